This design comes from an exercise in tuning for small area, a short achievable clock period and few clock cycles per item on the open sky130 flow, not from production work. Where RTL was checked, it was by simulation tests only, not by an equivalence proof against the original. The runs stand in the order in which they began. Some may have run side by side, so a run need not build on the results above it, and the first need not be the original design. The series may have gaps, and a smaller design here may also do less where the tests do not look. Only the layout flow was run in runs 3 to 9, 14, 15, 17 to 20, 22 to 24 and 27; the RTL was not checked for function there. Power and IR drop assume default switching activity.

**design/flow/design.v**
```verilog
module cdt_builder (
    input  wire        clk,
    input  wire        rst,             
    input  wire [4:0]  cfg_k,
    input  wire [10:0] cfg_min_used,
    input  wire [10:0] cfg_max_used,
    input  wire [15:0] cfg_max_width,
    input  wire [2:0]  cfg_interp,
    input  wire        in_valid,
    output wire        in_ready,
    input  wire [24:0] in_count,
    output reg         out_valid,
    output reg  [9:0]  out_code,
    output reg  [15:0] out_entry,
    output reg  [9:0]  out_fine,
    output reg         out_wrap,
    output reg         res_valid,
    output wire [2:0]  res_interp,
    output reg         res_accept,
    output wire [10:0] res_used,
    output wire [24:0] res_widest,
    output reg         res_event,
    output wire [7:0]  res_acc_mask
);
    reg  [9:0]  cprev;          
    reg  [1:0]  st;             
    assign in_ready = (st == 2'd0);
    wire        take  = in_valid & in_ready & ~rst;
    wire        first = &cprev;
    wire        last  = (cprev == 10'd1022);
    reg  [2:0]  d_q;            
    reg  [10:0] min_used_q;
    reg  [10:0] max_used_q;
    reg  [15:0] max_width_q;
    reg  [2:0]  interp_q;
    wire [2:0]  d_in = {~cfg_k[2], cfg_k[1:0]};
    reg  [24:0] h0;             
    reg         v0;
    always @(posedge clk) begin
        h0 <= take ? in_count : 25'd0;
        if (rst) begin
            cprev <= 10'h3FF;
            st    <= 2'd0;
            v0    <= 1'b0;
        end else begin
            v0 <= take;
            if (take)
                cprev <= cprev + 10'd1;
            if (take & last)
                st <= 2'd2;
            else if (st != 2'd0)
                st <= st - 2'd1;
        end
        if (take & first) begin
            d_q         <= d_in;
            min_used_q  <= cfg_min_used;
            max_used_q  <= cfg_max_used;
            max_width_q <= cfg_max_width;
            interp_q    <= cfg_interp;
        end
    end
    reg  [25:1] a;              
    reg  [10:0] used;
    reg  [24:0] widest;
    wire        init = take & first;
    wire [25:1] half_in = 25'd1 << (d_in + 3'd3);    
    wire [25:0] s_sum = {a, 1'b0} + {1'b0, h0};
    always @(posedge clk) begin
        a      <= init ? half_in : (a + h0);
        used   <= init ? 11'd0 : (used + {10'd0, |h0});
        widest <= init ? 25'd0 : ((h0 > widest) ? h0 : widest);
    end
    reg  [16:0] e17;
    always @(*) begin
        case (d_q)
            3'd0:    e17 = s_sum[21:5];
            3'd1:    e17 = s_sum[22:6];
            3'd2:    e17 = s_sum[23:7];
            3'd3:    e17 = s_sum[24:8];
            default: e17 = s_sum[25:9];
        endcase
    end
    wire [15:0] entry     = e17[15:0] | {16{e17[16]}};
    wire [10:0] fine_full = {1'b0, entry[15:6]} + {10'd0, entry[5]};
    always @(posedge clk) begin
        if (rst)
            out_valid <= 1'b0;
        else
            out_valid <= v0;
        out_code  <= cprev;
        out_entry <= entry;
        out_fine  <= fine_full[9:0];
        out_wrap  <= fine_full[10];
    end
    wire [24:0] width_limit = {9'd0, max_width_q} << ({1'b0, d_q} + 4'd4);
    wire        accept = (used >= min_used_q) && (used <= max_used_q) &&
                         (widest <= width_limit);
    reg  [3:0]  run [0:7];
    reg  [7:0]  acc_mask;
    integer     i;
    wire        judge = (st == 2'd1);
    wire [3:0]  run_sel = run[interp_q];
    always @(posedge clk) begin
        res_accept <= accept;
        res_event  <= ~accept & (run_sel == 4'd7);
        if (rst) begin
            res_valid <= 1'b0;
            acc_mask  <= 8'd0;
            for (i = 0; i < 8; i = i + 1)
                run[i] <= 4'd0;
        end else begin
            res_valid <= judge;
            if (judge) begin
                if (accept) begin
                    run[interp_q]      <= 4'd0;
                    acc_mask[interp_q] <= 1'b1;
                end else if (run_sel != 4'd8) begin
                    run[interp_q]      <= run_sel + 4'd1;
                end
            end
        end
    end
    assign res_interp   = interp_q;
    assign res_used     = used;
    assign res_widest   = widest;
    assign res_acc_mask = acc_mask;
endmodule
```
**design/flow/run.sh**
```bash
#!/bin/bash
# synth_recipe.tcl (not shown) runs the flow's synth.tcl, then flattens the netlist and writes it again
# the make line also repeats each setting of config.mk as NAME=value (left out here)
make -C /OpenROAD-flow-scripts/flow DESIGN_CONFIG=/design/flow/config.mk WORK_HOME=/design/flow/orfs CLKGATE_MAP_FILE= SYNTH_SCRIPT=/design/flow/synth_recipe.tcl finish
```
**design/flow/config.mk**
```make
export PLATFORM = sky130hd
export DESIGN_NAME = cdt_builder
export DESIGN_NICKNAME = cdt_builder
export VERILOG_FILES = /design/flow/design.v
export SDC_FILE = /design/flow/constraint.sdc
export NUM_CORES = 4
export LEC_CHECK = 0
export CAP_MARGIN = 20
export CORE_MARGIN = 2
export CORE_UTILIZATION = 40
export SLEW_MARGIN = 20
```
**design/flow/constraint.sdc**
```tcl
create_clock -name core_clock -period 6.0 [get_ports {clk}]
set_input_delay 1.2000 -clock core_clock [delete_from_list [all_inputs] [get_ports {clk}]]
set_output_delay 1.2000 -clock core_clock [all_outputs]
set_load 0.01 [all_outputs]
```
==> results of run 1 <==
-- routing by layer --
layer / GRT usage, % / vias to the layer above / share of wire (%)
met5: 0 / - / 0
met4: 6.27 / 0 / 3.1
met3: 4.48 / 60 / 6.7
met2: 32.1 / 282 / 44
met1: 26.5 / 4957 / 46
li1: - / 5325 / -
-- flip-flops by register name (all words and copies together) (netlist names), 2 cells and up, named ones only --
signal       flops
acc_mask         8
out_fine        10
run             32
out_code        10
a               25
cprev           10
max_width_q     16
d_q              3
h0              25
used            11
max_used_q      11
interp_q         3
widest          25
out_entry       16
min_used_q      11
st               2
-- path summary, 6_finish.rpt --
kind	start	slack, ps	to
max	d_q[0]	1090	run[1][2]
min	cprev[9]	380	out_code[9]
max reg2reg	d_q[0]	1090	run[1][2]
min reg2reg	cprev[9]	380	out_code[9]
-- logic make-up after synthesis --
family | count (synthesis) | share of synthesized area (%)
AOI/OAI and AO/OA | 305 | 15.9
xor gates and xnor gates | 50 | 3.30
adders and majority gates | 130 | 12.3
buffers and inverters | 135 | 3.96
DFF | 227 | 40.0
muxes | 74 | 6.94
other | 1 | 0.0283
and+or+nand+nor | 455 | 17.5
-- worst max-delay path: stages (launching register included) --
cell and delay (ps):
edfxtp_1 660, buf_4 290, nor2b_1 60, a211oi_1 280
a211oi_1 100, a21oi_1 170, ha_1 270, a21o_1 160
a21o_1 160, a21o_1 170, a21o_1 170, a21o_1 170
a221o_1 280, a21oi_1 120, a31o_2 210, nand3_1 620
a21oi_1 630
-- power by group through the flow --
stage / Combinational [mW] / Clock (mW) / Sequential, mW
final: 3.08 / 1.69 / 2.24
after global routing: 3.45 / 1.79 / 2.28
after CTS: 3.08 / 1.73 / 2.24
after detailed placement: 3.05 / 0 / 2.27
after global placement: 3.01 / 0 / 2.27
after floorplan: 2.04 / 0 / 2.26
-- metrics by stage --
step	area (um^2)	hold WS (ps)	std cells	setup slack, ps
after floorplan	13300	331	1377	1240
after global placement	15400	373	1949	1090
after detailed placement	15400	360	1949	1050
after CTS	16300	381	2001	1030
after global routing	16300	385	2001	679
final	16300	379	2002	1090
-- cell type report --
type                       count  area, um^2  area share (%)
antenna                        1        2.50          0.0153
clock buffer                  39         845            5.17
clock inverter                13         111           0.682
inverter                      90         340            2.08
multi-input combinational   1015        7440            45.6
sequential                   227        5310            32.5
tap                          442         553            3.39
timing repair buffer         175        1730            10.6
-- placed cells by master (no fill, tap or decap), types with 51 or more instances in the layout --
cell,count
and2_1,73
nand2_1,90
a21oi_1,69
inv_1,88
nor2_1,123
edfxtp_1,76
dfxtp_1,151
clkdlybuf4s50_1,160
ha_1,129
mux2i_1,51
==> impl_results.md, run 1 <==
- Sw Ratio: 37.4%
- Power share of the clock group: 24.1%
- Hold depth: 0
- Maximum fanout along the worst path: 18
- I/O pin count: 163
- Setup_tns: 0 ps
- Reg2reg path depth: 16
- Cell Area, Synth: 0.0133 mm^2
- Final setup violation count: 0
- Max frequency: 204 MHz
- Hold Fails Final Rpt: 0
- Total CTS buffers: 28
- Crit start category: flop
- Setup CP Type: flop to flop
- Worst rel slew slack: 27.5%
- Net Sw Power: 2.62 mW
- DRT iter0 DRCs: 556
- Largest net degree at the start of global routing: 69
- Pre-antenna DRT Iters: 5
- Slew Viols, Final: 0
- Clk sinks: 227
- Synth area leader: dfxtp_1
- Unrepaired setup endpoints after global routing: false
- Post-synthesis register bit count: 227
- Post-CTS sizing: 0
- Worst-path clk slew: 60 ps
- Worst-skew pair later-pin latency: 580 ps
- Final #Nets: 1741
- Layout fillers: 3041
- Cell variety after synth: 87
- Power, Total: 7.00 mW
- Hold-fix buffers, CTS: 0
- Combinational power share: 44.0%
- Power Density: 429 mW/mm^2
- Setup bufs post-CTS: 0
- Crit path DAT: 5130 ps
- Period utilization: 81.8%
- Area grow syn2layout: 23.1%
- Clock tree buffer depth: 3
- Post-synth top area share: 22.8%
- Area contributors post-synth: dfxtp_1 23%, edfxtp_1 17%, ha_1 12%, mux2i_1 3.9%, nor2_1 3.5%
- Status: complete, no violations
- Antenna Nets Post-Route: 0
- Core Region: 0.0326 mm^2
- Total number of vias: 10600
- Seq/Total Area, Yosys: 40.0%
- Placer Congestion: 0.887
- Hold Crit Class: flop to flop
- Die ar.: 0.0346 mm^2
- Drt wl/cell: 17.1 um
- Commonest cells in the netlist: 151 x dfxtp_1, 129 x ha_1, 123 x nor2_1
- Initial Util: 40.6%
- TritonCTS clock tree: done
- Die Width: 186 um
- Maxcap violations: 0
- Vias in the first global route: 10300
- Worst IR drop on VDD: 0.000242 V
- Root Buffer: clkbuf_16
- Die H: 186 um
- Standby leakage power: 6.95 nW
- Layout cell share with drive strength beyond 1: 7.25%
- Grt ovf: 0
- Total track usage: 19.9%
- PortBufs: 160
- Clock Skew: 29.8 ps
- H-tree depth: 1
- Placed wire-length estimate: 25.3 mm
- Synth Warn #: 1
- Synthesized instance count: 1377
- Worst Max-Slew Pin Slew: 1090 ps
- Worst Setup End Kind: flop
- Row count: 66
- Syn_nets: 1581
- Synthesized area per cell: 9.63 um^2
- Most common cell in the synthesized netlist: dfxtp_1
- Worst Path Required: 6230 ps
- Synth Flop Type: dfxtp_1
- Flop pwr share: 32.0%
- Final wirelength: 34.1 mm
- Utilization after layout: 50.0%
- Crit path time final: 4910 ps
- First-pass GRT wire length: 54.6 mm
- P_int: 4.38 mW
- EDFF count, synth: 76
- Vias/cell: 5.31
- Async SR Flop Fraction: 0%
- DRC Markers: 0
- Initial antenna violation count: 2
Testbench counts, summed over its fixed seeds: cycles 65,672, items 65,536.
==> run 2: changes to the inputs <==
--- a/design/flow/config.mk
+++ b/design/flow/config.mk
@@ -8,4 +8,5 @@
 export CAP_MARGIN = 20
 export CORE_MARGIN = 2
 export CORE_UTILIZATION = 40
+export SETUP_SLACK_MARGIN = 3.7
 export SLEW_MARGIN = 20
==> run 2 against run 1 <==
  * Synthesized cell count stayed put
  * Clock skew shrank 20 ps
  * Global-route usage grew 2.5 points
  * Area after synthesis stayed put
  * Clock-buffer cell count up 1
  * Non-clock buffer count increased by 138
  * Combinational power increased by 41%
  * First-iteration DRC count up 24%
  * Routed wire length is 14% higher
  * Sequential power barely moved
  * Setup slack better by 990 ps
  * Still clean
  * Highest routed layer unchanged
==> impl_results.md, run 2 <==
- Hold Crit Class: flop to flop
- Seq/Total Area, Yosys: 40.0%
- Core Region: 0.0326 mm^2
- Final wirelength: 39.0 mm
- Pre-antenna DRT Iters: 5
- EDFF count, synth: 76
- Most frequent cells in the layout: 118 x nor2_1, 107 x ha_1, 92 x buf_4
- Largest net degree at the start of global routing: 42
- Worst IR drop on VDD: 0.000277 V
- Worst-path clk slew: 60 ps
- Worst Max-Slew Pin Slew: 754 ps
- Unrepaired setup endpoints after global routing: true
- Synth area leader: dfxtp_1
- FF+latch area: 0.00549 mm^2
- Vias/cell: 5.37
- Die H: 186 um
- H-tree depth: 1
- Area contributors post-synth: dfxtp_1 23%, edfxtp_1 17%, ha_1 12%, mux2i_1 3.9%, nor2_1 3.5%
- Total track usage: 22.4%
- Final setup violation count: 0
- Syn_nets: 1581
- Row count: 66
- Area grow syn2layout: 42.6%
- Layout fillers: 2792
- Drt wl/cell: 18.2 um
- Commonest non-fill, non-tap cell in the layout: nor2_1
- Clock tree buffer depth: 3
- Synth Warn #: 1
- Power Density: 440 mW/mm^2
- Synth Flop Type: dfxtp_1
- I/O pin count: 163
- Most common cell in the synthesized netlist: dfxtp_1
- Cell Area, Synth: 0.0133 mm^2
- Vias in the first global route: 11500
- Antenna Nets Post-Route: 0
- Placer Congestion: 0.857
- Max frequency: 256 MHz
- Cell variety after synth: 87
- Hold Fails Final Rpt: 0
- Number of flip-flops in the largest register: 32
- Async SR Flop Fraction: 0%
- Total CTS buffers: 27
- Synthesized instance count: 1377
- Power, Total: 8.32 mW
- Worst rel slew slack: 49.7%
- Commonest cells in the netlist: 151 x dfxtp_1, 129 x ha_1, 123 x nor2_1
- PortBufs: 160
- Status: complete, no violations
- Synthesized area per cell: 9.63 um^2
- Placed wire-length estimate: 25.7 mm
- Worst Setup End Kind: flop
- Clock Skew: 10.2 ps
- Die ar.: 0.0346 mm^2
- Worst Path Required: 6250 ps
- Initial Util: 40.6%
- Maxcap violations: 0
- Slew Viols, Final: 0
- Reg with most FFs: run
- Maximum fanout along the worst path: 6
- Clk sinks: 227
- Total number of vias: 11500
- DRC Markers: 0
- Grt ovf: 0
- Layout cell share with drive strength beyond 1: 32.7%
- Number of diodes: 0
- Post-synthesis register bit count: 227
- Die Width: 186 um
- First-pass GRT wire length: 60.7 mm
- TritonCTS clock tree: done
- Crit path time final: 3910 ps
- Final #Nets: 1883
- Post-synth top area share: 22.8%
- Standby leakage power: 8.11 nW
- Crit start category: flop
- Initial antenna violation count: 0
- Worst-skew pair later-pin latency: 560 ps
- Root Buffer: clkbuf_16
- Setup CP Type: flop to flop
- Setup_tns: 0 ps
- Period utilization: 65.2%
- Multi-input logic area: 0.00866 mm^2
- Crit path DAT: 4160 ps
- DRT iter0 DRCs: 692
## run 2: kinds of logic (layout without fill, tap and decap cells)
| logic type | count (synthesis) | after routing | share of synthesized area, % |
|---|---|---|---|
| compound gates | 305 | 307 | 15.9 |
| xor+xnor | 50 | 50 | 3.30 |
| fa+ha+maj | 130 | 130 | 12.3 |
| buf+inv | 135 | 455 | 3.96 |
| flops | 227 | 227 | 40.0 |
| mux | 74 | 74 | 6.94 |
| other cells | 1 | 1 | 0.0283 |
| simple gates | 455 | 456 | 17.5 |
## run 2: per-stage QoR
step	instances	util (%)	hold WS [ps]	setup slack, ps	cell area, um^2
after floorplan	1377	-	331	2000	13900
after global placement	1944	48.2	338	1470	15700
after detailed placement	1944	48.2	340	1400	15700
after CTS	2115	56.6	346	2060	18500
after global routing	2142	58.0	360	1940	18900
final	2142	58.0	349	2090	18900
## run 2: metal layers
metal | vias to the layer above | wire length [um] | global-route usage (%)
met5 | - | 0 | 0
met4 | 0 | 1290 | 8.35
met3 | 85 | 2000 | 3.83
met2 | 285 | 18400 | 37.6
met1 | 5521 | 17300 | 28.7
li1 | 5617 | - | -
## run 2: worst paths after layout
check,depth (start not counted),startpoint,slack [ps],end
setup / recovery,18,d_q[0],2090,run[0][1]
hold / removal,0,cprev[9],350,out_code[9]
setup reg to reg,18,d_q[0],2090,run[0][1]
hold reg to reg,0,cprev[9],350,out_code[9]
## run 2: final cells by class
class / count / area share, %
multi-input combinational: 1018 / 45.8
inverter: 90 / 1.94
timing repair inverter: 2 / 0.0927
sequential: 227 / 29.0
tap: 442 / 2.93
clock buffer: 40 / 4.11
timing repair buffer: 313 / 15.3
clock inverter: 10 / 0.807
## run 2: power by group
part	internal [mW]	leakage [nW]	switching [mW]
Clock	1.03	0.447	0.676
Sequential	1.99	2.01	0.264
Combinational	2.14	5.65	2.21
Total	5.17	8.11	3.15
## run 2: worst max-delay path: stages, from the launching register on
cell and delay, ps:
edfxtp_1 450, buf_12 170, mux2_4 310, nor2_4 110
a21oi_2 40, mux2i_1 160, ha_1 260, a21o_1 160
a21o_1 150, a21o_1 160, a21o_1 160, a21o_1 170
a21o_1 160, a221o_1 310, a21oi_2 150, a31o_4 190
nand3_4 110, buf_6 180, a21oi_4 210
## run 2: timing repair
| item | CTS | global route |
|---|---|---|
| setup buffers | 111 | 26 |
| pin swaps | 84 | 43 |
| hold buffers | 0 | 0 |
| endpoints found under the setup margin | 300 | 191 |
| cloned | 10 | 1 |
| gates resized for setup | 609 | 91 |
==> run 3: changes to the inputs <==
--- a/design/flow/design.v
+++ b/design/flow/design.v
@@ -47,7 +47,7 @@
             if (take)
                 cprev <= cprev + 10'd1;
             if (take & last)
-                st <= 2'd2;
+                st <= 2'd3;
             else if (st != 2'd0)
                 st <= st - 2'd1;
         end
@@ -81,7 +81,7 @@
         endcase
     end
     wire [15:0] entry     = e17[15:0] | {16{e17[16]}};
-    wire [10:0] fine_full = {1'b0, entry[15:6]} + {10'd0, entry[5]};
+    wire [10:0] fine_full = e17[16:6] + {10'd0, e17[5]};
     always @(posedge clk) begin
         if (rst)
             out_valid <= 1'b0;
@@ -102,7 +102,7 @@
     wire [3:0]  run_sel = run[interp_q];
     always @(posedge clk) begin
         res_accept <= accept;
-        res_event  <= ~accept & (run_sel == 4'd7);
+        res_event  <= ~res_accept & (run_sel == 4'd7);
         if (rst) begin
             res_valid <= 1'b0;
             acc_mask  <= 8'd0;
@@ -111,7 +111,7 @@
         end else begin
             res_valid <= judge;
             if (judge) begin
-                if (accept) begin
+                if (res_accept) begin
                     run[interp_q]      <= 4'd0;
                     acc_mask[interp_q] <= 1'b1;
                 end else if (run_sel != 4'd8) begin
==> run 3 against run 2 <==
  * Still clean
  * Maximum frequency up 21%
  * Global-route usage up 0.45 points
  * Non-clock buffer count up 8
  * Critical path depth down 3
  * Register-to-register slack better by 690 ps
  * Sequential cell count unchanged
  * Area after synthesis down 2.1%
  * Sequential share of layout area about the same
  * Total power up 19%
  * Clock skew up 32 ps
  * Critical endpoint is now out_wrap
  * Highest routed layer is now met5
==> impl_results.md, run 3 <==
- H-tree depth: 1
- Most used cell, CP: ha_4
- Setup CP Type: flop to flop
- Layout fillers: 2680
- Row count: 65
- Post-synth top area share: 23.3%
- Status: complete, no violations
- Worst Max-Slew Pin Slew: 915 ps
- Maximum fanout along the worst path: 4
- Synth Warn #: 1
- Worst rel slew slack: 38.7%
- Reg2reg path depth: 15
- Max frequency: 310 MHz
- Period utilization: 53.7%
- Maxcap violations: 0
- Synth Flop Type: dfxtp_1
- Hold wc startpoint: cprev[6]
- Die Width: 184 um
- Worst-path clk slew: 60 ps
- Most frequent cells in the layout: 115 x buf_4, 100 x ha_1, 97 x nor2_1
- Layout cell share with drive strength beyond 1: 37.7%
- Antenna Nets Post-Route: 0
- Area contributors post-synth: dfxtp_1 23%, edfxtp_1 18%, ha_1 13%, a21oi_1 3.5%, nor2_1 3.5%
- Final wirelength: 39.5 mm
- Initial Util: 40.9%
- Synthesized area per cell: 9.67 um^2
- Synthesized instance count: 1342
- Slowest cell on crit path: or4_4
- Worst Setup End Kind: flop
- Hold depth: 0
- Final setup margin: 2780 ps
- Worst-skew pair later-pin latency: 570 ps
- Pre-antenna DRT Iters: 5
- Power Density: 521 mW/mm^2
- Hold Crit Class: flop to flop
- EDFF count, synth: 76
- WP buf/inv: 0
- Number of flip-flops in the largest register: 32
- Unrepaired setup endpoints after global routing: true
- Grt ovf: 0
- Clk sinks: 227
- Hold Path Sink: out_code[6]
- Worst reg2reg endpoint: out_wrap
- Die ar.: 0.0339 mm^2
- Worst Path Required: 6410 ps
- Worst Setup SP: a[3]
- Commonest cells in the netlist: 151 x dfxtp_1, 131 x ha_1, 121 x nor2_1
- Cell family with most CP delay: simple AND/OR/NAND/NOR gates
- Crit path time final: 3220 ps
- Clock tree buffer depth: 3
- Reg with most FFs: run
- Critical Path Max Stage Delay: 520 ps
- Place WS: 1660 ps
- Most common cell in the synthesized netlist: dfxtp_1
- Critical R2R Launch: a[3]
- Post-synthesis register bit count: 227
- Hold Fails Final Rpt: 0
- Placer Congestion: 0.861
- First-pass GRT wire length: 60.7 mm
- Utilization after layout: 60.0%
- Die H: 184 um
- Cell Area, Synth: 0.0130 mm^2
- Standby leakage power: 7.92 nW
- Final #Nets: 1852
- Crit start category: flop
- Cell variety after synth: 87
- Core Region: 0.0317 mm^2
- TritonCTS clock tree: done
- Final setup violation count: 0
- Setup_tns: 0 ps
- Total track usage: 22.8%
- Async SR Flop Fraction: 0%
- Largest net degree at the start of global routing: 54
- Area grow syn2layout: 46.7%
- Root Buffer: clkbuf_16
- Total CTS buffers: 26
- DRC Markers: 0
- Synth area leader: dfxtp_1
- Total number of vias: 11300
- Syn_nets: 1548
- DRT iter0 DRCs: 820
- Clock Skew: 42.4 ps
- DP Area: 0.0154 mm^2
- Vias/cell: 5.47
- Placed wire-length estimate: 25.8 mm
- Crit path DAT: 3630 ps
- Hold-fix buffers, CTS: 0
- Worst IR drop on VDD: 0.000346 V
- Commonest non-fill, non-tap cell in the layout: buf_4
- Power, Total: 9.91 mW
- PortBufs: 160
- Worst path cell trace: ha_4 -> nand4_1 -> a21oi_4 -> or4_4 -> a21oi_4 -> xnor2_4 -> mux2i_2 -> mux2_4 -> o21ai_4 -> ha_4 -> ha_4 -> nand2_4 -> nor3_4 -> nand3b_1 -> xor2_1
- Design Area, Final: 0.0190 mm^2
- Drt wl/cell: 19.1 um
- Seq/Total Area, Yosys: 40.9%
- Vias in the first global route: 11200
- I/O pin count: 163
- Slew Viols, Final: 0
- Initial antenna violation count: 3
- Critical path depth in cells: 15
- Flop-to-flop setup slack: 2780 ps
==> run 3: power by group <==
group	internal [mW]	switching (mW)	leakage (nW)	total, mW
logic	2.72	2.95	5.47	5.67
registers	2.14	0.449	2.02	2.59
clock network	0.986	0.669	0.429	1.66
==> run 3: worst max path at each step <==
stage                                end
after floorplan               res_accept
after global placement    max_width_q[4]
after detailed placement   max_used_q[7]
after CTS                     res_accept
after global routing            out_wrap
final                           out_wrap
==> run 3: logic make-up (layout without fill, tap and decap cells) <==
family                     after synthesis  after routing  share of synthesized area, %
AOI/OAI and AO/OA                      308            308                          15.5
xor gates and xnor gates                64             64                          4.32
adders and majority gates              132            132                          12.8
buffers and inverters                  120            443                          4.06
DFF                                    227            227                          40.9
muxes                                   53             53                          5.33
other                                    1              2                        0.0289
and+or+nand+nor                        437            438                          17.1
==> run 3: through the flow <==
stage / hold slack, ps / std cells
CTS: 390 / 2023
finish: 390 / 2069
global route: 403 / 2068
floorplan: 357 / 1342
detailed placement: 377 / 1866
global placement: 382 / 1866
==> run 3: what timing repair did <==
item / in CTS / in global routing
setup endpoints to repair: 297 / 181
pin swaps: 89 / 112
setup buffers: 99 / 45
resized for setup: 636 / 136
endpoints found under the hold margin: 0 / 0
gates cloned: 10 / 0
==> run 3: layout make-up <==
type,instances,area [um^2],share of cell area [%]
antenna,1,2.50,0.0131
clock buffer,34,723,3.80
clock inverter,14,180,0.946
inverter,73,305,1.60
multi-input combinational,996,8830,46.4
sequential,227,5520,29.0
tap,402,503,2.64
timing repair buffer,321,2960,15.5
timing repair inverter,1,16.3,0.0854
==> run 3: worst register-to-register path, cell delays in order, from the launching register on <==
cell	delay [ps]
dfxtp_4	350
ha_4	250
nand4_1	160
a21oi_4	110
or4_4	520
a21oi_4	200
xnor2_4	160
mux2i_2	110
mux2_4	290
o21ai_4	140
ha_4	160
ha_4	140
nand2_4	50
nor3_4	160
nand3b_1	120
xor2_1	150
==> run 3: routing by layer <==
layer | up-vias | share of wire, % | global-route usage, %
met5 | - | 0.033 | 0
met4 | 2 | 3.0 | 6.88
met3 | 82 | 6.8 | 4.68
met2 | 345 | 46 | 37.3
met1 | 5421 | 45 | 30.5
li1 | 5477 | - | -
==> run 4: changes to the inputs <==
--- a/design/flow/design.v
+++ b/design/flow/design.v
@@ -23,35 +23,64 @@
     output wire [7:0]  res_acc_mask
 );
     reg  [9:0]  cprev;          
-    reg  [1:0]  st;             
-    assign in_ready = (st == 2'd0);
+    reg  [2:0]  st;             
+    assign in_ready = (st == 3'd0);
     wire        take  = in_valid & in_ready & ~rst;
     wire        first = &cprev;
     wire        last  = (cprev == 10'd1022);
+    wire        init  = take & first;
     reg  [2:0]  d_q;            
     reg  [10:0] min_used_q;
     reg  [10:0] max_used_q;
     reg  [15:0] max_width_q;
     reg  [2:0]  interp_q;
-    wire [2:0]  d_in = {~cfg_k[2], cfg_k[1:0]};
+    wire [2:0]  d_in  = {~cfg_k[2], cfg_k[1:0]};
+    wire [2:0]  d_now = first ? d_in : d_q;
     reg  [24:0] h0;             
     reg         v0;
+    reg         chk;            
+    wire        fin = v0 & first;           
+    reg  [2:0]  hold;
+    always @(*) begin
+        case (d_q)
+            3'd0:    hold = 3'd5;
+            3'd1:    hold = 3'd4;
+            default: hold = 3'd3;
+        endcase
+    end
+    always @(*) begin
+        h0_d = 25'd0;
+        if (take) begin
+            case (d_now)
+                3'd0:    h0_d = in_count << 4;
+                3'd1:    h0_d = in_count << 3;
+                3'd2:    h0_d = in_count << 2;
+                3'd3:    h0_d = in_count << 1;
+                default: h0_d = in_count;
+            endcase
+        end else if (fin) begin
+            h0_d = {1'b0, max_width_q, 8'd1};
+        end
+    end
+    reg  [24:0] h0_d;
     always @(posedge clk) begin
-        h0 <= take ? in_count : 25'd0;
+        h0 <= h0_d;
         if (rst) begin
             cprev <= 10'h3FF;
-            st    <= 2'd0;
+            st    <= 3'd0;
             v0    <= 1'b0;
+            chk   <= 1'b0;
         end else begin
-            v0 <= take;
+            v0  <= take;
+            chk <= fin;
             if (take)
                 cprev <= cprev + 10'd1;
             if (take & last)
-                st <= 2'd3;
-            else if (st != 2'd0)
-                st <= st - 2'd1;
+                st <= hold;
+            else if (st != 3'd0)
+                st <= st - 3'd1;
         end
-        if (take & first) begin
+        if (init) begin
             d_q         <= d_in;
             min_used_q  <= cfg_min_used;
             max_used_q  <= cfg_max_used;
@@ -61,27 +90,37 @@
     end
     reg  [25:1] a;              
     reg  [10:0] used;
-    reg  [24:0] widest;
-    wire        init = take & first;
-    wire [25:1] half_in = 25'd1 << (d_in + 3'd3);    
+    reg  [24:0] widest;         
+    reg         ge_min;         
+    reg         over_max;       
     wire [25:0] s_sum = {a, 1'b0} + {1'b0, h0};
-    always @(posedge clk) begin
-        a      <= init ? half_in : (a + h0);
-        used   <= init ? 11'd0 : (used + {10'd0, |h0});
-        widest <= init ? 25'd0 : ((h0 > widest) ? h0 : widest);
-    end
-    reg  [16:0] e17;
+    wire        nz    = v0 & (|h0);
+    wire        gt    = h0 > widest;
+    reg         shift;
     always @(*) begin
         case (d_q)
-            3'd0:    e17 = s_sum[21:5];
-            3'd1:    e17 = s_sum[22:6];
-            3'd2:    e17 = s_sum[23:7];
-            3'd3:    e17 = s_sum[24:8];
-            default: e17 = s_sum[25:9];
+            3'd0:    shift = (st >= 3'd1) && (st <= 3'd4);
+            3'd1:    shift = (st >= 3'd1) && (st <= 3'd3);
+            3'd2:    shift = (st >= 3'd1) && (st <= 3'd2);
+            3'd3:    shift = (st == 3'd2);
+            default: shift = 1'b0;
         endcase
     end
+    always @(posedge clk) begin
+        a <= init ? 25'd128 : (a + h0);
+        used <= init ? 11'd0 : (used + {10'd0, nz});
+        if (init)
+            widest <= 25'd0;
+        else if (shift)
+            widest <= widest >> 1;
+        else if (gt & ~chk)
+            widest <= h0;
+        ge_min   <= ~init & (ge_min | (used == min_used_q));
+        over_max <= ~init & (over_max | (nz & (used == max_used_q)));
+    end
+    wire [16:0] e17       = s_sum[25:9];
     wire [15:0] entry     = e17[15:0] | {16{e17[16]}};
-    wire [10:0] fine_full = e17[16:6] + {10'd0, e17[5]};
+    wire [10:0] fine_full = e17[16:6] + {10'd0, e17[5]};    
     always @(posedge clk) begin
         if (rst)
             out_valid <= 1'b0;
@@ -92,17 +131,16 @@
         out_fine  <= fine_full[9:0];
         out_wrap  <= fine_full[10];
     end
-    wire [24:0] width_limit = {9'd0, max_width_q} << ({1'b0, d_q} + 4'd4);
-    wire        accept = (used >= min_used_q) && (used <= max_used_q) &&
-                         (widest <= width_limit);
+    wire        used_ok = (ge_min | (used == min_used_q)) & ~over_max;
     reg  [3:0]  run [0:7];
     reg  [7:0]  acc_mask;
     integer     i;
-    wire        judge = (st == 2'd1);
+    wire        judge = (st == 3'd1);
     wire [3:0]  run_sel = run[interp_q];
     always @(posedge clk) begin
-        res_accept <= accept;
-        res_event  <= ~res_accept & (run_sel == 4'd7);
+        if (chk)
+            res_accept <= gt & used_ok;
+        res_event <= ~res_accept & (run_sel == 4'd7);
         if (rst) begin
             res_valid <= 1'b0;
             acc_mask  <= 8'd0;
--- a/design/flow/config.mk
+++ b/design/flow/config.mk
@@ -8,5 +8,5 @@
 export CAP_MARGIN = 20
 export CORE_MARGIN = 2
 export CORE_UTILIZATION = 40
-export SETUP_SLACK_MARGIN = 3.7
+export SETUP_SLACK_MARGIN = 3.4
 export SLEW_MARGIN = 20
==> run 4 against run 3 <==
  * Setup slack gained 440 ps
  * Total power decreased by 5.8%
  * Cell count fell by 14%
  * Hold slack got worse by 1.4 ps
  * Highest routed layer is now met4
  * Clock power is 5% lower
  * Maximum frequency rose by 16%
==> impl_results.md, run 4 <==
- Status: complete, no violations
- Reg with most FFs: run
- Core Region: 0.0287 mm^2
- Commonest cells in the netlist: 154 x dfxtp_1, 108 x nor2_1, 88 x ha_1
- Row count: 62
- Total track usage: 19.9%
- Hold Crit Class: flop to flop
- Worst-path clk slew: 60 ps
- Dpl cells: 1666
- Syn_nets: 1321
- Post-synth top area share: 26.5%
- Clk sinks: 231
- TritonCTS clock tree: done
- Synthesized area per cell: 10.1 um^2
- Crit path time final: 2790 ps
- Worst Max-Slew Pin Slew: 702 ps
- Crit path DAT: 3210 ps
- Maximum fanout along the worst path: 7
- Area grow syn2layout: 36.9%
- Place WS: 2070 ps
- Setup CP Type: flop to flop
- Worst Path Required: 6420 ps
- Power, Total: 9.34 mW
- Area contributors post-synth: dfxtp_1 26%, edfxtp_1 20%, ha_1 9.5%, xor2_1 3.8%, nor2_1 3.5%
- Total CTS buffers: 27
- Pre-antenna DRT Iters: 8
- Total number of vias: 9573
- Hold slack final: 388 ps
- Placed wire-length estimate: 20.3 mm
- Layout cell share with drive strength beyond 1: 22.0%
- Vias/cell: 5.37
- Drt wl/cell: 17.6 um
- Power Density: 586 mW/mm^2
- PortBufs: 160
- Initial antenna violation count: 2
- Most frequent cells in the layout: 107 x dfxtp_1, 105 x nor2_1, 79 x clkdlybuf4s50_1
- Final std cells w/o fill: 1782
- Unrepaired setup endpoints after global routing: true
- Final setup violation count: 0
- EDFF count, synth: 77
- Maxcap violations: 0
- DRC Markers: 0
- Async SR Flop Fraction: 0%
- Critical R2R Launch: h0[3]
- Synth area leader: dfxtp_1
- Worst Setup SP: h0[3]
- Root Buffer: clkbuf_16
- Reg2reg path depth: 12
- Design Area, Final: 0.0159 mm^2
- Layout fillers: 2555
- Clock Skew: 37.4 ps
- Hold wc startpoint: cprev[7]
- Slew Viols, Final: 0
- Vias in the first global route: 9205
- Seq/Total Area, Yosys: 46.4%
- Final #Nets: 1538
- DP Area: 0.0138 mm^2
- Cell variety after synth: 66
- Worst Setup End Kind: flop
- Worst IR drop on VDD: 0.000280 V
- Worst reg2reg endpoint: out_fine[9]
- Final setup margin: 3210 ps
- DRT iter0 DRCs: 656
- I/O pin count: 163
- Most common cell in the synthesized netlist: dfxtp_1
- Commonest non-fill, non-tap cell in the layout: dfxtp_1
- Synth Flop Type: dfxtp_1
- Final wirelength: 31.3 mm
- Hold depth: 0
- Grt ovf: 0
- Worst rel slew slack: 52.6%
- Setup_tns: 0 ps
- Hold Path Sink: out_code[7]
- Synth Warn #: 1
- Hold-fix buffers, CTS: 0
- Cell Area, Synth: 0.0116 mm^2
- Clock tree buffer depth: 3
- Largest net degree at the start of global routing: 43
- Period utilization: 46.5%
- Placer Congestion: 0.833
- Standby leakage power: 6.76 nW
- Hold Fails Final Rpt: 0
- Initial Util: 40.6%
- Die ar.: 0.0305 mm^2
- Die Width: 175 um
- Antenna Nets Post-Route: 0
- Crit start category: flop
- Max frequency: 359 MHz
- Post-synthesis register bit count: 231
- Synthesized instance count: 1158
- First-pass GRT wire length: 48.8 mm
- Utilization after layout: 55.5%
- H-tree depth: 1
- Flop-to-flop setup slack: 3210 ps
- Number of flip-flops in the largest register: 32
- Die H: 175 um
- Worst-skew pair later-pin latency: 560 ps
## run 4: cell types whose count changed after synthesis, moves of 18 or more
| cell | change |
|---|---|
| xor2_1 | +18 |
| nand3_1 | -26 |
| and2_1 | -24 |
| o21a_1 | -18 |
| a22oi_1 | +24 |
| ha_1 | -43 |
| a222oi_1 | +22 |
## run 4: worst max-delay path by stage
stage | to | slack, ps
after global routing | out_fine[9] | 3050
after detailed placement | widest[1] | 2070
after floorplan | d_q[0] | 3370
after global placement | widest[23] | 2110
after CTS | out_wrap | 3210
final | out_fine[9] | 3210
## run 4: critical path, stage by stage (launching register included)
cell,delay (ps)
dfxtp_4,360
ha_4,280
nand4_1,210
a211oi_2,300
nor3_2,90
buf_4,150
o31ai_4,170
buf_6,200
a41oi_4,140
xnor2_2,250
nand3_4,120
nor4b_4,280
xnor2_1,100
## run 4: repair_timing
| action | in CTS | in global routing |
|---|---|---|
| gates resized for setup | 204 | 103 |
| setup buffers | 39 | 15 |
| gates cloned | 8 | 2 |
| pin swaps | 36 | 39 |
| setup endpoints to repair | 290 | 185 |
| endpoints found under the hold margin | 0 | 0 |
## run 4: report_power, final
group,internal [mW],switching [mW]
clock network,0.904,0.675
logic,2.45,2.74
registers,2.13,0.431
## run 4: layout make-up
cell class / instances / area, um^2 / share of cell area (%)
Antenna cell: 2 / 5.00 / 0.0314
Clock buffer: 38 / 769 / 4.83
Clock inverter: 12 / 85.1 / 0.534
Inverter: 55 / 223 / 1.40
Multi-Input combinational cell: 833 / 6710 / 42.1
Sequential cell: 231 / 5500 / 34.5
Tap cell: 384 / 480 / 3.02
Timing Repair Buffer: 224 / 2120 / 13.3
Timing Repair inverter: 3 / 31.3 / 0.196
## run 4: kinds of logic after synthesis
| logic type | after synthesis | synth area share, % |
|---|---|---|
| muxes | 38 | 4.15 |
| xor gates and xnor gates | 86 | 6.47 |
| DFF | 231 | 46.4 |
| buffers and inverters | 99 | 3.22 |
| and+or+nand+nor | 334 | 14.1 |
| adders and majority gates | 89 | 9.63 |
| AOI/OAI and AO/OA | 281 | 16.1 |
## run 4: layer usage
metal | share of wire [%] | routed length (um) | track usage (%)
met1 | 45 | 14000 | 27.2
met2 | 45 | 14200 | 31.7
met3 | 6.9 | 2170 | 4.24
met4 | 2.8 | 889 | 5.94
met5 | 0 | 0 | 0
==> run 5: changes to the inputs <==
--- a/design/flow/config.mk
+++ b/design/flow/config.mk
@@ -8,5 +8,4 @@
 export CAP_MARGIN = 20
 export CORE_MARGIN = 2
 export CORE_UTILIZATION = 40
-export SETUP_SLACK_MARGIN = 3.4
 export SLEW_MARGIN = 20
==> run 5 against run 4 <==
  * Hold slack got worse by 7.2 ps
  * Area after synthesis stayed put
  * First-iteration DRC count grew 11%
  * Sequential share of layout area rose by 2.6 points
  * Total power is 12% lower
  * Utilization decreased by 4.8 points
  * Non-clock buffer count decreased by 57
  * Synthesized cell count stayed put
  * Largest cell class unchanged
  * Largest power group unchanged
  * Highest routed layer unchanged
==> impl_results.md, run 5 <==
- Initial Util: 40.6%
- Synthesized instance count: 1158
- I/O pin count: 163
- Hold Fails Final Rpt: 0
- Status: complete, no violations
- Synth Flop Type: dfxtp_1
- Pre-antenna DRT Iters: 5
- Core Region: 0.0287 mm^2
- Synth area leader: dfxtp_1
- Worst-skew pair later-pin latency: 540 ps
- Number of diodes: 0
- GR peak layer: met2
- Total number of vias: 9053
- Setup_tns: 0 ps
- Slowest cell on crit path: inv_2
- DP Area: 0.0136 mm^2
- Clock tree buffer depth: 3
- Met1 usage: 25.1%
- Area grow syn2layout: 24.9%
- Commonest cells in the netlist: 154 x dfxtp_1, 108 x nor2_1, 88 x ha_1
- Worst-path clk slew: 60 ps
- Utilization after layout: 50.7%
- Hold Crit Class: flop to flop
- Final setup margin: 2340 ps
- Largest net degree at the start of global routing: 47
- Root Buffer: clkbuf_16
- Clock Skew: 13.2 ps
- Period utilization: 61.0%
- Layout cell share with drive strength beyond 1: 7.06%
- Syn_nets: 1321
- Crit path time final: 3660 ps
- Drt wl/cell: 16.1 um
- Vias in the first global route: 8560
- Hold-fix buffers, CTS: 0
- Cell Area, Synth: 0.0116 mm^2
- Placed wire-length estimate: 20.7 mm
- Final std cells w/o fill: 1715
- EDFF count, synth: 77
- Worst rel slew slack: 41.8%
- Slew Viols, Final: 0
- Most common cell in the synthesized netlist: dfxtp_1
- TritonCTS clock tree: done
- Die Width: 175 um
- Worst Setup End Kind: flop
- Setup CP Type: input port to flop
- Final wirelength: 27.7 mm
- Worst Setup SP: rst
- Worst IR drop on VDD: 0.000462 V
- Post-synth top area share: 26.5%
- Cell variety after synth: 66
- Vias/cell: 5.28
- Max frequency: 273 MHz
- Post-synthesis register bit count: 231
- Standby leakage power: 5.92 nW
- Worst path cell trace: clkdlybuf4s50_1 -> buf_4 -> or2_2 -> or2_2 -> inv_2 -> nor2_1 -> buf_4 -> nand2_1 -> o21ai_0
- Maxcap violations: 0
- Initial antenna violation count: 0
- Die ar.: 0.0305 mm^2
- Power Density: 568 mW/mm^2
- Critical Path Max Stage Delay: 640 ps
- Met3 usage in global routing: 4.05%
- Final #Nets: 1473
- Total track usage: 17.8%
- Antenna Nets Post-Route: 0
- Most frequent cells in the layout: 160 x clkdlybuf4s50_1, 154 x dfxtp_1, 106 x nor2_1
- Row count: 62
- DRT iter0 DRCs: 731
- Crit path DAT: 4040 ps
- Die H: 175 um
- Worst Path Required: 6380 ps
- Clk sinks: 231
- Dpl cells: 1665
- Hold slack final: 381 ps
- Design Area, Final: 0.0145 mm^2
- Final setup violation count: 0
- Area contributors post-synth: dfxtp_1 26%, edfxtp_1 20%, ha_1 9.5%, xor2_1 3.8%, nor2_1 3.5%
- Grt ovf: 0
- Commonest non-fill, non-tap cell in the layout: clkdlybuf4s50_1
- GR Util met2: 27.5%
- Power, Total: 8.26 mW
- DRC Markers: 0
- Number of flip-flops in the largest register: 32
- H-tree depth: 1
- Unrepaired setup endpoints after global routing: false
- Placer Congestion: 0.834
- Synthesized area per cell: 10.1 um^2
- First-pass GRT wire length: 44.4 mm
- Async SR Flop Fraction: 0%
- Reg with most FFs: run
- Hold wc startpoint: cprev[9]
- Worst Max-Slew Pin Slew: 872 ps
- Seq/Total Area, Yosys: 46.4%
- Place WS: 1760 ps
- Layout fillers: 2645
- PortBufs: 160
- Synth Warn #: 1
- Crit start category: input port
- Maximum fanout along the worst path: 39
- Total CTS buffers: 27
- Post-CTS sizing: 0
- Setup bufs post-CTS: 0
- Critical R2R Launch: st[0]
[run 5: worst paths after layout]
| check | endpoint | cells past startpoint | slack [ps] |
|---|---|---|---|
| worst min register to register | out_code[9] | 0 | 380 |
| worst max register to register | widest[0] | 11 | 2420 |
| worst max-delay path | widest[0] | 9 | 2340 |
| worst min-delay path | out_code[9] | 0 | 380 |
[run 5: where the power goes]
group | switching (mW) | internal, mW | leakage (nW)
clock network | 0.662 | 0.967 | 0.443
logic | 2.23 | 1.90 | 3.47
registers | 0.413 | 2.09 | 2.01
[run 5: final cells by class]
type	instances	area, um^2	share of cell area [%]
Clock inverter	15	129	0.886
Tap cell	384	480	3.30
Sequential cell	231	5400	37.1
Inverter	55	206	1.42
Timing Repair Buffer	167	1670	11.5
Clock buffer	35	779	5.36
Multi-Input combinational cell	828	5890	40.5
[run 5: per-layer routing]
metal	share of wire (%)	up-vias	wire length [um]
met3	7.2	45	2000
met2	43	287	12000
li1	-	4520	-
met1	47	4201	13000
met4	2.4	0	672
met5	0	-	0
[run 5: cell families after synthesis]
family / after synthesis / share of synthesized area [%]
simple gates: 334 / 14.1
compound gates: 281 / 16.1
flops: 231 / 46.4
buf+inv: 99 / 3.22
fa+ha+maj: 89 / 9.63
xor+xnor: 86 / 6.47
mux: 38 / 4.15
[run 5: worst max-delay path, delay by kind of cell]
family | cells | cell delay [ps]
buffers and inverters | 4 | 1510
AO/OA/AOI/OAI | 1 | 90
AND/OR/NAND/NOR | 4 | 1220
==> run 6: changes to the inputs <==
--- a/design/flow/design.v
+++ b/design/flow/design.v
@@ -22,13 +22,17 @@
     output reg         res_event,
     output wire [7:0]  res_acc_mask
 );
-    reg  [9:0]  cprev;          
+    reg         v1;
+    wire [9:0]  cprev = out_code + {8'd0, v0 & v1, v0 ^ v1};
     reg  [2:0]  st;             
-    assign in_ready = (st == 3'd0);
-    wire        take  = in_valid & in_ready & ~rst;
+    reg         rdy;            
+    assign in_ready = rdy;
+    wire        take  = in_valid & in_ready;       
     wire        first = &cprev;
     wire        last  = (cprev == 10'd1022);
-    wire        init  = take & first;
+    wire        clr   = first & in_ready;
+    reg  [24:0] h0;             
+    reg         v0;
     reg  [2:0]  d_q;            
     reg  [10:0] min_used_q;
     reg  [10:0] max_used_q;
@@ -36,8 +40,6 @@
     reg  [2:0]  interp_q;
     wire [2:0]  d_in  = {~cfg_k[2], cfg_k[1:0]};
     wire [2:0]  d_now = first ? d_in : d_q;
-    reg  [24:0] h0;             
-    reg         v0;
     reg         chk;            
     wire        fin = v0 & first;           
     reg  [2:0]  hold;
@@ -66,21 +68,22 @@
     always @(posedge clk) begin
         h0 <= h0_d;
         if (rst) begin
-            cprev <= 10'h3FF;
             st    <= 3'd0;
+            rdy   <= 1'b1;
             v0    <= 1'b0;
             chk   <= 1'b0;
         end else begin
             v0  <= take;
             chk <= fin;
-            if (take)
-                cprev <= cprev + 10'd1;
-            if (take & last)
-                st <= hold;
-            else if (st != 3'd0)
-                st <= st - 3'd1;
+            if (take & last) begin
+                st  <= hold;
+                rdy <= 1'b0;
+            end else if (st != 3'd0) begin
+                st  <= st - 3'd1;
+                rdy <= (st == 3'd1);
+            end
         end
-        if (init) begin
+        if (clr) begin
             d_q         <= d_in;
             min_used_q  <= cfg_min_used;
             max_used_q  <= cfg_max_used;
@@ -107,26 +110,31 @@
         endcase
     end
     always @(posedge clk) begin
-        a <= init ? 25'd128 : (a + h0);
-        used <= init ? 11'd0 : (used + {10'd0, nz});
-        if (init)
+        a <= clr ? 25'd128 : (a + h0);
+        used <= clr ? 11'd0 : (used + {10'd0, nz});
+        if (clr)
             widest <= 25'd0;
         else if (shift)
             widest <= widest >> 1;
         else if (gt & ~chk)
             widest <= h0;
-        ge_min   <= ~init & (ge_min | (used == min_used_q));
-        over_max <= ~init & (over_max | (nz & (used == max_used_q)));
+        ge_min   <= ~clr & (ge_min | (used == min_used_q));
+        over_max <= ~clr & (over_max | (nz & (used == max_used_q)));
     end
-    wire [16:0] e17       = s_sum[25:9];
+    reg  [16:0] e17;            
     wire [15:0] entry     = e17[15:0] | {16{e17[16]}};
-    wire [10:0] fine_full = e17[16:6] + {10'd0, e17[5]};    
+    wire [10:0] fine_full = e17[16:6] + {10'd0, e17[5]};
     always @(posedge clk) begin
-        if (rst)
+        e17 <= s_sum[25:9];
+        if (rst) begin
+            v1        <= 1'b0;
             out_valid <= 1'b0;
-        else
-            out_valid <= v0;
-        out_code  <= cprev;
+            out_code  <= 10'h3FF;
+        end else begin
+            v1        <= v0;
+            out_valid <= v1;
+            out_code  <= out_code + {9'd0, v1};
+        end
         out_entry <= entry;
         out_fine  <= fine_full[9:0];
         out_wrap  <= fine_full[10];
@@ -137,10 +145,11 @@
     integer     i;
     wire        judge = (st == 3'd1);
     wire [3:0]  run_sel = run[interp_q];
+    wire [3:0]  run_nx  = {run_sel[2:0], ~(run_sel[3] ^ run_sel[2])};
     always @(posedge clk) begin
         if (chk)
             res_accept <= gt & used_ok;
-        res_event <= ~res_accept & (run_sel == 4'd7);
+        res_event <= ~res_accept & (run_sel == 4'b0110);
         if (rst) begin
             res_valid <= 1'b0;
             acc_mask  <= 8'd0;
@@ -152,8 +161,8 @@
                 if (res_accept) begin
                     run[interp_q]      <= 4'd0;
                     acc_mask[interp_q] <= 1'b1;
-                end else if (run_sel != 4'd8) begin
-                    run[interp_q]      <= run_sel + 4'd1;
+                end else if (run_sel != 4'b1100) begin
+                    run[interp_q]      <= run_nx;
                 end
             end
         end
--- a/design/flow/config.mk
+++ b/design/flow/config.mk
@@ -8,4 +8,5 @@
 export CAP_MARGIN = 20
 export CORE_MARGIN = 2
 export CORE_UTILIZATION = 40
+export SETUP_SLACK_MARGIN = 3.5
 export SLEW_MARGIN = 20
==> run 6 against run 5 <==
  * Total power up 2.2%
  * First-iteration DRC count is 28% higher
  * Die area rose by 4.8%
  * Area after synthesis grew 5.0%
  * Clock skew grew 4.3 ps
  * Sequential share of layout area shrank 2.7 points
  * Utilization grew 4.5 points
  * Register-to-register slack improved by 690 ps
  * Clock-buffer cell count is 3 higher
  * Via count up 11%
  * Combinational power about the same
  * Critical endpoint is now h0[11]
  * Highest routed layer unchanged
==> impl_results.md, run 6 <==
- Status: complete, no violations
- Vias/cell: 5.44
- Hold Fails Final Rpt: 0
- XOR/XNOR share of the synthesized area: 5.52%
- Largest family of logic cells by synthesized area: compound AO/OA/AOI/OAI gates
- Initial antenna violation count: 0
- Crit path time final: 2890 ps
- H-tree depth: 1
- Standby leakage power: 7.00 nW
- Worst Path Required: 6420 ps
- I/O pin count: 163
- Period utilization: 48.2%
- Worst-skew pair later-pin latency: 550 ps
- Synth area leader: dfxtp_1
- Maximum fanout along the worst path: 7
- Clk sinks: 240
- Hold wc startpoint: e17[4]
- Worst Setup SP: v0
- Post-synth top area share: 26.7%
- Worst rel slew slack: 63.6%
- Final wirelength: 32.4 mm
- Hold Crit Class: flop to flop
- Synth Warn #: 1
- Vias in the first global route: 9286
- Total number of vias: 10100
- Worst Max-Slew Pin Slew: 544 ps
- Worst IR drop on VDD: 0.000256 V
- Hold-fix buffers, CTS: 0
- Maxcap violations: 0
- Number of diodes: 0
- Largest net degree at the start of global routing: 50
- Commonest non-fill, non-tap cell in the layout: nor2_1
- Synth Flop Type: dfxtp_1
- Core Region: 0.0299 mm^2
- Power, Total: 8.45 mW
- Layout fillers: 2624
- Initial Util: 40.9%
- First-pass GRT wire length: 49.0 mm
- Syn_nets: 1374
- Placed wire-length estimate: 21.2 mm
- Clock Skew: 17.5 ps
- Row count: 63
- Final #Nets: 1608
- Power Density: 512 mW/mm^2
- Async SR Flop Fraction: 0%
- Drt wl/cell: 17.5 um
- Simple-gate share of the synthesized area: 13.8%
- Root Buffer: clkbuf_16
- Reg with most FFs: run
- Worst Setup End Kind: flop
- Die ar.: 0.0320 mm^2
- Crit path DAT: 3320 ps
- Antenna Nets Post-Route: 0
- Max frequency: 346 MHz
- Grt ovf: 0
- PortBufs: 160
- DRT iter0 DRCs: 939
- Cell variety after synth: 77
- Die H: 179 um
- EDFF count, synth: 77
- Compound-Gate Fraction of Synth Area: 17.2%
- Crit start category: flop
- Worst-path clk slew: 70 ps
- Post-synthesis register bit count: 240
- Most common cell in the synthesized netlist: dfxtp_1
- Critical R2R Launch: v0
- Synthesized area per cell: 10.1 um^2
- Hold slack final: 406 ps
- Layout cell share with drive strength beyond 1: 21.9%
- Clock tree buffer depth: 3
- Total CTS buffers: 27
- Cell Area, Synth: 0.0122 mm^2
- Area contributors post-synth: dfxtp_1 27%, edfxtp_1 19%, ha_1 9.3%, nor2_1 3.4%, xor2_1 3.2%
- Die Width: 179 um
- Final setup violation count: 0
- Placer Congestion: 0.858
- Setup CP Type: flop to flop
- Number of flip-flops in the largest register: 32
- Post-synthesis mux area share: 4.21%
- Seq/Total Area, Yosys: 45.6%
- Pre-antenna DRT Iters: 8
- TritonCTS clock tree: done
- Total track usage: 19.2%
- Area grow syn2layout: 35.0%
- Unrepaired setup endpoints after global routing: true
- Slew Viols, Final: 0
- Most frequent cells in the layout: 107 x nor2_1, 106 x dfxtp_1, 86 x dlygate4sd2_1
- Synthesized instance count: 1207
- Post-synthesis adder-cell area fraction: 9.65%
- DRC Markers: 0
- Setup_tns: 0 ps
- Commonest cells in the netlist: 163 x dfxtp_1, 112 x nor2_1, 91 x ha_1
[run 6: cell count changes after synthesis, sizes merged, moves of 7 or more]
cell / previous run / this run
o31ai: 9 / 2
and3: 6 / 14
a21o: 46 / 27
o21bai: 3 / 10
buf: 3 / 16
clkbuf: 41 / 26
dfxtp: 154 / 163
o211ai: 1 / 23
or2: 8 / 22
nand2: 84 / 70
a21boi: 4 / 33
a22oi: 24 / 8
o21ai: 60 / 69
[run 6: per-layer routing]
metal	track usage, %	share of wire [%]	up-vias
met2	31.7	46	343
met3	3.35	6.1	79
met4	5.52	3.1	0
met5	0	0	-
li1	-	-	4887
met1	25.9	45	4749
[run 6: worst paths after layout]
path,end,slack [ps],cells past startpoint
setup reg to reg,h0[11],3110,12
hold reg to reg,out_entry[4],410,1
hold / removal,out_entry[4],410,1
setup / recovery,h0[11],3110,12
[run 6: area by class of cell]
cell class | instances | area [um^2] | share of cell area (%)
multi-input cells | 876 | 6840 | 41.5
flip-flops and latches | 240 | 5680 | 34.4
repair buffers | 243 | 2440 | 14.8
clock buffers | 38 | 788 | 4.78
well taps | 390 | 488 | 2.96
inverters | 53 | 199 | 1.21
clock inverters | 10 | 57.6 | 0.349
[run 6: timing repair]
action                                  4_1_cts  5_1_grt
endpoints found under the setup margin      303      200
setup buffers                                33       38
gates resized for setup                     201       91
pin swaps                                    28       46
cloned                                        9        5
[run 6: report_power, final]
part           internal (mW)  switching [mW]  leakage, nW
sequential              2.26           0.458         2.11
combinational           2.05            2.11         4.46
clock                  0.912           0.664        0.423
[run 6: cell families (layout without fill, tap and decap cells)]
logic type | after synthesis | count (layout)
XOR/XNOR | 77 | 77
flip-flops | 240 | 240
AND/OR/NAND/NOR | 344 | 348
adder cells (fa/ha/maj) | 93 | 93
buffers and inverters | 98 | 344
multiplexers | 41 | 41
AO/OA/AOI/OAI | 314 | 317
[run 6: worst max-delay path, stage by stage (launching register included)]
cell and delay (ps):
dfxtp_4 360, ha_4 270, ha_4 130, inv_2 30
fa_2 390, nor2_2 120, nand2_2 80, o21ai_4 80
nand3_4 160, or4b_4 650, nand2_8 130, a222oi_1 70
o211ai_1 290
[run 6: per-stage QoR]
step / utilization [%] / setup slack [ps] / instance area, um^2 / std cells
floorplan: - / 3390 / 12300 / 1207
global placement: 47.3 / 2470 / 14100 / 1716
detailed placement: 47.3 / 2450 / 14100 / 1717
CTS: 52.6 / 3190 / 15700 / 1807
global route: 55.2 / 3030 / 16500 / 1850
finish: 55.2 / 3110 / 16500 / 1850
==> run 7: changes to the inputs <==
--- a/design/flow/config.mk
+++ b/design/flow/config.mk
@@ -8,5 +8,5 @@
 export CAP_MARGIN = 20
 export CORE_MARGIN = 2
 export CORE_UTILIZATION = 40
-export SETUP_SLACK_MARGIN = 3.5
+export SETUP_SLACK_MARGIN = 3.8
 export SLEW_MARGIN = 20
==> run 7 against run 6 <==
  * Maximum frequency fell by 1.1%
  * Total power up 5.7%
  * Critical path depth rose by 2
  * Still clean
  * Area after synthesis did not move
  * Largest cell class unchanged
  * Largest power group unchanged
==> impl_results.md, run 7 <==
- Status: complete, no violations
- Total number of vias: 10300
- Final wirelength: 33.9 mm
- DRC Markers: 0
- Power share of the clock group: 18.9%
- Antenna Nets Post-Route: 0
- Area grow syn2layout: 43.9%
- Standby leakage power: 7.32 nW
- Power Density: 508 mW/mm^2
- Synth area leader: dfxtp_1
- Die ar.: 0.0320 mm^2
- Layout cell share with drive strength beyond 1: 35.9%
- Pre-antenna DRT Iters: 8
- Final std cells w/o fill: 1907
- Multi-input logic area: 0.00718 mm^2
- H-tree depth: 1
- Total track usage: 20.6%
- Slew Viols, Final: 0
- Critical Path Max Stage Delay: 390 ps
- Crit path DAT: 3180 ps
- DRT iter0 DRCs: 834
- Cell Area, Synth: 0.0122 mm^2
- Vias/cell: 5.38
- Combinational power share: 50.2%
- Clock tree buffer depth: 3
- Reg with most FFs: run
- Dpl cells: 1718
- Seq/Total Area, Yosys: 45.6%
- Clock Skew: 17.9 ps
- Number of flip-flops in the largest register: 32
- Largest net degree at the start of global routing: 50
- Hold-fix buffers, CTS: 0
- First-pass GRT wire length: 52.6 mm
- Async SR Flop Fraction: 0%
- Worst Path Required: 6250 ps
- Number of diodes: 0
- Most common cell in the synthesized netlist: dfxtp_1
- Post-synthesis register bit count: 240
- Initial Util: 40.9%
- Setup_tns: 0 ps
- Area contributors post-synth: dfxtp_1 27%, edfxtp_1 19%, ha_1 9.3%, nor2_1 3.4%, xor2_1 3.2%
- I/O pin count: 163
- Placer Congestion: 0.866
- Vias in the first global route: 9978
- Hold Fails Final Rpt: 0
- Max frequency: 342 MHz
- Hold Crit Class: flop to flop
- Most used cell, CP: buf_6
- Die Width: 179 um
- Maximum fanout along the worst path: 6
- Commonest cells in the netlist: 163 x dfxtp_1, 112 x nor2_1, 91 x ha_1
- Most frequent cells in the layout: 92 x buf_6, 82 x buf_4, 79 x ha_1
- P_int: 5.57 mW
- Unrepaired setup endpoints after global routing: true
- Flop pwr share: 30.8%
- Commonest non-fill, non-tap cell in the layout: buf_6
- Synthesized instance count: 1207
- Syn_nets: 1374
- Sw Ratio: 37.7%
- Final #Nets: 1664
- Final setup violation count: 0
- PortBufs: 160
- Root Buffer: clkbuf_16
- Layout fillers: 2470
- Grt ovf: 0
- Worst Max-Slew Pin Slew: 758 ps
- Setup CP Type: flop to flop
- Slowest cell on crit path: fa_2
- Drt wl/cell: 17.8 um
- Clk sinks: 240
- Crit start category: flop
- Net Sw Power: 3.36 mW
- Maxcap violations: 0
- Initial antenna violation count: 0
- TritonCTS clock tree: done
- Row count: 63
- Synth Flop Type: dfxtp_1
- Worst IR drop on VDD: 0.000251 V
- FF+latch area: 0.00579 mm^2
- Cell variety after synth: 77
- Core Region: 0.0299 mm^2
- Placed wire-length estimate: 21.3 mm
- Die H: 179 um
- Crit path time final: 2930 ps
- Worst Setup End Kind: flop
- Total CTS buffers: 27
- Post-synth top area share: 26.7%
- Worst rel slew slack: 49.3%
- Synthesized area per cell: 10.1 um^2
- Worst-skew pair later-pin latency: 540 ps
- EDFF count, synth: 77
- Worst-path clk slew: 60 ps
- Worst path cell trace: ha_4 -> ha_4 -> inv_2 -> fa_2 -> buf_6 -> nor2_4 -> buf_4 -> a32o_2 -> buf_6 -> nand2_4 -> nor3_4 -> buf_6 -> buf_6 -> clkbuf_16
- Synth Warn #: 1
- Period utilization: 48.8%
run 7: stage by stage:
step                      setup slack, ps  utilization [%]  power (mW)  hold WS (ps)  cell area, um^2
after floorplan                      3390                -        5.18           389            12600
after global placement               2530             48.1        6.13           392            14400
after detailed placement             2580             48.1        6.20           395            14400
after CTS                            3200             56.6        8.68           409            16900
after global routing                 2980             58.8        9.53           423            17600
final                                3070             58.8        8.93           405            17600
run 7: metal layers:
metal	share of wire [%]	vias up	track usage (%)
li1	-	5012	-
met2	47	381	33.7
met5	0	-	0
met1	44	4801	27.8
met3	6.2	69	3.29
met4	2.9	0	6.64
run 7: area by class of cell:
| class | count | share of cell area, % |
|---|---|---|
| sequential | 240 | 32.9 |
| multi-input combinational | 876 | 40.8 |
| clock buffer | 39 | 4.64 |
| tap | 390 | 2.78 |
| clock inverter | 10 | 0.612 |
| inverter | 53 | 1.15 |
| timing repair buffer | 299 | 17.1 |
run 7: cell families (layout without fill, tap and decap cells):
logic type | count (synthesis) | count (layout) | synth area share, %
AOI/OAI and AO/OA | 314 | 316 | 17.2
xor gates and xnor gates | 77 | 77 | 5.52
adders and majority gates | 93 | 93 | 9.65
buffers and inverters | 98 | 401 | 3.97
DFF | 240 | 240 | 45.6
muxes | 41 | 41 | 4.21
and+or+nand+nor | 344 | 349 | 13.8
run 7: power groups by stage:
stage / sequential (mW) / combinational [mW] / clock [mW]
2_1_floorplan: 2.64 / 2.54 / 0
3_3_place_gp: 2.74 / 3.39 / 0
3_5_place_dp: 2.75 / 3.45 / 0
4_1_cts: 2.73 / 4.22 / 1.73
5_1_grt: 2.82 / 4.91 / 1.79
6_report: 2.75 / 4.49 / 1.69
run 7: critical path, delay by kind of cell, from the launching register on:
family          cells  cell delay (ps)
simple gates        3              380
flops               1              360
fa+ha+maj           3              780
compound gates      1              210
buf+inv             7              900
run 7: worst paths after layout:
check / cells past startpoint / end / start / slack [ps]
hold reg to reg: 1 / out_entry[4] / e17[4] / 410
setup reg to reg: 14 / max_width_q[9] / v0 / 3070
setup / recovery: 14 / max_width_q[9] / v0 / 3070
hold / removal: 1 / out_entry[4] / e17[4] / 410
run 7: timing repair:
| action | in CTS | in global routing |
|---|---|---|
| cloned | 13 | 3 |
| setup buffers | 97 | 27 |
| pin swaps | 94 | 46 |
| setup endpoints to repair | 307 | 271 |
| gates resized for setup | 626 | 112 |
| endpoints found under the hold margin | 0 | 0 |
==> run 8: changes to the inputs <==
--- a/design/flow/design.v
+++ b/design/flow/design.v
@@ -24,57 +24,58 @@
 );
     reg         v1;
     wire [9:0]  cprev = out_code + {8'd0, v0 & v1, v0 ^ v1};
+    reg         first;
+    reg         last;
     reg  [2:0]  st;             
     reg         rdy;            
-    assign in_ready = rdy;
+    reg         armed;          
+    reg  [4:0]  k_nx;           
+    assign in_ready = rdy & (~first | armed);
     wire        take  = in_valid & in_ready;       
-    wire        first = &cprev;
-    wire        last  = (cprev == 10'd1022);
     wire        clr   = first & in_ready;
     reg  [24:0] h0;             
     reg         v0;
-    reg  [2:0]  d_q;            
+    reg  [4:0]  k_q;            
     reg  [10:0] min_used_q;
     reg  [10:0] max_used_q;
     reg  [15:0] max_width_q;
     reg  [2:0]  interp_q;
-    wire [2:0]  d_in  = {~cfg_k[2], cfg_k[1:0]};
-    wire [2:0]  d_now = first ? d_in : d_q;
+    wire [4:0]  k_in  = {cfg_k[3], cfg_k[2:0] == 3'd7, cfg_k[2:0] == 3'd6,
+                         cfg_k[2:0] == 3'd5, cfg_k[2:0] == 3'd4};
+    wire [4:0]  k_now = first ? k_nx : k_q;
     reg         chk;            
     wire        fin = v0 & first;           
     reg  [2:0]  hold;
     always @(*) begin
-        case (d_q)
-            3'd0:    hold = 3'd5;
-            3'd1:    hold = 3'd4;
-            default: hold = 3'd3;
-        endcase
+        hold = k_q[0] ? 3'd5 : k_q[1] ? 3'd4 : 3'd3;
     end
     always @(*) begin
-        h0_d = 25'd0;
-        if (take) begin
-            case (d_now)
-                3'd0:    h0_d = in_count << 4;
-                3'd1:    h0_d = in_count << 3;
-                3'd2:    h0_d = in_count << 2;
-                3'd3:    h0_d = in_count << 1;
-                default: h0_d = in_count;
-            endcase
-        end else if (fin) begin
-            h0_d = {1'b0, max_width_q, 8'd1};
-        end
+        h0_d = ({25{take & k_now[0]}} & (in_count << 4)) |
+               ({25{take & k_now[1]}} & (in_count << 3)) |
+               ({25{take & k_now[2]}} & (in_count << 2)) |
+               ({25{take & k_now[3]}} & (in_count << 1)) |
+               ({25{take & k_now[4]}} & in_count) |
+               ({25{fin}} & {1'b0, max_width_q, 8'd1});
     end
     reg  [24:0] h0_d;
     always @(posedge clk) begin
-        h0 <= h0_d;
+        h0    <= h0_d;
+        armed <= in_valid;
+        k_nx  <= k_in;
         if (rst) begin
             st    <= 3'd0;
             rdy   <= 1'b1;
+            first <= 1'b1;
+            last  <= 1'b0;
             v0    <= 1'b0;
             chk   <= 1'b0;
         end else begin
             v0  <= take;
             chk <= fin;
+            if (take) begin
+                first <= last;
+                last  <= (cprev == 10'd1021);
+            end
             if (take & last) begin
                 st  <= hold;
                 rdy <= 1'b0;
@@ -84,7 +85,7 @@
             end
         end
         if (clr) begin
-            d_q         <= d_in;
+            k_q         <= k_in;
             min_used_q  <= cfg_min_used;
             max_used_q  <= cfg_max_used;
             max_width_q <= cfg_max_width;
@@ -101,13 +102,10 @@
     wire        gt    = h0 > widest;
     reg         shift;
     always @(*) begin
-        case (d_q)
-            3'd0:    shift = (st >= 3'd1) && (st <= 3'd4);
-            3'd1:    shift = (st >= 3'd1) && (st <= 3'd3);
-            3'd2:    shift = (st >= 3'd1) && (st <= 3'd2);
-            3'd3:    shift = (st == 3'd2);
-            default: shift = 1'b0;
-        endcase
+        shift = (k_q[0] & (st >= 3'd1) & (st <= 3'd4)) |
+                (k_q[1] & (st >= 3'd1) & (st <= 3'd3)) |
+                (k_q[2] & (st >= 3'd1) & (st <= 3'd2)) |
+                (k_q[3] & (st == 3'd2));
     end
     always @(posedge clk) begin
         a <= clr ? 25'd128 : (a + h0);
--- a/design/flow/config.mk
+++ b/design/flow/config.mk
@@ -8,5 +8,5 @@
 export CAP_MARGIN = 20
 export CORE_MARGIN = 2
 export CORE_UTILIZATION = 40
-export SETUP_SLACK_MARGIN = 3.8
+export SETUP_SLACK_MARGIN = 3.7
 export SLEW_MARGIN = 20
==> run 8 against run 7 <==
  * Register-to-register slack better by 420 ps
  * Setup slack better by 420 ps
  * Die area decreased by 0.97%
  * Non-clock buffer count shrank 61
  * Global-route usage down 1.5 points
  * Largest power group unchanged
  * Sequential share of layout area up 3.8 points
  * Synthesized cell count decreased by 3.3%
  * Maximum frequency grew 17%
  * Clock-buffer cell count rose by 2
  * Hold slack improved by 2.3 ps
  * Area after synthesis fell by 0.99%
  * Total power down 19%
==> impl_results.md, run 8 <==
- Status: complete, no violations
- Post-synthesis register bit count: 250
- Power Density: 444 mW/mm^2
- Vias/cell: 5.22
- PortBufs: 161
- Unrepaired setup endpoints after global routing: true
- Area grow syn2layout: 34.9%
- Synth Warn #: 1
- Grt ovf: 0
- Commonest non-fill, non-tap cell in the layout: dfxtp_1
- Worst Setup End Kind: flop
- Most frequent cells in the layout: 92 x dfxtp_1, 79 x nor2_1, 79 x edfxtp_1
- Synth Flop Type: dfxtp_1
- Core Region: 0.0297 mm^2
- Net Sw Power: 2.56 mW
- Total CTS buffers: 28
- Setup CP Type: flop to flop
- Die H: 178 um
- Commonest cells in the netlist: 171 x dfxtp_1, 93 x nor2_1, 91 x ha_1
- Async SR Flop Fraction: 0%
- Worst Max-Slew Pin Slew: 609 ps
- Cell variety after synth: 65
- Layout cell share with drive strength beyond 1: 31.2%
- Hold-fix buffers, CTS: 0
- DRC Markers: 0
- Die ar.: 0.0316 mm^2
- Clock tree buffer depth: 3
- Final wirelength: 30.0 mm
- Initial Util: 40.7%
- Maxcap violations: 0
- Synth area leader: dfxtp_1
- Initial antenna violation count: 0
- Utilization after layout: 54.9%
- Standby leakage power: 6.94 nW
- Hold Fails Final Rpt: 0
- Largest net degree at the start of global routing: 50
- Reg with most FFs: run
- Flop pwr share: 36.2%
- Max frequency: 399 MHz
- Synthesized area per cell: 10.4 um^2
- Total track usage: 19.1%
- Drt wl/cell: 16.6 um
- Root Buffer: clkbuf_16
- Maximum fanout along the worst path: 5
- Crit start category: flop
- Crit path DAT: 2760 ps
- Worst IR drop on VDD: 0.000279 V
- Crit path time final: 2510 ps
- Worst rel slew slack: 59.2%
- Sw Ratio: 35.3%
- Cell Area, Synth: 0.0121 mm^2
- DRT iter0 DRCs: 571
- H-tree depth: 1
- Pre-antenna DRT Iters: 6
- Layout fillers: 2588
- Clock Skew: 20.1 ps
- Row count: 63
- Power, Total: 7.24 mW
- Syn_nets: 1334
- Synthesized instance count: 1167
- Worst-path clk slew: 60 ps
- I/O pin count: 163
- EDFF count, synth: 79
- Slew Viols, Final: 0
- Final setup violation count: 0
- Number of diodes: 0
- Final #Nets: 1562
- Combinational power share: 40.0%
- Most common cell in the synthesized netlist: dfxtp_1
- First-pass GRT wire length: 48.7 mm
- Area contributors post-synth: dfxtp_1 28%, edfxtp_1 20%, ha_1 9.4%, xor2_1 3.8%, a22oi_1 3.4%
- Period utilization: 41.8%
- Hold Crit Class: flop to flop
- P_int: 4.68 mW
- Clk sinks: 250
- Antenna Nets Post-Route: 0
- Worst-skew pair later-pin latency: 550 ps
- Placed wire-length estimate: 20.9 mm
- Die Width: 178 um
- Placer Congestion: 0.849
- Setup_tns: 0 ps
- TritonCTS clock tree: done
- Worst Path Required: 6250 ps
- Total number of vias: 9438
- Seq/Total Area, Yosys: 47.9%
- Number of flip-flops in the largest register: 32
- Hold wc startpoint: e17[4]
- Power share of the clock group: 23.8%
- Post-synth top area share: 28.3%
- Vias in the first global route: 9454
- Hold slack final: 408 ps
==> run 8: cell types whose count changed in the layout (fill, tap and decap cells not counted), sizes merged, moves of 9 or more <==
| cell | before | now |
|---|---|---|
| a21boi | 33 | 2 |
| buf | 225 | 139 |
| clkbuf | 41 | 56 |
| nor3 | 19 | 28 |
| inv | 54 | 44 |
| nand3 | 21 | 37 |
| o211ai | 23 | 6 |
| a222oi | 22 | 6 |
| o21ai | 71 | 50 |
| clkdlybuf4s15 | 0 | 12 |
| nand2 | 74 | 59 |
| a22oi | 8 | 55 |
| nor2 | 112 | 93 |
==> run 8: power groups by stage <==
stage	clock network [mW]	logic, mW	registers, mW
floorplan	0	1.71	2.55
global placement	0	2.46	2.61
detailed placement	0	2.50	2.62
CTS	1.76	2.80	2.61
global route	1.83	3.22	2.68
finish	1.72	2.90	2.62
==> run 8: final cells by class <==
cell class                      count  area, um^2  area share, %
Sequential cell                   250        5990           36.7
Clock inverter                     11         144          0.882
Inverter                           44         173           1.06
Timing Repair Buffer              238        1910           11.7
Multi-Input combinational cell    833        6820           41.8
Tap cell                          390         488           2.99
Clock buffer                       41         793           4.86
==> run 8: layer usage <==
metal / up-vias / share of wire [%] / track usage [%]
met5: - / 0 / 0
met2: 219 / 47 / 31.9
met4: 0 / 3.0 / 6.28
met1: 4413 / 45 / 24.6
met3: 59 / 5.4 / 4.16
li1: 4747 / - / -
==> run 8: through the flow <==
stage	instances	area [um^2]	worst slack (ps)
floorplan	1167	12300	3580
global placement	1683	14300	2820
detailed placement	1683	14300	2820
CTS	1795	16100	3460
global route	1807	16300	3430
finish	1807	16300	3490
==> run 8: worst max-delay path, cell delays in order (launching register included) <==
cell	delay [ps]
dfxtp_4	400
mux4_2	520
mux2_4	310
ha_4	170
o21ai_4	80
o21ai_4	90
buf_6	130
or3_4	400
nand2b_4	110
==> run 8: repair_timing <==
action	4_1_cts	5_1_grt
endpoints found under the setup margin	274	170
gates resized for setup	519	68
cloned	4	0
pin swaps	75	59
setup buffers	56	12
==> run 8: cells by family after synthesis <==
logic type / Yosys count / share of synthesized area (%)
AO/OA/AOI/OAI: 286 / 15.8
XOR/XNOR: 87 / 6.30
adder cells (fa/ha/maj): 93 / 9.74
buffers and inverters: 88 / 2.90
flip-flops: 250 / 47.9
multiplexers: 43 / 4.41
AND/OR/NAND/NOR: 320 / 12.9
==> run 8: path summary, 6_finish.rpt <==
kind / to / slack (ps) / cells after the start
hold / removal: out_entry[4] / 410 / 1
hold reg to reg: out_entry[4] / 410 / 1
setup reg to reg: run[0][3] / 3490 / 8
setup / recovery: run[0][3] / 3490 / 8
==> run 9: changes to the inputs <==
--- a/design/flow/config.mk
+++ b/design/flow/config.mk
@@ -8,5 +8,7 @@
 export CAP_MARGIN = 20
 export CORE_MARGIN = 2
 export CORE_UTILIZATION = 40
+export CTS_CLUSTER_DIAMETER = 150
+export CTS_CLUSTER_SIZE = 30
 export SETUP_SLACK_MARGIN = 3.7
 export SLEW_MARGIN = 20
==> run 9 against run 8 <==
  * Still clean on timing, DRC and antenna
  * Design area decreased by 2.1%
  * Hold slack improved by 12 ps
  * Maximum frequency increased by 0.16%
  * Cell count decreased by 0.44%
  * Clock-buffer cell count decreased by 23
  * Largest cell class unchanged
==> impl_results.md, run 9 <==
- Status: complete, no violations
- Power Density: 414 mW/mm^2
- Clk sinks: 250
- Worst Setup End Kind: flop
- Flop-to-flop setup slack: 3500 ps
- Number of flip-flops in the largest register: 32
- Placed wire-length estimate: 20.9 mm
- Final std cells w/o fill: 1799
- Worst Path Required: 6370 ps
- DRC Markers: 0
- Setup_tns: 0 ps
- Hold slack final: 419 ps
- Clock tree buffer depth: 3
- PortBufs: 161
- Die H: 178 um
- Antenna Nets Post-Route: 0
- Crit path time final: 2500 ps
- Most common cell in the synthesized netlist: dfxtp_1
- DP Area: 0.0143 mm^2
- Design Area, Final: 0.0160 mm^2
- Commonest cells in the netlist: 171 x dfxtp_1, 93 x nor2_1, 91 x ha_1
- Worst-skew pair later-pin latency: 500 ps
- Placer Congestion: 0.849
- Commonest non-fill, non-tap cell in the layout: nor2_1
- Unrepaired setup endpoints after global routing: true
- Initial antenna violation count: 0
- Synth area leader: dfxtp_1
- Utilization after layout: 53.8%
- Grt ovf: 0
- Crit start category: flop
- Reg with most FFs: run
- Hold-fix buffers, CTS: 0
- Most frequent cells in the layout: 89 x nor2_1, 86 x buf_4, 82 x dfxtp_1
- Post-synth top area share: 28.3%
- Worst-path clk slew: 120 ps
- Final wirelength: 30.0 mm
- Worst IR drop on VDD: 0.000185 V
- Root Buffer: clkbuf_16
- Row count: 63
- EDFF count, synth: 79
- Drt wl/cell: 16.7 um
- Final setup margin: 3500 ps
- Clock Skew: 32.4 ps
- Crit path DAT: 2880 ps
- Cell Area, Synth: 0.0121 mm^2
- Synthesized area per cell: 10.4 um^2
- Area contributors post-synth: dfxtp_1 28%, edfxtp_1 20%, ha_1 9.4%, xor2_1 3.8%, a22oi_1 3.4%
- Final setup violation count: 0
- Max frequency: 399 MHz
- Seq/Total Area, Yosys: 47.9%
- Largest net degree at the start of global routing: 50
- Total track usage: 19.0%
- Pre-antenna DRT Iters: 5
- Die Width: 178 um
- Worst Max-Slew Pin Slew: 613 ps
- Core Region: 0.0297 mm^2
- Worst rel slew slack: 59.0%
- Total number of vias: 9465
- Syn_nets: 1334
- Power, Total: 6.61 mW
- Hold Crit Class: flop to flop
- Place WS: 2820 ps
- Number of diodes: 0
- I/O pin count: 163
- Period utilization: 41.7%
- Async SR Flop Fraction: 0%
- Standby leakage power: 6.82 nW
- TritonCTS clock tree: done
- Slew Viols, Final: 0
- Maxcap violations: 0
- Maximum fanout along the worst path: 5
- First-pass GRT wire length: 48.4 mm
- Initial Util: 40.7%
- Cell variety after synth: 65
- H-tree depth: 1
- Post-synthesis register bit count: 250
- Final #Nets: 1571
- Synth Flop Type: dfxtp_1
- Vias/cell: 5.26
- Vias in the first global route: 9315
- Setup CP Type: flop to flop
- Layout cell share with drive strength beyond 1: 29.2%
- Hold Fails Final Rpt: 0
- Area grow syn2layout: 32.1%
- Synth Warn #: 1
- Dpl cells: 1683
- DRT iter0 DRCs: 692
- Die ar.: 0.0316 mm^2
- Total CTS buffers: 12
- Synthesized instance count: 1167
## run 9: repair_timing
item	4_1_cts	5_1_grt
endpoints found under the setup margin	273	201
gates resized for setup	443	92
setup buffers	65	27
gates cloned	5	0
pin swaps	59	45
## run 9: final cells by class
cell class,instances,area (um^2)
timing repair buffer,263,2220
inverter,44,175
clock inverter,1,20.0
multi-input combinational,833,6730
fill,2624,13700
clock buffer,18,344
tap,390,488
sequential,250,6000
## run 9: path summary, 6_finish.rpt
kind / from / cells past startpoint / end
worst max-delay path: widest[20] / 11 / widest[18]
worst min-delay path: e17[4] / 1 / out_entry[4]
worst max register to register: widest[20] / 11 / widest[18]
worst min register to register: e17[4] / 1 / out_entry[4]
## run 9: cells by family (layout without fill, tap and decap cells)
group | after synthesis | in the layout | synth area share, %
simple gates | 320 | 323 | 12.9
compound gates | 286 | 287 | 15.8
flops | 250 | 250 | 47.9
fa+ha+maj | 93 | 93 | 9.74
buf+inv | 88 | 326 | 2.90
xor+xnor | 87 | 87 | 6.30
mux | 43 | 43 | 4.41
## run 9: metal layers
layer  routed length, um  up-vias  track usage (%)
met5                   0        -                0
met4                 588        0             4.54
met3                1560       31             3.62
met2               14400      222             32.3
met1               13500     4470             24.9
li1                    -     4742                -
## run 9: worst max-delay path, cell delays in order, from the launching register on
cell and delay (ps):
dfxtp_2 360, inv_1 70, ha_4 250, a21oi_1 260, a21oi_4 100, a2111oi_4 390, o211ai_1 180, buf_4 180
o211ai_4 150, buf_12 170, mux2i_1 180, a21oi_1 80
## run 9: power by group
group | switching, mW | total [mW] | internal (mW)
Combinational | 1.54 | 3.04 | 1.50
Clock | 0.556 | 0.970 | 0.414
Sequential | 0.357 | 2.60 | 2.24
Total | 2.45 | 6.61 | 4.16
==> run 10: changes to the inputs <==
--- a/design/flow/design.v
+++ b/design/flow/design.v
@@ -28,9 +28,8 @@
     reg         last;
     reg  [2:0]  st;             
     reg         rdy;            
-    reg         armed;          
     reg  [4:0]  k_nx;           
-    assign in_ready = rdy & (~first | armed);
+    assign in_ready = rdy;
     wire        take  = in_valid & in_ready;       
     wire        clr   = first & in_ready;
     reg  [24:0] h0;             
@@ -60,11 +59,10 @@
     reg  [24:0] h0_d;
     always @(posedge clk) begin
         h0    <= h0_d;
-        armed <= in_valid;
         k_nx  <= k_in;
         if (rst) begin
             st    <= 3'd0;
-            rdy   <= 1'b1;
+            rdy   <= 1'b0;
             first <= 1'b1;
             last  <= 1'b0;
             v0    <= 1'b0;
@@ -76,13 +74,12 @@
                 first <= last;
                 last  <= (cprev == 10'd1021);
             end
-            if (take & last) begin
-                st  <= hold;
-                rdy <= 1'b0;
-            end else if (st != 3'd0) begin
-                st  <= st - 3'd1;
-                rdy <= (st == 3'd1);
-            end
+            if (take & last)
+                st <= hold;
+            else if (st != 3'd0)
+                st <= st - 3'd1;
+            rdy <= ~(take & last) & ((st == 3'd0) | (st == 3'd1)) &
+                   (~(take ? last : first) | in_valid);
         end
         if (clr) begin
             k_q         <= k_in;
@@ -142,12 +139,14 @@
     reg  [7:0]  acc_mask;
     integer     i;
     wire        judge = (st == 3'd1);
-    wire [3:0]  run_sel = run[interp_q];
-    wire [3:0]  run_nx  = {run_sel[2:0], ~(run_sel[3] ^ run_sel[2])};
+    reg  [7:0]  is7;
+    always @(*)
+        for (i = 0; i < 8; i = i + 1)
+            is7[i] = (run[i] == 4'b0110);
     always @(posedge clk) begin
         if (chk)
             res_accept <= gt & used_ok;
-        res_event <= ~res_accept & (run_sel == 4'b0110);
+        res_event <= ~res_accept & is7[interp_q];
         if (rst) begin
             res_valid <= 1'b0;
             acc_mask  <= 8'd0;
@@ -155,14 +154,15 @@
                 run[i] <= 4'd0;
         end else begin
             res_valid <= judge;
-            if (judge) begin
-                if (res_accept) begin
-                    run[interp_q]      <= 4'd0;
-                    acc_mask[interp_q] <= 1'b1;
-                end else if (run_sel != 4'b1100) begin
-                    run[interp_q]      <= run_nx;
+            for (i = 0; i < 8; i = i + 1)
+                if (judge && interp_q == i) begin
+                    if (res_accept) begin
+                        run[i]      <= 4'd0;
+                        acc_mask[i] <= 1'b1;
+                    end else if (run[i] != 4'b1100) begin
+                        run[i]      <= {run[i][2:0], ~(run[i][3] ^ run[i][2])};
+                    end
                 end
-            end
         end
     end
     assign res_interp   = interp_q;
--- a/design/flow/config.mk
+++ b/design/flow/config.mk
@@ -8,7 +8,5 @@
 export CAP_MARGIN = 20
 export CORE_MARGIN = 2
 export CORE_UTILIZATION = 40
-export CTS_CLUSTER_DIAMETER = 150
-export CTS_CLUSTER_SIZE = 30
-export SETUP_SLACK_MARGIN = 3.7
+export SETUP_SLACK_MARGIN = 3.75
 export SLEW_MARGIN = 20
==> run 10 against run 9 <==
  * Still clean
  * Die area rose by 1.3%
  * Clock skew fell by 17 ps
  * Via count rose by 8.8%
  * Sequential power fell by 7%
  * Design area rose by 3.2%
  * Clock power rose by 77%
  * Cell count rose by 6.9%
  * Global-route usage fell by 0.27 points
  * Maximum frequency rose by 1.7%
  * Combinational power fell by 18%
  * Register-to-register slack improved by 40 ps
  * Setup slack improved by 42 ps
  * Critical path type unchanged
  * Largest cell class unchanged
  * Largest power group unchanged
==> impl_results.md, run 10 <==
- EDFF count, synth: 47
- Hold-fix buffers, CTS: 0
- Die Width: 179 um
- Utilization after layout: 54.3%
- Final setup margin: 3540 ps
- Crit start category: flop
- Area contributors post-synth: dfxtp_1 32%, edfxtp_1 12%, ha_1 10%, a21oi_1 4.4%, a22oi_1 3.4%
- Synthesized instance count: 1280
- Status: complete, no violations
- DRC Markers: 0
- Pre-antenna DRT Iters: 10
- Maxcap violations: 0
- Cell Area, Synth: 0.0123 mm^2
- Grt ovf: 0
- Synthesized area per cell: 9.58 um^2
- Async SR Flop Fraction: 0%
- Hold Fails Final Rpt: 0
- Hold Crit Class: flop to flop
- PortBufs: 161
- Clock tree buffer depth: 3
- Commonest non-fill, non-tap cell in the layout: dfxtp_1
- Total number of vias: 10300
- Hold slack final: 407 ps
- Standby leakage power: 6.92 nW
- Cell family with most CP delay: compound AO/OA/AOI/OAI gates
- Vias/cell: 5.35
- Worst Setup End Kind: flop
- Antenna Nets Post-Route: 0
- Layout cell share with drive strength beyond 1: 27.0%
- Most common cell in the synthesized netlist: dfxtp_1
- Clock Skew: 15.3 ps
- Placer Congestion: 0.834
- Design Area, Final: 0.0165 mm^2
- GR peak layer: met2
- Period utilization: 41.0%
- Setup_tns: 0 ps
- Final setup violation count: 0
- Total track usage: 18.7%
- First-pass GRT wire length: 48.7 mm
- TritonCTS clock tree: done
- Area grow syn2layout: 34.5%
- Cell variety after synth: 70
- Worst Path Required: 6420 ps
- Initial Util: 40.4%
- Final std cells w/o fill: 1924
- Power, Total: 6.64 mW
- Place WS: 2920 ps
- Total CTS buffers: 28
- Met3 usage in global routing: 3.07%
- Synth Warn #: 2
- I/O pin count: 163
- Crit path time final: 2460 ps
- Number of diodes: 0
- Synth Flop Type: dfxtp_1
- H-tree depth: 1
- Slew Viols, Final: 0
- Worst IR drop on VDD: 0.000221 V
- Commonest cells in the netlist: 199 x dfxtp_1, 108 x a21oi_1, 102 x ha_1
- Final wirelength: 31.0 mm
- WP buf/inv: 3
- Root Buffer: clkbuf_16
- Unrepaired setup endpoints after global routing: true
- Crit path DAT: 2880 ps
- Maximum fanout along the worst path: 6
- Met1 usage: 25.8%
- Initial antenna violation count: 0
- Most frequent cells in the layout: 118 x dfxtp_1, 98 x a21oi_1, 92 x nor2_1
- Setup CP Type: flop to flop
- Synth area leader: dfxtp_1
- Vias in the first global route: 9612
- Post-synthesis register bit count: 246
- Largest net degree at the start of global routing: 61
- Seq/Total Area, Yosys: 44.0%
- Critical Path Max Stage Delay: 380 ps
- Worst Max-Slew Pin Slew: 1100 ps
- Worst-skew pair later-pin latency: 560 ps
- Final #Nets: 1684
- Dpl cells: 1790
- DRT iter0 DRCs: 555
- Number of flip-flops in the largest register: 32
- Reg with most FFs: run
- Die ar.: 0.0321 mm^2
- Placed wire-length estimate: 20.6 mm
- Syn_nets: 1458
- Drt wl/cell: 16.1 um
- Post-synth top area share: 32.5%
- GR Util met2: 30.4%
- Worst-path clk slew: 60 ps
- Row count: 64
- Slowest cell on crit path: dfxtp_4
- Power Density: 403 mW/mm^2
- Worst rel slew slack: 26.7%
- DP Area: 0.0143 mm^2
- Max frequency: 406 MHz
- Die H: 179 um
- Worst path cell trace: inv_2 -> ha_4 -> nand4_1 -> nor4_4 -> o21ai_1 -> a21o_2 -> buf_6 -> a31oi_4 -> buf_12 -> mux2i_1 -> a21oi_1
- Core Region: 0.0303 mm^2
- Clk sinks: 246
run 10: report_power, final:
group          switching [mW]  internal, mW
clock                   0.690          1.03
combinational            1.28          1.20
sequential              0.297          2.14
run 10: cell families after synthesis:
kind of cell / after synthesis / synth area share (%)
adders and majority gates: 104 / 10.7
xor gates and xnor gates: 79 / 5.64
DFF: 246 / 44.0
and+or+nand+nor: 369 / 15.7
buffers and inverters: 115 / 3.58
AOI/OAI and AO/OA: 336 / 17.8
muxes: 31 / 2.53
run 10: worst paths after layout:
check	from	end	slack, ps	depth (start not counted)
worst min register to register	e17[2]	out_entry[2]	410	1
worst max-delay path	widest[11]	widest[23]	3540	11
worst max register to register	widest[11]	widest[23]	3540	11
worst min-delay path	e17[2]	out_entry[2]	410	1
run 10: layout make-up:
class                   instances  area (um^2)
fillers                      2708        13900
repair buffers                249         2250
flip-flops and latches        246         5590
multi-input cells             920         6960
repair inverters                1         5.00
clock inverters                 9          126
inverters                      60          234
well taps                     396          495
clock buffers                  43          818
run 10: routing by layer:
metal	part of all wire (%)	up-vias	wire length, um
met5	0	-	0
met4	2.2	0	688
met3	5.2	39	1600
met2	46	248	14200
met1	47	4864	14500
li1	-	5147	-
run 10: repair_timing:
item                       CTS  global route
gates resized for setup    544            80
pin swaps                   32            35
setup buffers               54            23
setup endpoints to repair  193           136
cloned                       3             2
Testbench counts for the RTL of run 10, summed over its fixed seeds: cycles 65,753, items 65,536.
==> run 11: changes to the inputs <==
==> design/flow/flow/run.sh (new file) <==
#!/bin/bash
# The standard layout, with buf_1 (rather than the default buffer) on the
# input and output ports; every port still gets its own buffer.
set -o pipefail
bash standard.sh "BUFFER_PORTS_ARGS=-buffer_cell sky130_fd_sc_hd__buf_1" finish > standard_make.log 2>&1
==> design/flow/standard.sh (new file) <==
#!/bin/bash
# synth_recipe.tcl (not shown) runs the flow's synth.tcl, then flattens the netlist and writes it again
# the make line also repeats each setting of config.mk as NAME=value (left out here)
make -C /OpenROAD-flow-scripts/flow DESIGN_CONFIG=/design/flow/config.mk WORK_HOME=/design/flow/orfs CLKGATE_MAP_FILE= SYNTH_SCRIPT=/design/flow/synth_recipe.tcl "${@:-finish}"
removed: design/flow/run.sh
==> run 11 against run 10 <==
  * Largest cell class unchanged
  * Area after synthesis did not move
  * Design area fell by 4.0%
  * Register-to-register slack improved by 20 ps
  * Total power fell by 2.0%
  * Critical endpoint is now res_accept
  * Via count fell by 0.84%
==> impl_results.md, run 11 <==
- Status: complete, no violations
- Most frequent cells in the layout: 121 x dfxtp_1, 99 x a21oi_1, 92 x nor2_1
- Area contributors post-synth: dfxtp_1 32%, edfxtp_1 12%, ha_1 10%, a21oi_1 4.4%, a22oi_1 3.4%
- Synthesized instance count: 1280
- Reg2reg path depth: 10
- Commonest cells in the netlist: 199 x dfxtp_1, 108 x a21oi_1, 102 x ha_1
- Slew Viols, Final: 0
- PortBufs: 161
- Die ar.: 0.0321 mm^2
- Worst-skew pair later-pin latency: 570 ps
- Critical Path Max Stage Delay: 430 ps
- Hold slack final: 412 ps
- Synthesized area per cell: 9.58 um^2
- Crit path time final: 2460 ps
- Crit start category: flop
- Standby leakage power: 6.62 nW
- Clock tree buffer depth: 3
- Power Density: 411 mW/mm^2
- Most common cell in the synthesized netlist: dfxtp_1
- XOR/XNOR share of the synthesized area: 5.64%
- Simple-gate share of the synthesized area: 15.7%
- Cell Area, Synth: 0.0123 mm^2
- Worst Max-Slew Pin Slew: 624 ps
- Syn_nets: 1458
- Worst Setup End Kind: output port
- Number of flip-flops in the largest register: 32
- Worst-path clk slew: 60 ps
- Hold-fix buffers, CTS: 0
- Worst Path Required: 4800 ps
- Antenna Nets Post-Route: 0
- Seq/Total Area, Yosys: 44.0%
- WP buf/inv: 2
- H-tree depth: 1
- Core Region: 0.0303 mm^2
- Hold Crit Class: flop to flop
- Synth Warn #: 2
- First-pass GRT wire length: 48.2 mm
- Post-synthesis adder-cell area fraction: 10.7%
- Final #Nets: 1676
- EDFF count, synth: 47
- Area grow syn2layout: 29.2%
- Slowest cell on crit path: edfxtp_1
- Commonest non-fill, non-tap cell in the layout: dfxtp_1
- Reg with most FFs: run
- Setup_tns: 0 ps
- Max frequency: 407 MHz
- Worst IR drop on VDD: 0.000217 V
- Maximum fanout along the worst path: 2
- Worst rel slew slack: 57.8%
- TritonCTS clock tree: done
- DRT iter0 DRCs: 474
- Maxcap violations: 0
- Hold depth: 1
- Final setup violation count: 0
- Drt wl/cell: 15.9 um
- Setup CP Type: flop to output port
- DRC Markers: 0
- Grt ovf: 0
- Post-synthesis register bit count: 246
- Synth area leader: dfxtp_1
- Layout cell share with drive strength beyond 1: 24.4%
- DP Area: 0.0133 mm^2
- Initial antenna violation count: 0
- Pre-antenna DRT Iters: 8
- Placer Congestion: 0.842
- Number of diodes: 0
- I/O pin count: 163
- Period utilization: 40.9%
- Cell family with most CP delay: flip-flops
- Crit path DAT: 1260 ps
- Worst path cell trace: buf_12 -> buf_6
- Hold wc startpoint: e17[3]
- Design Area, Final: 0.0158 mm^2
- Total CTS buffers: 29
- Compound-Gate Fraction of Synth Area: 17.8%
- Synth Flop Type: dfxtp_1
- Initial Util: 40.4%
- Critical R2R Launch: widest[11]
- Worst reg2reg endpoint: widest[17]
- Utilization after layout: 52.2%
- Hold Fails Final Rpt: 0
- Post-synthesis mux area share: 2.53%
- Critical path depth in cells: 2
- Total number of vias: 10200
- Vias/cell: 5.33
- Die Width: 179 um
- Hold Path Sink: out_entry[3]
- Placed wire-length estimate: 20.4 mm
- Largest net degree at the start of global routing: 61
- Row count: 64
- Unrepaired setup endpoints after global routing: true
- Final wirelength: 30.5 mm
- Clock Skew: 18.5 ps
- Total track usage: 18.5%
- Largest family of logic cells by synthesized area: compound AO/OA/AOI/OAI gates
- Root Buffer: clkbuf_16
- Power, Total: 6.51 mW
- Clk sinks: 246
- Post-synth top area share: 32.5%
- Die H: 179 um
- Vias in the first global route: 9468
- Async SR Flop Fraction: 0%
- Cell variety after synth: 70
- Flop-to-flop setup slack: 3560 ps
-- run 11: cell counts after synthesis --
No cell type changed its count.
-- run 11: metal layers --
metal | up-vias | part of all wire, % | global-route usage (%)
met5 | - | 0 | 0
met4 | 0 | 2.9 | 5.79
met3 | 54 | 5.1 | 3.14
met2 | 259 | 45 | 29.4
met1 | 4764 | 47 | 25.6
li1 | 5135 | - | -
-- run 11: cells by family after synthesis --
family	after synthesis
buffers and inverters	115
XOR/XNOR	79
multiplexers	31
flip-flops	246
AND/OR/NAND/NOR	369
adder cells (fa/ha/maj)	104
AO/OA/AOI/OAI	336
-- run 11: layout make-up --
cell class / count / area [um^2]
fill: 2730 / 14500
clock buffer: 42 / 868
timing repair buffer: 240 / 1690
clock inverter: 10 / 104
timing repair inverter: 1 / 5.00
tap: 396 / 495
inverter: 60 / 236
sequential: 246 / 5590
multi-input combinational: 920 / 6840
-- run 11: what timing repair did --
| item | 4_1_cts | 5_1_grt |
|---|---|---|
| endpoints found under the setup margin | 145 | 162 |
| resized for setup | 240 | 86 |
| pin swaps | 46 | 25 |
| setup buffers | 52 | 16 |
| gates cloned | 3 | 1 |
-- run 11: through the flow --
stage,worst slack (ps),cells
floorplan,3700,1280
global route,3440,1915
detailed placement,2920,1791
CTS,3510,1898
finish,3540,1915
global placement,2880,1791
-- run 11: how the worst max path moves through the flow --
stage	start	end	slack [ps]
after floorplan	h0[5]	e17[13]	3700
after global placement	in_valid	h0[11]	2880
after detailed placement	h0[18]	widest[3]	2920
after CTS	res_accept	res_accept	3510
after global routing	h0[22]	widest[6]	3440
final	res_accept	res_accept	3540
-- run 11: power breakdown --
part / total (mW) / switching (mW) / internal, mW
combinational: 2.30 / 1.23 / 1.08
sequential: 2.44 / 0.301 / 2.14
clock: 1.76 / 0.712 / 1.05
==> run 12: changes to the inputs <==
--- a/design/flow/config.mk
+++ b/design/flow/config.mk
@@ -7,6 +7,8 @@
 export LEC_CHECK = 0
 export CAP_MARGIN = 20
 export CORE_MARGIN = 2
-export CORE_UTILIZATION = 40
+export CORE_UTILIZATION = 50
+export CTS_CLUSTER_DIAMETER = 100
+export CTS_CLUSTER_SIZE = 20
 export SETUP_SLACK_MARGIN = 3.75
 export SLEW_MARGIN = 20
==> run 12 against run 11 <==
  * Routed wire length shrank 5.4%
  * Combinational power shrank 6%
  * Total power shrank 13%
  * Via count shrank 2.7%
  * Hold slack gained 0.51 ps
  * Critical path type is now flop to flop
  * Clock-buffer cell count shrank 17
  * Cell count shrank 6.0%
  * Synthesized cell count is the same
==> impl_results.md, run 12 <==
- Worst rel slew slack: 49.8%
- Worst-path clk slew: 80 ps
- Maximum fanout along the worst path: 5
- Largest net degree at the start of global routing: 61
- Flop pwr share: 42.4%
- Met1 usage: 30.0%
- Die ar.: 0.0258 mm^2
- Combinational power share: 38.0%
- Met3 usage in global routing: 3.64%
- Synth Warn #: 2
- Root Buffer: clkbuf_16
- GR Util met2: 34.3%
- Setup_tns: 0 ps
- Period utilization: 40.8%
- Grt ovf: 0
- Placer Congestion: 0.843
- Total number of vias: 9939
- Hold-fix buffers, CTS: 0
- Total CTS buffers: 16
- Setup CP Type: flop to flop
- Standby leakage power: 6.18 nW
- Die Width: 161 um
- Commonest non-fill, non-tap cell in the layout: dfxtp_1
- Hold Crit Class: flop to flop
- I/O pin count: 163
- Critical Path Max Stage Delay: 430 ps
- GR peak layer: met2
- Number of diodes: 0
- First-pass GRT wire length: 45.6 mm
- Clk sinks: 246
- Area contributors post-synth: dfxtp_1 32%, edfxtp_1 12%, ha_1 10%, a21oi_1 4.4%, a22oi_1 3.4%
- Maxcap violations: 0
- Initial antenna violation count: 0
- Unrepaired setup endpoints after global routing: true
- Sw Ratio: 36.3%
- Antenna Nets Post-Route: 0
- Place WS: 2940 ps
- DRT iter0 DRCs: 622
- Core Region: 0.0242 mm^2
- Synthesized area per cell: 9.58 um^2
- Worst IR drop on VDD: 0.000261 V
- Most common cell in the synthesized netlist: dfxtp_1
- Final setup margin: 3550 ps
- Worst Max-Slew Pin Slew: 752 ps
- Most frequent cells in the layout: 125 x dfxtp_1, 108 x buf_1, 102 x a21oi_1
- Power share of the clock group: 19.5%
- Synth Flop Type: dfxtp_1
- Layout cell share with drive strength beyond 1: 20.4%
- Drt wl/cell: 16.0 um
- Slowest cell on crit path: a221oi_4
- Cell variety after synth: 70
- Worst Setup End Kind: flop
- Placed wire-length estimate: 19.7 mm
- Crit path DAT: 2870 ps
- Synth area leader: dfxtp_1
- Post-synth top area share: 32.5%
- EDFF count, synth: 47
- Power Density: 383 mW/mm^2
- Design Area, Final: 0.0148 mm^2
- DRC Markers: 0
- Vias/cell: 5.52
- Crit start category: flop
- Dpl cells: 1721
- P_int: 3.62 mW
- Commonest cells in the netlist: 199 x dfxtp_1, 108 x a21oi_1, 102 x ha_1
- Net Sw Power: 2.06 mW
- H-tree depth: 1
- Final std cells w/o fill: 1801
- Worst path cell trace: ha_4 -> and3_4 -> a221o_1 -> a221oi_4 -> o31ai_4 -> or3_4 -> a31oi_4 -> xnor2_1
- Final setup violation count: 0
- Worst Path Required: 6420 ps
- Clock Skew: 22.2 ps
- Total track usage: 21.3%
- Max frequency: 409 MHz
- Pre-antenna DRT Iters: 5
- Synthesized instance count: 1280
- Crit path time final: 2450 ps
- Post-synthesis register bit count: 246
- Row count: 57
- Seq/Total Area, Yosys: 44.0%
- Final wirelength: 28.8 mm
- Number of flip-flops in the largest register: 32
- Initial Util: 50.7%
- Syn_nets: 1458
- Clock tree buffer depth: 3
- Vias in the first global route: 9156
- Cell Area, Synth: 0.0123 mm^2
- Async SR Flop Fraction: 0%
- Area grow syn2layout: 21.1%
- TritonCTS clock tree: done
- Worst-skew pair later-pin latency: 510 ps
- Reg with most FFs: run
- DP Area: 0.0132 mm^2
- Slew Viols, Final: 0
- Power, Total: 5.68 mW
- Status: complete, no violations
- PortBufs: 161
- Final #Nets: 1647
- Die H: 161 um
- Hold Fails Final Rpt: 0
[run 12: cell count changes in the layout (fill, tap and decap cells not counted), moves of 11 or more]
cell | previous run | this run
buf_1 | 87 | 108
buf_2 | 13 | 28
buf_6 | 59 | 10
clkbuf_16 | 32 | 17
dfxtp_2 | 40 | 51
dfxtp_4 | 38 | 23
[run 12: logic make-up (layout without fill, tap and decap cells)]
| group | Yosys count | in the layout | share of synthesized area, % |
|---|---|---|---|
| buffers and inverters | 115 | 311 | 3.58 |
| multiplexers | 31 | 31 | 2.53 |
| AO/OA/AOI/OAI | 336 | 337 | 17.8 |
| adder cells (fa/ha/maj) | 104 | 104 | 10.7 |
| flip-flops | 246 | 246 | 44.0 |
| AND/OR/NAND/NOR | 369 | 369 | 15.7 |
| XOR/XNOR | 79 | 79 | 5.64 |
[run 12: final timing paths]
| kind | from | endpoint | slack, ps | depth (start not counted) |
|---|---|---|---|---|
| setup reg to reg | h0[7] | e17[13] | 3550 | 8 |
| hold / removal | e17[3] | out_entry[3] | 410 | 1 |
| hold reg to reg | e17[3] | out_entry[3] | 410 | 1 |
| setup / recovery | h0[7] | e17[13] | 3550 | 8 |
[run 12: metrics by stage]
stage               util, %  hold WS, ps
global route           61.4          432
finish                 61.4          413
floorplan                 -          389
CTS                    59.5          412
detailed placement     54.7          394
global placement       54.7          392
[run 12: power by group through the flow]
stage / registers (mW) / clock network, mW / logic, mW
floorplan: 2.44 / 0 / 1.32
global placement: 2.42 / 0 / 1.83
detailed placement: 2.43 / 0 / 1.85
CTS: 2.40 / 1.15 / 2.06
global route: 2.46 / 1.21 / 2.40
finish: 2.41 / 1.11 / 2.16
[run 12: cell type report]
cell class	instances	area [um^2]
timing repair buffer	225	1290
sequential	246	5550
clock inverter	1	16.3
inverter	60	225
clock buffer	25	465
fill	2142	9340
tap	324	405
multi-input combinational	920	6890
[run 12: critical path, delay by kind of cell, from the launching register on]
kind | cells | cell delay, ps
compound gates | 4 | 1070
fa+ha+maj | 1 | 210
flops | 1 | 410
simple gates | 2 | 520
xor+xnor | 1 | 130
[run 12: per-layer routing]
metal	vias to the layer above	part of all wire (%)	routed length, um
li1	5062	-	-
met1	4625	48	13900
met2	220	45	12900
met3	32	5.2	1490
met4	0	1.9	536
met5	-	0	0
[run 12: repair_timing]
| action | 4_1_cts | 5_1_grt |
|---|---|---|
| gates resized for setup | 155 | 79 |
| endpoints found under the setup margin | 97 | 90 |
| gates cloned | 2 | 0 |
| setup buffers | 28 | 24 |
| endpoints found under the hold margin | 0 | 0 |
| pin swaps | 44 | 31 |
==> run 13: changes to the inputs <==
--- a/design/flow/design.v
+++ b/design/flow/design.v
@@ -89,12 +89,17 @@
             interp_q    <= cfg_interp;
         end
     end
-    reg  [25:1] a;              
+    reg  [12:0] a_lo;
+    reg  [12:0] a_hi;
+    reg         a_c;
     reg  [10:0] used;
     reg  [24:0] widest;         
     reg         ge_min;         
     reg         over_max;       
-    wire [25:0] s_sum = {a, 1'b0} + {1'b0, h0};
+    wire [13:0] s_lo_d = {1'b0, a_lo} + {1'b0, h0[12:0]};
+    wire [12:0] s_hi_d = a_hi + {1'b0, h0[24:13]} + {12'd0, a_c};
+    wire [13:0] a_lo_d = {1'b0, a_lo} + {1'b0, h0[11:0], 1'b0};
+    wire [12:0] a_hi_d = a_hi + h0[24:12] + {12'd0, a_c};
     wire        nz    = v0 & (|h0);
     wire        gt    = h0 > widest;
     reg         shift;
@@ -105,22 +110,29 @@
                 (k_q[3] & (st == 3'd2));
     end
     always @(posedge clk) begin
-        a <= clr ? 25'd128 : (a + h0);
+        a_lo <= clr ? 13'd256 : a_lo_d[12:0];
+        a_hi <= clr ? 13'd0   : a_hi_d;
+        a_c  <= ~clr & a_lo_d[13];
         used <= clr ? 11'd0 : (used + {10'd0, nz});
-        if (clr)
-            widest <= 25'd0;
-        else if (shift)
+        if (shift)
             widest <= widest >> 1;
-        else if (gt & ~chk)
+        else if (clr | (v0 & gt))
             widest <= h0;
         ge_min   <= ~clr & (ge_min | (used == min_used_q));
         over_max <= ~clr & (over_max | (nz & (used == max_used_q)));
     end
-    reg  [16:0] e17;            
+    reg  [12:0] s_hi;           
+    reg         s_c;
+    reg  [3:0]  s_mid;          
+    wire [12:0] e_hi      = s_hi + {12'd0, s_c};           
+    wire [16:0] e17       = {e_hi, s_mid};                 
     wire [15:0] entry     = e17[15:0] | {16{e17[16]}};
-    wire [10:0] fine_full = e17[16:6] + {10'd0, e17[5]};
+    wire [12:0] fine_sum  = s_hi + {11'd0, 1'b1, s_c};
+    wire [10:0] fine_full = fine_sum[12:2];
     always @(posedge clk) begin
-        e17 <= s_sum[25:9];
+        s_hi  <= s_hi_d;
+        s_c   <= s_lo_d[13];
+        s_mid <= s_lo_d[12:9];
         if (rst) begin
             v1        <= 1'b0;
             out_valid <= 1'b0;
--- a/design/flow/config.mk
+++ b/design/flow/config.mk
@@ -7,8 +7,8 @@
 export LEC_CHECK = 0
 export CAP_MARGIN = 20
 export CORE_MARGIN = 2
-export CORE_UTILIZATION = 50
+export CORE_UTILIZATION = 60
 export CTS_CLUSTER_DIAMETER = 100
 export CTS_CLUSTER_SIZE = 20
-export SETUP_SLACK_MARGIN = 3.75
+export SETUP_SLACK_MARGIN = 3.85
 export SLEW_MARGIN = 20
==> run 13 against run 12 <==
  * Non-clock buffer count up 14
  * Synthesized cell count fell by 3.7%
  * First-iteration DRC count increased by 9.5%
  * Largest cell class unchanged
  * Sequential power rose by 5%
  * Area after synthesis down 0.70%
  * Cell count decreased by 3.9%
  * Total power increased by 3.5%
  * Clock power decreased by 4%
  * Die area fell by 17%
  * Maximum frequency decreased by 1.2%
==> impl_results.md, run 13 <==
- Hold Path Sink: out_entry[3]
- FF+latch area: 0.00581 mm^2
- Slowest cell on crit path: edfxtp_1
- Critical R2R Launch: widest[4]
- Hold wc startpoint: s_mid[3]
- XOR/XNOR share of the synthesized area: 5.98%
- Number of flip-flops in the largest register: 32
- Commonest cells in the netlist: 177 x dfxtp_1, 104 x nor2_1, 101 x ha_1
- Setup CP Type: flop to flop
- Seq/Total Area, Yosys: 46.6%
- Total number of vias: 9927
- Worst Max-Slew Pin Slew: 744 ps
- Synthesized area per cell: 9.87 um^2
- Die Width: 146 um
- Pre-antenna DRT Iters: 5
- PortBufs: 161
- Power, Total: 5.88 mW
- Max frequency: 404 MHz
- Power Density: 384 mW/mm^2
- Die H: 146 um
- Utilization after layout: 76.5%
- Post-synthesis mux area share: 0.658%
- Total track usage: 24.9%
- First-pass GRT wire length: 44.3 mm
- Initial antenna violation count: 0
- Hold depth: 1
- DP Area: 0.0131 mm^2
- Worst IR drop on VDD: 0.000312 V
- Synthesized instance count: 1233
- Synth Flop Type: dfxtp_1
- Hold Crit Class: flop to flop
- Worst-path clk slew: 90 ps
- Die ar.: 0.0214 mm^2
- Core Region: 0.0200 mm^2
- I/O pin count: 163
- Area contributors post-synth: dfxtp_1 29%, edfxtp_1 18%, ha_1 10%, xor2_1 3.5%, a22oi_1 3.4%
- Crit path time final: 2480 ps
- Period utilization: 41.3%
- Power share of the clock group: 18.3%
- Net Sw Power: 2.16 mW
- Vias in the first global route: 9103
- Worst rel slew slack: 49.7%
- Placer Congestion: 0.886
- Hold slack final: 412 ps
- Flop-to-flop setup slack: 3520 ps
- Worst-skew pair later-pin latency: 520 ps
- Clock Skew: 42.6 ps
- Largest registers: run x32, h0 x25, widest x25
- Worst Setup End Kind: flop
- Reg with most FFs: run
- Final #Nets: 1633
- DRC Markers: 0
- Post-synthesis register bit count: 248
- Most common cell in the synthesized netlist: dfxtp_1
- Design Area, Final: 0.0153 mm^2
- Crit path DAT: 2730 ps
- Antenna Nets Post-Route: 0
- Simple-gate share of the synthesized area: 16.6%
- Post-synth top area share: 29.1%
- Area grow syn2layout: 25.9%
- Critical Path Max Stage Delay: 400 ps
- Commonest non-fill, non-tap cell in the layout: dfxtp_1
- Row count: 52
- Clock tree buffer depth: 3
- Cell Area, Synth: 0.0122 mm^2
- Layout cell share with drive strength beyond 1: 25.1%
- Drt wl/cell: 16.6 um
- Sw Ratio: 36.8%
- Total CTS buffers: 16
- Root Buffer: clkbuf_16
- Maxcap violations: 0
- Syn_nets: 1414
- Multi-input logic area: 0.00677 mm^2
- Combinational power share: 38.8%
- DRT iter0 DRCs: 681
- Post-synthesis adder-cell area fraction: 11.4%
- Layout fillers: 1414
- EDFF count, synth: 71
- Worst path cell trace: inv_1 -> ha_1 -> nand4_1 -> nor4_2 -> and2_4 -> o41ai_4 -> nor2_4 -> buf_12 -> nand2_4
- Vias/cell: 5.74
- Largest net degree at the start of global routing: 62
- Slew Viols, Final: 0
- Worst Path Required: 6250 ps
- Grt ovf: 0
- H-tree depth: 1
- Initial Util: 60.7%
- Crit start category: flop
- Standby leakage power: 6.26 nW
- Most frequent cells in the layout: 121 x dfxtp_1, 98 x nor2_1, 87 x nand2_1
- Final setup violation count: 0
- TritonCTS clock tree: done
- Synth Warn #: 2
- Flop pwr share: 42.9%
- Worst reg2reg endpoint: widest[0]
- P_int: 3.72 mW
- Number of diodes: 0
- Placed wire-length estimate: 18.4 mm
- Reg2reg path depth: 9
- Synth area leader: dfxtp_1
- Async SR Flop Fraction: 0%
- Status: complete, no violations
- Largest family of logic cells by synthesized area: simple AND/OR/NAND/NOR gates
- Maximum fanout along the worst path: 6
- Clk sinks: 248
- Setup_tns: 0 ps
- Final wirelength: 28.7 mm
- Compound-Gate Fraction of Synth Area: 15.3%
- Hold Fails Final Rpt: 0
- Unrepaired setup endpoints after global routing: true
- Cell variety after synth: 76
run 13: what timing repair did:
action                                  CTS  global route
endpoints found under the setup margin  184           215
setup buffers                            41            27
hold buffers                              0             0
pin swaps                                20            54
gates resized for setup                 194           159
gates cloned                              3             2
run 13: cell families after synthesis:
kind of cell | count (synthesis)
AND/OR/NAND/NOR | 395
buffers and inverters | 111
XOR/XNOR | 81
multiplexers | 8
AO/OA/AOI/OAI | 283
adder cells (fa/ha/maj) | 107
flip-flops | 248
run 13: final cells by class:
type | count | area share (%)
Clock inverter | 2 | 0.212
Timing Repair inverter | 1 | 0.0327
Tap cell | 270 | 2.20
Inverter | 69 | 1.72
Sequential cell | 248 | 37.9
Multi-Input combinational cell | 877 | 44.2
Clock buffer | 24 | 2.81
Timing Repair Buffer | 239 | 10.9
run 13: worst max path at each step:
stage / from / slack (ps) / endpoint
final: widest[4] / 3520 / widest[0]
after global routing: widest[12] / 3430 / widest[0]
after CTS: res_accept / 3570 / res_accept
after detailed placement: in_valid / 3300 / h0[6]
after global placement: in_valid / 3320 / h0[6]
after floorplan: h0[12] / 3830 / a_hi[12]
run 13: layer usage:
layer  global-route usage, %  up-vias  part of all wire (%)
li1                        -     4889                     -
met1                    35.5     4674                    45
met2                    40.5      317                    47
met3                    3.56       47                   5.7
met4                    6.36        0                   2.3
met5                       0        -                     0
run 13: worst max-delay path, delay by kind of cell (launching register included):
| family | cells | cell delay (ps) |
|---|---|---|
| buffers and inverters | 2 | 240 |
| adder cells (fa/ha/maj) | 1 | 310 |
| AND/OR/NAND/NOR | 5 | 1130 |
| flip-flops | 1 | 400 |
| AO/OA/AOI/OAI | 1 | 120 |
run 13: power by group through the flow:
stage          Sequential, mW  Combinational, mW  Clock (mW)
6_report                 2.53               2.28        1.07
5_1_grt                  2.56               2.52        1.16
4_1_cts                  2.51               1.92        1.10
3_5_place_dp             2.56               1.69           0
3_3_place_gp             2.55               1.65           0
2_1_floorplan            2.54               1.20           0
run 13: metrics by stage:
| step | cells | worst slack [ps] |
|---|---|---|
| 2_1_floorplan | 1233 | 3830 |
| 3_3_place_gp | 1631 | 3320 |
| 3_5_place_dp | 1631 | 3300 |
| 4_1_cts | 1701 | 3570 |
| 5_1_grt | 1730 | 3430 |
| 6_report | 1730 | 3520 |
Testbench counts for the RTL of run 13, summed over its fixed seeds: cycles 65,753, items 65,536.
==> run 14: changes to the inputs <==
--- a/design/flow/design.v
+++ b/design/flow/design.v
@@ -151,14 +151,14 @@
     reg  [7:0]  acc_mask;
     integer     i;
     wire        judge = (st == 3'd1);
-    reg  [7:0]  is7;
-    always @(*)
-        for (i = 0; i < 8; i = i + 1)
-            is7[i] = (run[i] == 4'b0110);
+    wire [3:0]  run_sel = run[interp_q];
+    wire [3:0]  run_new = res_accept ? 4'd0 :
+                          (run_sel == 4'b1100) ? 4'b1100 :
+                          {run_sel[2:0], ~(run_sel[3] ^ run_sel[2])};
     always @(posedge clk) begin
         if (chk)
             res_accept <= gt & used_ok;
-        res_event <= ~res_accept & is7[interp_q];
+        res_event <= ~res_accept & (run_sel == 4'b0110);
         if (rst) begin
             res_valid <= 1'b0;
             acc_mask  <= 8'd0;
@@ -168,12 +168,9 @@
             res_valid <= judge;
             for (i = 0; i < 8; i = i + 1)
                 if (judge && interp_q == i) begin
-                    if (res_accept) begin
-                        run[i]      <= 4'd0;
+                    run[i] <= run_new;
+                    if (res_accept)
                         acc_mask[i] <= 1'b1;
-                    end else if (run[i] != 4'b1100) begin
-                        run[i]      <= {run[i][2:0], ~(run[i][3] ^ run[i][2])};
-                    end
                 end
         end
     end
--- a/design/flow/config.mk
+++ b/design/flow/config.mk
@@ -7,8 +7,8 @@
 export LEC_CHECK = 0
 export CAP_MARGIN = 20
 export CORE_MARGIN = 2
-export CORE_UTILIZATION = 60
+export CORE_UTILIZATION = 50
 export CTS_CLUSTER_DIAMETER = 100
 export CTS_CLUSTER_SIZE = 20
-export SETUP_SLACK_MARGIN = 3.85
+export SETUP_SLACK_MARGIN = 3.75
 export SLEW_MARGIN = 20
==> run 14 against run 13 <==
  * Setup slack lost 79 ps
  * Sequential cell count is the same
  * Global-route usage shrank 2.4 points
  * Sequential power shrank 2%
  * Highest routed layer is now met5
  * Total power shrank 4.4%
  * Synthesized cell count shrank 4.4%
  * Critical path type unchanged
  * Clock skew shrank 15 ps
  * Routed wire length grew 3.8%
  * Die area grew 18%
  * Sequential share of layout area grew 1.1 points
  * Via count shrank 4.5%
  * Maximum frequency shrank 3.1%
==> impl_results.md, run 14 <==
- Largest registers: run x32, h0 x25, widest x25
- Worst Max-Slew Pin Slew: 645 ps
- Final #Nets: 1573
- Setup CP Type: flop to flop
- Unrepaired setup endpoints after global routing: true
- GR Util met2: 36.8%
- First-pass GRT wire length: 46.8 mm
- Clock tree buffer depth: 3
- Design Area, Final: 0.0148 mm^2
- DP Area: 0.0130 mm^2
- Pre-antenna DRT Iters: 8
- Clock Skew: 28.1 ps
- Setup_tns: 0 ps
- Max frequency: 391 MHz
- Post-synth top area share: 29.4%
- Crit path DAT: 2790 ps
- Die H: 159 um
- Worst Setup End Kind: flop
- Hold slack final: 413 ps
- Post-synthesis register bit count: 248
- Grt ovf: 0
- Period utilization: 42.6%
- Hold Crit Class: flop to flop
- Initial Util: 51.1%
- Largest net degree at the start of global routing: 63
- Worst IR drop on VDD: 0.000230 V
- I/O pin count: 163
- Total track usage: 22.5%
- Status: complete, no violations
- Worst-skew pair later-pin latency: 510 ps
- Slew Viols, Final: 0
- Met1 usage: 30.7%
- Worst rel slew slack: 57.0%
- Final setup margin: 3440 ps
- H-tree depth: 1
- Critical Path Max Stage Delay: 480 ps
- Syn_nets: 1346
- Cell variety after synth: 70
- Seq/Total Area, Yosys: 47.2%
- Met3 usage in global routing: 4.35%
- Drt wl/cell: 17.2 um
- Most used cell, CP: nand4_1
- Final std cells w/o fill: 1738
- Hold-fix buffers, CTS: 0
- Placer Congestion: 0.836
- Synth Warn #: 2
- Dpl cells: 1626
- Utilization after layout: 62.8%
- Reg with most FFs: run
- GR peak layer: met2
- Number of flip-flops in the largest register: 32
- Commonest non-fill, non-tap cell in the layout: dfxtp_1
- Root Buffer: clkbuf_16
- Most frequent cells in the layout: 137 x dfxtp_1, 114 x buf_1, 85 x ha_1
- Cell family with most CP delay: simple AND/OR/NAND/NOR gates
- Synthesized instance count: 1179
- Placed wire-length estimate: 20.1 mm
- Die Width: 159 um
- PortBufs: 161
- Maxcap violations: 0
- Area contributors post-synth: dfxtp_1 29%, edfxtp_1 18%, ha_1 9.0%, a22oi_1 3.9%, xor2_1 3.5%
- Async SR Flop Fraction: 0%
- Worst Path Required: 6230 ps
- Total CTS buffers: 16
- Power, Total: 5.62 mW
- Slowest cell on crit path: or3_4
- Clk sinks: 248
- Most common cell in the synthesized netlist: dfxtp_1
- Die ar.: 0.0253 mm^2
- Vias in the first global route: 9012
- TritonCTS clock tree: done
- Hold Fails Final Rpt: 0
- Crit path time final: 2560 ps
- Crit start category: flop
- Cell Area, Synth: 0.0120 mm^2
- Power Density: 380 mW/mm^2
- Final setup violation count: 0
- Maximum fanout along the worst path: 6
- Synth Flop Type: dfxtp_1
- Standby leakage power: 6.04 nW
- DRT iter0 DRCs: 660
- Synthesized area per cell: 10.2 um^2
- Row count: 56
- Synth area leader: dfxtp_1
- Final wirelength: 29.8 mm
- Area grow syn2layout: 22.9%
- Total number of vias: 9482
- Vias/cell: 5.46
- Core Region: 0.0235 mm^2
- Worst path cell trace: inv_1 -> ha_1 -> nand4_1 -> nor4_4 -> nand4_1 -> nand2_2 -> a21oi_4 -> or3_4
- Initial antenna violation count: 7
- EDFF count, synth: 71
- Worst-path clk slew: 90 ps
- WP buf/inv: 1
- DRC Markers: 0
- Place WS: 3090 ps
- Layout cell share with drive strength beyond 1: 21.4%
- Antenna Nets Post-Route: 0
- Commonest cells in the netlist: 177 x dfxtp_1, 87 x ha_1, 79 x nor2_1
## run 14: cell count changes after synthesis, moves of 9 or more
cell	before	now
a21o_1	6	16
a21oi_1	74	57
and3_1	20	10
clkbuf_1	37	28
ha_1	101	87
mux2_2	0	20
mux2i_1	8	17
nand2_1	91	71
nand3b_1	1	10
nor2_1	104	79
o21ai_0	64	54
## run 14: worst register-to-register path: cells and delay by family (launching register included)
kind	cells	cell delay [ps]
fa+ha+maj	1	300
buf+inv	1	50
simple gates	5	1520
flops	1	370
compound gates	1	60
## run 14: repair_timing
item                                    4_1_cts  5_1_grt
setup buffers                                41       33
endpoints found under the setup margin      212      177
resized for setup                           125      104
pin swaps                                    20       44
cloned                                        3        4
## run 14: worst paths after layout
kind / endpoint / slack, ps / start / cells past startpoint
worst min register to register: out_entry[1] / 410 / s_mid[1] / 1
worst max-delay path: widest[23] / 3440 / widest[22] / 8
worst min-delay path: out_entry[1] / 410 / s_mid[1] / 1
worst max register to register: widest[23] / 3440 / widest[22] / 8
## run 14: routing by layer
metal,routed length (um),vias up
li1,-,4750
met4,758,6
met5,41,-
met1,13400,4441
met2,13900,227
met3,1640,58
## run 14: area by class of cell
type                       instances  area (um^2)
inverter                          62          248
clock inverter                     2         32.5
fill                            2023         8750
timing repair buffer             248         1500
clock buffer                      25          434
multi-input combinational        830         6390
tap                              319          399
sequential                       248         5770
antenna                            4         10.0
## run 14: cells by family (layout without fill, tap and decap cells)
kind of cell / count (synthesis) / after routing / share of synthesized area (%)
flip-flops: 248 / 248 / 47.2
other: 0 / 4 / 0
XOR/XNOR: 82 / 82 / 5.97
adder cells (fa/ha/maj): 93 / 93 / 10.0
multiplexers: 38 / 38 / 3.47
buffers and inverters: 105 / 337 / 3.56
AO/OA/AOI/OAI: 275 / 275 / 15.5
AND/OR/NAND/NOR: 338 / 342 / 14.3
## run 14: report_power, final
part,switching (mW),internal [mW]
registers,0.291,2.20
clock network,0.559,0.510
logic,1.12,0.944
total,1.97,3.65
==> run 15: changes to the inputs <==
--- a/design/flow/config.mk
+++ b/design/flow/config.mk
@@ -10,5 +10,5 @@
 export CORE_UTILIZATION = 50
 export CTS_CLUSTER_DIAMETER = 100
 export CTS_CLUSTER_SIZE = 20
-export SETUP_SLACK_MARGIN = 3.75
+export SETUP_SLACK_MARGIN = 3.6
 export SLEW_MARGIN = 20
==> run 15 against run 14 <==
  * Still clean on timing, DRC and antenna
  * Cell count decreased by 2.0%
  * Critical path depth decreased by 1
  * Combinational power decreased by 7%
  * Global-route usage decreased by 0.092 points
  * Maximum frequency increased by 3.2%
  * Area after synthesis unchanged
  * Routed wire length decreased by 2.7%
  * Utilization decreased by 2.5 points
  * Hold slack got worse by 2.0 ps
  * Critical path type unchanged
  * Largest cell class unchanged
==> impl_results.md, run 15 <==
- Maximum fanout along the worst path: 6
- Combinational power share: 34.8%
- DRT iter0 DRCs: 749
- Power, Total: 5.52 mW
- Worst Path Required: 6240 ps
- Commonest cells in the netlist: 177 x dfxtp_1, 87 x ha_1, 79 x nor2_1
- Crit path DAT: 2720 ps
- Number of diodes: 0
- Core Region: 0.0235 mm^2
- Area grow syn2layout: 17.9%
- H-tree depth: 1
- Number of flip-flops in the largest register: 32
- Crit path time final: 2480 ps
- Setup_tns: 0 ps
- Row count: 56
- Synth Flop Type: dfxtp_1
- Hold slack final: 411 ps
- Area contributors post-synth: dfxtp_1 29%, edfxtp_1 18%, ha_1 9.0%, a22oi_1 3.9%, xor2_1 3.5%
- Grt ovf: 0
- Die H: 159 um
- Hold Fails Final Rpt: 0
- Maxcap violations: 0
- Largest registers: run x32, h0 x25, widest x25
- Layout fillers: 2076
- Synthesized instance count: 1179
- Async SR Flop Fraction: 0%
- Most used cell, CP: nand4_1
- Design Area, Final: 0.0142 mm^2
- Synthesized area per cell: 10.2 um^2
- Worst-path clk slew: 100 ps
- Dpl cells: 1626
- Worst Setup SP: h0[18]
- Vias in the first global route: 8879
- Total CTS buffers: 16
- Clock tree buffer depth: 3
- Hold Crit Class: flop to flop
- Clock Skew: 22.2 ps
- Initial Util: 51.1%
- Power Density: 389 mW/mm^2
- Cell family with most CP delay: simple AND/OR/NAND/NOR gates
- Commonest non-fill, non-tap cell in the layout: dfxtp_1
- Synth area leader: dfxtp_1
- Reg with most FFs: run
- Post-synthesis register bit count: 248
- Slew Viols, Final: 0
- P_int: 3.57 mW
- Die ar.: 0.0253 mm^2
- Setup CP Type: flop to flop
- Cell Area, Synth: 0.0120 mm^2
- Period utilization: 41.3%
- Worst IR drop on VDD: 0.000230 V
- Vias/cell: 5.51
- Total number of vias: 9382
- Slowest cell on crit path: or3_4
- Final setup violation count: 0
- Pre-antenna DRT Iters: 5
- Drt wl/cell: 17.0 um
- I/O pin count: 163
- Initial antenna violation count: 2
- Worst rel slew slack: 51.5%
- Most common cell in the synthesized netlist: dfxtp_1
- Worst Setup End Kind: flop
- First-pass GRT wire length: 46.7 mm
- Standby leakage power: 5.67 nW
- Syn_nets: 1346
- Seq/Total Area, Yosys: 47.2%
- Cell variety after synth: 70
- Total track usage: 22.4%
- Die Width: 159 um
- Largest net degree at the start of global routing: 63
- Critical Path Max Stage Delay: 430 ps
- EDFF count, synth: 71
- Most frequent cells in the layout: 158 x dfxtp_1, 151 x buf_1, 80 x ha_1
- Layout cell share with drive strength beyond 1: 13.8%
- Placed wire-length estimate: 20.1 mm
- Worst path cell trace: ha_1 -> nand4_1 -> nor4_4 -> nand4_1 -> nand2_1 -> a21oi_4 -> or3_4
- Placer Congestion: 0.834
- Sw Ratio: 35.2%
- Power share of the clock group: 20.1%
- Antenna Nets Post-Route: 0
- Worst-skew pair later-pin latency: 510 ps
- WP buf/inv: 0
- DP Area: 0.0129 mm^2
- Unrepaired setup endpoints after global routing: true
- Post-synth top area share: 29.4%
- Critical R2R Launch: h0[18]
- Net Sw Power: 1.94 mW
- Crit start category: flop
- Worst Max-Slew Pin Slew: 724 ps
- Max frequency: 404 MHz
- Clk sinks: 248
- DRC Markers: 0
- TritonCTS clock tree: done
- Flop-to-flop setup slack: 3520 ps
- Final std cells w/o fill: 1704
- PortBufs: 161
- Hold wc startpoint: s_mid[0]
- Final #Nets: 1543
- Synth Warn #: 2
- Status: complete, no violations
- Final wirelength: 29.0 mm
- Flop pwr share: 45.1%
- Root Buffer: clkbuf_16
run 15: cell counts after synthesis:
Identical to the previous run, type by type.
run 15: final cells by class:
cell class                 instances  area [um^2]  area share [%]
sequential                       248         5710            40.2
tap                              319          399            2.81
timing repair buffer             218         1150            8.11
clock buffer                      26          459            3.24
clock inverter                     1         16.3           0.115
multi-input combinational        830         6220            43.8
inverter                          62          235            1.66
run 15: power by group through the flow:
| stage | Combinational, mW | Clock [mW] | Sequential, mW |
|---|---|---|---|
| global route | 2.14 | 1.20 | 2.54 |
| floorplan | 1.17 | 0 | 2.52 |
| detailed placement | 1.66 | 0 | 2.55 |
| CTS | 1.86 | 1.15 | 2.49 |
| global placement | 1.61 | 0 | 2.54 |
| finish | 1.92 | 1.11 | 2.49 |
run 15: routing by layer:
metal	part of all wire (%)	GRT usage (%)	vias to the layer above
met2	45	35.5	252
met5	0.086	0	-
met1	46	31.5	4393
met4	3.0	6.69	4
met3	5.6	4.01	48
li1	-	-	4685
run 15: kinds of logic (layout without fill, tap and decap cells):
kind of cell,after synthesis,after routing,share of synthesized area (%)
compound gates,275,275,15.5
xor+xnor,82,82,5.97
fa+ha+maj,93,93,10.0
simple gates,338,342,14.3
mux,38,38,3.47
flops,248,248,47.2
buf+inv,105,307,3.56
run 15: worst paths after layout:
check | end | depth (start not counted)
worst max-delay path | widest[5] | 7
worst min-delay path | out_entry[0] | 1
worst max register to register | widest[5] | 7
worst min register to register | out_entry[0] | 1
run 15: what timing repair did:
action | 4_1_cts | 5_1_grt
endpoints found under the setup margin | 143 | 96
hold buffers | 0 | 0
resized for setup | 47 | 52
gates cloned | 4 | 1
setup buffers | 34 | 12
pin swaps | 17 | 15
endpoints found under the hold margin | 0 | 0
run 15: metrics by stage:
stage | worst slack, ps | utilization, %
finish | 3520 | 60.3
global route | 3430 | 60.3
detailed placement | 2970 | 54.9
global placement | 2760 | 54.9
floorplan | 3640 | -
CTS | 3450 | 59.1
==> run 16: changes to the inputs <==
--- a/design/flow/design.v
+++ b/design/flow/design.v
@@ -151,14 +151,14 @@
     reg  [7:0]  acc_mask;
     integer     i;
     wire        judge = (st == 3'd1);
-    wire [3:0]  run_sel = run[interp_q];
-    wire [3:0]  run_new = res_accept ? 4'd0 :
-                          (run_sel == 4'b1100) ? 4'b1100 :
-                          {run_sel[2:0], ~(run_sel[3] ^ run_sel[2])};
+    reg  [7:0]  is7;
+    always @(*)
+        for (i = 0; i < 8; i = i + 1)
+            is7[i] = (run[i] == 4'b0110);
     always @(posedge clk) begin
         if (chk)
             res_accept <= gt & used_ok;
-        res_event <= ~res_accept & (run_sel == 4'b0110);
+        res_event <= ~res_accept & is7[interp_q];
         if (rst) begin
             res_valid <= 1'b0;
             acc_mask  <= 8'd0;
@@ -168,9 +168,12 @@
             res_valid <= judge;
             for (i = 0; i < 8; i = i + 1)
                 if (judge && interp_q == i) begin
-                    run[i] <= run_new;
-                    if (res_accept)
+                    if (res_accept) begin
+                        run[i]      <= 4'd0;
                         acc_mask[i] <= 1'b1;
+                    end else if (run[i] != 4'b1100) begin
+                        run[i]      <= {run[i][2:0], ~(run[i][3] ^ run[i][2])};
+                    end
                 end
         end
     end
--- a/design/flow/config.mk
+++ b/design/flow/config.mk
@@ -10,5 +10,5 @@
 export CORE_UTILIZATION = 50
 export CTS_CLUSTER_DIAMETER = 100
 export CTS_CLUSTER_SIZE = 20
-export SETUP_SLACK_MARGIN = 3.6
+export SETUP_SLACK_MARGIN = 3.75
 export SLEW_MARGIN = 20
==> run 16 against run 15 <==
  * Largest power group unchanged
  * Design area rose by 2.3%
  * First-iteration DRC count grew 0.80%
  * Still clean on timing, DRC and antenna
  * Via count up 2.0%
  * Sequential power is essentially flat
==> impl_results.md, run 16 <==
- Compound-Gate Fraction of Synth Area: 15.3%
- Root Buffer: clkbuf_16
- Crit path time final: 2410 ps
- Hold-fix buffers, CTS: 0
- Standby leakage power: 5.94 nW
- Final setup violation count: 0
- Drt wl/cell: 16.5 um
- Die ar.: 0.0256 mm^2
- Simple-gate share of the synthesized area: 16.6%
- Antenna Nets Post-Route: 0
- Flop pwr share: 44.7%
- Total track usage: 21.9%
- Synth area leader: dfxtp_1
- Core Region: 0.0241 mm^2
- Clock tree buffer depth: 3
- Slew Viols, Final: 0
- Maxcap violations: 0
- Most frequent cells in the layout: 135 x dfxtp_1, 114 x buf_1, 101 x nor2_1
- Layout cell share with drive strength beyond 1: 17.0%
- Worst-skew pair later-pin latency: 510 ps
- Vias/cell: 5.46
- H-tree depth: 1
- Worst Max-Slew Pin Slew: 714 ps
- Final #Nets: 1603
- Clk sinks: 248
- Worst IR drop on VDD: 0.000252 V
- Setup_tns: 0 ps
- PortBufs: 161
- Commonest cells in the netlist: 177 x dfxtp_1, 104 x nor2_1, 101 x ha_1
- Initial antenna violation count: 0
- TritonCTS clock tree: done
- Pre-antenna DRT Iters: 5
- Power Density: 388 mW/mm^2
- Commonest non-fill, non-tap cell in the layout: dfxtp_1
- Number of flip-flops in the largest register: 32
- Grt ovf: 0
- Largest registers: run x32, h0 x25, widest x25
- Largest family of logic cells by synthesized area: simple AND/OR/NAND/NOR gates
- P_int: 3.55 mW
- Hold Crit Class: flop to flop
- Worst-path clk slew: 90 ps
- Maximum fanout along the worst path: 2
- Place WS: 3300 ps
- Worst rel slew slack: 52.3%
- Die Width: 160 um
- Total CTS buffers: 16
- Status: complete, no violations
- Layout fillers: 2133
- Async SR Flop Fraction: 0%
- Syn_nets: 1414
- Synthesized area per cell: 9.87 um^2
- Synth Warn #: 2
- Final setup margin: 3590 ps
- Placed wire-length estimate: 19.9 mm
- Synth Flop Type: dfxtp_1
- Most common cell in the synthesized netlist: dfxtp_1
- Area contributors post-synth: dfxtp_1 29%, edfxtp_1 18%, ha_1 10%, xor2_1 3.5%, a22oi_1 3.4%
- Crit path DAT: 1210 ps
- EDFF count, synth: 71
- WP buf/inv: 2
- Final wirelength: 28.9 mm
- Total number of vias: 9572
- Power share of the clock group: 19.4%
- Row count: 57
- Seq/Total Area, Yosys: 46.6%
- Placer Congestion: 0.837
- Hold Fails Final Rpt: 0
- Post-synthesis adder-cell area fraction: 11.4%
- Period utilization: 40.2%
- Cell Area, Synth: 0.0122 mm^2
- Synthesized instance count: 1233
- Critical Path Max Stage Delay: 450 ps
- Area grow syn2layout: 19.2%
- Setup CP Type: flop to output port
- Reg with most FFs: run
- Slowest cell on crit path: edfxtp_1
- Worst Path Required: 4800 ps
- Max frequency: 414 MHz
- Post-synthesis register bit count: 248
- Sw Ratio: 36.8%
- Initial Util: 50.5%
- Die H: 160 um
- Largest net degree at the start of global routing: 63
- Unrepaired setup endpoints after global routing: true
- Number of diodes: 0
- First-pass GRT wire length: 46.1 mm
- I/O pin count: 163
- XOR/XNOR share of the synthesized area: 5.98%
- Cell family with most CP delay: flip-flops
- Combinational power share: 35.9%
- DRT iter0 DRCs: 755
- Net Sw Power: 2.07 mW
- Post-synthesis mux area share: 0.658%
- Worst Setup End Kind: output port
- Post-synth top area share: 29.1%
- Cell variety after synth: 76
- DRC Markers: 0
- Clock Skew: 18.4 ps
- Vias in the first global route: 8996
- Worst path cell trace: buf_12 -> buf_6
- Crit start category: flop
[run 16: cell families (layout without fill, tap and decap cells)]
family          count (synthesis)  after routing
compound gates                283            283
simple gates                  395            398
xor+xnor                       81             81
flops                         248            248
buf+inv                       111            305
mux                             8              8
fa+ha+maj                     107            107
[run 16: per-layer routing]
layer / wire length (um) / global-route usage, % / part of all wire (%)
met1: 13500 / 31.0 / 47
met4: 607 / 5.53 / 2.1
met5: 0 / 0 / 0
met3: 1560 / 3.53 / 5.4
met2: 13200 / 35.3 / 46
[run 16: cell type report]
cell class / instances / area (um^2) / area share (%)
timing repair buffer: 210 / 1160 / 8.03
tap: 324 / 405 / 2.79
clock inverter: 2 / 15.0 / 0.103
multi-input combinational: 877 / 6420 / 44.3
inverter: 69 / 265 / 1.83
clock buffer: 24 / 452 / 3.11
sequential: 248 / 5790 / 39.9
[run 16: worst paths after layout]
path / start / end / slack (ps) / cells after the start
worst min register to register: s_mid[1] / out_entry[1] / 410 / 1
worst min-delay path: s_mid[1] / out_entry[1] / 410 / 1
worst max-delay path: res_accept / res_accept / 3590 / 2
worst max register to register: widest[12] / widest[11] / 3620 / 9
[run 16: what timing repair did]
item,CTS,global route
setup buffers,14,25
pin swaps,8,29
hold endpoints to repair,0,0
setup endpoints to repair,147,159
resized for setup,96,106
cloned,2,2
[run 16: through the flow]
step	hold WS, ps	cell area [um^2]	power, mW	std cells	util, %
floorplan	386	12200	3.73	1233	-
global placement	395	13100	4.25	1685	54.4
detailed placement	394	13100	4.28	1685	54.4
CTS	414	13900	5.44	1727	57.7
global route	435	14500	6.04	1754	60.2
finish	412	14500	5.62	1754	60.2
[run 16: power by group through the flow]
stage / Combinational [mW] / Clock (mW) / Sequential, mW
after floorplan: 1.19 / 0 / 2.54
after global placement: 1.70 / 0 / 2.55
after detailed placement: 1.72 / 0 / 2.56
after CTS: 1.81 / 1.13 / 2.51
after global routing: 2.27 / 1.20 / 2.56
final: 2.02 / 1.09 / 2.51
Testbench counts for the RTL of run 16, summed over its fixed seeds: cycles 65,753, items 65,536.
==> run 17: changes to the inputs <==
--- a/design/flow/design.v
+++ b/design/flow/design.v
@@ -151,14 +151,14 @@
     reg  [7:0]  acc_mask;
     integer     i;
     wire        judge = (st == 3'd1);
-    reg  [7:0]  is7;
-    always @(*)
-        for (i = 0; i < 8; i = i + 1)
-            is7[i] = (run[i] == 4'b0110);
+    wire [3:0]  run_sel = run[interp_q];
+    wire [3:0]  run_new = res_accept ? 4'd0 :
+                          (run_sel == 4'b1100) ? 4'b1100 :
+                          {run_sel[2:0], ~(run_sel[3] ^ run_sel[2])};
     always @(posedge clk) begin
         if (chk)
             res_accept <= gt & used_ok;
-        res_event <= ~res_accept & is7[interp_q];
+        res_event <= ~res_accept & (run_sel == 4'b0110);
         if (rst) begin
             res_valid <= 1'b0;
             acc_mask  <= 8'd0;
@@ -168,12 +168,9 @@
             res_valid <= judge;
             for (i = 0; i < 8; i = i + 1)
                 if (judge && interp_q == i) begin
-                    if (res_accept) begin
-                        run[i]      <= 4'd0;
+                    run[i] <= run_new;
+                    if (res_accept)
                         acc_mask[i] <= 1'b1;
-                    end else if (run[i] != 4'b1100) begin
-                        run[i]      <= {run[i][2:0], ~(run[i][3] ^ run[i][2])};
-                    end
                 end
         end
     end
--- a/design/flow/config.mk
+++ b/design/flow/config.mk
@@ -10,5 +10,6 @@
 export CORE_UTILIZATION = 50
 export CTS_CLUSTER_DIAMETER = 100
 export CTS_CLUSTER_SIZE = 20
-export SETUP_SLACK_MARGIN = 3.75
+export SETUP_SLACK_MARGIN = 3.6
 export SLEW_MARGIN = 20
+export TNS_END_PERCENT = 10
==> run 17 against run 16 <==
  * Setup slack worse by 64 ps
  * Critical endpoint is now res_used[2]
  * First-iteration DRC count down 13%
  * Cell count down 2.9%
  * Clock-buffer cell count up 2
  * Global-route usage up 0.27 points
  * Combinational power down 7%
  * Design area down 3.9%
==> impl_results.md, run 17 <==
- Status: complete, no violations
- Initial Util: 51.1%
- Unrepaired setup endpoints after global routing: true
- Async SR Flop Fraction: 0%
- Clk sinks: 248
- Maxcap violations: 0
- Final #Nets: 1539
- Placed wire-length estimate: 20.1 mm
- Pre-antenna DRT Iters: 5
- Cell family with most CP delay: flip-flops
- Critical path depth in cells: 1
- Vias in the first global route: 8782
- Worst rel slew slack: 43.8%
- Seq/Total Area, Yosys: 47.2%
- Max frequency: 404 MHz
- Worst-path clk slew: 80 ps
- Combinational power share: 34.3%
- Row count: 56
- Total track usage: 22.2%
- Largest registers: run x32, h0 x25, widest x25
- Most frequent cells in the layout: 160 x dfxtp_1, 160 x buf_1, 84 x ha_1
- DRC Markers: 0
- Initial antenna violation count: 5
- Power share of the clock group: 20.0%
- Slowest cell on crit path: dfxtp_1
- Flop-to-flop setup slack: 3530 ps
- EDFF count, synth: 71
- Worst IR drop on VDD: 0.000246 V
- Post-synthesis register bit count: 248
- Worst Setup End Kind: output port
- Critical R2R Launch: widest[11]
- Placer Congestion: 0.824
- Cell variety after synth: 70
- Net Sw Power: 1.92 mW
- Slew Viols, Final: 0
- PortBufs: 161
- Worst reg2reg endpoint: widest[17]
- Commonest cells in the netlist: 177 x dfxtp_1, 87 x ha_1, 79 x nor2_1
- Largest family of logic cells by synthesized area: compound AO/OA/AOI/OAI gates
- Crit path time final: 2480 ps
- Largest net degree at the start of global routing: 63
- Hold Crit Class: flop to flop
- Worst-skew pair later-pin latency: 510 ps
- Place WS: 2810 ps
- Worst Setup SP: used[2]
- Power, Total: 5.44 mW
- Most common cell in the synthesized netlist: dfxtp_1
- Drt wl/cell: 17.0 um
- Number of flip-flops in the largest register: 32
- Setup CP Type: flop to output port
- Reg2reg path depth: 8
- Final wirelength: 28.9 mm
- Synth Warn #: 2
- Compound-Gate Fraction of Synth Area: 15.5%
- Critical Path Max Stage Delay: 580 ps
- Layout fillers: 2121
- I/O pin count: 163
- WP buf/inv: 1
- Period utilization: 41.3%
- Capture point of the worst path: res_used[2]
- Flop pwr share: 45.7%
- Synthesized instance count: 1179
- Setup_tns: 0 ps
- Final setup violation count: 0
- Post-synth top area share: 29.4%
- Synth Flop Type: dfxtp_1
- Die H: 159 um
- Crit start category: flop
- Area contributors post-synth: dfxtp_1 29%, edfxtp_1 18%, ha_1 9.0%, a22oi_1 3.9%, xor2_1 3.5%
- Crit path DAT: 1280 ps
- Hold Fails Final Rpt: 0
- Standby leakage power: 5.59 nW
- Layout cell share with drive strength beyond 1: 11.6%
- Reg with most FFs: run
- Cell Area, Synth: 0.0120 mm^2
- Area grow syn2layout: 15.8%
- First-pass GRT wire length: 45.9 mm
- TritonCTS clock tree: done
- Vias/cell: 5.47
- Clock tree buffer depth: 3
- H-tree depth: 1
- DRT iter0 DRCs: 657
- Maximum fanout along the worst path: 9
- Grt ovf: 0
- Final setup margin: 3520 ps
- Post-synthesis mux area share: 3.47%
- P_int: 3.52 mW
- Power Density: 390 mW/mm^2
- Worst path cell trace: buf_1
- Synth area leader: dfxtp_1
- Core Region: 0.0235 mm^2
- Worst Max-Slew Pin Slew: 840 ps
- Total CTS buffers: 16
- Die ar.: 0.0253 mm^2
- Root Buffer: clkbuf_16
- Sw Ratio: 35.2%
- Total number of vias: 9309
- Antenna Nets Post-Route: 0
- Die Width: 159 um
- Simple-gate share of the synthesized area: 14.3%
- Post-synthesis adder-cell area fraction: 10.0%
- Worst Path Required: 4800 ps
- Synthesized area per cell: 10.2 um^2
- Clock Skew: 16.4 ps
- XOR/XNOR share of the synthesized area: 5.97%
- Syn_nets: 1346
-- run 17: stage by stage --
stage | std cells | utilization (%) | area [um^2] | hold WS (ps)
floorplan | 1179 | - | 12000 | 386
global placement | 1625 | 54.9 | 12900 | 392
detailed placement | 1625 | 54.9 | 12900 | 392
CTS | 1688 | 58.4 | 13800 | 413
global route | 1702 | 59.2 | 13900 | 436
finish | 1703 | 59.2 | 13900 | 410
-- run 17: area by class of cell --
cell class                      count  area (um^2)  share of cell area [%]
Multi-Input combinational cell    829         6110                    43.8
Timing Repair Buffer              215         1020                    7.29
Sequential cell                   248         5700                    40.9
Tap cell                          319          399                    2.86
Antenna cell                        2         5.00                  0.0359
Clock buffer                       26          438                    3.14
Inverter                           62          238                    1.71
Clock inverter                      2         32.5                   0.233
-- run 17: repair_timing --
item / in CTS / in global routing
resized for setup: 25 / 32
endpoints found under the hold margin: 0 / 0
setup buffers: 33 / 11
pin swaps: 15 / 23
setup endpoints to repair: 117 / 159
gates cloned: 2 / 1
hold buffers: 0 / 0
-- run 17: layer usage --
metal / global-route usage, % / share of wire, % / up-vias
li1: - / - / 4695
met1: 30.1 / 46 / 4344
met4: 5.54 / 2.2 / 6
met5: 0 / 0.14 / -
met2: 37.0 / 47 / 220
met3: 3.96 / 5.0 / 44
-- run 17: how the worst min path moves through the flow --
| stage | slack (ps) | startpoint | cells past startpoint | endpoint |
|---|---|---|---|---|
| finish | 410 | s_mid[2] | 1 | out_entry[2] |
| global route | 440 | s_mid[1] | 1 | out_entry[1] |
| CTS | 410 | s_mid[2] | 1 | out_entry[2] |
| detailed placement | 390 | s_mid[2] | 1 | out_entry[2] |
| global placement | 390 | s_mid[2] | 1 | out_entry[2] |
| floorplan | 390 | s_mid[0] | 1 | out_entry[0] |
-- run 17: kinds of logic after synthesis --
logic type | after synthesis
AO/OA/AOI/OAI | 275
adder cells (fa/ha/maj) | 93
AND/OR/NAND/NOR | 338
multiplexers | 38
buffers and inverters | 105
flip-flops | 248
XOR/XNOR | 82
-- run 17: power by group through the flow --
stage | Sequential [mW] | Clock, mW | Combinational [mW]
2_1_floorplan | 2.52 | 0 | 1.17
3_3_place_gp | 2.54 | 0 | 1.61
3_5_place_dp | 2.55 | 0 | 1.64
4_1_cts | 2.49 | 1.13 | 1.80
5_1_grt | 2.54 | 1.18 | 2.09
6_report | 2.49 | 1.09 | 1.87
==> run 18: changes to the inputs <==
--- a/design/flow/config.mk
+++ b/design/flow/config.mk
@@ -10,6 +10,6 @@
 export CORE_UTILIZATION = 50
 export CTS_CLUSTER_DIAMETER = 100
 export CTS_CLUSTER_SIZE = 20
-export SETUP_SLACK_MARGIN = 3.6
+export SETUP_SLACK_MARGIN = 3.5
 export SLEW_MARGIN = 20
 export TNS_END_PERCENT = 10
==> run 18 against run 17 <==
  * Clock-buffer cell count unchanged
  * Setup slack lost 100 ps
  * Hold slack better by 0.84 ps
  * Die area stayed put
  * Sequential power about the same
  * First-iteration DRC count down 2.0%
  * Largest cell class unchanged
  * Largest power group unchanged
  * Design area shrank 0.67%
  * Sequential cell count unchanged
  * Cell count is 0.53% lower
  * Global-route usage is essentially flat
  * Utilization shrank 0.40 points
  * Critical path type unchanged
  * Still clean on timing, DRC and antenna
==> impl_results.md, run 18 <==
- Status: complete, no violations
- Post-synthesis register bit count: 248
- DRT iter0 DRCs: 644
- Number of flip-flops in the largest register: 32
- P_int: 3.50 mW
- Commonest non-fill, non-tap cell in the layout: dfxtp_1
- Crit start category: flop
- Hold Fails Final Rpt: 0
- Standby leakage power: 5.54 nW
- Hold slack final: 411 ps
- Period utilization: 43.0%
- Worst Max-Slew Pin Slew: 852 ps
- Cell variety after synth: 70
- Total CTS buffers: 16
- Setup CP Type: flop to output port
- Placed wire-length estimate: 20.1 mm
- I/O pin count: 163
- Drt wl/cell: 17.0 um
- Largest net degree at the start of global routing: 63
- Commonest cells in the netlist: 177 x dfxtp_1, 87 x ha_1, 79 x nor2_1
- Power Density: 390 mW/mm^2
- Place WS: 2810 ps
- Crit path time final: 2580 ps
- Hold Crit Class: flop to flop
- Power share of the clock group: 20.2%
- Synth Flop Type: dfxtp_1
- Initial antenna violation count: 5
- Grt ovf: 0
- Post-synth top area share: 29.4%
- Clock tree buffer depth: 3
- Worst rel slew slack: 43.0%
- Area contributors post-synth: dfxtp_1 29%, edfxtp_1 18%, ha_1 9.0%, a22oi_1 3.9%, xor2_1 3.5%
- Layout cell share with drive strength beyond 1: 10.1%
- Die Width: 159 um
- Hold-fix buffers, CTS: 0
- Die ar.: 0.0253 mm^2
- Utilization after layout: 58.8%
- Most frequent cells in the layout: 166 x dfxtp_1, 160 x buf_1, 85 x ha_1
- Maxcap violations: 0
- Most common cell in the synthesized netlist: dfxtp_1
- Max frequency: 387 MHz
- Clk sinks: 248
- DRC Markers: 0
- Unrepaired setup endpoints after global routing: true
- First-pass GRT wire length: 45.9 mm
- Seq/Total Area, Yosys: 47.2%
- Total track usage: 22.2%
- Worst-path clk slew: 90 ps
- Initial Util: 51.1%
- Final wirelength: 28.9 mm
- TritonCTS clock tree: done
- Final #Nets: 1530
- Placer Congestion: 0.824
- Cell Area, Synth: 0.0120 mm^2
- Row count: 56
- Crit path DAT: 1380 ps
- Slew Viols, Final: 0
- Final setup margin: 3420 ps
- Vias in the first global route: 8757
- Synth area leader: dfxtp_1
- Total number of vias: 9302
- Reg with most FFs: run
- Die H: 159 um
- Vias/cell: 5.49
- Clock Skew: 19.0 ps
- Synth Warn #: 2
- Maximum fanout along the worst path: 7
- Antenna Nets Post-Route: 0
- Layout fillers: 2132
- PortBufs: 161
- Worst IR drop on VDD: 0.000246 V
- Async SR Flop Fraction: 0%
- Worst-skew pair later-pin latency: 510 ps
- H-tree depth: 1
- Largest registers: run x32, h0 x25, widest x25
- Worst Path Required: 4800 ps
- Area grow syn2layout: 15.1%
- Synthesized area per cell: 10.2 um^2
- Syn_nets: 1346
- Root Buffer: clkbuf_16
- Core Region: 0.0235 mm^2
- Synthesized instance count: 1179
- Sw Ratio: 35.3%
- Combinational power share: 33.8%
- Net Sw Power: 1.91 mW
- Flop-to-flop setup slack: 3470 ps
- Pre-antenna DRT Iters: 5
- Flop pwr share: 46.0%
- EDFF count, synth: 71
- Setup_tns: 0 ps
- Final setup violation count: 0
- Worst Setup End Kind: output port
run 18: cells by family (layout without fill, tap and decap cells):
logic type,after synthesis,count (layout),share of synthesized area [%]
AOI/OAI and AO/OA,275,275,15.5
other,0,2,0
buffers and inverters,105,296,3.56
and+or+nand+nor,338,341,14.3
muxes,38,38,3.47
DFF,248,248,47.2
xor gates and xnor gates,82,82,5.97
adders and majority gates,93,93,10.0
run 18: power groups by stage:
stage / registers [mW] / clock network, mW / logic, mW
floorplan: 2.52 / 0 / 1.17
global placement: 2.54 / 0 / 1.61
detailed placement: 2.55 / 0 / 1.64
CTS: 2.49 / 1.13 / 1.80
global route: 2.54 / 1.18 / 2.06
finish: 2.49 / 1.09 / 1.83
run 18: worst paths after layout:
| check | to | depth (start not counted) | from |
|---|---|---|---|
| max | res_interp[1] | 2 | interp_q[1] |
| min | out_entry[2] | 1 | s_mid[2] |
| max reg2reg | widest[7] | 8 | widest[21] |
| min reg2reg | out_entry[2] | 1 | s_mid[2] |
run 18: metal layers:
metal	track usage (%)	wire length, um	share of wire [%]	vias to the layer above
met3	3.96	1490	5.1	48
li1	-	-	-	4678
met1	30.1	13300	46	4351
met4	5.54	643	2.2	6
met2	36.8	13400	46	219
met5	0	41	0.14	-
run 18: what timing repair did:
action                                  CTS  global route
pin swaps                                14            12
setup buffers                            29             7
cloned                                    2             1
endpoints found under the setup margin  113           136
resized for setup                        25            17
run 18: worst max-delay path, cell delays in order (launching register included):
cell and delay (ps):
edfxtp_1 530, buf_4 190, buf_1 160
run 18: layout make-up:
class	instances	area [um^2]	share of cell area, %
antenna	2	5.00	0.0361
clock buffer	26	438	3.16
clock inverter	2	32.5	0.235
inverter	62	238	1.72
multi-input combinational	829	6090	44.0
sequential	248	5690	41.1
tap	319	399	2.88
timing repair buffer	206	947	6.84
run 18: stage by stage:
step / cells / total power [mW] / cell area, um^2
5_1_grt: 1693 / 5.77 / 13800
4_1_cts: 1684 / 5.41 / 13700
3_3_place_gp: 1625 / 4.15 / 12900
6_report: 1694 / 5.41 / 13800
3_5_place_dp: 1625 / 4.18 / 12900
2_1_floorplan: 1179 / 3.69 / 12000
==> run 19: changes to the inputs <==
--- a/design/flow/design.v
+++ b/design/flow/design.v
@@ -28,7 +28,6 @@
     reg         last;
     reg  [2:0]  st;             
     reg         rdy;            
-    reg  [4:0]  k_nx;           
     assign in_ready = rdy;
     wire        take  = in_valid & in_ready;       
     wire        clr   = first & in_ready;
@@ -41,7 +40,7 @@
     reg  [2:0]  interp_q;
     wire [4:0]  k_in  = {cfg_k[3], cfg_k[2:0] == 3'd7, cfg_k[2:0] == 3'd6,
                          cfg_k[2:0] == 3'd5, cfg_k[2:0] == 3'd4};
-    wire [4:0]  k_now = first ? k_nx : k_q;
+    wire [4:0]  k_now = first ? k_in : k_q;
     reg         chk;            
     wire        fin = v0 & first;           
     reg  [2:0]  hold;
@@ -59,10 +58,9 @@
     reg  [24:0] h0_d;
     always @(posedge clk) begin
         h0    <= h0_d;
-        k_nx  <= k_in;
         if (rst) begin
             st    <= 3'd0;
-            rdy   <= 1'b0;
+            rdy   <= 1'b1;
             first <= 1'b1;
             last  <= 1'b0;
             v0    <= 1'b0;
@@ -78,8 +76,7 @@
                 st <= hold;
             else if (st != 3'd0)
                 st <= st - 3'd1;
-            rdy <= ~(take & last) & ((st == 3'd0) | (st == 3'd1)) &
-                   (~(take ? last : first) | in_valid);
+            rdy <= ~(take & last) & ((st == 3'd0) | (st == 3'd1));
         end
         if (clr) begin
             k_q         <= k_in;
@@ -114,10 +111,8 @@
         a_hi <= clr ? 13'd0   : a_hi_d;
         a_c  <= ~clr & a_lo_d[13];
         used <= clr ? 11'd0 : (used + {10'd0, nz});
-        if (shift)
-            widest <= widest >> 1;
-        else if (clr | (v0 & gt))
-            widest <= h0;
+        if (shift | clr | chk | gt)
+            widest <= shift ? (widest >> 1) : clr ? 25'd0 : chk ? widest : h0;
         ge_min   <= ~clr & (ge_min | (used == min_used_q));
         over_max <= ~clr & (over_max | (nz & (used == max_used_q)));
     end
--- a/design/flow/config.mk
+++ b/design/flow/config.mk
@@ -10,6 +10,6 @@
 export CORE_UTILIZATION = 50
 export CTS_CLUSTER_DIAMETER = 100
 export CTS_CLUSTER_SIZE = 20
-export SETUP_SLACK_MARGIN = 3.5
+export SETUP_SLACK_MARGIN = 3.6
 export SLEW_MARGIN = 20
 export TNS_END_PERCENT = 10
==> run 19 against run 18 <==
  * Utilization decreased by 0.80 points
  * Sequential power grew 8%
  * Clock-buffer cell count unchanged
  * Cell count down 1.2%
  * Critical endpoint is now widest[0]
  * Design area down 2.2%
  * Routed wire length fell by 6.3%
  * Sequential share of layout area is 0.19 points higher
  * Critical path depth up 7
  * Synthesized cell count rose by 0.59%
  * Total power up 17%
==> impl_results.md, run 19 <==
- Status: complete, no violations
- H-tree depth: 1
- Power Density: 468 mW/mm^2
- Simple-gate share of the synthesized area: 15.2%
- Worst Max-Slew Pin Slew: 810 ps
- Commonest cells in the netlist: 171 x dfxtp_1, 115 x nor2_1, 87 x ha_1
- Flop-to-flop setup slack: 3380 ps
- Worst-path clk slew: 80 ps
- Worst path cell trace: ha_1 -> nand4_1 -> nor4_4 -> o21ai_2 -> a21oi_2 -> o41ai_2 -> o211ai_1 -> buf_4 -> buf_12
- Worst rel slew slack: 45.9%
- Compound-Gate Fraction of Synth Area: 15.8%
- Reg2reg path depth: 9
- Worst Path Required: 6210 ps
- I/O pin count: 163
- Cell Area, Synth: 0.0118 mm^2
- Grt ovf: 0
- Most frequent cells in the layout: 165 x dfxtp_1, 160 x buf_1, 114 x nor2_1
- Initial Util: 50.7%
- Synth Flop Type: dfxtp_1
- Maxcap violations: 0
- Worst IR drop on VDD: 0.000316 V
- Maximum fanout along the worst path: 12
- Synth area leader: dfxtp_1
- Largest net degree at the start of global routing: 64
- Syn_nets: 1353
- XOR/XNOR share of the synthesized area: 6.22%
- Final setup margin: 3380 ps
- Final setup violation count: 0
- Die H: 158 um
- Seq/Total Area, Yosys: 47.2%
- Crit start category: flop
- Largest registers: run x32, h0 x25, widest x25
- Row count: 56
- Critical R2R Launch: h0[17]
- Crit path DAT: 2830 ps
- Total track usage: 21.5%
- Synth Warn #: 2
- Area grow syn2layout: 14.4%
- Synthesized instance count: 1186
- Worst-skew pair later-pin latency: 500 ps
- Vias in the first global route: 8393
- Clock Skew: 25.9 ps
- Post-synthesis adder-cell area fraction: 10.2%
- Cell variety after synth: 64
- Place WS: 2980 ps
- Unrepaired setup endpoints after global routing: true
- Final #Nets: 1513
- Critical Path Max Stage Delay: 430 ps
- Number of flip-flops in the largest register: 32
- Initial antenna violation count: 0
- Placed wire-length estimate: 19.0 mm
- Antenna Nets Post-Route: 0
- DRC Markers: 0
- Multi-input logic area: 0.00594 mm^2
- PortBufs: 161
- Synthesized area per cell: 9.98 um^2
- Setup CP Type: flop to flop
- Die ar.: 0.0249 mm^2
- Commonest non-fill, non-tap cell in the layout: dfxtp_1
- Hold depth: 1
- Placer Congestion: 0.826
- Standby leakage power: 5.41 nW
- Total CTS buffers: 16
- FF+latch area: 0.00559 mm^2
- Number of diodes: 0
- Slowest cell on crit path: dfxtp_1
- Core Region: 0.0233 mm^2
- TritonCTS clock tree: done
- Root Buffer: clkbuf_16
- Largest family of logic cells by synthesized area: compound AO/OA/AOI/OAI gates
- Most common cell in the synthesized netlist: dfxtp_1
- Hold Crit Class: flop to flop
- Clock tree buffer depth: 3
- Final wirelength: 27.0 mm
- Pre-antenna DRT Iters: 8
- Async SR Flop Fraction: 0%
- Hold-fix buffers, CTS: 0
- Layout fillers: 2090
- Total number of vias: 9286
- Post-synth top area share: 28.9%
- Setup_tns: 0 ps
- Max frequency: 382 MHz
- Crit path time final: 2620 ps
- Worst reg2reg endpoint: widest[0]
- Post-synthesis mux area share: 1.58%
- Hold Path Sink: out_entry[2]
- First-pass GRT wire length: 43.3 mm
- Period utilization: 43.7%
- Vias/cell: 5.55
- DRT iter0 DRCs: 685
- EDFF count, synth: 72
- Area contributors post-synth: dfxtp_1 29%, edfxtp_1 18%, ha_1 9.2%, xor2_1 4.0%, nor2_1 3.6%
- Clk sinks: 243
- Worst Setup End Kind: flop
- Hold Fails Final Rpt: 0
- Die Width: 158 um
- Drt wl/cell: 16.2 um
- Hold wc startpoint: s_mid[2]
- Slew Viols, Final: 0
- Reg with most FFs: run
- Layout cell share with drive strength beyond 1: 7.60%
- Post-synthesis register bit count: 243
-- run 19: cells by family (layout without fill, tap and decap cells) --
group,Yosys count,count (layout)
muxes,13,13
and+or+nand+nor,375,375
xor gates and xnor gates,84,84
buffers and inverters,115,284
AOI/OAI and AO/OA,263,263
adders and majority gates,93,93
DFF,243,243
-- run 19: worst max-delay path by stage --
stage,end,cells after the start,startpoint
floorplan,widest[0],8,widest[19]
global placement,h0[10],6,cfg_k[2]
detailed placement,run[3][2],6,interp_q[0]
CTS,res_accept,1,res_accept
global route,widest[8],10,widest[12]
finish,widest[0],9,h0[17]
-- run 19: what timing repair did --
action | 4_1_cts | 5_1_grt
endpoints found under the setup margin | 107 | 109
setup buffers | 9 | 9
resized for setup | 12 | 22
cloned | 1 | 1
pin swaps | 1 | 9
-- run 19: metal layers --
layer	routed length (um)	GRT usage, %	vias up
li1	-	-	4624
met1	12600	30.8	4337
met2	12000	34.1	287
met3	1840	3.83	38
met4	583	4.68	0
met5	0	0	-
-- run 19: stage by stage --
stage               instance area, um^2  hold WS (ps)  std cells  total power [mW]  utilization [%]
floorplan                         11900           386       1186              4.36                -
global placement                  12700           391       1627              5.00             54.6
detailed placement                12800           392       1627              5.05             54.6
CTS                               13400           411       1664              6.24             57.3
global route                      13500           428       1674              6.85             58.0
finish                            13500           409       1674              6.34             58.0
-- run 19: power breakdown --
part / switching [mW] / leakage (nW) / internal [mW]
combinational: 1.51 / 3.03 / 1.06
sequential: 0.408 / 2.16 / 2.27
clock: 0.555 / 0.230 / 0.537
total: 2.47 / 5.41 / 3.87
-- run 19: final cells by class --
class / count / share of cell area [%]
clock inverters: 1 / 0.148
repair buffers: 191 / 6.45
flip-flops and latches: 243 / 41.3
multi-input cells: 828 / 43.9
inverters: 66 / 1.84
clock buffers: 26 / 3.39
well taps: 319 / 2.95
-- run 19: critical path: cells and delay by family (launching register included) --
family          cells  cell delay, ps
flops               1             430
buf+inv             2             320
compound gates      4             640
fa+ha+maj           1             330
simple gates        2             610
==> run 20: changes to the inputs <==
--- a/design/flow/config.mk
+++ b/design/flow/config.mk
@@ -10,6 +10,6 @@
 export CORE_UTILIZATION = 50
 export CTS_CLUSTER_DIAMETER = 100
 export CTS_CLUSTER_SIZE = 20
-export SETUP_SLACK_MARGIN = 3.6
+export SETUP_SLACK_MARGIN = 3.7
 export SLEW_MARGIN = 20
 export TNS_END_PERCENT = 10
==> run 20 against run 19 <==
  * Clock skew increased by 1.6 ps
  * Utilization fell by 0.12 points
  * Area after synthesis unchanged
  * Critical path type unchanged
  * Via count decreased by 0.47%
  * Critical path depth grew 1
  * Combinational power hardly changed
  * Maximum frequency grew 1.2%
  * Setup slack gained 32 ps
  * Clock power about the same
  * Routed wire length about the same
==> impl_results.md, run 20 <==
- Status: complete, no violations
- Synthesized instance count: 1186
- Worst Max-Slew Pin Slew: 813 ps
- I/O pin count: 163
- Setup CP Type: flop to flop
- Period utilization: 43.1%
- Layout fillers: 2089
- Syn_nets: 1353
- Pre-antenna DRT Iters: 10
- Synth Flop Type: dfxtp_1
- Cell Area, Synth: 0.0118 mm^2
- Standby leakage power: 5.40 nW
- Grt ovf: 0
- Initial antenna violation count: 0
- Cell variety after synth: 64
- Die ar.: 0.0249 mm^2
- Dpl cells: 1627
- DRT iter0 DRCs: 689
- First-pass GRT wire length: 43.4 mm
- Crit path time final: 2590 ps
- H-tree depth: 1
- Number of flip-flops in the largest register: 32
- Slowest cell on crit path: o41ai_2
- Reg with most FFs: run
- TritonCTS clock tree: done
- Hold-fix buffers, CTS: 0
- Total number of vias: 9242
- Final wirelength: 27.0 mm
- Area contributors post-synth: dfxtp_1 29%, edfxtp_1 18%, ha_1 9.2%, xor2_1 4.0%, nor2_1 3.6%
- Place WS: 2980 ps
- Drt wl/cell: 16.2 um
- EDFF count, synth: 72
- Worst Path Required: 6260 ps
- Most used cell, CP: o211ai_1
- Crit path DAT: 2850 ps
- Final std cells w/o fill: 1673
- Maximum fanout along the worst path: 12
- Root Buffer: clkbuf_16
- Final #Nets: 1512
- Layout cell share with drive strength beyond 1: 7.46%
- Row count: 56
- Vias in the first global route: 8399
- Final setup violation count: 0
- Area grow syn2layout: 14.1%
- Unrepaired setup endpoints after global routing: true
- Total CTS buffers: 16
- Initial Util: 50.7%
- PortBufs: 161
- Post-synthesis register bit count: 243
- Vias/cell: 5.52
- Maxcap violations: 0
- Most common cell in the synthesized netlist: dfxtp_1
- Synthesized area per cell: 9.98 um^2
- Critical Path Max Stage Delay: 430 ps
- WP buf/inv: 3
- Placed wire-length estimate: 19.0 mm
- Antenna Nets Post-Route: 0
- Seq/Total Area, Yosys: 47.2%
- Commonest non-fill, non-tap cell in the layout: dfxtp_1
- Async SR Flop Fraction: 0%
- Hold Fails Final Rpt: 0
- Worst IR drop on VDD: 0.000314 V
- Setup_tns: 0 ps
- Slew Viols, Final: 0
- Synth area leader: dfxtp_1
- Worst-skew pair later-pin latency: 500 ps
- Post-synth top area share: 28.9%
- Worst Setup End Kind: flop
- Die H: 158 um
- Synth Warn #: 2
- Crit start category: flop
- Clock Skew: 27.5 ps
- Largest net degree at the start of global routing: 64
- Largest registers: run x32, h0 x25, widest x25
- Worst-path clk slew: 80 ps
- Worst path cell trace: inv_2 -> ha_4 -> a211oi_4 -> nand2b_1 -> o211ai_1 -> a21oi_2 -> o41ai_2 -> o211ai_1 -> buf_4 -> buf_12
- Clock tree buffer depth: 3
- Most frequent cells in the layout: 164 x dfxtp_1, 160 x buf_1, 114 x nor2_1
- Placer Congestion: 0.826
- Final setup margin: 3410 ps
- Power Density: 467 mW/mm^2
- Hold Crit Class: flop to flop
- Core Region: 0.0233 mm^2
- Clk sinks: 243
- Die Width: 158 um
- Worst rel slew slack: 45.7%
- DRC Markers: 0
- Total track usage: 21.6%
- Number of diodes: 0
- Cell family with most CP delay: compound AO/OA/AOI/OAI gates
- Commonest cells in the netlist: 171 x dfxtp_1, 115 x nor2_1, 87 x ha_1
- Max frequency: 386 MHz
run 20: report_power, final:
part / leakage, nW / switching [mW] / total (mW) / internal (mW)
logic: 3.02 / 1.50 / 2.54 / 1.04
registers: 2.16 / 0.404 / 2.67 / 2.27
clock network: 0.230 / 0.558 / 1.09 / 0.537
run 20: worst paths after layout:
| path | depth (start not counted) | from | slack [ps] | end |
|---|---|---|---|---|
| min | 1 | s_mid[2] | 410 | out_entry[2] |
| max | 10 | widest[6] | 3410 | widest[0] |
| max reg2reg | 10 | widest[6] | 3410 | widest[0] |
| min reg2reg | 1 | s_mid[2] | 410 | out_entry[2] |
run 20: layout make-up:
class | count | area, um^2 | area share (%)
Clock inverter | 1 | 20.0 | 0.148
Inverter | 66 | 250 | 1.85
Multi-Input combinational cell | 828 | 5930 | 43.9
Timing Repair Buffer | 190 | 852 | 6.31
Clock buffer | 26 | 459 | 3.40
Sequential cell | 243 | 5590 | 41.4
Tap cell | 319 | 399 | 2.95
run 20: metrics by stage:
stage | total power [mW] | hold slack (ps) | cell area, um^2 | utilization (%)
5_1_grt | 6.82 | 428 | 13500 | 57.9
3_3_place_gp | 5.00 | 391 | 12700 | 54.6
4_1_cts | 6.25 | 411 | 13400 | 57.4
6_report | 6.30 | 408 | 13500 | 57.9
2_1_floorplan | 4.36 | 386 | 11900 | -
3_5_place_dp | 5.05 | 392 | 12800 | 54.6
run 20: worst reg2reg max path, stage by stage, from the launching register on:
cell	delay [ps]
edfxtp_1	420
inv_2	110
ha_4	220
a211oi_4	250
nand2b_1	80
o211ai_1	220
a21oi_2	100
o41ai_2	430
o211ai_1	180
buf_4	190
buf_12	150
run 20: logic make-up (layout without fill, tap and decap cells):
family,after synthesis,in the layout,synth area share [%]
simple gates,375,375,15.2
compound gates,263,263,15.8
flops,243,243,47.2
buf+inv,115,283,3.72
fa+ha+maj,93,93,10.2
xor+xnor,84,84,6.22
mux,13,13,1.58
run 20: what timing repair did:
action / 4_1_cts / 5_1_grt
pin swaps: 4 / 9
gates cloned: 1 / 0
resized for setup: 19 / 16
endpoints found under the setup margin: 130 / 161
setup buffers: 11 / 7
run 20: layer usage:
layer / share of wire (%) / vias to the layer above / track usage (%)
met1: 47 / 4298 / 30.9
li1: - / 4615 / -
met4: 2.1 / 0 / 4.68
met5: 0 / - / 0
met2: 44 / 294 / 34.2
met3: 6.7 / 35 / 3.83
==> run 21: changes to the inputs <==
--- a/design/flow/design.v
+++ b/design/flow/design.v
@@ -28,6 +28,7 @@
     reg         last;
     reg  [2:0]  st;             
     reg         rdy;            
+    reg  [4:0]  k_nx;           
     assign in_ready = rdy;
     wire        take  = in_valid & in_ready;       
     wire        clr   = first & in_ready;
@@ -40,7 +41,7 @@
     reg  [2:0]  interp_q;
     wire [4:0]  k_in  = {cfg_k[3], cfg_k[2:0] == 3'd7, cfg_k[2:0] == 3'd6,
                          cfg_k[2:0] == 3'd5, cfg_k[2:0] == 3'd4};
-    wire [4:0]  k_now = first ? k_in : k_q;
+    wire [4:0]  k_now = first ? k_nx : k_q;
     reg         chk;            
     wire        fin = v0 & first;           
     reg  [2:0]  hold;
@@ -58,9 +59,10 @@
     reg  [24:0] h0_d;
     always @(posedge clk) begin
         h0    <= h0_d;
+        k_nx  <= k_in;
         if (rst) begin
             st    <= 3'd0;
-            rdy   <= 1'b1;
+            rdy   <= 1'b0;
             first <= 1'b1;
             last  <= 1'b0;
             v0    <= 1'b0;
@@ -76,7 +78,8 @@
                 st <= hold;
             else if (st != 3'd0)
                 st <= st - 3'd1;
-            rdy <= ~(take & last) & ((st == 3'd0) | (st == 3'd1));
+            rdy <= ~(take & last) & ((st == 3'd0) | (st == 3'd1)) &
+                   (~(take ? last : first) | in_valid);
         end
         if (clr) begin
             k_q         <= k_in;
--- a/design/flow/config.mk
+++ b/design/flow/config.mk
@@ -10,6 +10,6 @@
 export CORE_UTILIZATION = 50
 export CTS_CLUSTER_DIAMETER = 100
 export CTS_CLUSTER_SIZE = 20
-export SETUP_SLACK_MARGIN = 3.7
+export SETUP_SLACK_MARGIN = 3.6
 export SLEW_MARGIN = 20
 export TNS_END_PERCENT = 10
==> run 21 against run 20 <==
  * Still clean on timing, DRC and antenna
  * Sequential cell count rose by 5
  * Area after synthesis rose by 1.3%
  * Hold slack improved by 3.6 ps
  * Design area rose by 1.6%
  * Via count fell by 0.55%
  * Clock-buffer cell count did not move
  * Critical path type is now flop to output port
  * Largest cell class unchanged
==> impl_results.md, run 21 <==
- Status: complete, no violations
- EDFF count, synth: 72
- Number of diodes: 0
- Root Buffer: clkbuf_16
- Worst rel slew slack: 56.3%
- Critical Path Max Stage Delay: 440 ps
- Commonest cells in the netlist: 176 x dfxtp_1, 87 x ha_1, 87 x nor2_1
- Cell Area, Synth: 0.0120 mm^2
- Final std cells w/o fill: 1686
- Vias/cell: 5.45
- Compound-Gate Fraction of Synth Area: 14.8%
- Drt wl/cell: 16.0 um
- Layout cell share with drive strength beyond 1: 8.34%
- Post-synthesis mux area share: 2.41%
- Crit start category: flop
- Post-synthesis register bit count: 248
- Row count: 56
- Maximum fanout along the worst path: 4
- Worst Setup End Kind: output port
- Most common cell in the synthesized netlist: dfxtp_1
- PortBufs: 161
- Initial Util: 51.1%
- First-pass GRT wire length: 44.1 mm
- XOR/XNOR share of the synthesized area: 6.21%
- Setup CP Type: flop to output port
- Clock Skew: 32.2 ps
- Hold-fix buffers, CTS: 0
- Die H: 159 um
- DP Area: 0.0129 mm^2
- Slowest cell on crit path: edfxtp_1
- Design Area, Final: 0.0137 mm^2
- Vias in the first global route: 8587
- Slew Viols, Final: 0
- Final setup violation count: 0
- Total track usage: 21.0%
- Area grow syn2layout: 14.4%
- Power Density: 391 mW/mm^2
- Seq/Total Area, Yosys: 47.4%
- Core Region: 0.0235 mm^2
- Antenna Nets Post-Route: 0
- H-tree depth: 1
- Number of flip-flops in the largest register: 32
- Worst-path clk slew: 80 ps
- Area contributors post-synth: dfxtp_1 29%, edfxtp_1 18%, ha_1 9.1%, xor2_1 3.9%, a22oi_1 3.5%
- Worst Path Required: 4800 ps
- Clk sinks: 248
- Worst path cell trace: buf_4 -> buf_1
- DRT iter0 DRCs: 661
- Placer Congestion: 0.849
- Syn_nets: 1351
- Post-synth top area share: 29.4%
- Crit path time final: 2440 ps
- Unrepaired setup endpoints after global routing: true
- Final #Nets: 1525
- Largest net degree at the start of global routing: 63
- Worst IR drop on VDD: 0.000296 V
- Post-synthesis adder-cell area fraction: 10.1%
- Synthesized instance count: 1184
- Crit path DAT: 1240 ps
- Async SR Flop Fraction: 0%
- Cell variety after synth: 69
- Pre-antenna DRT Iters: 8
- Most frequent cells in the layout: 164 x dfxtp_1, 160 x buf_1, 86 x nor2_1, 86 x ha_1, 72 x edfxtp_1
- Placed wire-length estimate: 19.0 mm
- Reg with most FFs: run
- Utilization after layout: 58.5%
- Synth area leader: dfxtp_1
- Grt ovf: 0
- Synth Flop Type: dfxtp_1
- Synthesized area per cell: 10.1 um^2
- Worst Max-Slew Pin Slew: 656 ps
- Layout fillers: 2105
- Commonest non-fill, non-tap cell in the layout: dfxtp_1
- Simple-gate share of the synthesized area: 15.5%
- Initial antenna violation count: 0
- Period utilization: 40.6%
- TritonCTS clock tree: done
- Hold Crit Class: flop to flop
- Worst-skew pair later-pin latency: 510 ps
- DRC Markers: 0
- Maxcap violations: 0
- Die Width: 159 um
- Synth Warn #: 2
- Die ar.: 0.0252 mm^2
- Power, Total: 5.36 mW
- Largest registers: run x32, h0 x25, widest x25
- Clock tree buffer depth: 3
- Final wirelength: 27.0 mm
- Standby leakage power: 5.67 nW
- Setup_tns: 0 ps
- Dpl cells: 1630
- Total number of vias: 9191
- Hold Fails Final Rpt: 0
- Largest family of logic cells by synthesized area: simple AND/OR/NAND/NOR gates
- Max frequency: 410 MHz
- I/O pin count: 163
- Total CTS buffers: 16
run 21: layout make-up:
type	instances	area, um^2	share of cell area (%)
Multi-Input combinational cell	827	5980	43.6
Sequential cell	248	5700	41.5
Timing Repair Buffer	202	925	6.74
Clock buffer	26	459	3.35
Tap cell	319	399	2.91
Inverter	63	236	1.72
Clock inverter	1	16.3	0.119
run 21: logic make-up after synthesis:
| group | after synthesis |
|---|---|
| and+or+nand+nor | 364 |
| AOI/OAI and AO/OA | 265 |
| DFF | 248 |
| buffers and inverters | 109 |
| adders and majority gates | 93 |
| xor gates and xnor gates | 85 |
| muxes | 20 |
run 21: routing by layer:
| metal | part of all wire, % | global-route usage, % |
|---|---|---|
| met5 | 0 | 0 |
| met2 | 45 | 33.3 |
| met4 | 1.9 | 4.55 |
| met3 | 5.9 | 3.84 |
| met1 | 47 | 29.9 |
run 21: report_power, final:
group | leakage [nW] | total, mW | internal [mW] | switching (mW)
clock | 0.227 | 1.11 | 0.533 | 0.574
sequential | 2.14 | 2.47 | 2.20 | 0.273
combinational | 3.30 | 1.78 | 0.692 | 1.09
run 21: critical path: cells and delay by family (launching register included):
family,cells,cell delay (ps)
DFF,1,440
buffers and inverters,2,300
run 21: path summary, 6_finish.rpt:
path / slack (ps) / cells after the start / startpoint / endpoint
worst max-delay path: 3560 / 2 / interp_q[2] / res_interp[2]
worst min-delay path: 410 / 1 / s_mid[3] / out_entry[3]
worst max register to register: 3610 / 8 / h0[17] / widest[8]
worst min register to register: 410 / 1 / s_mid[3] / out_entry[3]
run 21: timing repair:
action                     CTS  global route
setup buffers               14            14
gates resized for setup     13            35
setup endpoints to repair   60            65
pin swaps                    2             8
gates cloned                 1             0
run 21: per-stage QoR:
| stage | worst slack [ps] | hold slack (ps) |
|---|---|---|
| 6_report | 3560 | 412 |
| 5_1_grt | 3480 | 435 |
| 4_1_cts | 3340 | 415 |
| 3_5_place_dp | 2860 | 394 |
| 3_3_place_gp | 2920 | 390 |
| 2_1_floorplan | 2940 | 386 |
Testbench counts for the RTL of run 21, summed over its fixed seeds: cycles 65,753, items 65,536.
==> run 22: changes to the inputs <==
--- a/design/flow/design.v
+++ b/design/flow/design.v
@@ -28,7 +28,6 @@
     reg         last;
     reg  [2:0]  st;             
     reg         rdy;            
-    reg  [4:0]  k_nx;           
     assign in_ready = rdy;
     wire        take  = in_valid & in_ready;       
     wire        clr   = first & in_ready;
@@ -41,7 +40,7 @@
     reg  [2:0]  interp_q;
     wire [4:0]  k_in  = {cfg_k[3], cfg_k[2:0] == 3'd7, cfg_k[2:0] == 3'd6,
                          cfg_k[2:0] == 3'd5, cfg_k[2:0] == 3'd4};
-    wire [4:0]  k_now = first ? k_nx : k_q;
+    wire [4:0]  k_now = first ? k_in : k_q;
     reg         chk;            
     wire        fin = v0 & first;           
     reg  [2:0]  hold;
@@ -59,10 +58,9 @@
     reg  [24:0] h0_d;
     always @(posedge clk) begin
         h0    <= h0_d;
-        k_nx  <= k_in;
         if (rst) begin
             st    <= 3'd0;
-            rdy   <= 1'b0;
+            rdy   <= 1'b1;
             first <= 1'b1;
             last  <= 1'b0;
             v0    <= 1'b0;
@@ -78,8 +76,7 @@
                 st <= hold;
             else if (st != 3'd0)
                 st <= st - 3'd1;
-            rdy <= ~(take & last) & ((st == 3'd0) | (st == 3'd1)) &
-                   (~(take ? last : first) | in_valid);
+            rdy <= ~(take & last) & ((st == 3'd0) | (st == 3'd1));
         end
         if (clr) begin
             k_q         <= k_in;
@@ -149,13 +146,14 @@
     reg  [7:0]  acc_mask;
     integer     i;
     wire        judge = (st == 3'd1);
-    wire [3:0]  run_sel = run[interp_q];
+    reg  [3:0]  run_sel;        
     wire [3:0]  run_new = res_accept ? 4'd0 :
                           (run_sel == 4'b1100) ? 4'b1100 :
                           {run_sel[2:0], ~(run_sel[3] ^ run_sel[2])};
     always @(posedge clk) begin
         if (chk)
             res_accept <= gt & used_ok;
+        run_sel   <= run[interp_q];
         res_event <= ~res_accept & (run_sel == 4'b0110);
         if (rst) begin
             res_valid <= 1'b0;
==> run 22 against run 21 <==
  * Routed wire length rose by 2.4%
  * Area after synthesis fell by 1.2%
  * Via count fell by 0.48%
  * Cell count fell by 1.2%
  * Total power rose by 19%
  * Critical path type unchanged
  * Non-clock buffer count fell by 16
  * Still clean on timing, DRC and antenna
  * Hold slack improved by 4.4 ps
  * Design area fell by 1.1%
==> impl_results.md, run 22 <==
- Cell variety after synth: 63
- Worst path cell trace: buf_1
- Layout cell share with drive strength beyond 1: 6.17%
- Slowest cell on crit path: edfxtp_1
- Die H: 158 um
- Total CTS buffers: 16
- Period utilization: 43.5%
- Clk sinks: 247
- Layout fillers: 2166
- Die Width: 158 um
- Hold Path Sink: out_entry[1]
- Power share of the clock group: 16.8%
- Crit start category: flop
- Worst Setup End Kind: output port
- Max frequency: 383 MHz
- Net Sw Power: 2.45 mW
- XOR/XNOR share of the synthesized area: 6.14%
- Largest net degree at the start of global routing: 64
- Initial antenna violation count: 4
- Synth Warn #: 2
- Worst Path Required: 4800 ps
- Power Density: 469 mW/mm^2
- First-pass GRT wire length: 43.9 mm
- Vias/cell: 5.49
- TritonCTS clock tree: done
- Async SR Flop Fraction: 0%
- Clock tree buffer depth: 3
- Synthesized area per cell: 10.0 um^2
- Placer Congestion: 0.862
- EDFF count, synth: 72
- Cell family with most CP delay: flip-flops
- Worst-skew pair later-pin latency: 500 ps
- Largest family of logic cells by synthesized area: simple AND/OR/NAND/NOR gates
- FF+latch area: 0.00568 mm^2
- Total track usage: 22.0%
- Drt wl/cell: 16.6 um
- Largest registers: run x32, h0 x25, widest x25
- Root Buffer: clkbuf_16
- Hold Fails Final Rpt: 0
- Synth area leader: dfxtp_1
- Multi-input logic area: 0.00594 mm^2
- Unrepaired setup endpoints after global routing: true
- Worst-path clk slew: 80 ps
- DRC Markers: 0
- Commonest non-fill, non-tap cell in the layout: dfxtp_1
- Core Region: 0.0233 mm^2
- Dpl cells: 1624
- Worst IR drop on VDD: 0.000255 V
- Synth Flop Type: dfxtp_1
- I/O pin count: 163
- DP Area: 0.0128 mm^2
- Standby leakage power: 5.45 nW
- Crit path DAT: 1410 ps
- Compound-Gate Fraction of Synth Area: 13.8%
- Setup_tns: 0 ps
- DRT iter0 DRCs: 697
- Simple-gate share of the synthesized area: 15.1%
- Setup CP Type: flop to output port
- Reg2reg path depth: 10
- Post-synthesis adder-cell area fraction: 10.2%
- Critical R2R Launch: a_hi[0]
- Flop pwr share: 42.0%
- Area contributors post-synth: dfxtp_1 30%, edfxtp_1 18%, ha_1 9.2%, xor2_1 3.7%, nor2_1 3.7%
- Most common cell in the synthesized netlist: dfxtp_1
- Pre-antenna DRT Iters: 10
- Final wirelength: 27.6 mm
- Hold-fix buffers, CTS: 0
- Die ar.: 0.0249 mm^2
- Post-synthesis register bit count: 247
- Hold depth: 1
- Row count: 56
- Final std cells w/o fill: 1666
- Total number of vias: 9147
- H-tree depth: 1
- Crit path time final: 2610 ps
- Most frequent cells in the layout: 170 x dfxtp_1, 160 x buf_1, 115 x nor2_1
- Final #Nets: 1504
- Post-synthesis mux area share: 3.43%
- Number of flip-flops in the largest register: 32
- Initial Util: 50.8%
- Clock Skew: 26.5 ps
- Flop-to-flop setup slack: 3470 ps
- Maxcap violations: 0
- Synthesized instance count: 1184
- Design Area, Final: 0.0136 mm^2
- P_int: 3.91 mW
- Critical Path Max Stage Delay: 690 ps
- Worst rel slew slack: 31.6%
- Hold wc startpoint: s_mid[1]
- Combinational power share: 41.2%
- Sw Ratio: 38.5%
- Seq/Total Area, Yosys: 47.8%
- PortBufs: 161
- WP buf/inv: 1
- Cell Area, Synth: 0.0118 mm^2
- Hold Crit Class: flop to flop
- Antenna Nets Post-Route: 0
- Grt ovf: 0
- Area grow syn2layout: 14.5%
- Commonest cells in the netlist: 175 x dfxtp_1, 116 x nor2_1, 87 x ha_1
- Final setup violation count: 0
- Reg with most FFs: run
- Worst Max-Slew Pin Slew: 1020 ps
- Post-synth top area share: 29.6%
- Slew Viols, Final: 0
- Maximum fanout along the worst path: 14
- Vias in the first global route: 8388
- Worst reg2reg endpoint: s_hi[10]
- Syn_nets: 1351
- Placed wire-length estimate: 19.7 mm
- Status: complete, no violations
## run 22: changes by cell type after synthesis, moves of 7 or more
cell      previous run  this run
nand2_1             58        75
o21ai_0             67        57
mux2i_1             12        35
nand3_1             71        58
a21oi_1             45        62
or3_1                4        12
a22oi_1             56         5
nand3b_1            25         0
a222oi_1             6        38
o21ai_2              7         0
nor2_1              87       116
## run 22: area by class of cell
type                            count  area share (%)
Antenna cell                        1          0.0184
Clock buffer                       25            3.20
Clock inverter                      2           0.240
Inverter                           58            1.61
Multi-Input combinational cell    828            43.8
Sequential cell                   247            41.9
Tap cell                          319            2.94
Timing Repair Buffer              186            6.35
## run 22: routing by layer
| metal | GRT usage, % | share of wire [%] | routed length [um] |
|---|---|---|---|
| met4 | 4.16 | 1.6 | 431 |
| met5 | 0 | 0.14 | 40 |
| met1 | 31.0 | 47 | 12900 |
| met2 | 34.6 | 44 | 12200 |
| met3 | 5.37 | 7.5 | 2080 |
## run 22: power groups by stage
stage                     Sequential [mW]  Combinational (mW)  Clock (mW)
final                                2.68                2.62        1.07
after global routing                 2.74                2.96        1.16
after CTS                            2.68                2.40        1.12
after detailed placement             2.74                2.34           0
after global placement               2.73                2.31           0
after floorplan                      2.67                1.71           0
## run 22: metrics by stage
| step | hold WS (ps) | power (mW) | setup WS, ps | util, % |
|---|---|---|---|---|
| floorplan | 386 | 4.38 | 3430 | - |
| global placement | 391 | 5.04 | 3350 | 54.8 |
| detailed placement | 402 | 5.08 | 3330 | 54.8 |
| CTS | 423 | 6.21 | 3340 | 57.1 |
| global route | 432 | 6.87 | 3320 | 58.1 |
| finish | 416 | 6.37 | 3390 | 58.1 |
## run 22: repair_timing
| item | in CTS | in global routing |
|---|---|---|
| setup buffers | 6 | 6 |
| cloned | 0 | 2 |
| resized for setup | 11 | 24 |
| setup endpoints to repair | 40 | 42 |
| pin swaps | 9 | 7 |
## run 22: cells by family (layout without fill, tap and decap cells)
logic type | Yosys count | in the layout
buf+inv | 109 | 271
mux | 38 | 38
simple gates | 373 | 373
flops | 247 | 247
xor+xnor | 83 | 83
fa+ha+maj | 93 | 93
compound gates | 241 | 241
other cells | 0 | 1
## run 22: how the worst max path moves through the flow
stage | startpoint | to | slack (ps) | cells after the start
6_report | res_accept | res_accept | 3390 | 1
5_1_grt | res_accept | res_accept | 3320 | 1
4_1_cts | h0[18] | widest[5] | 3340 | 8
3_5_place_dp | h0[13] | s_hi[10] | 3330 | 10
3_3_place_gp | h0[13] | s_hi[10] | 3350 | 10
2_1_floorplan | widest[4] | widest[0] | 3430 | 8
==> run 23: changes to the inputs <==
--- a/design/flow/design.v
+++ b/design/flow/design.v
@@ -28,6 +28,7 @@
     reg         last;
     reg  [2:0]  st;             
     reg         rdy;            
+    reg  [4:0]  k_nx;           
     assign in_ready = rdy;
     wire        take  = in_valid & in_ready;       
     wire        clr   = first & in_ready;
@@ -40,7 +41,7 @@
     reg  [2:0]  interp_q;
     wire [4:0]  k_in  = {cfg_k[3], cfg_k[2:0] == 3'd7, cfg_k[2:0] == 3'd6,
                          cfg_k[2:0] == 3'd5, cfg_k[2:0] == 3'd4};
-    wire [4:0]  k_now = first ? k_in : k_q;
+    wire [4:0]  k_now = first ? k_nx : k_q;
     reg         chk;            
     wire        fin = v0 & first;           
     reg  [2:0]  hold;
@@ -58,9 +59,10 @@
     reg  [24:0] h0_d;
     always @(posedge clk) begin
         h0    <= h0_d;
+        k_nx  <= k_in;
         if (rst) begin
             st    <= 3'd0;
-            rdy   <= 1'b1;
+            rdy   <= 1'b0;
             first <= 1'b1;
             last  <= 1'b0;
             v0    <= 1'b0;
@@ -76,7 +78,8 @@
                 st <= hold;
             else if (st != 3'd0)
                 st <= st - 3'd1;
-            rdy <= ~(take & last) & ((st == 3'd0) | (st == 3'd1));
+            rdy <= ~(take & last) & ((st == 3'd0) | (st == 3'd1)) &
+                   (~(take ? last : first) | in_valid);
         end
         if (clr) begin
             k_q         <= k_in;
==> run 23 against run 22 <==
  * Still clean
  * Area after synthesis increased by 0.75%
  * Total power decreased by 15%
  * Non-clock buffer count increased by 9
  * Critical path depth unchanged
  * Clock power about the same
  * Hold slack got worse by 6.5 ps
  * Clock-buffer cell count decreased by 1
  * Maximum frequency increased by 0.43%
  * Critical endpoint is now res_interp[2]
==> impl_results.md, run 23 <==
- Row count: 56
- Clock tree buffer depth: 3
- Worst rel slew slack: 48.3%
- Critical Path Max Stage Delay: 700 ps
- Initial Util: 50.8%
- Commonest cells in the netlist: 180 x dfxtp_1, 110 x nor2_1, 87 x ha_1
- First-pass GRT wire length: 42.5 mm
- Net Sw Power: 1.92 mW
- Reg with most FFs: run
- Sw Ratio: 35.4%
- Placed wire-length estimate: 18.6 mm
- I/O pin count: 163
- Cell family with most CP delay: flip-flops
- Synthesized area per cell: 10.2 um^2
- EDFF count, synth: 72
- Slowest cell on crit path: edfxtp_1
- Commonest non-fill, non-tap cell in the layout: dfxtp_1
- Total track usage: 21.0%
- Combinational power share: 33.9%
- Cell Area, Synth: 0.0119 mm^2
- Final #Nets: 1501
- Seq/Total Area, Yosys: 48.3%
- Die ar.: 0.0251 mm^2
- Worst-skew pair later-pin latency: 500 ps
- Reg2reg path depth: 10
- P_int: 3.51 mW
- Dpl cells: 1611
- Clk sinks: 252
- Standby leakage power: 5.70 nW
- Place WS: 2760 ps
- DRC Markers: 0
- Synth area leader: dfxtp_1
- Worst reg2reg endpoint: widest[11]
- Die H: 159 um
- Largest registers: run x32, h0 x25, widest x25
- Power, Total: 5.43 mW
- Flop-to-flop setup slack: 3530 ps
- DRT iter0 DRCs: 460
- Antenna Nets Post-Route: 0
- Synth Warn #: 2
- Area grow syn2layout: 14.8%
- Vias in the first global route: 8155
- Status: complete, no violations
- Worst IR drop on VDD: 0.000279 V
- Clock Skew: 24.3 ps
- Synthesized instance count: 1167
- Hold Crit Class: flop to flop
- Power share of the clock group: 19.9%
- Number of diodes: 0
- Drt wl/cell: 15.8 um
- Pre-antenna DRT Iters: 6
- Final setup violation count: 0
- Most common cell in the synthesized netlist: dfxtp_1
- Worst Setup End Kind: output port
- Post-synthesis register bit count: 252
- Setup CP Type: flop to output port
- Syn_nets: 1334
- Hold slack final: 410 ps
- Area contributors post-synth: dfxtp_1 30%, edfxtp_1 18%, ha_1 9.1%, xor2_1 3.9%, a22oi_1 3.5%
- Root Buffer: clkbuf_16
- Final setup margin: 3400 ps
- Final wirelength: 26.3 mm
- Slew Viols, Final: 0
- Maxcap violations: 0
- Hold depth: 1
- Flop pwr share: 46.2%
- Critical R2R Launch: widest[22]
- Crit path time final: 2600 ps
- Hold wc startpoint: s_mid[2]
- Layout cell share with drive strength beyond 1: 8.72%
- Crit path DAT: 1400 ps
- Max frequency: 385 MHz
- Worst Path Required: 4800 ps
- Worst Max-Slew Pin Slew: 773 ps
- Power Density: 396 mW/mm^2
- Cell variety after synth: 68
- Number of flip-flops in the largest register: 32
- Placer Congestion: 0.793
- Core Region: 0.0235 mm^2
- Worst path cell trace: buf_1
- Crit start category: flop
- H-tree depth: 1
- Setup_tns: 0 ps
- Hold Path Sink: out_entry[2]
- Grt ovf: 0
- Largest net degree at the start of global routing: 65
- Period utilization: 43.3%
- PortBufs: 161
- Final std cells w/o fill: 1660
- Vias/cell: 5.34
- Total CTS buffers: 16
- Die Width: 159 um
- TritonCTS clock tree: done
- WP buf/inv: 1
- Unrepaired setup endpoints after global routing: true
- Post-synth top area share: 30.2%
- Hold Fails Final Rpt: 0
- Async SR Flop Fraction: 0%
- Maximum fanout along the worst path: 14
- Worst-path clk slew: 80 ps
- Synth Flop Type: dfxtp_1
- Total number of vias: 8866
- Initial antenna violation count: 0
- Most frequent cells in the layout: 171 x dfxtp_1, 160 x buf_1, 110 x nor2_1
[run 23: changes by cell type after synthesis, moves of 5 or more]
cell,delta
dfxtp_1,+5
a21oi_1,-17
nand2_1,-8
o211ai_1,+5
o21ai_0,-12
o21a_1,-5
a222oi_1,-32
nor2_1,-6
nand3_1,+6
nand4_1,-5
a21o_1,+6
a22oi_1,+50
or3_1,-5
[run 23: metal layers]
metal | GRT usage (%) | share of wire [%] | up-vias
met4 | 3.60 | 1.4 | 0
met2 | 31.1 | 42 | 252
met1 | 32.5 | 50 | 4085
met3 | 3.38 | 5.8 | 20
li1 | - | - | 4509
met5 | 0 | 0 | -
[run 23: through the flow]
stage | util [%] | area [um^2]
floorplan | - | 12000
global placement | 55.1 | 12900
detailed placement | 55.1 | 12900
CTS | 58.0 | 13600
global route | 58.4 | 13700
finish | 58.4 | 13700
[run 23: timing repair]
action                                 in CTS  in global routing
hold buffers                                0                  0
setup endpoints to repair                  74                108
cloned                                      1                  0
resized for setup                          24                 12
setup buffers                              17                  6
endpoints found under the hold margin       0                  0
pin swaps                                  10                  8
[run 23: power by group through the flow]
stage	registers [mW]	clock network [mW]	logic (mW)
after global placement	2.56	0	1.63
after floorplan	2.56	0	1.13
final	2.51	1.08	1.84
after global routing	2.56	1.18	2.09
after detailed placement	2.57	0	1.65
after CTS	2.51	1.12	1.83
[run 23: worst max path at each step]
stage,from,to,slack (ps),cells after the start
floorplan,widest[20],widest[0],3360,8
global placement,h0[14],widest[9],2780,7
detailed placement,h0[14],widest[9],2760,7
CTS,interp_q[1],res_interp[1],3300,1
global route,interp_q[2],res_interp[2],3360,1
finish,interp_q[2],res_interp[2],3400,1
[run 23: cell families (layout without fill, tap and decap cells)]
logic type | Yosys count | in the layout | synth area share [%]
flops | 252 | 252 | 48.3
simple gates | 360 | 360 | 14.5
buf+inv | 104 | 278 | 3.33
mux | 45 | 45 | 4.43
xor+xnor | 87 | 87 | 6.45
compound gates | 226 | 226 | 12.9
fa+ha+maj | 93 | 93 | 10.1
[run 23: layout make-up]
type	instances	area (um^2)
Tap cell	319	399
Inverter	58	218
Clock inverter	1	8.76
Timing Repair Buffer	195	880
Multi-Input combinational cell	811	5970
Fill cell	2098	9770
Sequential cell	252	5780
Clock buffer	24	452
==> run 24: changes to the inputs <==
--- a/design/flow/design.v
+++ b/design/flow/design.v
@@ -28,7 +28,6 @@
     reg         last;
     reg  [2:0]  st;             
     reg         rdy;            
-    reg  [4:0]  k_nx;           
     assign in_ready = rdy;
     wire        take  = in_valid & in_ready;       
     wire        clr   = first & in_ready;
@@ -41,7 +40,7 @@
     reg  [2:0]  interp_q;
     wire [4:0]  k_in  = {cfg_k[3], cfg_k[2:0] == 3'd7, cfg_k[2:0] == 3'd6,
                          cfg_k[2:0] == 3'd5, cfg_k[2:0] == 3'd4};
-    wire [4:0]  k_now = first ? k_nx : k_q;
+    wire [4:0]  k_now = first ? k_in : k_q;
     reg         chk;            
     wire        fin = v0 & first;           
     reg  [2:0]  hold;
@@ -59,10 +58,9 @@
     reg  [24:0] h0_d;
     always @(posedge clk) begin
         h0    <= h0_d;
-        k_nx  <= k_in;
         if (rst) begin
             st    <= 3'd0;
-            rdy   <= 1'b0;
+            rdy   <= 1'b1;
             first <= 1'b1;
             last  <= 1'b0;
             v0    <= 1'b0;
@@ -78,8 +76,7 @@
                 st <= hold;
             else if (st != 3'd0)
                 st <= st - 3'd1;
-            rdy <= ~(take & last) & ((st == 3'd0) | (st == 3'd1)) &
-                   (~(take ? last : first) | in_valid);
+            rdy <= ~(take & last) & ((st == 3'd0) | (st == 3'd1));
         end
         if (clr) begin
             k_q         <= k_in;
@@ -101,7 +98,10 @@
     wire [13:0] a_lo_d = {1'b0, a_lo} + {1'b0, h0[11:0], 1'b0};
     wire [12:0] a_hi_d = a_hi + h0[24:12] + {12'd0, a_c};
     wire        nz    = v0 & (|h0);
-    wire        gt    = h0 > widest;
+    wire        gt_hi = h0[24:12] > widest[24:12];
+    wire        eq_hi = h0[24:12] == widest[24:12];
+    wire        gt_lo = h0[11:0] > widest[11:0];
+    wire        gt    = gt_hi | (eq_hi & gt_lo);
     reg         shift;
     always @(*) begin
         shift = (k_q[0] & (st >= 3'd1) & (st <= 3'd4)) |
@@ -150,14 +150,17 @@
     integer     i;
     wire        judge = (st == 3'd1);
     reg  [3:0]  run_sel;        
-    wire [3:0]  run_new = res_accept ? 4'd0 :
+    wire [3:0]  run_new = accept ? 4'd0 :
                           (run_sel == 4'b1100) ? 4'b1100 :
                           {run_sel[2:0], ~(run_sel[3] ^ run_sel[2])};
+    reg         accept;         
     always @(posedge clk) begin
         if (chk)
-            res_accept <= gt & used_ok;
+            accept <= gt & used_ok;
+        if (judge)
+            res_accept <= accept;
         run_sel   <= run[interp_q];
-        res_event <= ~res_accept & (run_sel == 4'b0110);
+        res_event <= ~accept & (run_sel == 4'b0110);
         if (rst) begin
             res_valid <= 1'b0;
             acc_mask  <= 8'd0;
@@ -168,7 +171,7 @@
             for (i = 0; i < 8; i = i + 1)
                 if (judge && interp_q == i) begin
                     run[i] <= run_new;
-                    if (res_accept)
+                    if (accept)
                         acc_mask[i] <= 1'b1;
                 end
         end
==> run 24 against run 23 <==
  * Via count up 1.5%
  * Total power rose by 19%
  * Critical path depth did not move
  * Setup slack improved by 34 ps
  * Clock-buffer cell count rose by 2
==> impl_results.md, run 24 <==
- Setup_tns: 0 ps
- Cell family with most CP delay: flip-flops
- Standby leakage power: 5.58 nW
- Core Region: 0.0233 mm^2
- Vias in the first global route: 8119
- Worst Max-Slew Pin Slew: 1100 ps
- DRT iter0 DRCs: 748
- Cell variety after synth: 60
- Worst-path clk slew: 90 ps
- Pre-antenna DRT Iters: 8
- Area grow syn2layout: 15.6%
- DP Area: 0.0127 mm^2
- Commonest non-fill, non-tap cell in the layout: dfxtp_1
- Reg2reg path depth: 13
- Syn_nets: 1333
- Hold depth: 1
- Number of diodes: 0
- Clock Skew: 19.8 ps
- Die H: 157 um
- Slew Viols, Final: 0
- Synth Flop Type: dfxtp_1
- Place WS: 3350 ps
- Vias/cell: 5.42
- Worst path cell trace: buf_1
- WP buf/inv: 1
- Hold Crit Class: flop to flop
- Hold Path Sink: out_entry[0]
- Hold wc startpoint: s_mid[0]
- Initial antenna violation count: 0
- Critical R2R Launch: widest[23]
- Worst rel slew slack: 26.4%
- Largest registers: run x32, h0 x25, widest x25
- Worst reg2reg endpoint: widest[22]
- I/O pin count: 163
- Most common cell in the synthesized netlist: dfxtp_1
- DRC Markers: 0
- Worst-skew pair later-pin latency: 500 ps
- Post-synth top area share: 29.8%
- Slowest cell on crit path: edfxtp_1
- Final setup margin: 3440 ps
- Area contributors post-synth: dfxtp_1 30%, edfxtp_1 19%, ha_1 9.3%, nor2_1 3.8%, xor2_1 3.7%
- Maxcap violations: 0
- Period utilization: 42.7%
- Worst IR drop on VDD: 0.000278 V
- Number of flip-flops in the largest register: 32
- Drt wl/cell: 15.8 um
- Most frequent cells in the layout: 165 x dfxtp_1, 160 x buf_1, 118 x nor2_1
- Total number of vias: 8996
- Max frequency: 390 MHz
- H-tree depth: 1
- Clk sinks: 248
- Flop-to-flop setup slack: 3440 ps
- Total CTS buffers: 16
- Row count: 56
- Largest net degree at the start of global routing: 64
- Crit path time final: 2560 ps
- Final #Nets: 1498
- Die ar.: 0.0248 mm^2
- Synthesized area per cell: 10.1 um^2
- EDFF count, synth: 73
- Grt ovf: 0
- Antenna Nets Post-Route: 0
- Hold-fix buffers, CTS: 0
- Hold Fails Final Rpt: 0
- Crit start category: flop
- Synthesized instance count: 1166
- Placed wire-length estimate: 18.3 mm
- Commonest cells in the netlist: 175 x dfxtp_1, 118 x nor2_1, 87 x ha_1
- TritonCTS clock tree: done
- Total track usage: 20.7%
- Worst Setup End Kind: output port
- Initial Util: 50.5%
- Async SR Flop Fraction: 0%
- Critical path depth in cells: 1
- Die Width: 157 um
- Maximum fanout along the worst path: 12
- First-pass GRT wire length: 41.6 mm
- Power, Total: 6.46 mW
- Critical Path Max Stage Delay: 660 ps
- Crit path DAT: 1360 ps
- Synth area leader: dfxtp_1
- Reg with most FFs: run
- Status: complete, no violations
- Final wirelength: 26.2 mm
- Seq/Total Area, Yosys: 48.4%
- Synth Warn #: 2
- Clock tree buffer depth: 3
- Unrepaired setup endpoints after global routing: true
- Layout cell share with drive strength beyond 1: 7.31%
- Power Density: 475 mW/mm^2
- Dpl cells: 1608
- Final std cells w/o fill: 1659
- Worst Setup SP: interp_q[0]
- Cell Area, Synth: 0.0118 mm^2
- Worst Path Required: 4800 ps
- Setup CP Type: flop to output port
- Design Area, Final: 0.0136 mm^2
- PortBufs: 161
- Layout fillers: 2155
- Placer Congestion: 0.815
- Final setup violation count: 0
- Root Buffer: clkbuf_16
- Post-synthesis register bit count: 248
[run 24: cell types whose count changed in the layout (fill, tap and decap cells not counted), moves of 6 or more]
cell,previous run,this run
a22oi_1,55,7
a222oi_1,6,38
nand2_1,64,79
a21oi_1,43,51
nor2_1,110,118
a31oi_1,5,12
nand3_1,63,56
nor3_1,19,12
dfxtp_1,171,165
mux4_2,6,0
[run 24: timing repair]
action,CTS,global route
cloned,2,1
pin swaps,18,7
setup endpoints to repair,79,113
resized for setup,33,19
setup buffers,13,8
[run 24: worst max-delay path by stage]
stage	to	slack, ps
after floorplan	widest[0]	2930
after global placement	a_hi[12]	3350
after detailed placement	a_hi[12]	3350
after CTS	res_interp[0]	3420
after global routing	widest[0]	3330
final	res_interp[0]	3440
[run 24: layout make-up]
type,instances,area [um^2],share of cell area [%]
clock buffers,26,459,3.38
clock inverters,1,16.3,0.120
inverters,58,218,1.60
multi-input cells,812,5840,42.9
flip-flops and latches,248,5710,42.0
well taps,319,399,2.94
repair buffers,195,956,7.03
[run 24: report_power, final]
part	switching, mW	internal, mW
logic	1.51	1.15
registers	0.394	2.31
clock network	0.554	0.533
[run 24: through the flow]
step                hold slack [ps]  util [%]
finish                          411      58.4
global route                    434      58.4
CTS                             411      57.6
detailed placement              392      54.5
global placement                393      54.5
floorplan                       386         -
[run 24: routing by layer]
layer	global-route usage, %	routed length (um)	vias up
li1	-	-	4547
met1	30.1	12900	4176
met2	33.4	11700	243
met3	2.89	1300	30
met4	3.68	405	0
met5	0	0	-
[run 24: cell families (layout without fill, tap and decap cells)]
logic type	after synthesis	after routing	synth area share, %
adders and majority gates	93	93	10.3
DFF	248	248	48.4
buffers and inverters	106	280	3.40
xor gates and xnor gates	85	85	6.33
AOI/OAI and AO/OA	232	232	13.6
muxes	40	40	3.42
and+or+nand+nor	362	362	14.6
==> run 25: changes to the inputs <==
--- a/design/flow/design.v
+++ b/design/flow/design.v
@@ -150,17 +150,14 @@
     integer     i;
     wire        judge = (st == 3'd1);
     reg  [3:0]  run_sel;        
-    wire [3:0]  run_new = accept ? 4'd0 :
+    wire [3:0]  run_new = res_accept ? 4'd0 :
                           (run_sel == 4'b1100) ? 4'b1100 :
                           {run_sel[2:0], ~(run_sel[3] ^ run_sel[2])};
-    reg         accept;         
     always @(posedge clk) begin
         if (chk)
-            accept <= gt & used_ok;
-        if (judge)
-            res_accept <= accept;
+            res_accept <= gt & used_ok;
         run_sel   <= run[interp_q];
-        res_event <= ~accept & (run_sel == 4'b0110);
+        res_event <= ~res_accept & (run_sel == 4'b0110);
         if (rst) begin
             res_valid <= 1'b0;
             acc_mask  <= 8'd0;
@@ -171,7 +168,7 @@
             for (i = 0; i < 8; i = i + 1)
                 if (judge && interp_q == i) begin
                     run[i] <= run_new;
-                    if (accept)
+                    if (res_accept)
                         acc_mask[i] <= 1'b1;
                 end
         end
==> run 25 against run 24 <==
  * Setup slack better by 120 ps
  * Non-clock buffer count is 15 lower
  * First-iteration DRC count is 4.9% lower
  * Critical path depth is 1 higher
  * Total power is 2.2% lower
  * Hold slack better by 15 ps
  * Largest cell class unchanged
==> impl_results.md, run 25 <==
- Crit path time final: 2440 ps
- WP buf/inv: 2
- DRC Markers: 0
- Setup_tns: 0 ps
- Post-synthesis register bit count: 247
- Unrepaired setup endpoints after global routing: true
- Syn_nets: 1385
- Initial antenna violation count: 7
- Total track usage: 21.5%
- Largest net degree at the start of global routing: 61
- Drt wl/cell: 16.2 um
- Most frequent cells in the layout: 173 x dfxtp_1, 160 x buf_1, 128 x nand2_1
- FF+latch area: 0.00567 mm^2
- Antenna Nets Post-Route: 0
- Grt ovf: 0
- Cell Area, Synth: 0.0120 mm^2
- PortBufs: 161
- Row count: 56
- Final wirelength: 27.7 mm
- H-tree depth: 1
- Power Density: 466 mW/mm^2
- Clock Skew: 19.5 ps
- Final setup margin: 3560 ps
- Period utilization: 40.7%
- Slowest cell on crit path: edfxtp_1
- Placed wire-length estimate: 20.0 mm
- Worst IR drop on VDD: 0.000213 V
- Worst Setup End Kind: output port
- Vias/cell: 5.38
- Worst rel slew slack: 50.0%
- Maxcap violations: 0
- Worst path cell trace: buf_4 -> buf_1
- Crit start category: flop
- Clk sinks: 247
- I/O pin count: 163
- Area grow syn2layout: 12.7%
- Placer Congestion: 0.840
- Cell variety after synth: 71
- Hold Fails Final Rpt: 0
- Die Width: 159 um
- Standby leakage power: 5.39 nW
- EDFF count, synth: 72
- Final #Nets: 1537
- Worst Max-Slew Pin Slew: 747 ps
- Critical Path Max Stage Delay: 360 ps
- Reg with most FFs: run
- Worst Path Required: 4800 ps
- Layout fillers: 2129
- Synth Flop Type: dfxtp_1
- Crit path DAT: 1240 ps
- Core Region: 0.0235 mm^2
- Number of flip-flops in the largest register: 32
- Total CTS buffers: 16
- Worst-skew pair later-pin latency: 490 ps
- Root Buffer: clkbuf_16
- DP Area: 0.0130 mm^2
- Synthesized area per cell: 9.88 um^2
- Commonest non-fill, non-tap cell in the layout: dfxtp_1
- Area contributors post-synth: dfxtp_1 29%, edfxtp_1 18%, ha_1 9.0%, nand2_1 4.0%, xor2_1 3.8%
- Largest registers: run x32, h0 x25, widest x25
- Async SR Flop Fraction: 0%
- Setup CP Type: flop to output port
- Place WS: 3460 ps
- Seq/Total Area, Yosys: 47.1%
- Status: complete, no violations
- Synth Warn #: 2
- Vias in the first global route: 8786
- Final setup violation count: 0
- Slew Viols, Final: 0
- Die H: 159 um
- Maximum fanout along the worst path: 14
- Pre-antenna DRT Iters: 8
- Total number of vias: 9165
- Synthesized instance count: 1218
- Synth area leader: dfxtp_1
- Worst-path clk slew: 90 ps
- Commonest cells in the netlist: 175 x dfxtp_1, 128 x nand2_1, 104 x nor2_1
- Multi-input logic area: 0.00602 mm^2
- First-pass GRT wire length: 45.3 mm
- Cell family with most CP delay: buffers and inverters
- Clock tree buffer depth: 3
- Max frequency: 409 MHz
- Design Area, Final: 0.0136 mm^2
- Initial Util: 51.1%
- Most common cell in the synthesized netlist: dfxtp_1
- Hold-fix buffers, CTS: 0
- Post-synth top area share: 29.1%
- Die ar.: 0.0253 mm^2
- Hold Crit Class: flop to flop
- TritonCTS clock tree: done
- Layout cell share with drive strength beyond 1: 5.07%
- DRT iter0 DRCs: 711
run 25: cell types whose count changed after synthesis, moves of 6 or more:
cell and change:
nor2_1 -14, nand2_1 +49, a21oi_1 +6, clkbuf_1 -16
buf_2 +10, nand3_1 -8, mux2i_1 -13
run 25: area by class of cell:
| cell class | count | share of cell area [%] |
|---|---|---|
| Inverter | 59 | 1.65 |
| Tap cell | 319 | 2.94 |
| Sequential cell | 247 | 41.8 |
| Timing Repair Buffer | 180 | 5.58 |
| Clock buffer | 27 | 3.42 |
| Clock inverter | 1 | 0.120 |
| Multi-Input combinational cell | 866 | 44.4 |
| Antenna cell | 5 | 0.0923 |
run 25: power breakdown:
group / internal (mW) / leakage, nW / switching, mW
clock network: 0.535 / 0.228 / 0.561
logic: 1.01 / 2.97 / 1.50
registers: 2.30 / 2.19 / 0.406
run 25: repair_timing:
action                                  4_1_cts  5_1_grt
endpoints found under the setup margin       83       89
pin swaps                                     2        2
resized for setup                             4        8
setup buffers                                 4        1
gates cloned                                  0        0
run 25: per-layer routing:
layer	part of all wire, %	global-route usage, %	vias up
met5	0.090	0	-
met4	1.5	4.71	4
met3	6.9	5.29	32
met2	44	33.6	236
met1	48	30.2	4159
li1	-	-	4734
run 25: path summary, 6_finish.rpt:
kind | cells past startpoint | slack (ps) | start | end
hold / removal | 1 | 430 | s_mid[1] | out_entry[1]
setup / recovery | 2 | 3560 | res_accept | res_accept
hold reg to reg | 1 | 430 | s_mid[1] | out_entry[1]
setup reg to reg | 7 | 3590 | h0[23] | widest[1]
run 25: kinds of logic (layout without fill, tap and decap cells):
family	after synthesis	after routing	share of synthesized area [%]
xor gates and xnor gates	82	82	5.97
and+or+nand+nor	414	414	16.5
AOI/OAI and AO/OA	249	249	14.5
buffers and inverters	105	267	3.49
other	0	5	0
muxes	28	28	2.35
DFF	247	247	47.1
adders and majority gates	93	93	10.0
run 25: worst reg2reg max path: cells and delay by family, from the launching register on:
family                   cells  cell delay [ps]
AO/OA/AOI/OAI                3              460
adder cells (fa/ha/maj)      1              320
buffers and inverters        1              210
flip-flops                   1              500
AND/OR/NAND/NOR              2              650
run 25: stage by stage:
stage	hold WS (ps)	util [%]	total power, mW	instances
after detailed placement	410	55.2	5.22	1666
final	425	57.6	6.32	1704
after floorplan	385	-	4.52	1218
after global routing	447	57.5	6.84	1699
after CTS	431	57.4	6.35	1698
after global placement	412	55.2	5.18	1665
Testbench counts for the RTL of run 25, summed over its fixed seeds: cycles 65,745, items 65,536.
==> run 26: changes to the inputs <==
--- a/design/flow/config.mk
+++ b/design/flow/config.mk
@@ -10,6 +10,6 @@
 export CORE_UTILIZATION = 50
 export CTS_CLUSTER_DIAMETER = 100
 export CTS_CLUSTER_SIZE = 20
-export SETUP_SLACK_MARGIN = 3.6
+export SETUP_SLACK_MARGIN = 3.67
 export SLEW_MARGIN = 20
 export TNS_END_PERCENT = 10
==> run 26 against run 25 <==
  * Hold slack better by 8.9 ps
  * Register-to-register slack better by 60 ps
  * Design area grew 2.1%
  * Setup slack gained 49 ps
  * Maximum frequency up 2.1%
  * Cell count up 0.94%
  * Critical path type unchanged
  * Largest cell class unchanged
  * Largest power group unchanged
==> impl_results.md, run 26 <==
- Antenna Nets Post-Route: 0
- Synthesized area per cell: 9.88 um^2
- Die H: 159 um
- Die ar.: 0.0253 mm^2
- Worst Setup End Kind: output port
- Worst Path Required: 4800 ps
- Die Width: 159 um
- Clock Skew: 20.6 ps
- Reg with most FFs: run
- Total number of vias: 9240
- Most frequent cells in the layout: 171 x dfxtp_1, 159 x buf_1, 128 x nand2_1
- I/O pin count: 163
- Cell Area, Synth: 0.0120 mm^2
- Power share of the clock group: 16.9%
- First-pass GRT wire length: 45.4 mm
- Worst-skew pair later-pin latency: 490 ps
- Maximum fanout along the worst path: 7
- Commonest non-fill, non-tap cell in the layout: dfxtp_1
- Worst rel slew slack: 49.7%
- Synthesized instance count: 1218
- Post-synth top area share: 29.1%
- Net Sw Power: 2.54 mW
- Crit path DAT: 1200 ps
- Synth area leader: dfxtp_1
- Final setup violation count: 0
- Crit path time final: 2400 ps
- Maxcap violations: 0
- Cell variety after synth: 71
- Hold-fix buffers, CTS: 0
- FF+latch area: 0.00567 mm^2
- Flop pwr share: 41.6%
- Grt ovf: 0
- Hold Fails Final Rpt: 0
- EDFF count, synth: 72
- P_int: 3.97 mW
- DRT iter0 DRCs: 703
- Layout cell share with drive strength beyond 1: 6.88%
- Root Buffer: clkbuf_16
- Most common cell in the synthesized netlist: dfxtp_1
- Place WS: 3460 ps
- Syn_nets: 1385
- Final wirelength: 28.2 mm
- Worst IR drop on VDD: 0.000212 V
- H-tree depth: 1
- Sw Ratio: 39.1%
- Setup CP Type: flop to output port
- Design Area, Final: 0.0138 mm^2
- Post-synthesis register bit count: 247
- PortBufs: 161
- Crit start category: flop
- Clk sinks: 247
- Hold Crit Class: flop to flop
- Number of flip-flops in the largest register: 32
- Initial Util: 51.1%
- Setup_tns: 0 ps
- Period utilization: 39.9%
- DRC Markers: 0
- Combinational power share: 41.4%
- Pre-antenna DRT Iters: 8
- Power Density: 470 mW/mm^2
- Commonest cells in the netlist: 175 x dfxtp_1, 128 x nand2_1, 104 x nor2_1
- Vias/cell: 5.37
- Row count: 56
- Area contributors post-synth: dfxtp_1 29%, edfxtp_1 18%, ha_1 9.0%, nand2_1 4.0%, xor2_1 3.8%
- Largest net degree at the start of global routing: 61
- DP Area: 0.0130 mm^2
- Layout fillers: 2109
- Final setup margin: 3600 ps
- Total track usage: 21.5%
- Worst Max-Slew Pin Slew: 752 ps
- Async SR Flop Fraction: 0%
- Clock tree buffer depth: 3
- Worst-path clk slew: 90 ps
- Max frequency: 417 MHz
- Placer Congestion: 0.840
- Power, Total: 6.51 mW
- Area grow syn2layout: 15.0%
- TritonCTS clock tree: done
- Final #Nets: 1553
- Total CTS buffers: 16
- Largest registers: run x32, h0 x25, widest x25
- Synth Flop Type: dfxtp_1
- Initial antenna violation count: 7
- Core Region: 0.0235 mm^2
- Status: complete, no violations
- Seq/Total Area, Yosys: 47.1%
- Standby leakage power: 5.53 nW
- Unrepaired setup endpoints after global routing: true
- Multi-input logic area: 0.00609 mm^2
- Vias in the first global route: 8793
- Placed wire-length estimate: 20.0 mm
- Synth Warn #: 2
- Slew Viols, Final: 0
- Drt wl/cell: 16.4 um
## run 26: cell count changes in the layout (fill, tap and decap cells not counted), moves of 2 or more
cell / delta
ha_4: +2
dfxtp_1: -2
clkbuf_16: +2
buf_12: +3
ha_1: -2
buf_4: +12
## run 26: final cells by class
class	instances	share of cell area (%)
diodes	5	0.0904
clock buffers	27	3.35
clock inverters	1	0.118
inverters	59	1.62
multi-input cells	866	44.0
flip-flops and latches	247	41.0
well taps	319	2.88
repair buffers	196	6.92
## run 26: power groups by stage
| stage | clock network, mW | logic [mW] | registers [mW] |
|---|---|---|---|
| floorplan | 0 | 1.82 | 2.69 |
| global placement | 0 | 2.42 | 2.76 |
| detailed placement | 0 | 2.45 | 2.77 |
| CTS | 1.14 | 2.55 | 2.71 |
| global route | 1.20 | 3.05 | 2.77 |
| finish | 1.10 | 2.70 | 2.71 |
## run 26: metrics by stage
step / std cells / util [%] / hold slack, ps
2_1_floorplan: 1218 / - / 385
3_3_place_gp: 1665 / 55.2 / 412
3_5_place_dp: 1666 / 55.2 / 410
4_1_cts: 1700 / 57.7 / 431
5_1_grt: 1715 / 58.7 / 448
6_report: 1720 / 58.8 / 434
## run 26: kinds of logic (layout without fill, tap and decap cells)
family	Yosys count	count (layout)	share of synthesized area, %
other cells	0	5	0
xor+xnor	82	82	5.97
compound gates	249	249	14.5
simple gates	414	414	16.5
buf+inv	105	283	3.49
mux	28	28	2.35
flops	247	247	47.1
fa+ha+maj	93	93	10.0
## run 26: metal layers
metal  GRT usage [%]  wire length [um]  vias to the layer above
met1            30.3             13400                     4182
met2            33.7             12400                      255
met4            4.92               425                        4
met5               0                25                        -
li1                -                 -                     4766
met3            5.03              1940                       33
## run 26: path summary, 6_finish.rpt
path	start	end	slack, ps	cells after the start
setup / recovery	res_accept	res_accept	3600	2
hold / removal	s_mid[3]	out_entry[3]	430	1
setup reg to reg	h0[23]	widest[4]	3650	8
hold reg to reg	s_mid[3]	out_entry[3]	430	1
## run 26: timing repair
item,4_1_cts,5_1_grt
pin swaps,4,5
gates cloned,0,2
endpoints found under the setup margin,101,118
hold endpoints to repair,0,0
gates resized for setup,11,22
setup buffers,6,13
## run 26: critical path, stage by stage (launching register included)
cell and delay (ps):
edfxtp_1 430, buf_8 160, buf_6 110
==> run 27: changes to the inputs <==
--- a/design/flow/design.v
+++ b/design/flow/design.v
@@ -114,8 +114,10 @@
         a_hi <= clr ? 13'd0   : a_hi_d;
         a_c  <= ~clr & a_lo_d[13];
         used <= clr ? 11'd0 : (used + {10'd0, nz});
+        if (shift | clr | chk | gt_hi)
+            widest[24:12] <= shift ? widest[24:13] : clr ? 13'd0 : chk ? widest[24:12] : h0[24:12];
         if (shift | clr | chk | gt)
-            widest <= shift ? (widest >> 1) : clr ? 25'd0 : chk ? widest : h0;
+            widest[11:0]  <= shift ? widest[12:1] : clr ? 12'd0 : chk ? widest[11:0] : h0[11:0];
         ge_min   <= ~clr & (ge_min | (used == min_used_q));
         over_max <= ~clr & (over_max | (nz & (used == max_used_q)));
     end
--- a/design/flow/config.mk
+++ b/design/flow/config.mk
@@ -10,6 +10,6 @@
 export CORE_UTILIZATION = 50
 export CTS_CLUSTER_DIAMETER = 100
 export CTS_CLUSTER_SIZE = 20
-export SETUP_SLACK_MARGIN = 3.67
+export SETUP_SLACK_MARGIN = 3.6
 export SLEW_MARGIN = 20
 export TNS_END_PERCENT = 10
==> run 27 against run 26 <==
  * Register-to-register slack worse by 80 ps
  * Largest power group unchanged
  * Clock power about the same
  * Hold slack got worse by 0.67 ps
  * Sequential power is essentially flat
  * Clock skew shrank 4.4 ps
  * Sequential cell count unchanged
  * Critical path depth down 1
  * Setup slack got worse by 93 ps
  * Largest cell class unchanged
  * Still clean
  * Die area is 0.21% lower
  * Design area shrank 2.2%
  * Critical path type unchanged
  * First-iteration DRC count up 18%
==> impl_results.md, run 27 <==
- Utilization after layout: 57.5%
- Hold wc startpoint: s_mid[0]
- Compound-Gate Fraction of Synth Area: 13.5%
- XOR/XNOR share of the synthesized area: 5.91%
- Largest family of logic cells by synthesized area: simple AND/OR/NAND/NOR gates
- Cell variety after synth: 66
- Multi-input logic area: 0.00598 mm^2
- Synthesized area per cell: 10.1 um^2
- Power Density: 461 mW/mm^2
- Reg2reg path depth: 7
- Clk sinks: 247
- Combinational power share: 39.5%
- Hold Crit Class: flop to flop
- Final #Nets: 1508
- Setup CP Type: flop to output port
- Area contributors post-synth: dfxtp_1 29%, edfxtp_1 18%, ha_1 9.1%, nand2_1 3.8%, xor2_1 3.4%
- Design Area, Final: 0.0135 mm^2
- Place WS: 3160 ps
- Layout cell share with drive strength beyond 1: 5.41%
- Worst-skew pair later-pin latency: 500 ps
- Flop-to-flop setup slack: 3570 ps
- Cell Area, Synth: 0.0120 mm^2
- Final std cells w/o fill: 1671
- Async SR Flop Fraction: 0%
- Final wirelength: 27.4 mm
- Number of flip-flops in the largest register: 32
- Synth Warn #: 2
- Seq/Total Area, Yosys: 47.2%
- WP buf/inv: 1
- Vias/cell: 5.46
- Post-synthesis register bit count: 247
- FF+latch area: 0.00567 mm^2
- Antenna Nets Post-Route: 0
- Hold-fix buffers, CTS: 0
- Placer Congestion: 0.812
- Period utilization: 41.5%
- Worst Max-Slew Pin Slew: 997 ps
- Core Region: 0.0235 mm^2
- Hold depth: 1
- Largest registers: run x32, h0 x25, widest x25
- Synthesized instance count: 1194
- TritonCTS clock tree: done
- Total CTS buffers: 16
- Row count: 56
- Slowest cell on crit path: edfxtp_1
- Worst path cell trace: buf_1
- Most frequent cells in the layout: 171 x dfxtp_1, 160 x buf_1, 121 x nand2_1
- DP Area: 0.0129 mm^2
- Flop pwr share: 43.1%
- Die Width: 159 um
- Crit path DAT: 1290 ps
- First-pass GRT wire length: 45.1 mm
- Status: complete, no violations
- Drt wl/cell: 16.4 um
- Crit path time final: 2490 ps
- Die ar.: 0.0253 mm^2
- Final setup violation count: 0
- Worst-path clk slew: 80 ps
- Root Buffer: clkbuf_16
- DRC Markers: 0
- Crit start category: flop
- Standby leakage power: 5.41 nW
- Worst rel slew slack: 33.4%
- Pre-antenna DRT Iters: 7
- Power share of the clock group: 17.4%
- Maximum fanout along the worst path: 9
- Synth Flop Type: dfxtp_1
- Critical R2R Launch: h0[20]
- Post-synth top area share: 29.2%
- Largest net degree at the start of global routing: 65
- EDFF count, synth: 72
- Syn_nets: 1361
- Synth area leader: dfxtp_1
- Layout fillers: 2152
- I/O pin count: 163
- Placed wire-length estimate: 20.1 mm
- Dpl cells: 1634
- Most common cell in the synthesized netlist: dfxtp_1
- Commonest non-fill, non-tap cell in the layout: dfxtp_1
- Initial antenna violation count: 9
- DRT iter0 DRCs: 828
- Clock Skew: 16.2 ps
- PortBufs: 161
- Maxcap violations: 0
- Post-synthesis adder-cell area fraction: 10.1%
- Vias in the first global route: 8517
- Grt ovf: 0
- Commonest cells in the netlist: 175 x dfxtp_1, 121 x nand2_1, 104 x nor2_1
- Area grow syn2layout: 12.8%
- Worst Setup End Kind: output port
- Total track usage: 21.5%
- Slew Viols, Final: 0
- Sw Ratio: 38.4%
- Max frequency: 402 MHz
- Final setup margin: 3510 ps
- Post-synthesis mux area share: 4.10%
- Hold Path Sink: out_entry[0]
- Critical Path Max Stage Delay: 600 ps
- Net Sw Power: 2.39 mW
- Worst Path Required: 4800 ps
- Worst IR drop on VDD: 0.000249 V
- Setup_tns: 0 ps
- Unrepaired setup endpoints after global routing: true
- Worst reg2reg endpoint: widest[4]
- H-tree depth: 1
- Reg with most FFs: run
- Simple-gate share of the synthesized area: 15.6%
- Cell family with most CP delay: flip-flops
- Hold Fails Final Rpt: 0
- Initial Util: 51.0%
- Total number of vias: 9119
- Die H: 159 um
- Clock tree buffer depth: 3
- P_int: 3.84 mW
==> run 27: cell types whose count changed in the layout (fill, tap and decap cells not counted), moves of 4 or more <==
| cell | previous run | this run |
|---|---|---|
| inv_1 | 54 | 58 |
| mux4_2 | 0 | 7 |
| mux2i_1 | 26 | 30 |
| xnor2_1 | 30 | 34 |
| nand2_1 | 128 | 121 |
| nand3_1 | 47 | 28 |
| buf_4 | 27 | 15 |
| xor2_1 | 52 | 47 |
| a31oi_1 | 12 | 5 |
==> run 27: cell type report <==
| cell class | count | share of cell area (%) |
|---|---|---|
| Multi-Input combinational cell | 837 | 44.2 |
| Sequential cell | 247 | 41.9 |
| Timing Repair Buffer | 180 | 5.79 |
| Clock buffer | 25 | 3.37 |
| Tap cell | 319 | 2.95 |
| Inverter | 59 | 1.64 |
| Clock inverter | 1 | 0.120 |
| Antenna cell | 3 | 0.0555 |
==> run 27: power by group through the flow <==
| stage | sequential, mW | combinational, mW | clock (mW) |
|---|---|---|---|
| 6_report | 2.69 | 2.46 | 1.09 |
| 5_1_grt | 2.76 | 2.81 | 1.19 |
| 4_1_cts | 2.70 | 2.41 | 1.13 |
| 3_5_place_dp | 2.75 | 2.35 | 0 |
| 3_3_place_gp | 2.75 | 2.31 | 0 |
| 2_1_floorplan | 2.67 | 1.74 | 0 |
==> run 27: worst max path at each step <==
stage / startpoint / cells after the start / to
finish: interp_q[2] / 1 / res_interp[2]
global route: h0[12] / 9 / a_hi[12]
CTS: res_accept / 1 / res_accept
detailed placement: h0[23] / 6 / widest[2]
global placement: widest[14] / 8 / widest[20]
floorplan: first / 4 / interp_q[0]
==> run 27: through the flow <==
stage / power, mW / hold slack, ps
after floorplan: 4.41 / 385
after global routing: 6.76 / 450
after CTS: 6.24 / 435
after global placement: 5.05 / 403
after detailed placement: 5.10 / 415
final: 6.24 / 433
==> run 27: kinds of logic after synthesis <==
kind of cell,count (synthesis)
adder cells (fa/ha/maj),93
AO/OA/AOI/OAI,232
buffers and inverters,110
XOR/XNOR,81
multiplexers,40
flip-flops,247
AND/OR/NAND/NOR,391
==> run 27: routing by layer <==
metal  vias to the layer above  GRT usage (%)  share of wire, %
met1                      4192           30.6                47
met2                       261           33.8                44
met3                        50           4.79               7.1
met5                         -              0              0.24
met4                        10           4.71               1.9
li1                       4606              -                 -
==> run 27: repair_timing <==
action | in CTS | in global routing
pin swaps | 2 | 3
gates resized for setup | 9 | 10
setup buffers | 3 | 5
setup endpoints to repair | 89 | 109
==> run 28: changes to the inputs <==
--- a/design/flow/design.v
+++ b/design/flow/design.v
@@ -114,10 +114,8 @@
         a_hi <= clr ? 13'd0   : a_hi_d;
         a_c  <= ~clr & a_lo_d[13];
         used <= clr ? 11'd0 : (used + {10'd0, nz});
-        if (shift | clr | chk | gt_hi)
-            widest[24:12] <= shift ? widest[24:13] : clr ? 13'd0 : chk ? widest[24:12] : h0[24:12];
         if (shift | clr | chk | gt)
-            widest[11:0]  <= shift ? widest[12:1] : clr ? 12'd0 : chk ? widest[11:0] : h0[11:0];
+            widest <= shift ? (widest >> 1) : clr ? 25'd0 : chk ? widest : h0;
         ge_min   <= ~clr & (ge_min | (used == min_used_q));
         over_max <= ~clr & (over_max | (nz & (used == max_used_q)));
     end
--- a/design/flow/config.mk
+++ b/design/flow/config.mk
@@ -8,8 +8,8 @@
 export CAP_MARGIN = 20
 export CORE_MARGIN = 2
 export CORE_UTILIZATION = 50
-export CTS_CLUSTER_DIAMETER = 100
-export CTS_CLUSTER_SIZE = 20
-export SETUP_SLACK_MARGIN = 3.6
+export CTS_CLUSTER_DIAMETER = 80
+export CTS_CLUSTER_SIZE = 16
+export SETUP_SLACK_MARGIN = 3.67
 export SLEW_MARGIN = 20
 export TNS_END_PERCENT = 10
==> run 28 against run 27 <==
  * Cell count increased by 3.1%
  * Critical path depth grew 1
  * Global-route usage hardly changed
  * Hold slack better by 1.9 ps
  * Combinational power is about 10% higher
  * Setup slack gained 86 ps
  * Clock-buffer cell count increased by 5
  * Total power increased by 5.9%
  * Highest routed layer unchanged
==> impl_results.md, run 28 <==
- Area grow syn2layout: 15.5%
- Worst path cell trace: buf_8 -> buf_6
- Largest registers: run x32, h0 x25, widest x25
- I/O pin count: 163
- Sw Ratio: 38.9%
- DRC Markers: 0
- Final std cells w/o fill: 1723
- Die Width: 159 um
- Largest net degree at the start of global routing: 61
- Pre-antenna DRT Iters: 7
- Worst Setup End Kind: output port
- EDFF count, synth: 72
- Post-synthesis register bit count: 247
- Area contributors post-synth: dfxtp_1 29%, edfxtp_1 18%, ha_1 9.0%, nand2_1 4.0%, xor2_1 3.8%
- Async SR Flop Fraction: 0%
- Unrepaired setup endpoints after global routing: true
- Hold Fails Final Rpt: 0
- Die H: 159 um
- Synthesized area per cell: 9.88 um^2
- Seq/Total Area, Yosys: 47.1%
- Flop pwr share: 41.1%
- Hold-fix buffers, CTS: 0
- Slew Viols, Final: 0
- Commonest non-fill, non-tap cell in the layout: dfxtp_1
- Cell Area, Synth: 0.0120 mm^2
- Worst Path Required: 4800 ps
- Final setup margin: 3600 ps
- Clock tree buffer depth: 3
- WP buf/inv: 2
- H-tree depth: 1
- Power Density: 475 mW/mm^2
- Commonest cells in the netlist: 175 x dfxtp_1, 128 x nand2_1, 104 x nor2_1
- Clk sinks: 247
- Cell variety after synth: 71
- PortBufs: 161
- Most common cell in the synthesized netlist: dfxtp_1
- Dpl cells: 1666
- Number of flip-flops in the largest register: 32
- Drt wl/cell: 16.4 um
- Reg with most FFs: run
- Total track usage: 21.6%
- Combinational power share: 40.9%
- Worst IR drop on VDD: 0.000230 V
- Clock Skew: 22.8 ps
- P_int: 4.04 mW
- Flop-to-flop setup slack: 3650 ps
- Net Sw Power: 2.57 mW
- Initial Util: 51.1%
- Place WS: 3460 ps
- Final wirelength: 28.3 mm
- Syn_nets: 1385
- Layout fillers: 2107
- Period utilization: 40.0%
- Critical Path Max Stage Delay: 420 ps
- Synth area leader: dfxtp_1
- Synth Warn #: 2
- Standby leakage power: 5.55 nW
- Total number of vias: 9280
- Power share of the clock group: 17.9%
- Grt ovf: 0
- Worst rel slew slack: 50.4%
- Placer Congestion: 0.840
- Synthesized instance count: 1218
- Maxcap violations: 0
- Die ar.: 0.0253 mm^2
- Layout cell share with drive strength beyond 1: 7.43%
- Crit path time final: 2400 ps
- Worst Max-Slew Pin Slew: 741 ps
- Final setup violation count: 0
- Crit start category: flop
- Slowest cell on crit path: edfxtp_1
- TritonCTS clock tree: done
- Status: complete, no violations
- Most frequent cells in the layout: 168 x dfxtp_1, 158 x buf_1, 128 x nand2_1
- DRT iter0 DRCs: 691
- Hold Crit Class: flop to flop
- Setup CP Type: flop to output port
- Crit path DAT: 1200 ps
- Initial antenna violation count: 7
- Row count: 56
- Core Region: 0.0235 mm^2
- Worst-path clk slew: 70 ps
- Worst-skew pair later-pin latency: 510 ps
- Root Buffer: clkbuf_16
- Vias/cell: 5.39
- Post-synth top area share: 29.1%
- Vias in the first global route: 8834
- Placed wire-length estimate: 20.0 mm
- First-pass GRT wire length: 45.3 mm
- Total CTS buffers: 19
- Max frequency: 416 MHz
- Maximum fanout along the worst path: 4
- Setup_tns: 0 ps
- Antenna Nets Post-Route: 0
- Synth Flop Type: dfxtp_1
- Cell family with most CP delay: flip-flops
- Final #Nets: 1554
## run 28: changes by cell type after synthesis, sizes merged, moves of 3 or more
cell	before	now
a221oi	0	3
mux4	7	0
a31oi	7	13
nand3	28	48
clkbuf	33	29
nand2	121	128
xnor2	34	30
mux2i	30	26
xor2	47	52
nor2b	13	10
## run 28: cell families (layout without fill, tap and decap cells)
| logic type | after synthesis | after routing | share of synthesized area (%) |
|---|---|---|---|
| and+or+nand+nor | 414 | 414 | 16.5 |
| AOI/OAI and AO/OA | 249 | 249 | 14.5 |
| xor gates and xnor gates | 82 | 82 | 5.97 |
| muxes | 28 | 28 | 2.35 |
| buffers and inverters | 105 | 286 | 3.49 |
| DFF | 247 | 247 | 47.1 |
| adders and majority gates | 93 | 93 | 10.0 |
| other | 0 | 5 | 0 |
## run 28: repair_timing
item                                    in CTS  in global routing
resized for setup                           13                 27
cloned                                       0                  2
pin swaps                                    5                  9
endpoints found under the setup margin     106                118
setup buffers                                7                 10
hold endpoints to repair                     0                  0
## run 28: per-layer routing
metal | up-vias | share of wire [%] | track usage, %
li1 | 4767 | - | -
met1 | 4213 | 48 | 30.2
met2 | 252 | 44 | 33.7
met3 | 44 | 6.7 | 5.11
met4 | 4 | 2.1 | 5.45
met5 | - | 0.088 | 0
## run 28: worst paths after layout
check | to | cells after the start | startpoint
setup / recovery | res_accept | 2 | res_accept
hold / removal | out_entry[0] | 1 | s_mid[0]
setup reg to reg | widest[19] | 8 | h0[23]
hold reg to reg | out_entry[0] | 1 | s_mid[0]
## run 28: area by class of cell
| cell class | count | area, um^2 | area share [%] |
|---|---|---|---|
| clock buffers | 30 | 517 | 3.72 |
| well taps | 319 | 399 | 2.87 |
| repair buffers | 194 | 943 | 6.79 |
| flip-flops and latches | 247 | 5680 | 40.8 |
| diodes | 5 | 12.5 | 0.0900 |
| multi-input cells | 866 | 6110 | 43.9 |
| inverters | 59 | 224 | 1.61 |
| clock inverters | 3 | 21.3 | 0.153 |
## run 28: worst register-to-register path, cell delays in order (launching register included)
cell and delay (ps):
dfxtp_1 490, ha_1 330, a21oi_1 150, nand2_1 70, a21oi_1 210, nor4b_4 410
o31ai_4 130, buf_12 150, clkbuf_16 170
## run 28: power by group through the flow
stage               sequential (mW)  clock (mW)  combinational (mW)
detailed placement             2.77           0                2.45
global route                   2.78        1.28                3.06
CTS                            2.71        1.22                2.55
finish                         2.72        1.18                2.71
global placement               2.76           0                2.42
floorplan                      2.69           0                1.82
## run 28: through the flow
stage | power [mW] | hold slack, ps | utilization [%] | area (um^2)
after floorplan | 4.52 | 385 | - | 12100
after global placement | 5.18 | 412 | 55.2 | 13000
after detailed placement | 5.22 | 410 | 55.2 | 13000
after CTS | 6.48 | 427 | 58.0 | 13600
after global routing | 7.12 | 451 | 59.0 | 13900
final | 6.61 | 435 | 59.0 | 13900
Testbench counts for the RTL of run 28, summed over its fixed seeds: cycles 65,745, items 65,536.
==> run 29: changes to the inputs <==
--- a/design/flow/config.mk
+++ b/design/flow/config.mk
@@ -8,8 +8,8 @@
 export CAP_MARGIN = 20
 export CORE_MARGIN = 2
 export CORE_UTILIZATION = 50
-export CTS_CLUSTER_DIAMETER = 80
-export CTS_CLUSTER_SIZE = 16
+export CTS_CLUSTER_DIAMETER = 100
+export CTS_CLUSTER_SIZE = 20
 export SETUP_SLACK_MARGIN = 3.67
 export SLEW_MARGIN = 20
-export TNS_END_PERCENT = 10
+export TNS_END_PERCENT = 25
==> run 29 against run 28 <==
  * Still clean on timing, DRC and antenna
  * Critical path type unchanged
  * Largest power group is now combinational logic
  * Register-to-register slack barely moved
  * Utilization decreased by 0.21 points
  * Global-route usage shrank 0.074 points
  * Clock skew is 0.54 ps lower
  * Combinational power is essentially flat
  * Largest cell class unchanged
  * Total power decreased by 1.2%
==> impl_results.md, run 29 <==
- Commonest non-fill, non-tap cell in the layout: dfxtp_1
- Vias/cell: 5.38
- Cell variety after synth: 71
- Place WS: 3460 ps
- WP buf/inv: 2
- Period utilization: 39.9%
- Worst Setup SP: res_accept
- Power Density: 471 mW/mm^2
- Setup CP Type: flop to output port
- Worst Setup End Kind: output port
- Layout cell share with drive strength beyond 1: 6.94%
- Compound-Gate Fraction of Synth Area: 14.5%
- Total CTS buffers: 16
- Flop-to-flop setup slack: 3650 ps
- Total number of vias: 9262
- Power share of the clock group: 16.8%
- Final #Nets: 1554
- Cell Area, Synth: 0.0120 mm^2
- Placed wire-length estimate: 20.0 mm
- Critical path depth in cells: 2
- Synthesized area per cell: 9.88 um^2
- Area contributors post-synth: dfxtp_1 29%, edfxtp_1 18%, ha_1 9.0%, nand2_1 4.0%, xor2_1 3.8%
- Post-synthesis adder-cell area fraction: 10.0%
- Worst path cell trace: buf_8 -> buf_6
- Flop pwr share: 41.5%
- Post-synthesis register bit count: 247
- XOR/XNOR share of the synthesized area: 5.97%
- H-tree depth: 1
- Capture point of the worst path: res_accept
- Clock Skew: 22.2 ps
- Synth Warn #: 2
- Reg2reg path depth: 8
- Worst reg2reg endpoint: widest[3]
- Sw Ratio: 39.1%
- Status: complete, no violations
- Die H: 159 um
- Simple-gate share of the synthesized area: 16.5%
- Post-synth top area share: 29.1%
- Crit path time final: 2400 ps
- Worst IR drop on VDD: 0.000212 V
- Die ar.: 0.0253 mm^2
- Reg with most FFs: run
- Combinational power share: 41.6%
- Final setup violation count: 0
- Hold-fix buffers, CTS: 0
- DRT iter0 DRCs: 719
- Pre-antenna DRT Iters: 10
- Syn_nets: 1385
- Utilization after layout: 58.8%
- Antenna Nets Post-Route: 0
- Slew Viols, Final: 0
- Worst Path Required: 4800 ps
- Vias in the first global route: 8793
- Area grow syn2layout: 15.1%
- Clk sinks: 247
- Drt wl/cell: 16.4 um
- Largest registers: run x32, h0 x25, widest x25
- Initial Util: 51.1%
- EDFF count, synth: 72
- DRC Markers: 0
- Synth area leader: dfxtp_1
- Final wirelength: 28.2 mm
- P_int: 3.98 mW
- Critical Path Max Stage Delay: 430 ps
- Worst Max-Slew Pin Slew: 747 ps
- Hold slack final: 434 ps
- Maximum fanout along the worst path: 7
- Placer Congestion: 0.840
- Critical R2R Launch: h0[15]
- Synth Flop Type: dfxtp_1
- Die Width: 159 um
- Slowest cell on crit path: edfxtp_1
- Hold Fails Final Rpt: 0
- Async SR Flop Fraction: 0%
- Grt ovf: 0
- Most frequent cells in the layout: 171 x dfxtp_1, 159 x buf_1, 128 x nand2_1
- Root Buffer: clkbuf_16
- Worst-path clk slew: 90 ps
- Worst rel slew slack: 50.0%
- Synthesized instance count: 1218
- Max frequency: 417 MHz
- Net Sw Power: 2.55 mW
- Standby leakage power: 5.53 nW
- Crit path DAT: 1200 ps
- Total track usage: 21.5%
- Post-synthesis mux area share: 2.35%
- Unrepaired setup endpoints after global routing: true
- Number of flip-flops in the largest register: 32
- Initial antenna violation count: 7
- Crit start category: flop
- Setup_tns: 0 ps
- Final setup margin: 3600 ps
- Commonest cells in the netlist: 175 x dfxtp_1, 128 x nand2_1, 104 x nor2_1
- Cell family with most CP delay: flip-flops
- Largest family of logic cells by synthesized area: simple AND/OR/NAND/NOR gates
- Row count: 56
- Maxcap violations: 0
- First-pass GRT wire length: 45.4 mm
- I/O pin count: 163
- TritonCTS clock tree: done
- Clock tree buffer depth: 3
- Most common cell in the synthesized netlist: dfxtp_1
- Seq/Total Area, Yosys: 47.1%
- Hold Crit Class: flop to flop
- Largest net degree at the start of global routing: 61
- PortBufs: 161
- Worst-skew pair later-pin latency: 490 ps
- Core Region: 0.0235 mm^2
## run 29: kinds of logic (layout without fill, tap and decap cells)
group / Yosys count / after routing
DFF: 247 / 247
buffers and inverters: 105 / 284
adders and majority gates: 93 / 93
muxes: 28 / 28
and+or+nand+nor: 414 / 414
AOI/OAI and AO/OA: 249 / 249
xor gates and xnor gates: 82 / 82
other: 0 / 5
## run 29: per-stage QoR
stage / total power [mW] / area [um^2] / cells
2_1_floorplan: 4.52 / 12100 / 1218
3_3_place_gp: 5.18 / 13000 / 1665
3_5_place_dp: 5.22 / 13000 / 1666
4_1_cts: 6.39 / 13600 / 1700
5_1_grt: 7.04 / 13800 / 1716
6_report: 6.53 / 13900 / 1721
## run 29: final cells by class
type	instances	area, um^2
clock buffer	27	463
fill	2106	9690
timing repair buffer	197	972
multi-input combinational	866	6090
inverter	59	224
antenna	5	12.5
tap	319	399
sequential	247	5670
clock inverter	1	16.3
## run 29: power groups by stage
stage          clock network (mW)  logic (mW)  registers [mW]
3_3_place_gp                    0        2.42            2.76
3_5_place_dp                    0        2.45            2.77
2_1_floorplan                   0        1.82            2.69
5_1_grt                      1.20        3.07            2.77
4_1_cts                      1.14        2.55            2.71
6_report                     1.10        2.72            2.71
## run 29: what timing repair did
item | in CTS | in global routing
pin swaps | 4 | 5
setup endpoints to repair | 101 | 118
cloned | 0 | 3
setup buffers | 6 | 13
resized for setup | 11 | 23
## run 29: worst min path at each step
| stage | start | endpoint | cells past startpoint |
|---|---|---|---|
| 6_report | s_mid[3] | out_entry[3] | 1 |
| 5_1_grt | s_mid[3] | out_entry[3] | 1 |
| 4_1_cts | s_mid[1] | out_entry[1] | 1 |
| 3_5_place_dp | s_mid[1] | out_entry[1] | 1 |
| 3_3_place_gp | s_mid[2] | out_entry[2] | 1 |
| 2_1_floorplan | s_mid[1] | out_entry[1] | 1 |
## run 29: metal layers
layer | GRT usage, % | routed length (um) | up-vias
met2 | 33.7 | 12400 | 253
met4 | 4.92 | 457 | 4
met5 | 0 | 25 | -
li1 | - | - | 4774
met1 | 30.3 | 13500 | 4196
met3 | 5.03 | 1910 | 35
==> run 30: changes to the inputs <==
--- a/design/flow/config.mk
+++ b/design/flow/config.mk
@@ -10,6 +10,7 @@
 export CORE_UTILIZATION = 50
 export CTS_CLUSTER_DIAMETER = 100
 export CTS_CLUSTER_SIZE = 20
+export PLACE_DENSITY = 0.72
 export SETUP_SLACK_MARGIN = 3.67
 export SLEW_MARGIN = 20
-export TNS_END_PERCENT = 25
+export TNS_END_PERCENT = 10
==> run 30 against run 29 <==
  * Die area unchanged
  * Clock power hardly changed
  * Clock skew is 5.7 ps lower
  * Design area fell by 0.40%
  * Area after synthesis did not move
  * Register-to-register slack lost 140 ps
  * Global-route usage rose by 0.45 points
  * Setup slack got worse by 95 ps
  * Non-clock buffer count down 3
  * First-iteration DRC count grew 50%
  * Sequential cell count unchanged
  * Critical path type is now flop to flop
  * Critical endpoint is now widest[8]
==> impl_results.md, run 30 <==
- Die H: 159 um
- Total CTS buffers: 16
- Most common cell in the synthesized netlist: dfxtp_1
- Hold Fails Final Rpt: 0
- Row count: 56
- Worst-path clk slew: 90 ps
- Initial Util: 51.1%
- Largest registers: run x32, h0 x25, widest x25
- Standby leakage power: 5.51 nW
- Final wirelength: 28.5 mm
- H-tree depth: 1
- Commonest non-fill, non-tap cell in the layout: dfxtp_1
- Power, Total: 6.59 mW
- Utilization after layout: 58.6%
- Worst Path Required: 6230 ps
- Worst Max-Slew Pin Slew: 1030 ps
- Setup_tns: 0 ps
- Clock Skew: 16.5 ps
- First-pass GRT wire length: 45.9 mm
- Final setup margin: 3510 ps
- Total track usage: 21.9%
- Design Area, Final: 0.0138 mm^2
- Commonest cells in the netlist: 175 x dfxtp_1, 128 x nand2_1, 104 x nor2_1
- Vias/cell: 5.58
- Initial antenna violation count: 1
- Unrepaired setup endpoints after global routing: true
- DRT iter0 DRCs: 1078
- Period utilization: 41.5%
- Post-synthesis register bit count: 247
- Worst-skew pair later-pin latency: 500 ps
- Layout cell share with drive strength beyond 1: 7.03%
- Post-synth top area share: 29.1%
- Place WS: 3220 ps
- Synthesized instance count: 1218
- Status: complete, no violations
- Cell variety after synth: 71
- Hold slack final: 414 ps
- Syn_nets: 1385
- EDFF count, synth: 72
- Root Buffer: clkbuf_16
- Crit path time final: 2490 ps
- Maxcap violations: 0
- Clk sinks: 247
- DP Area: 0.0130 mm^2
- Most frequent cells in the layout: 170 x dfxtp_1, 160 x buf_1, 128 x nand2_1
- Total number of vias: 9565
- Area grow syn2layout: 14.7%
- Final std cells w/o fill: 1714
- Clock tree buffer depth: 3
- Synth Flop Type: dfxtp_1
- Seq/Total Area, Yosys: 47.1%
- Drt wl/cell: 16.6 um
- Synthesized area per cell: 9.88 um^2
- Number of flip-flops in the largest register: 32
- Hold Crit Class: flop to flop
- Maximum fanout along the worst path: 6
- Cell Area, Synth: 0.0120 mm^2
- Area contributors post-synth: dfxtp_1 29%, edfxtp_1 18%, ha_1 9.0%, nand2_1 4.0%, xor2_1 3.8%
- Die Width: 159 um
- Final setup violation count: 0
- Worst Setup End Kind: flop
- Worst rel slew slack: 31.1%
- Grt ovf: 0
- Largest net degree at the start of global routing: 61
- Placer Congestion: 0.857
- Slew Viols, Final: 0
- Core Region: 0.0235 mm^2
- Async SR Flop Fraction: 0%
- PortBufs: 161
- TritonCTS clock tree: done
- I/O pin count: 163
- Placed wire-length estimate: 20.0 mm
- Die ar.: 0.0253 mm^2
- Pre-antenna DRT Iters: 12
- DRC Markers: 0
- Reg with most FFs: run
- Setup CP Type: flop to flop
- Synth area leader: dfxtp_1
- Antenna Nets Post-Route: 0
- Worst IR drop on VDD: 0.000341 V
- Crit start category: flop
- Vias in the first global route: 8816
- Power Density: 478 mW/mm^2
- Max frequency: 401 MHz
- Dpl cells: 1662
- Synth Warn #: 2
- Crit path DAT: 2720 ps
- Final #Nets: 1551
## run 30: cell families (layout without fill, tap and decap cells)
kind of cell,after synthesis,count (layout),synth area share (%)
AOI/OAI and AO/OA,249,249,14.5
adders and majority gates,93,93,10.0
DFF,247,247,47.1
muxes,28,28,2.35
other,0,1,0
buffers and inverters,105,281,3.49
xor gates and xnor gates,82,82,5.97
and+or+nand+nor,414,414,16.5
## run 30: routing by layer
metal / vias up / track usage (%) / part of all wire [%]
met2: 314 / 34.2 / 44
met3: 42 / 4.58 / 7.8
met1: 4446 / 31.1 / 45
met4: 0 / 5.91 / 2.4
met5: - / 0 / 0
li1: 4763 / - / -
## run 30: worst max-delay path, cell delays in order, from the launching register on
cell and delay, ps:
dfxtp_1 520, ha_1 320, nand4_1 140, nor3_1 70, o311a_1 440, o31ai_4 390, bufbuf_16 330
## run 30: area by class of cell
class	instances	area, um^2
Sequential cell	247	5670
Clock inverter	1	16.3
Clock buffer	27	463
Antenna cell	1	2.50
Tap cell	319	399
Inverter	59	224
Fill cell	2078	9750
Multi-Input combinational cell	866	6080
Timing Repair Buffer	194	936
## run 30: repair_timing
action,CTS,global route
setup buffers,13,7
setup endpoints to repair,101,129
resized for setup,16,14
hold buffers,0,0
gates cloned,2,1
pin swaps,6,11
## run 30: power breakdown
group / switching, mW / leakage (nW) / total, mW / internal, mW
Combinational: 1.59 / 3.09 / 2.76 / 1.17
Sequential: 0.418 / 2.19 / 2.72 / 2.30
Clock: 0.574 / 0.229 / 1.11 / 0.538
## run 30: path summary, 6_finish.rpt
| check | start | end | slack (ps) | depth (start not counted) |
|---|---|---|---|---|
| worst max-delay path | h0[11] | widest[8] | 3510 | 6 |
| worst max register to register | h0[11] | widest[8] | 3510 | 6 |
| worst min-delay path | s_mid[3] | out_entry[3] | 410 | 1 |
| worst min register to register | s_mid[3] | out_entry[3] | 410 | 1 |

-- re-timing with driven ports --
In the flow no input, the clock included, has a driving cell. The finished layouts below were timed again as built, in two steps.
Step 1: set_driving_cell puts a clkbuf_16 on clk and a buf_2 on each other input, an assumption about the parent block.
Step 2 moves the port delays by t, midway between the first and last clock arrival at a register: inputs arrive t later, outputs are due t later. That takes back most of the time a late clock gives input paths.
Three values: no drivers, after step 1, after step 2; two values: the first two.
| run | t, ns | setup WS [ns] | worst setup path after step 2 | cell pins on the clock port's net |
|---|---|---|---|---|
| run 1 | 0.614 | 1.094 / 1.094 / 1.094 | register to register | 1 |
| run 2 | 0.599 | 2.088 / 2.088 / 2.088 | register to register | 1 |
| run 3 | 0.599 | 2.776 / 2.776 / 2.776 | register to register | 1 |
| run 4 | 0.593 | 3.212 / 3.212 / 2.913 | input to register | 1 |
| run 5 | 0.581 | 2.339 / 2.363 / 1.783 | input to register | 1 |
| run 6 | 0.592 | 3.107 / 3.107 / 2.849 | input to register | 1 |
| run 7 | 0.583 | 3.075 / 3.075 / 2.866 | input to register | 1 |
| run 8 | 0.591 | 3.492 / 3.459 / 2.977 | input to register | 1 |
| run 9 | 0.538 | 3.496 / 3.490 / 3.027 | input to register | 1 |
| run 10 | 0.601 | 3.539 / 3.507 / 3.174 | input to register | 1 |
| run 11 | 0.611 | 3.544 / 3.492 / 3.444 | input to register | 1 |
| run 12 | 0.544 | 3.553 / 3.539 / 3.458 | input to register | 1 |
| run 13 | 0.547 | 3.523 / 3.523 / 3.523 | register to register | 1 |
| run 14 | 0.542 | 3.444 / 3.444 / 3.444 | register to register | 1 |
| run 15 | 0.544 | 3.524 / 3.506 / 3.461 | input to register | 1 |
| run 16 | 0.548 | 3.587 / 3.537 / 3.472 | input to register | 1 |
| run 17 | 0.552 | 3.522 / 3.471 / 3.491 | input to register | 1 |
| run 18 | 0.552 | 3.419 / 3.368 / 3.471 | input to register | 1 |
| run 19 | 0.534 | 3.380 / 3.377 / 3.168 | input to register | 1 |
| run 20 | 0.536 | 3.412 / 3.412 / 3.167 | input to register | 1 |
| run 21 | 0.542 | 3.564 / 3.514 / 3.474 | input to register | 1 |
| run 22 | 0.542 | 3.391 / 3.341 / 3.426 | input to register | 1 |
| run 23 | 0.536 | 3.403 / 3.354 / 3.490 | input to register | 1 |
| run 24 | 0.533 | 3.436 / 3.390 / 3.443 | register to register | 1 |
| run 25 | 0.528 | 3.555 / 3.504 / 3.390 | input to register | 1 |
| run 26 | 0.530 | 3.604 / 3.553 / 3.404 | input to register | 1 |
| run 27 | 0.537 | 3.511 / 3.461 / 3.425 | input to register | 1 |
| run 28 | 0.550 | 3.597 / 3.549 / 3.382 | input to register | 1 |
| run 29 | 0.530 | 3.604 / 3.553 / 3.403 | input to register | 1 |
| run 30 | 0.547 | 3.509 / 3.462 / 3.148 | input to register | 1 |
After both steps setup and hold are still met in every run listed. For run 5, which loses most, drivers alone change the setup slack by +0.024 ns; drivers and shift together by -0.556 ns.
